Background: an optimization exercise with open tools, aiming at small area, a short achievable clock period and few clock cycles per item. Do not read the settings as production practice.
In this exercise RTL edits were held to simulation tests only and were not proved equivalent to the original.
Runs are listed by start time; runs that overlapped did not see each other's results, and the first one shown may already differ from the original design.
Some runs may be left out. An edit can pass the tests and still lose a function that they never use.
No activity file was given, so power comes from the tool's default toggle rates.

--- flow/config.mk ---
export PLATFORM = sky130hd
export DESIGN_NAME = trig_slots
export DESIGN_NICKNAME = trig_slots
export VERILOG_FILES = /design/flow/design.v
export SDC_FILE = /design/flow/constraint.sdc
export NUM_CORES = 4
export LEC_CHECK = 0
export CAP_MARGIN = 20
export CORE_MARGIN = 2
export CORE_UTILIZATION = 30
export PLACE_DENSITY = 0.5
export SLEW_MARGIN = 20
--- flow/constraint.sdc ---
create_clock -name core_clock -period 34.0 [get_ports {clk}]
set_input_delay 6.8000 -clock core_clock [delete_from_list [all_inputs] [get_ports {clk}]]
set_output_delay 6.8000 -clock core_clock [all_outputs]
set_load 0.01 [all_outputs]
--- flow/design.v ---
module trig_slots (
    input  wire         clk,
    input  wire         rst,           
    input  wire         arm,
    input  wire [7:0]   cfg_kind,      
    input  wire [7:0]   cfg_dir,       
    input  wire [3:0]   cfg_nosettle,
    input  wire [95:0]  cfg_level,     
    input  wire [63:0]  cfg_on,        
    input  wire [63:0]  cfg_off,       
    input  wire [19:0]  cfg_l,         
    input  wire [19:0]  cfg_s,         
    input  wire [3:0]   cfg_lfreeze,
    input  wire         in_valid,
    output wire         in_ready,
    input  wire [31:0]  in_data,
    output reg          res_valid,
    output reg  [3:0]   res_meet,
    output reg  [3:0]   res_active
);
    reg [1:0]  kind   [0:3];
    reg [1:0]  dir    [0:3];
    reg        nosettle [0:3];
    reg [23:0] level  [0:3];
    reg [15:0] on_r   [0:3];
    reg [15:0] off_r  [0:3];
    reg [4:0]  l_r    [0:3];
    reg [4:0]  s_r    [0:3];
    reg        lfreeze [0:3];
    reg [39:0] sta    [0:3];       
    reg [39:0] lta    [0:3];
    reg [20:0] nupd   [0:3];       
    reg        active [0:3];
    reg        has_prev [0:3];
    reg [23:0] prev   [0:3];
    assign in_ready = 1'b1;
    wire        take    = in_valid;
    wire [23:0] x       = in_data[31:8];
    wire        t_settle = in_data[0];
    wire        t_stale  = in_data[3];
    wire        t_fill   = in_data[6];
    wire [23:0] a       = x[23] ? (~x + 24'd1) : x;       
    wire [40:0] a_fx    = {1'b0, a, 16'd0};
    function [40:0] div_round;
        input [40:0] d;
        input [4:0]  sh;
        reg   [40:0] m;
        reg   [40:0] r;
        begin
            m = d[40] ? (~d + 41'd1) : d;
            if (sh == 5'd0)
                r = m;
            else
                r = (m + (41'd1 << (sh - 5'd1))) >> sh;
            div_round = d[40] ? (~r + 41'd1) : r;
        end
    endfunction
    integer i;
    reg        eval;
    reg [40:0] sta_n, lta_n;
    reg [39:0] lam;
    reg [55:0] lhs, rhs_on, rhs_off;
    reg [20:0] n_n;
    reg        up, dn;
    always @(posedge clk) begin
        if (rst) begin
            res_valid  <= 1'b0;
            res_meet   <= 4'd0;
            res_active <= 4'd0;
            for (i = 0; i < 4; i = i + 1) begin
                kind[i] <= 2'd0; dir[i] <= 2'd0; nosettle[i] <= 1'b0;
                level[i] <= 24'd0; on_r[i] <= 16'd0; off_r[i] <= 16'd0;
                l_r[i] <= 5'd0; s_r[i] <= 5'd0; lfreeze[i] <= 1'b0;
                sta[i] <= 40'd0; lta[i] <= 40'd0; nupd[i] <= 21'd0;
                active[i] <= 1'b0; has_prev[i] <= 1'b0; prev[i] <= 24'd0;
            end
        end else if (arm) begin
            res_valid <= 1'b0;
            res_meet  <= 4'd0;
            for (i = 0; i < 4; i = i + 1) begin
                kind[i]     <= cfg_kind[2*i +: 2];
                dir[i]      <= cfg_dir[2*i +: 2];
                nosettle[i] <= cfg_nosettle[i];
                level[i]    <= cfg_level[24*i +: 24];
                on_r[i]     <= cfg_on[16*i +: 16];
                off_r[i]    <= cfg_off[16*i +: 16];
                l_r[i]      <= cfg_l[5*i +: 5];
                s_r[i]      <= cfg_s[5*i +: 5];
                lfreeze[i]  <= cfg_lfreeze[i];
                sta[i]      <= 40'd0;
                lta[i]      <= 40'd0;
                nupd[i]     <= 21'd0;
                active[i]   <= 1'b0;
                has_prev[i] <= 1'b0;
                res_active[i] <= 1'b0;
            end
        end else begin
            res_valid <= take;
            if (take) begin
                for (i = 0; i < 4; i = i + 1) begin
                    res_meet[i]   <= 1'b0;
                    res_active[i] <= active[i];
                    eval = !t_fill && !t_stale && !(t_settle && nosettle[i]);
                    if (kind[i] == 2'd1) begin
                        if (t_fill || t_stale) begin
                            has_prev[i] <= 1'b0;
                        end else if (eval) begin
                            up = ($signed(prev[i]) < $signed(level[i])) && ($signed(level[i]) <= $signed(x));
                            dn = ($signed(prev[i]) > $signed(level[i])) && ($signed(level[i]) >= $signed(x));
                            if (has_prev[i] &&
                                ((dir[i] == 2'd0 && up) || (dir[i] == 2'd1 && dn) ||
                                 (dir[i] == 2'd2 && (up || dn))))
                                res_meet[i] <= 1'b1;
                            has_prev[i] <= 1'b1;
                            prev[i]     <= x;
                        end
                    end else if (kind[i] == 2'd3) begin
                        if (eval) begin
                            sta_n = {1'b0, sta[i]} + div_round(a_fx - {1'b0, sta[i]}, s_r[i]);
                            if (lfreeze[i] && active[i])
                                lta_n = {1'b0, lta[i]};
                            else
                                lta_n = {1'b0, lta[i]} + div_round(a_fx - {1'b0, lta[i]}, l_r[i]);
                            n_n = (nupd[i] > (21'd1 << l_r[i])) ? nupd[i] : nupd[i] + 21'd1;
                            lam = (lta_n[39:0] < 40'h10000) ? 40'h10000 : lta_n[39:0];
                            lhs     = {8'd0, sta_n[39:0], 8'd0};
                            rhs_on  = on_r[i] * lam;
                            rhs_off = off_r[i] * lam;
                            sta[i]  <= sta_n[39:0];
                            lta[i]  <= lta_n[39:0];
                            nupd[i] <= n_n;
                            if (n_n > (21'd1 << l_r[i])) begin
                                if (!active[i] && lhs >= rhs_on) begin
                                    active[i]     <= 1'b1;
                                    res_active[i] <= 1'b1;
                                    res_meet[i]   <= 1'b1;
                                end else if (active[i] && lhs < rhs_off) begin
                                    active[i]     <= 1'b0;
                                    res_active[i] <= 1'b0;
                                end
                            end
                        end
                    end
                end
            end
        end
    end
endmodule
--- flow/run.sh ---
#!/bin/bash
# synth_recipe.tcl (not shown) runs the flow's synth.tcl, then flattens the netlist and writes it again
# the make line also repeats each setting of config.mk as NAME=value (left out here)
make -C /OpenROAD-flow-scripts/flow DESIGN_CONFIG=/design/flow/config.mk WORK_HOME=/design/flow/orfs CLKGATE_MAP_FILE= SYNTH_SCRIPT=/design/flow/synth_recipe.tcl finish
==> flow_metrics.tcl, run 1 <==
set metrics [dict create \
    vias_per_cell 5.28 \
    synth_top_cells_by_area "fa_1 (29%), ha_1 (11%), nand2_1 (7.3%), inv_1 (6.5%), dfxtp_1 (5.5%)" \
    final_nets 44100 \
    crit_type "input pin to flop" \
    design.core.area_mm2 0.966 \
    cp_max_fo 11 \
    clockBufferDepth 4 \
    async_flop_share_pct 0 \
    syn_area_mm2 0.291 \
    worst_path_largest_cell_delay_ns 0.80 \
    drv_cap 0 \
    io_pins 334 \
    drive_gt1_share_pct 6.90 \
    fin_worst_skew_ns 0.128 \
    syn_nets 44200 \
    cpMaxStageDelayCell "a221oi_4" \
    worst_ep_required_time_ns 34.82 \
    ys_ff_latch 801 \
    end_kind "flop" \
    grt_pass1_wl_um 1660000 \
    min_period_over_period_pct 96.6 \
    routed_wl_um 1080000 \
    fmax_mhz 30.5 \
    synthFlopType "dfxtp_1" \
    syn_avg_cell_area_um2 7.83 \
    slew_viol_final 0 \
    h-tree-depth 4 \
    setup_tns_ns 0 \
    yosys.cell_count.top_type "nand2_1" \
    yosys.area.top_type "fa_1" \
    setup_slack_ns 1.17 \
    synth_commonest_cells "nand2_1 (5627), inv_1 (5057), fa_1 (4256)" \
    worstSkewPairLatency_ns 0.90 \
    fp-row-count 361 \
    hp-class "flop to flop" \
    slew_headroom_pct 19.0 \
    worstPathArrival_ns 33.65 \
    globalplace.congestion 0.928 \
    synth_edf_count 0 \
    period_needed_ns 32.83 \
    die-area_mm2 0.977 \
    synth_cell_types 128 \
    finalHoldViolCount 0 \
    cts.sinks 801 \
    gr-total-overflow 0 \
    cts_root_buf "clkbuf_16" \
    synthToLayoutAreaGrowth_pct 10.5 \
    yosysWarnings 16 \
    fin_cells 50100 \
    die_y_um 988 \
    antenna_left 0 \
    drt_iter0_drc 19600 \
    antenna_found_initial 64 \
    path_common_cell "buf_4" \
    path_clk_slew_ns 0.05 \
    tightest_slew_ns 1.20 \
    io_buffers 327 \
    numCtsBuffers 137 \
    seq_area_frac_synth_pct 5.52 \
    cts_tree "done" \
    dpl.hpwl_um 839000 \
    wl_per_cell_um 21.5 \
    start_util_pct 30.1 \
    grt_usage_pct 21.5 \
    placedCellCount 49800 \
    grt_start_max_net_pins 96 \
    vias 265000 \
    start_kind "input pin" \
    hold_buffers 0 \
    grt_pass1_vias 270000 \
    dr.pass1.iters 9 \
    status "no timing/DRC/antenna violations" \
    place_ws_ns 0.333 \
    post-route-util_pct 33.2 \
    synthCells 37100 \
    die_w_um 988 \
    synth_top_area_share_pct 29.3 \
    finalSetupViolCount 0 \
    drc 0 \
]
sequential cells by signal (all words and copies together) (netlist names):
| register | cells |
|---|---|
| active | 1 |
| dir | 8 |
| has_prev | 4 |
| kind | 8 |
| l_r | 20 |
| level | 96 |
| lfreeze | 4 |
| lta | 160 |
| nosettle | 4 |
| nupd | 84 |
| off_r | 64 |
| on_r | 64 |
| prev | 96 |
| res_active | 3 |
| res_meet | 4 |
| res_valid | 1 |
| s_r | 20 |
| sta | 160 |
final cells by class:
cell class,count,area (µm²)
antenna,47,118
clock buffer,179,3860
clock inverter,64,821
fill,103000,645000
inverter,5080,19100
multi-input combinational,29200,249000
sequential,801,16100
tap,12900,16100
timing repair buffer,1897,15900
layout by cell type (no fill, tap or decap), types with 280 or more instances in the layout:
cell             Yosys  final
buf_4               10   1505
nor2_1            2314   2304
dfxtp_1            801    763
nand2b_1           326    326
a21oi_1           1953   1881
xor2_1             712    712
fa_1              4256   4256
nor3_1             606    602
a31oi_1            283    280
a21o_1             565    565
xnor2_1           1156   1127
a211oi_1           425    420
nor2b_1            285    281
inv_1             5057   5057
and2_1            1608   1602
clkdlybuf4s50_1      0    323
o21ai_0           1140   1130
mux2i_1            597    597
nand4_1            342    342
and3_1             473    472
nand2_1           5627   5620
nand3_1            564    563
ha_1              2495   2495
through the flow:
step	hold WS (ns)	instance area, µm²
finish	0.455	321000
global route	0.475	321000
CTS	0.458	321000
detailed placement	0.451	316000
global placement	0.446	316000
floorplan	0.436	291000
logic make-up (layout without fill, tap and decap cells):
| group | after synthesis | after routing | synth area share, % |
|---|---|---|---|
| AOI/OAI and AO/OA | 6628 | 6628 | 14.9 |
| xor gates and xnor gates | 1878 | 1878 | 5.70 |
| adders and majority gates | 6751 | 6751 | 40.1 |
| buffers and inverters | 7169 | 7220 | 9.34 |
| DFF | 801 | 801 | 5.52 |
| muxes | 787 | 787 | 3.16 |
| other | 1 | 48 | 0.00129 |
| and+or+nand+nor | 13100 | 13100 | 21.3 |
routing by layer:
| metal | GRT usage [%] | wire length [µm] | vias up |
|---|---|---|---|
| met3 | 2.84 | 67300 | 1413 |
| met4 | 7.91 | 44800 | 16 |
| met5 | 0 | 121 | - |
| li1 | - | - | 122000 |
| met2 | 35.2 | 491000 | 8336 |
| met1 | 29.1 | 473000 | 133000 |
final timing paths:
check	start	endpoint	slack, ns	depth (start not counted)
max reg2reg	lta[0][0]$_SDFFE_PP0P_	res_active[0]$_SDFFE_PP0P_	8.43	101
min	sta[0][39]$_SDFFE_PP0P_	sta[0][39]$_SDFFE_PP0P_	0.45	2
min reg2reg	sta[0][39]$_SDFFE_PP0P_	sta[0][39]$_SDFFE_PP0P_	0.45	2
max	in_data[16]	res_active[0]$_SDFFE_PP0P_	1.17	109
worst max-delay path, delay by kind of cell:
kind,cells,cell delay [ns]
AO/OA/AOI/OAI,42,10.86
XOR/XNOR,6,1.40
adder cells (fa/ha/maj),11,4.12
buffers and inverters,18,3.65
multiplexers,1,0.57
AND/OR/NAND/NOR,31,6.16
timing repair:
item	CTS	global route
setup endpoints to repair	0	4
gates resized for setup	0	12
endpoints found under the hold margin	0	0
setup buffers	0	5
Testbench counts, summed over its fixed seeds: cycles 32,040, items 32,000.
Power of run 1 is not shown: the default activity estimate is doubtful for this run.
==> run 2: changes to the inputs <==
==> flow/design.v (replaced) <==
module trig_slots (
    input  wire         clk,
    input  wire         rst,           
    input  wire         arm,
    input  wire [7:0]   cfg_kind,
    input  wire [7:0]   cfg_dir,
    input  wire [3:0]   cfg_nosettle,
    input  wire [95:0]  cfg_level,
    input  wire [63:0]  cfg_on,
    input  wire [63:0]  cfg_off,
    input  wire [19:0]  cfg_l,
    input  wire [19:0]  cfg_s,
    input  wire [3:0]   cfg_lfreeze,
    input  wire         in_valid,
    output wire         in_ready,
    input  wire [31:0]  in_data,
    output reg          res_valid,
    output reg  [3:0]   res_meet,
    output reg  [3:0]   res_active
);
    assign in_ready = 1'b1;
    reg        smp_v;
    reg [23:0] smp_x;
    reg        smp_settle, smp_stale, smp_fill;
    always @(posedge clk) begin
        smp_v      <= in_valid & ~rst;
        smp_x      <= in_data[31:8];
        smp_settle <= in_data[0];
        smp_stale  <= in_data[3];
        smp_fill   <= in_data[6];
    end
    wire        forget = smp_fill | smp_stale;    
    wire        ev_all = ~forget;                 
    wire        ev_ns  = ~forget & ~smp_settle;   
    wire [23:0] a      = smp_x[23] ? (~smp_x + 24'd1) : smp_x;
    reg [20:0] cnt_all, cnt_ns;
    always @(posedge clk) begin
        if (arm) begin
            cnt_all <= 21'd0;
            cnt_ns  <= 21'd0;
        end else if (smp_v) begin
            cnt_all <= cnt_all + {20'd0, ev_all};
            cnt_ns  <= cnt_ns  + {20'd0, ev_ns};
        end
    end
    always @(posedge clk) begin
        res_valid <= smp_v & ~rst;
    end
    genvar g;
    generate
        for (g = 0; g < 4; g = g + 1) begin : slot
            reg [1:0]  kind;
            reg [1:0]  dir;
            reg        nosettle;
            reg [23:0] level;
            reg [15:0] on_r, off_r;
            reg [4:0]  l_r, s_r;
            reg        lfreeze;
            reg [39:0] sta, lta;
            reg        active, warm;
            reg        has_prev, p_lt, p_gt;
            wire is_lvl = (kind == 2'd1);
            wire is_sl  = (kind == 2'd3);
            wire eval   = nosettle ? ev_ns : ev_all;
            wire [20:0] n = nosettle ? cnt_ns : cnt_all;
            wire ready  = warm | (n == (21'd1 << l_r));
            wire x_lt = $signed(smp_x) < $signed(level);
            wire x_gt = $signed(smp_x) > $signed(level);
            wire up   = p_lt & ~x_lt;
            wire dn   = p_gt & ~x_gt;
            wire lvl_meet = has_prev &
                            (((dir == 2'd0 || dir == 2'd2) && up) ||
                             ((dir == 2'd1 || dir == 2'd2) && dn));
            wire [39:0] sta_n, lta_u;
            ts_upd u_sta (.v(sta), .a(a), .sh(s_r), .y(sta_n));
            ts_upd u_lta (.v(lta), .a(a), .sh(l_r), .y(lta_u));
            wire [39:0] lta_n = (lfreeze & active) ? lta : lta_u;
            wire [39:0] lam   = (lta_n[39:16] == 24'd0) ? 40'h10000 : lta_n;
            wire [15:0] k     = active ? off_r : on_r;
            wire        ge    = {8'd0, sta_n, 8'd0} >= (k * lam);
            wire        sl_meet = ready & ~active & ge;
            wire        act_n   = ready ? ge : active;
            always @(posedge clk) begin
                if (rst) begin
                    kind <= 2'd0;
                end else if (arm) begin
                    kind     <= cfg_kind[2*g +: 2];
                end
                if (arm) begin
                    dir      <= cfg_dir[2*g +: 2];
                    nosettle <= cfg_nosettle[g];
                    level    <= cfg_level[24*g +: 24];
                    on_r     <= cfg_on[16*g +: 16];
                    off_r    <= cfg_off[16*g +: 16];
                    l_r      <= cfg_l[5*g +: 5];
                    s_r      <= cfg_s[5*g +: 5];
                    lfreeze  <= cfg_lfreeze[g];
                    sta      <= 40'd0;
                    lta      <= 40'd0;
                    active   <= 1'b0;
                    warm     <= 1'b0;
                    has_prev <= 1'b0;
                end else if (smp_v) begin
                    if (is_lvl) begin
                        if (forget) begin
                            has_prev <= 1'b0;
                        end else if (eval) begin
                            has_prev <= 1'b1;
                            p_lt     <= x_lt;
                            p_gt     <= x_gt;
                        end
                    end
                    if (is_sl && eval) begin
                        sta    <= sta_n;
                        lta    <= lta_n;
                        warm   <= ready;
                        active <= act_n;
                    end
                end
            end
            always @(posedge clk) begin
                if (smp_v) begin
                    res_meet[g]   <= eval & ((is_lvl & lvl_meet) | (is_sl & sl_meet));
                    res_active[g] <= is_sl & (eval ? act_n : active);
                end
            end
        end
    endgenerate
endmodule
module ts_upd (
    input  wire [39:0] v,
    input  wire [23:0] a,
    input  wire [4:0]  sh,
    output wire [39:0] y
);
    wire [40:0] e   = {1'b0, v} - {1'b0, a, 16'd0};    
    wire        neg = ~e[40];                          
    wire [39:0] m   = e[40] ? ({a, 16'd0} - v) : e[39:0];
    wire [40:0] q   = {m, 1'b0} >> sh;                 
    assign y = v + ({40{neg}} ^ q[40:1]) + {39'd0, neg ^ q[0]};
endmodule
==> run 2 against run 1 <==
- die area down 40%
- non-clock buffer count down 1086
- flip-flop and latch count down 94
- critical path type is now flop to flop
- design area down 41%
- still clean on timing, DRC and antenna
- count of clock-buffer cells in the layout down 34
- synthesized cell count down 42%
- routed wire length down 33%
- first-iteration DRC count down 28%
- worst setup slack better by 5.9 ns
- worst hold slack better by 0.023 ns
- via count down 40%
==> flow_metrics.tcl, run 2 <==
set metrics [dict create \
    routed_wl_um 716000 \
    io_pins 334 \
    ys_ff_latch 707 \
    min_period_over_period_pct 79.2 \
    slew_viol_final 0 \
    timing.rr.end "res_meet[1]$_DFFE_PP_" \
    finalHoldViolCount 0 \
    synth_top_cells_by_area "fa_1 (25%), ha_1 (9.6%), nand2_1 (6.7%), inv_1 (5.6%), edfxtp_1 (5.1%)" \
    grt_start_max_net_pins 78 \
    slew_headroom_pct 12.5 \
    fp-row-count 280 \
    path_clk_slew_ns 0.07 \
    die_y_um 766 \
    worstHoldStart "slot[3].sta[16]$_SDFFE_PP0P_" \
    tightest_slew_ns 1.31 \
    r2r_slack_ns 7.08 \
    worst_path_largest_cell_delay_ns 0.98 \
    cp_max_fo 55 \
    die_w_um 766 \
    h-tree-depth 3 \
    crit_type "flop to flop" \
    drc 0 \
    drt_iter0_drc 14000 \
    design.core.area_mm2 0.580 \
    synth_commonest_cells "nand2_1 (3122), inv_1 (2600), fa_1 (2152)" \
    r2r_cells 76 \
    drive_gt1_share_pct 6.29 \
    cts_resized 0 \
    final_common_cell "nand2_1" \
    numCtsBuffers 110 \
    final_nets 25200 \
    yosys.area.top_type "fa_1" \
    period_needed_ns 26.92 \
    fillers 61700 \
    yosys.cell_count.top_type "nand2_1" \
    status "no timing/DRC/antenna violations" \
    grt_pass1_wl_um 1060000 \
    fmax_mhz 37.1 \
    start_util_pct 30.1 \
    drv_cap 0 \
    layout_common_cells "nand2_1 (3115), inv_1 (2594), fa_1 (2152)" \
    yosysWarnings 1 \
    syn_nets 25500 \
    setup_tns_ns 0 \
    vias 160000 \
    wl_per_cell_um 24.4 \
    dpl.hpwl_um 567000 \
    cts_tree "done" \
    worstPathArrival_ns 27.53 \
    cts.sinks 707 \
    start_kind "flop" \
    hold_slack_ns 0.478 \
    globalplace.congestion 0.962 \
    synthCells 21700 \
    synthFlopType "dfxtp_1" \
    seq_area_frac_synth_pct 9.81 \
    top_regs "slot.lta x160, slot.sta x160, slot.level x96" \
    die-area_mm2 0.587 \
    cts_root_buf "clkbuf_16" \
    clockBufferDepth 4 \
    hp-class "flop to flop" \
    dr.pass1.iters 8 \
    grt_pass1_vias 159000 \
    synth_cell_types 133 \
    worstSkewPairLatency_ns 0.98 \
    syn_area_mm2 0.174 \
    whs_path_depth 2 \
    reg2reg_from "smp_x[0]$_DFF_P_" \
    rsz0062_at_grt "no" \
    whs_endpoint "slot[3].sta[16]$_SDFFE_PP0P_" \
    syn_avg_cell_area_um2 8.05 \
    path_common_cell "fa_1" \
    cpMaxStageDelayCell "nor2_2" \
    antenna_left 0 \
    finalSetupViolCount 0 \
    synthToLayoutAreaGrowth_pct 9.35 \
    postCtsSetupBuffers 0 \
    fin_worst_skew_ns 0.114 \
    async_flop_share_pct 0 \
    gr-total-overflow 0 \
    vias_per_cell 5.46 \
    grt_usage_pct 23.7 \
    synth_top_area_share_pct 24.7 \
    end_kind "flop" \
    io_buffers 327 \
    antenna_found_initial 51 \
    worst_ep_required_time_ns 34.61 \
    synth_edf_count 296 \
    hold_buffers 0 \
]
run 2: changes by cell type after synthesis, moves of 322 or more:
cell	before	now
o21ai_0	1140	657
and3_1	473	151
clkbuf_1	1743	961
xor2_1	712	299
dfxtp_1	801	411
a21oi_1	1953	1343
nor2_1	2314	1745
inv_1	5057	2600
xnor2_1	1156	799
ha_1	2495	1338
fa_1	4256	2152
and2_1	1608	353
nand2_1	5627	3122
run 2: worst max path at each step:
| stage | cells after the start | from | slack (ns) | endpoint |
|---|---|---|---|---|
| 5_1_grt | 76 | smp_x[0]$_DFF_P_ | 5.92 | res_meet[1]$_DFFE_PP_ |
| 3_5_place_dp | 75 | smp_x[0]$_DFF_P_ | 7.63 | res_meet[1]$_DFFE_PP_ |
| 3_3_place_gp | 75 | smp_x[0]$_DFF_P_ | 7.75 | res_meet[1]$_DFFE_PP_ |
| 4_1_cts | 75 | smp_x[0]$_DFF_P_ | 7.53 | res_meet[1]$_DFFE_PP_ |
| 2_1_floorplan | 75 | smp_x[23]$_DFF_P_ | 14.45 | res_meet[0]$_DFFE_PP_ |
| 6_report | 76 | smp_x[0]$_DFF_P_ | 7.08 | res_meet[1]$_DFFE_PP_ |
run 2: area by class of cell:
class / instances / area, µm² / area share, %
timing repair buffer: 811 / 6920 / 3.63
clock inverter: 57 / 592 / 0.310
multi-input combinational: 17100 / 143000 / 75.2
tap: 7755 / 9700 / 5.09
clock buffer: 145 / 3100 / 1.63
inverter: 2625 / 9850 / 5.17
sequential: 707 / 17100 / 8.98
antenna: 34 / 85.1 / 0.0446
run 2: through the flow:
stage	instance area (µm²)	std cells	util, %	setup slack, ns
2_1_floorplan	174000	21700	-	14.45
3_3_place_gp	187000	29000	32.2	7.75
3_5_place_dp	187000	29000	32.2	7.63
4_1_cts	191000	29200	32.9	7.53
5_1_grt	191000	29300	32.9	5.92
6_report	191000	29300	32.9	7.08
run 2: kinds of logic (layout without fill, tap and decap cells):
kind of cell	after synthesis	count (layout)	synth area share, %
AND/OR/NAND/NOR	7137	7137	18.4
AO/OA/AOI/OAI	4337	4337	16.3
buffers and inverters	3813	3638	8.33
adder cells (fa/ha/maj)	3490	3490	34.3
XOR/XNOR	1104	1104	5.57
multiplexers	1078	1078	7.25
flip-flops	707	707	9.81
other	1	35	0.00215
run 2: routing by layer:
metal,track usage (%),vias to the layer above,wire length (µm)
li1,-,72600,-
met1,31.8,80000,309000
met2,37.3,5933,314000
met3,5.03,1161,58600
met4,9.21,36,34000
met5,0,-,554
run 2: worst max-delay path, delay by kind of cell (launching register included):
kind                       cells  cell delay [ns]
xor gates and xnor gates       2             0.37
DFF                            1             0.31
AOI/OAI and AO/OA             31            10.42
and+or+nand+nor               17             5.98
adders and majority gates     12             5.47
buffers and inverters         14             3.89
Testbench counts for the RTL of run 2, summed over its fixed seeds: cycles 32,048, items 32,000.
Power of run 2 is not shown: default switching activity piles up to over one toggle a cycle in this logic, so the estimate is an artifact.
==> run 3: changes to the inputs <==
==> flow/design.v (replaced) <==
module trig_slots (
    input  wire         clk,
    input  wire         rst,           
    input  wire         arm,
    input  wire [7:0]   cfg_kind,
    input  wire [7:0]   cfg_dir,
    input  wire [3:0]   cfg_nosettle,
    input  wire [95:0]  cfg_level,
    input  wire [63:0]  cfg_on,
    input  wire [63:0]  cfg_off,
    input  wire [19:0]  cfg_l,
    input  wire [19:0]  cfg_s,
    input  wire [3:0]   cfg_lfreeze,
    input  wire         in_valid,
    output wire         in_ready,
    input  wire [31:0]  in_data,
    output reg          res_valid,
    output reg  [3:0]   res_meet,
    output reg  [3:0]   res_active
);
    assign in_ready = 1'b1;
    reg        smp_v;
    reg [23:0] smp_x;
    reg [23:0] smp_a;                             
    reg        smp_settle, smp_stale, smp_fill;
    wire [23:0] in_x = in_data[31:8];
    always @(posedge clk) begin
        smp_v      <= in_valid & ~rst;
        smp_x      <= in_x;
        smp_a      <= in_x[23] ? (~in_x + 24'd1) : in_x;
        smp_settle <= in_data[0];
        smp_stale  <= in_data[3];
        smp_fill   <= in_data[6];
    end
    wire        forget = smp_fill | smp_stale;    
    wire        ev_all = ~forget;                 
    wire        ev_ns  = ~forget & ~smp_settle;   
    reg arm_d;
    always @(posedge clk) arm_d <= arm & ~rst;
    reg [20:0] cnt_all, cnt_ns;
    always @(posedge clk) begin
        if (arm) begin
            cnt_all <= 21'd0;
            cnt_ns  <= 21'd0;
        end else if (smp_v) begin
            cnt_all <= cnt_all + {20'd0, ev_all};
            cnt_ns  <= cnt_ns  + {20'd0, ev_ns};
        end
    end
    reg b_any;
    always @(posedge clk) begin
        b_any     <= smp_v & ~rst;
        res_valid <= b_any & ~rst;
    end
    genvar g;
    generate
        for (g = 0; g < 4; g = g + 1) begin : slot
            reg [1:0]  kind;
            reg [1:0]  dir;
            reg        nosettle;
            reg [23:0] level;
            reg [15:0] on_r, off_r;
            reg [4:0]  l_r, s_r;
            reg        lfreeze;
            reg [39:0] sta, lta;
            reg        active, warm;
            reg        big;           
            reg        has_prev, p_lt, p_gt;
            reg        b_v;           
            reg        b_sl;          
            reg        b_ready;       
            reg        b_lm;          
            reg [24:0] kb_r;          
            wire is_lvl = (kind == 2'd1);
            wire is_sl  = (kind == 2'd3);
            wire eval   = nosettle ? ev_ns : ev_all;
            wire [20:0] n = nosettle ? cnt_ns : cnt_all;
            wire ready  = warm | (n == (21'd1 << l_r));
            wire x_lt = $signed(smp_x) < $signed(level);
            wire x_gt = $signed(smp_x) > $signed(level);
            wire lvl_meet = has_prev &
                            (((dir == 2'd0 || dir == 2'd2) && p_lt && !x_lt) ||
                             ((dir == 2'd1 || dir == 2'd2) && p_gt && !x_gt));
            wire [39:0] sta_n, lta_n;
            ts_upd u_sta (.v(sta), .a(smp_a), .sh(s_r), .y(sta_n));
            ts_upd u_lta (.v(lta), .a(smp_a), .sh(l_r), .y(lta_n));
            wire a_sl = smp_v & is_sl & eval;
            wire [39:0] lam = {lta[39:17], lta[16] | ~big, lta[15:0] & {16{big}}};
            wire        ge;
            wire [24:0] kb_on, kb_off;
            ts_benc e_on  (.k(on_r),  .kb(kb_on));
            ts_benc e_off (.k(off_r), .kb(kb_off));
            ts_cmp u_cmp (.s(sta), .lam(lam), .kb(kb_r), .ge(ge));
            wire act_b  = b_ready ? ge : active;
            wire meet_b = b_ready & ~active & ge;
            wire act_nx = arm_d ? 1'b0 : (b_v ? act_b : active);
            always @(posedge clk) begin
                if (rst)
                    kind <= 2'd0;
                else if (arm)
                    kind <= cfg_kind[2*g +: 2];
                if (arm) begin
                    dir      <= cfg_dir[2*g +: 2];
                    nosettle <= cfg_nosettle[g];
                    level    <= cfg_level[24*g +: 24];
                    on_r     <= cfg_on[16*g +: 16];
                    off_r    <= cfg_off[16*g +: 16];
                    l_r      <= cfg_l[5*g +: 5];
                    s_r      <= cfg_s[5*g +: 5];
                    lfreeze  <= cfg_lfreeze[g];
                end
                b_v     <= a_sl & ~rst;
                b_sl    <= is_sl;
                b_ready <= ready;
                b_lm    <= smp_v & is_lvl & eval & lvl_meet;
                kb_r    <= act_nx ? kb_off : kb_on;
                if (arm_d) begin
                    sta      <= 40'd0;
                    lta      <= 40'd0;
                    big      <= 1'b0;
                    warm     <= 1'b0;
                    has_prev <= 1'b0;
                end else begin
                    if (a_sl) begin
                        sta  <= sta_n;
                        warm <= ready;
                        if (!(act_nx && lfreeze)) begin
                            lta <= lta_n;
                            big <= |lta_n[39:16];
                        end
                    end
                    if (smp_v && is_lvl) begin
                        if (forget) begin
                            has_prev <= 1'b0;
                        end else if (eval) begin
                            has_prev <= 1'b1;
                            p_lt     <= x_lt;
                            p_gt     <= x_gt;
                        end
                    end
                end
                active <= act_nx;
                if (b_any) begin
                    res_meet[g]   <= b_v ? meet_b : b_lm;
                    res_active[g] <= b_sl & (b_v ? act_b : active);
                end
            end
        end
    endgenerate
endmodule
module ts_upd (
    input  wire [39:0] v,
    input  wire [23:0] a,
    input  wire [4:0]  sh,
    output wire [39:0] y
);
    wire [40:0] d = {1'b0, a, 16'd0} - {1'b0, v};
    wire        n = d[40];
    wire [40:0] q = $signed(d) >>> sh;
    wire [20:0] f;
    assign f[0] = 1'b0;
    genvar j;
    generate
        for (j = 1; j <= 20; j = j + 1) begin : rc
            if (j == 1) begin : b1
                assign f[j] = d[0] & ~n;
            end else begin : bn
                assign f[j] = d[j-1] & (~n | (|d[j-2:0]));
            end
        end
    endgenerate
    wire rb = f[sh];
    assign y = v + q[39:0] + {39'd0, rb};
endmodule
module ts_benc (
    input  wire [15:0] k,
    output wire [24:0] kb
);
    wire [16:0] kx = {k, 1'b0};
    genvar i;
    generate
        for (i = 0; i < 8; i = i + 1) begin : d
            wire b0 = kx[2*i], b1 = kx[2*i+1], b2 = kx[2*i+2];
            assign kb[i]      = b1 ^ b0;
            assign kb[8 + i]  = (b2 & ~b1 & ~b0) | (~b2 & b1 & b0);
            assign kb[16 + i] = b2 & ~(b1 & b0);
        end
    endgenerate
    assign kb[24] = k[15];
endmodule
module ts_cmp (
    input  wire [39:0] s,
    input  wire [39:0] lam,
    input  wire [24:0] kb,
    output wire        ge
);
    wire sel1_0 = kb[0];
    wire sel2_0 = kb[8];
    wire neg_0 = kb[16];
    wire sel1_1 = kb[1];
    wire sel2_1 = kb[9];
    wire neg_1 = kb[17];
    wire sel1_2 = kb[2];
    wire sel2_2 = kb[10];
    wire neg_2 = kb[18];
    wire sel1_3 = kb[3];
    wire sel2_3 = kb[11];
    wire neg_3 = kb[19];
    wire sel1_4 = kb[4];
    wire sel2_4 = kb[12];
    wire neg_4 = kb[20];
    wire sel1_5 = kb[5];
    wire sel2_5 = kb[13];
    wire neg_5 = kb[21];
    wire sel1_6 = kb[6];
    wire sel2_6 = kb[14];
    wire neg_6 = kb[22];
    wire sel1_7 = kb[7];
    wire sel2_7 = kb[15];
    wire neg_7 = kb[23];
    wire t0 = ((sel1_0 & lam[0])) ^ neg_0;
    wire t1 = ((sel1_0 & lam[1]) | (sel2_0 & lam[0])) ^ neg_0;
    wire t2 = ((sel1_0 & lam[2]) | (sel2_0 & lam[1])) ^ neg_0;
    wire t3 = ((sel1_0 & lam[3]) | (sel2_0 & lam[2])) ^ neg_0;
    wire t4 = ((sel1_0 & lam[4]) | (sel2_0 & lam[3])) ^ neg_0;
    wire t5 = ((sel1_0 & lam[5]) | (sel2_0 & lam[4])) ^ neg_0;
    wire t6 = ((sel1_0 & lam[6]) | (sel2_0 & lam[5])) ^ neg_0;
    wire t7 = ((sel1_0 & lam[7]) | (sel2_0 & lam[6])) ^ neg_0;
    wire t8 = ((sel1_0 & lam[8]) | (sel2_0 & lam[7])) ^ neg_0;
    wire t9 = ((sel1_0 & lam[9]) | (sel2_0 & lam[8])) ^ neg_0;
    wire t10 = ((sel1_0 & lam[10]) | (sel2_0 & lam[9])) ^ neg_0;
    wire t11 = ((sel1_0 & lam[11]) | (sel2_0 & lam[10])) ^ neg_0;
    wire t12 = ((sel1_0 & lam[12]) | (sel2_0 & lam[11])) ^ neg_0;
    wire t13 = ((sel1_0 & lam[13]) | (sel2_0 & lam[12])) ^ neg_0;
    wire t14 = ((sel1_0 & lam[14]) | (sel2_0 & lam[13])) ^ neg_0;
    wire t15 = ((sel1_0 & lam[15]) | (sel2_0 & lam[14])) ^ neg_0;
    wire t16 = ((sel1_0 & lam[16]) | (sel2_0 & lam[15])) ^ neg_0;
    wire t17 = ((sel1_0 & lam[17]) | (sel2_0 & lam[16])) ^ neg_0;
    wire t18 = ((sel1_0 & lam[18]) | (sel2_0 & lam[17])) ^ neg_0;
    wire t19 = ((sel1_0 & lam[19]) | (sel2_0 & lam[18])) ^ neg_0;
    wire t20 = ((sel1_0 & lam[20]) | (sel2_0 & lam[19])) ^ neg_0;
    wire t21 = ((sel1_0 & lam[21]) | (sel2_0 & lam[20])) ^ neg_0;
    wire t22 = ((sel1_0 & lam[22]) | (sel2_0 & lam[21])) ^ neg_0;
    wire t23 = ((sel1_0 & lam[23]) | (sel2_0 & lam[22])) ^ neg_0;
    wire t24 = ((sel1_0 & lam[24]) | (sel2_0 & lam[23])) ^ neg_0;
    wire t25 = ((sel1_0 & lam[25]) | (sel2_0 & lam[24])) ^ neg_0;
    wire t26 = ((sel1_0 & lam[26]) | (sel2_0 & lam[25])) ^ neg_0;
    wire t27 = ((sel1_0 & lam[27]) | (sel2_0 & lam[26])) ^ neg_0;
    wire t28 = ((sel1_0 & lam[28]) | (sel2_0 & lam[27])) ^ neg_0;
    wire t29 = ((sel1_0 & lam[29]) | (sel2_0 & lam[28])) ^ neg_0;
    wire t30 = ((sel1_0 & lam[30]) | (sel2_0 & lam[29])) ^ neg_0;
    wire t31 = ((sel1_0 & lam[31]) | (sel2_0 & lam[30])) ^ neg_0;
    wire t32 = ((sel1_0 & lam[32]) | (sel2_0 & lam[31])) ^ neg_0;
    wire t33 = ((sel1_0 & lam[33]) | (sel2_0 & lam[32])) ^ neg_0;
    wire t34 = ((sel1_0 & lam[34]) | (sel2_0 & lam[33])) ^ neg_0;
    wire t35 = ((sel1_0 & lam[35]) | (sel2_0 & lam[34])) ^ neg_0;
    wire t36 = ((sel1_0 & lam[36]) | (sel2_0 & lam[35])) ^ neg_0;
    wire t37 = ((sel1_0 & lam[37]) | (sel2_0 & lam[36])) ^ neg_0;
    wire t38 = ((sel1_0 & lam[38]) | (sel2_0 & lam[37])) ^ neg_0;
    wire t39 = ((sel1_0 & lam[39]) | (sel2_0 & lam[38])) ^ neg_0;
    wire t40 = ((sel2_0 & lam[39])) ^ neg_0;
    wire t41 = ~neg_0;
    wire t42 = ((sel1_1 & lam[0])) ^ neg_1;
    wire t43 = ((sel1_1 & lam[1]) | (sel2_1 & lam[0])) ^ neg_1;
    wire t44 = ((sel1_1 & lam[2]) | (sel2_1 & lam[1])) ^ neg_1;
    wire t45 = ((sel1_1 & lam[3]) | (sel2_1 & lam[2])) ^ neg_1;
    wire t46 = ((sel1_1 & lam[4]) | (sel2_1 & lam[3])) ^ neg_1;
    wire t47 = ((sel1_1 & lam[5]) | (sel2_1 & lam[4])) ^ neg_1;
    wire t48 = ((sel1_1 & lam[6]) | (sel2_1 & lam[5])) ^ neg_1;
    wire t49 = ((sel1_1 & lam[7]) | (sel2_1 & lam[6])) ^ neg_1;
    wire t50 = ((sel1_1 & lam[8]) | (sel2_1 & lam[7])) ^ neg_1;
    wire t51 = ((sel1_1 & lam[9]) | (sel2_1 & lam[8])) ^ neg_1;
    wire t52 = ((sel1_1 & lam[10]) | (sel2_1 & lam[9])) ^ neg_1;
    wire t53 = ((sel1_1 & lam[11]) | (sel2_1 & lam[10])) ^ neg_1;
    wire t54 = ((sel1_1 & lam[12]) | (sel2_1 & lam[11])) ^ neg_1;
    wire t55 = ((sel1_1 & lam[13]) | (sel2_1 & lam[12])) ^ neg_1;
    wire t56 = ((sel1_1 & lam[14]) | (sel2_1 & lam[13])) ^ neg_1;
    wire t57 = ((sel1_1 & lam[15]) | (sel2_1 & lam[14])) ^ neg_1;
    wire t58 = ((sel1_1 & lam[16]) | (sel2_1 & lam[15])) ^ neg_1;
    wire t59 = ((sel1_1 & lam[17]) | (sel2_1 & lam[16])) ^ neg_1;
    wire t60 = ((sel1_1 & lam[18]) | (sel2_1 & lam[17])) ^ neg_1;
    wire t61 = ((sel1_1 & lam[19]) | (sel2_1 & lam[18])) ^ neg_1;
    wire t62 = ((sel1_1 & lam[20]) | (sel2_1 & lam[19])) ^ neg_1;
    wire t63 = ((sel1_1 & lam[21]) | (sel2_1 & lam[20])) ^ neg_1;
    wire t64 = ((sel1_1 & lam[22]) | (sel2_1 & lam[21])) ^ neg_1;
    wire t65 = ((sel1_1 & lam[23]) | (sel2_1 & lam[22])) ^ neg_1;
    wire t66 = ((sel1_1 & lam[24]) | (sel2_1 & lam[23])) ^ neg_1;
    wire t67 = ((sel1_1 & lam[25]) | (sel2_1 & lam[24])) ^ neg_1;
    wire t68 = ((sel1_1 & lam[26]) | (sel2_1 & lam[25])) ^ neg_1;
    wire t69 = ((sel1_1 & lam[27]) | (sel2_1 & lam[26])) ^ neg_1;
    wire t70 = ((sel1_1 & lam[28]) | (sel2_1 & lam[27])) ^ neg_1;
    wire t71 = ((sel1_1 & lam[29]) | (sel2_1 & lam[28])) ^ neg_1;
    wire t72 = ((sel1_1 & lam[30]) | (sel2_1 & lam[29])) ^ neg_1;
    wire t73 = ((sel1_1 & lam[31]) | (sel2_1 & lam[30])) ^ neg_1;
    wire t74 = ((sel1_1 & lam[32]) | (sel2_1 & lam[31])) ^ neg_1;
    wire t75 = ((sel1_1 & lam[33]) | (sel2_1 & lam[32])) ^ neg_1;
    wire t76 = ((sel1_1 & lam[34]) | (sel2_1 & lam[33])) ^ neg_1;
    wire t77 = ((sel1_1 & lam[35]) | (sel2_1 & lam[34])) ^ neg_1;
    wire t78 = ((sel1_1 & lam[36]) | (sel2_1 & lam[35])) ^ neg_1;
    wire t79 = ((sel1_1 & lam[37]) | (sel2_1 & lam[36])) ^ neg_1;
    wire t80 = ((sel1_1 & lam[38]) | (sel2_1 & lam[37])) ^ neg_1;
    wire t81 = ((sel1_1 & lam[39]) | (sel2_1 & lam[38])) ^ neg_1;
    wire t82 = ((sel2_1 & lam[39])) ^ neg_1;
    wire t83 = ~neg_1;
    wire t84 = ((sel1_2 & lam[0])) ^ neg_2;
    wire t85 = ((sel1_2 & lam[1]) | (sel2_2 & lam[0])) ^ neg_2;
    wire t86 = ((sel1_2 & lam[2]) | (sel2_2 & lam[1])) ^ neg_2;
    wire t87 = ((sel1_2 & lam[3]) | (sel2_2 & lam[2])) ^ neg_2;
    wire t88 = ((sel1_2 & lam[4]) | (sel2_2 & lam[3])) ^ neg_2;
    wire t89 = ((sel1_2 & lam[5]) | (sel2_2 & lam[4])) ^ neg_2;
    wire t90 = ((sel1_2 & lam[6]) | (sel2_2 & lam[5])) ^ neg_2;
    wire t91 = ((sel1_2 & lam[7]) | (sel2_2 & lam[6])) ^ neg_2;
    wire t92 = ((sel1_2 & lam[8]) | (sel2_2 & lam[7])) ^ neg_2;
    wire t93 = ((sel1_2 & lam[9]) | (sel2_2 & lam[8])) ^ neg_2;
    wire t94 = ((sel1_2 & lam[10]) | (sel2_2 & lam[9])) ^ neg_2;
    wire t95 = ((sel1_2 & lam[11]) | (sel2_2 & lam[10])) ^ neg_2;
    wire t96 = ((sel1_2 & lam[12]) | (sel2_2 & lam[11])) ^ neg_2;
    wire t97 = ((sel1_2 & lam[13]) | (sel2_2 & lam[12])) ^ neg_2;
    wire t98 = ((sel1_2 & lam[14]) | (sel2_2 & lam[13])) ^ neg_2;
    wire t99 = ((sel1_2 & lam[15]) | (sel2_2 & lam[14])) ^ neg_2;
    wire t100 = ((sel1_2 & lam[16]) | (sel2_2 & lam[15])) ^ neg_2;
    wire t101 = ((sel1_2 & lam[17]) | (sel2_2 & lam[16])) ^ neg_2;
    wire t102 = ((sel1_2 & lam[18]) | (sel2_2 & lam[17])) ^ neg_2;
    wire t103 = ((sel1_2 & lam[19]) | (sel2_2 & lam[18])) ^ neg_2;
    wire t104 = ((sel1_2 & lam[20]) | (sel2_2 & lam[19])) ^ neg_2;
    wire t105 = ((sel1_2 & lam[21]) | (sel2_2 & lam[20])) ^ neg_2;
    wire t106 = ((sel1_2 & lam[22]) | (sel2_2 & lam[21])) ^ neg_2;
    wire t107 = ((sel1_2 & lam[23]) | (sel2_2 & lam[22])) ^ neg_2;
    wire t108 = ((sel1_2 & lam[24]) | (sel2_2 & lam[23])) ^ neg_2;
    wire t109 = ((sel1_2 & lam[25]) | (sel2_2 & lam[24])) ^ neg_2;
    wire t110 = ((sel1_2 & lam[26]) | (sel2_2 & lam[25])) ^ neg_2;
    wire t111 = ((sel1_2 & lam[27]) | (sel2_2 & lam[26])) ^ neg_2;
    wire t112 = ((sel1_2 & lam[28]) | (sel2_2 & lam[27])) ^ neg_2;
    wire t113 = ((sel1_2 & lam[29]) | (sel2_2 & lam[28])) ^ neg_2;
    wire t114 = ((sel1_2 & lam[30]) | (sel2_2 & lam[29])) ^ neg_2;
    wire t115 = ((sel1_2 & lam[31]) | (sel2_2 & lam[30])) ^ neg_2;
    wire t116 = ((sel1_2 & lam[32]) | (sel2_2 & lam[31])) ^ neg_2;
    wire t117 = ((sel1_2 & lam[33]) | (sel2_2 & lam[32])) ^ neg_2;
    wire t118 = ((sel1_2 & lam[34]) | (sel2_2 & lam[33])) ^ neg_2;
    wire t119 = ((sel1_2 & lam[35]) | (sel2_2 & lam[34])) ^ neg_2;
    wire t120 = ((sel1_2 & lam[36]) | (sel2_2 & lam[35])) ^ neg_2;
    wire t121 = ((sel1_2 & lam[37]) | (sel2_2 & lam[36])) ^ neg_2;
    wire t122 = ((sel1_2 & lam[38]) | (sel2_2 & lam[37])) ^ neg_2;
    wire t123 = ((sel1_2 & lam[39]) | (sel2_2 & lam[38])) ^ neg_2;
    wire t124 = ((sel2_2 & lam[39])) ^ neg_2;
    wire t125 = ~neg_2;
    wire t126 = ((sel1_3 & lam[0])) ^ neg_3;
    wire t127 = ((sel1_3 & lam[1]) | (sel2_3 & lam[0])) ^ neg_3;
    wire t128 = ((sel1_3 & lam[2]) | (sel2_3 & lam[1])) ^ neg_3;
    wire t129 = ((sel1_3 & lam[3]) | (sel2_3 & lam[2])) ^ neg_3;
    wire t130 = ((sel1_3 & lam[4]) | (sel2_3 & lam[3])) ^ neg_3;
    wire t131 = ((sel1_3 & lam[5]) | (sel2_3 & lam[4])) ^ neg_3;
    wire t132 = ((sel1_3 & lam[6]) | (sel2_3 & lam[5])) ^ neg_3;
    wire t133 = ((sel1_3 & lam[7]) | (sel2_3 & lam[6])) ^ neg_3;
    wire t134 = ((sel1_3 & lam[8]) | (sel2_3 & lam[7])) ^ neg_3;
    wire t135 = ((sel1_3 & lam[9]) | (sel2_3 & lam[8])) ^ neg_3;
    wire t136 = ((sel1_3 & lam[10]) | (sel2_3 & lam[9])) ^ neg_3;
    wire t137 = ((sel1_3 & lam[11]) | (sel2_3 & lam[10])) ^ neg_3;
    wire t138 = ((sel1_3 & lam[12]) | (sel2_3 & lam[11])) ^ neg_3;
    wire t139 = ((sel1_3 & lam[13]) | (sel2_3 & lam[12])) ^ neg_3;
    wire t140 = ((sel1_3 & lam[14]) | (sel2_3 & lam[13])) ^ neg_3;
    wire t141 = ((sel1_3 & lam[15]) | (sel2_3 & lam[14])) ^ neg_3;
    wire t142 = ((sel1_3 & lam[16]) | (sel2_3 & lam[15])) ^ neg_3;
    wire t143 = ((sel1_3 & lam[17]) | (sel2_3 & lam[16])) ^ neg_3;
    wire t144 = ((sel1_3 & lam[18]) | (sel2_3 & lam[17])) ^ neg_3;
    wire t145 = ((sel1_3 & lam[19]) | (sel2_3 & lam[18])) ^ neg_3;
    wire t146 = ((sel1_3 & lam[20]) | (sel2_3 & lam[19])) ^ neg_3;
    wire t147 = ((sel1_3 & lam[21]) | (sel2_3 & lam[20])) ^ neg_3;
    wire t148 = ((sel1_3 & lam[22]) | (sel2_3 & lam[21])) ^ neg_3;
    wire t149 = ((sel1_3 & lam[23]) | (sel2_3 & lam[22])) ^ neg_3;
    wire t150 = ((sel1_3 & lam[24]) | (sel2_3 & lam[23])) ^ neg_3;
    wire t151 = ((sel1_3 & lam[25]) | (sel2_3 & lam[24])) ^ neg_3;
    wire t152 = ((sel1_3 & lam[26]) | (sel2_3 & lam[25])) ^ neg_3;
    wire t153 = ((sel1_3 & lam[27]) | (sel2_3 & lam[26])) ^ neg_3;
    wire t154 = ((sel1_3 & lam[28]) | (sel2_3 & lam[27])) ^ neg_3;
    wire t155 = ((sel1_3 & lam[29]) | (sel2_3 & lam[28])) ^ neg_3;
    wire t156 = ((sel1_3 & lam[30]) | (sel2_3 & lam[29])) ^ neg_3;
    wire t157 = ((sel1_3 & lam[31]) | (sel2_3 & lam[30])) ^ neg_3;
    wire t158 = ((sel1_3 & lam[32]) | (sel2_3 & lam[31])) ^ neg_3;
    wire t159 = ((sel1_3 & lam[33]) | (sel2_3 & lam[32])) ^ neg_3;
    wire t160 = ((sel1_3 & lam[34]) | (sel2_3 & lam[33])) ^ neg_3;
    wire t161 = ((sel1_3 & lam[35]) | (sel2_3 & lam[34])) ^ neg_3;
    wire t162 = ((sel1_3 & lam[36]) | (sel2_3 & lam[35])) ^ neg_3;
    wire t163 = ((sel1_3 & lam[37]) | (sel2_3 & lam[36])) ^ neg_3;
    wire t164 = ((sel1_3 & lam[38]) | (sel2_3 & lam[37])) ^ neg_3;
    wire t165 = ((sel1_3 & lam[39]) | (sel2_3 & lam[38])) ^ neg_3;
    wire t166 = ((sel2_3 & lam[39])) ^ neg_3;
    wire t167 = ~neg_3;
    wire t168 = ((sel1_4 & lam[0])) ^ neg_4;
    wire t169 = ((sel1_4 & lam[1]) | (sel2_4 & lam[0])) ^ neg_4;
    wire t170 = ((sel1_4 & lam[2]) | (sel2_4 & lam[1])) ^ neg_4;
    wire t171 = ((sel1_4 & lam[3]) | (sel2_4 & lam[2])) ^ neg_4;
    wire t172 = ((sel1_4 & lam[4]) | (sel2_4 & lam[3])) ^ neg_4;
    wire t173 = ((sel1_4 & lam[5]) | (sel2_4 & lam[4])) ^ neg_4;
    wire t174 = ((sel1_4 & lam[6]) | (sel2_4 & lam[5])) ^ neg_4;
    wire t175 = ((sel1_4 & lam[7]) | (sel2_4 & lam[6])) ^ neg_4;
    wire t176 = ((sel1_4 & lam[8]) | (sel2_4 & lam[7])) ^ neg_4;
    wire t177 = ((sel1_4 & lam[9]) | (sel2_4 & lam[8])) ^ neg_4;
    wire t178 = ((sel1_4 & lam[10]) | (sel2_4 & lam[9])) ^ neg_4;
    wire t179 = ((sel1_4 & lam[11]) | (sel2_4 & lam[10])) ^ neg_4;
    wire t180 = ((sel1_4 & lam[12]) | (sel2_4 & lam[11])) ^ neg_4;
    wire t181 = ((sel1_4 & lam[13]) | (sel2_4 & lam[12])) ^ neg_4;
    wire t182 = ((sel1_4 & lam[14]) | (sel2_4 & lam[13])) ^ neg_4;
    wire t183 = ((sel1_4 & lam[15]) | (sel2_4 & lam[14])) ^ neg_4;
    wire t184 = ((sel1_4 & lam[16]) | (sel2_4 & lam[15])) ^ neg_4;
    wire t185 = ((sel1_4 & lam[17]) | (sel2_4 & lam[16])) ^ neg_4;
    wire t186 = ((sel1_4 & lam[18]) | (sel2_4 & lam[17])) ^ neg_4;
    wire t187 = ((sel1_4 & lam[19]) | (sel2_4 & lam[18])) ^ neg_4;
    wire t188 = ((sel1_4 & lam[20]) | (sel2_4 & lam[19])) ^ neg_4;
    wire t189 = ((sel1_4 & lam[21]) | (sel2_4 & lam[20])) ^ neg_4;
    wire t190 = ((sel1_4 & lam[22]) | (sel2_4 & lam[21])) ^ neg_4;
    wire t191 = ((sel1_4 & lam[23]) | (sel2_4 & lam[22])) ^ neg_4;
    wire t192 = ((sel1_4 & lam[24]) | (sel2_4 & lam[23])) ^ neg_4;
    wire t193 = ((sel1_4 & lam[25]) | (sel2_4 & lam[24])) ^ neg_4;
    wire t194 = ((sel1_4 & lam[26]) | (sel2_4 & lam[25])) ^ neg_4;
    wire t195 = ((sel1_4 & lam[27]) | (sel2_4 & lam[26])) ^ neg_4;
    wire t196 = ((sel1_4 & lam[28]) | (sel2_4 & lam[27])) ^ neg_4;
    wire t197 = ((sel1_4 & lam[29]) | (sel2_4 & lam[28])) ^ neg_4;
    wire t198 = ((sel1_4 & lam[30]) | (sel2_4 & lam[29])) ^ neg_4;
    wire t199 = ((sel1_4 & lam[31]) | (sel2_4 & lam[30])) ^ neg_4;
    wire t200 = ((sel1_4 & lam[32]) | (sel2_4 & lam[31])) ^ neg_4;
    wire t201 = ((sel1_4 & lam[33]) | (sel2_4 & lam[32])) ^ neg_4;
    wire t202 = ((sel1_4 & lam[34]) | (sel2_4 & lam[33])) ^ neg_4;
    wire t203 = ((sel1_4 & lam[35]) | (sel2_4 & lam[34])) ^ neg_4;
    wire t204 = ((sel1_4 & lam[36]) | (sel2_4 & lam[35])) ^ neg_4;
    wire t205 = ((sel1_4 & lam[37]) | (sel2_4 & lam[36])) ^ neg_4;
    wire t206 = ((sel1_4 & lam[38]) | (sel2_4 & lam[37])) ^ neg_4;
    wire t207 = ((sel1_4 & lam[39]) | (sel2_4 & lam[38])) ^ neg_4;
    wire t208 = ((sel2_4 & lam[39])) ^ neg_4;
    wire t209 = ~neg_4;
    wire t210 = ((sel1_5 & lam[0])) ^ neg_5;
    wire t211 = ((sel1_5 & lam[1]) | (sel2_5 & lam[0])) ^ neg_5;
    wire t212 = ((sel1_5 & lam[2]) | (sel2_5 & lam[1])) ^ neg_5;
    wire t213 = ((sel1_5 & lam[3]) | (sel2_5 & lam[2])) ^ neg_5;
    wire t214 = ((sel1_5 & lam[4]) | (sel2_5 & lam[3])) ^ neg_5;
    wire t215 = ((sel1_5 & lam[5]) | (sel2_5 & lam[4])) ^ neg_5;
    wire t216 = ((sel1_5 & lam[6]) | (sel2_5 & lam[5])) ^ neg_5;
    wire t217 = ((sel1_5 & lam[7]) | (sel2_5 & lam[6])) ^ neg_5;
    wire t218 = ((sel1_5 & lam[8]) | (sel2_5 & lam[7])) ^ neg_5;
    wire t219 = ((sel1_5 & lam[9]) | (sel2_5 & lam[8])) ^ neg_5;
    wire t220 = ((sel1_5 & lam[10]) | (sel2_5 & lam[9])) ^ neg_5;
    wire t221 = ((sel1_5 & lam[11]) | (sel2_5 & lam[10])) ^ neg_5;
    wire t222 = ((sel1_5 & lam[12]) | (sel2_5 & lam[11])) ^ neg_5;
    wire t223 = ((sel1_5 & lam[13]) | (sel2_5 & lam[12])) ^ neg_5;
    wire t224 = ((sel1_5 & lam[14]) | (sel2_5 & lam[13])) ^ neg_5;
    wire t225 = ((sel1_5 & lam[15]) | (sel2_5 & lam[14])) ^ neg_5;
    wire t226 = ((sel1_5 & lam[16]) | (sel2_5 & lam[15])) ^ neg_5;
    wire t227 = ((sel1_5 & lam[17]) | (sel2_5 & lam[16])) ^ neg_5;
    wire t228 = ((sel1_5 & lam[18]) | (sel2_5 & lam[17])) ^ neg_5;
    wire t229 = ((sel1_5 & lam[19]) | (sel2_5 & lam[18])) ^ neg_5;
    wire t230 = ((sel1_5 & lam[20]) | (sel2_5 & lam[19])) ^ neg_5;
    wire t231 = ((sel1_5 & lam[21]) | (sel2_5 & lam[20])) ^ neg_5;
    wire t232 = ((sel1_5 & lam[22]) | (sel2_5 & lam[21])) ^ neg_5;
    wire t233 = ((sel1_5 & lam[23]) | (sel2_5 & lam[22])) ^ neg_5;
    wire t234 = ((sel1_5 & lam[24]) | (sel2_5 & lam[23])) ^ neg_5;
    wire t235 = ((sel1_5 & lam[25]) | (sel2_5 & lam[24])) ^ neg_5;
    wire t236 = ((sel1_5 & lam[26]) | (sel2_5 & lam[25])) ^ neg_5;
    wire t237 = ((sel1_5 & lam[27]) | (sel2_5 & lam[26])) ^ neg_5;
    wire t238 = ((sel1_5 & lam[28]) | (sel2_5 & lam[27])) ^ neg_5;
    wire t239 = ((sel1_5 & lam[29]) | (sel2_5 & lam[28])) ^ neg_5;
    wire t240 = ((sel1_5 & lam[30]) | (sel2_5 & lam[29])) ^ neg_5;
    wire t241 = ((sel1_5 & lam[31]) | (sel2_5 & lam[30])) ^ neg_5;
    wire t242 = ((sel1_5 & lam[32]) | (sel2_5 & lam[31])) ^ neg_5;
    wire t243 = ((sel1_5 & lam[33]) | (sel2_5 & lam[32])) ^ neg_5;
    wire t244 = ((sel1_5 & lam[34]) | (sel2_5 & lam[33])) ^ neg_5;
    wire t245 = ((sel1_5 & lam[35]) | (sel2_5 & lam[34])) ^ neg_5;
    wire t246 = ((sel1_5 & lam[36]) | (sel2_5 & lam[35])) ^ neg_5;
    wire t247 = ((sel1_5 & lam[37]) | (sel2_5 & lam[36])) ^ neg_5;
    wire t248 = ((sel1_5 & lam[38]) | (sel2_5 & lam[37])) ^ neg_5;
    wire t249 = ((sel1_5 & lam[39]) | (sel2_5 & lam[38])) ^ neg_5;
    wire t250 = ((sel2_5 & lam[39])) ^ neg_5;
    wire t251 = ~neg_5;
    wire t252 = ((sel1_6 & lam[0])) ^ neg_6;
    wire t253 = ((sel1_6 & lam[1]) | (sel2_6 & lam[0])) ^ neg_6;
    wire t254 = ((sel1_6 & lam[2]) | (sel2_6 & lam[1])) ^ neg_6;
    wire t255 = ((sel1_6 & lam[3]) | (sel2_6 & lam[2])) ^ neg_6;
    wire t256 = ((sel1_6 & lam[4]) | (sel2_6 & lam[3])) ^ neg_6;
    wire t257 = ((sel1_6 & lam[5]) | (sel2_6 & lam[4])) ^ neg_6;
    wire t258 = ((sel1_6 & lam[6]) | (sel2_6 & lam[5])) ^ neg_6;
    wire t259 = ((sel1_6 & lam[7]) | (sel2_6 & lam[6])) ^ neg_6;
    wire t260 = ((sel1_6 & lam[8]) | (sel2_6 & lam[7])) ^ neg_6;
    wire t261 = ((sel1_6 & lam[9]) | (sel2_6 & lam[8])) ^ neg_6;
    wire t262 = ((sel1_6 & lam[10]) | (sel2_6 & lam[9])) ^ neg_6;
    wire t263 = ((sel1_6 & lam[11]) | (sel2_6 & lam[10])) ^ neg_6;
    wire t264 = ((sel1_6 & lam[12]) | (sel2_6 & lam[11])) ^ neg_6;
    wire t265 = ((sel1_6 & lam[13]) | (sel2_6 & lam[12])) ^ neg_6;
    wire t266 = ((sel1_6 & lam[14]) | (sel2_6 & lam[13])) ^ neg_6;
    wire t267 = ((sel1_6 & lam[15]) | (sel2_6 & lam[14])) ^ neg_6;
    wire t268 = ((sel1_6 & lam[16]) | (sel2_6 & lam[15])) ^ neg_6;
    wire t269 = ((sel1_6 & lam[17]) | (sel2_6 & lam[16])) ^ neg_6;
    wire t270 = ((sel1_6 & lam[18]) | (sel2_6 & lam[17])) ^ neg_6;
    wire t271 = ((sel1_6 & lam[19]) | (sel2_6 & lam[18])) ^ neg_6;
    wire t272 = ((sel1_6 & lam[20]) | (sel2_6 & lam[19])) ^ neg_6;
    wire t273 = ((sel1_6 & lam[21]) | (sel2_6 & lam[20])) ^ neg_6;
    wire t274 = ((sel1_6 & lam[22]) | (sel2_6 & lam[21])) ^ neg_6;
    wire t275 = ((sel1_6 & lam[23]) | (sel2_6 & lam[22])) ^ neg_6;
    wire t276 = ((sel1_6 & lam[24]) | (sel2_6 & lam[23])) ^ neg_6;
    wire t277 = ((sel1_6 & lam[25]) | (sel2_6 & lam[24])) ^ neg_6;
    wire t278 = ((sel1_6 & lam[26]) | (sel2_6 & lam[25])) ^ neg_6;
    wire t279 = ((sel1_6 & lam[27]) | (sel2_6 & lam[26])) ^ neg_6;
    wire t280 = ((sel1_6 & lam[28]) | (sel2_6 & lam[27])) ^ neg_6;
    wire t281 = ((sel1_6 & lam[29]) | (sel2_6 & lam[28])) ^ neg_6;
    wire t282 = ((sel1_6 & lam[30]) | (sel2_6 & lam[29])) ^ neg_6;
    wire t283 = ((sel1_6 & lam[31]) | (sel2_6 & lam[30])) ^ neg_6;
    wire t284 = ((sel1_6 & lam[32]) | (sel2_6 & lam[31])) ^ neg_6;
    wire t285 = ((sel1_6 & lam[33]) | (sel2_6 & lam[32])) ^ neg_6;
    wire t286 = ((sel1_6 & lam[34]) | (sel2_6 & lam[33])) ^ neg_6;
    wire t287 = ((sel1_6 & lam[35]) | (sel2_6 & lam[34])) ^ neg_6;
    wire t288 = ((sel1_6 & lam[36]) | (sel2_6 & lam[35])) ^ neg_6;
    wire t289 = ((sel1_6 & lam[37]) | (sel2_6 & lam[36])) ^ neg_6;
    wire t290 = ((sel1_6 & lam[38]) | (sel2_6 & lam[37])) ^ neg_6;
    wire t291 = ((sel1_6 & lam[39]) | (sel2_6 & lam[38])) ^ neg_6;
    wire t292 = ((sel2_6 & lam[39])) ^ neg_6;
    wire t293 = ~neg_6;
    wire t294 = ((sel1_7 & lam[0])) ^ neg_7;
    wire t295 = ((sel1_7 & lam[1]) | (sel2_7 & lam[0])) ^ neg_7;
    wire t296 = ((sel1_7 & lam[2]) | (sel2_7 & lam[1])) ^ neg_7;
    wire t297 = ((sel1_7 & lam[3]) | (sel2_7 & lam[2])) ^ neg_7;
    wire t298 = ((sel1_7 & lam[4]) | (sel2_7 & lam[3])) ^ neg_7;
    wire t299 = ((sel1_7 & lam[5]) | (sel2_7 & lam[4])) ^ neg_7;
    wire t300 = ((sel1_7 & lam[6]) | (sel2_7 & lam[5])) ^ neg_7;
    wire t301 = ((sel1_7 & lam[7]) | (sel2_7 & lam[6])) ^ neg_7;
    wire t302 = ((sel1_7 & lam[8]) | (sel2_7 & lam[7])) ^ neg_7;
    wire t303 = ((sel1_7 & lam[9]) | (sel2_7 & lam[8])) ^ neg_7;
    wire t304 = ((sel1_7 & lam[10]) | (sel2_7 & lam[9])) ^ neg_7;
    wire t305 = ((sel1_7 & lam[11]) | (sel2_7 & lam[10])) ^ neg_7;
    wire t306 = ((sel1_7 & lam[12]) | (sel2_7 & lam[11])) ^ neg_7;
    wire t307 = ((sel1_7 & lam[13]) | (sel2_7 & lam[12])) ^ neg_7;
    wire t308 = ((sel1_7 & lam[14]) | (sel2_7 & lam[13])) ^ neg_7;
    wire t309 = ((sel1_7 & lam[15]) | (sel2_7 & lam[14])) ^ neg_7;
    wire t310 = ((sel1_7 & lam[16]) | (sel2_7 & lam[15])) ^ neg_7;
    wire t311 = ((sel1_7 & lam[17]) | (sel2_7 & lam[16])) ^ neg_7;
    wire t312 = ((sel1_7 & lam[18]) | (sel2_7 & lam[17])) ^ neg_7;
    wire t313 = ((sel1_7 & lam[19]) | (sel2_7 & lam[18])) ^ neg_7;
    wire t314 = ((sel1_7 & lam[20]) | (sel2_7 & lam[19])) ^ neg_7;
    wire t315 = ((sel1_7 & lam[21]) | (sel2_7 & lam[20])) ^ neg_7;
    wire t316 = ((sel1_7 & lam[22]) | (sel2_7 & lam[21])) ^ neg_7;
    wire t317 = ((sel1_7 & lam[23]) | (sel2_7 & lam[22])) ^ neg_7;
    wire t318 = ((sel1_7 & lam[24]) | (sel2_7 & lam[23])) ^ neg_7;
    wire t319 = ((sel1_7 & lam[25]) | (sel2_7 & lam[24])) ^ neg_7;
    wire t320 = ((sel1_7 & lam[26]) | (sel2_7 & lam[25])) ^ neg_7;
    wire t321 = ((sel1_7 & lam[27]) | (sel2_7 & lam[26])) ^ neg_7;
    wire t322 = ((sel1_7 & lam[28]) | (sel2_7 & lam[27])) ^ neg_7;
    wire t323 = ((sel1_7 & lam[29]) | (sel2_7 & lam[28])) ^ neg_7;
    wire t324 = ((sel1_7 & lam[30]) | (sel2_7 & lam[29])) ^ neg_7;
    wire t325 = ((sel1_7 & lam[31]) | (sel2_7 & lam[30])) ^ neg_7;
    wire t326 = ((sel1_7 & lam[32]) | (sel2_7 & lam[31])) ^ neg_7;
    wire t327 = ((sel1_7 & lam[33]) | (sel2_7 & lam[32])) ^ neg_7;
    wire t328 = ((sel1_7 & lam[34]) | (sel2_7 & lam[33])) ^ neg_7;
    wire t329 = ((sel1_7 & lam[35]) | (sel2_7 & lam[34])) ^ neg_7;
    wire t330 = ((sel1_7 & lam[36]) | (sel2_7 & lam[35])) ^ neg_7;
    wire t331 = ((sel1_7 & lam[37]) | (sel2_7 & lam[36])) ^ neg_7;
    wire t332 = ((sel1_7 & lam[38]) | (sel2_7 & lam[37])) ^ neg_7;
    wire t333 = ((sel1_7 & lam[39]) | (sel2_7 & lam[38])) ^ neg_7;
    wire t334 = ((sel2_7 & lam[39])) ^ neg_7;
    wire t335 = ~neg_7;
    wire t336 = kb[24] & lam[0];
    wire t337 = kb[24] & lam[1];
    wire t338 = kb[24] & lam[2];
    wire t339 = kb[24] & lam[3];
    wire t340 = kb[24] & lam[4];
    wire t341 = kb[24] & lam[5];
    wire t342 = kb[24] & lam[6];
    wire t343 = kb[24] & lam[7];
    wire t344 = kb[24] & lam[8];
    wire t345 = kb[24] & lam[9];
    wire t346 = kb[24] & lam[10];
    wire t347 = kb[24] & lam[11];
    wire t348 = kb[24] & lam[12];
    wire t349 = kb[24] & lam[13];
    wire t350 = kb[24] & lam[14];
    wire t351 = kb[24] & lam[15];
    wire t352 = kb[24] & lam[16];
    wire t353 = kb[24] & lam[17];
    wire t354 = kb[24] & lam[18];
    wire t355 = kb[24] & lam[19];
    wire t356 = kb[24] & lam[20];
    wire t357 = kb[24] & lam[21];
    wire t358 = kb[24] & lam[22];
    wire t359 = kb[24] & lam[23];
    wire t360 = kb[24] & lam[24];
    wire t361 = kb[24] & lam[25];
    wire t362 = kb[24] & lam[26];
    wire t363 = kb[24] & lam[27];
    wire t364 = kb[24] & lam[28];
    wire t365 = kb[24] & lam[29];
    wire t366 = kb[24] & lam[30];
    wire t367 = kb[24] & lam[31];
    wire t368 = kb[24] & lam[32];
    wire t369 = kb[24] & lam[33];
    wire t370 = kb[24] & lam[34];
    wire t371 = kb[24] & lam[35];
    wire t372 = kb[24] & lam[36];
    wire t373 = kb[24] & lam[37];
    wire t374 = kb[24] & lam[38];
    wire t375 = kb[24] & lam[39];
    wire t376 = ~s[0];
    wire t377 = ~s[1];
    wire t378 = ~s[2];
    wire t379 = ~s[3];
    wire t380 = ~s[4];
    wire t381 = ~s[5];
    wire t382 = ~s[6];
    wire t383 = ~s[7];
    wire t384 = ~s[8];
    wire t385 = ~s[9];
    wire t386 = ~s[10];
    wire t387 = ~s[11];
    wire t388 = ~s[12];
    wire t389 = ~s[13];
    wire t390 = ~s[14];
    wire t391 = ~s[15];
    wire t392 = ~s[16];
    wire t393 = ~s[17];
    wire t394 = ~s[18];
    wire t395 = ~s[19];
    wire t396 = ~s[20];
    wire t397 = ~s[21];
    wire t398 = ~s[22];
    wire t399 = ~s[23];
    wire t400 = ~s[24];
    wire t401 = ~s[25];
    wire t402 = ~s[26];
    wire t403 = ~s[27];
    wire t404 = ~s[28];
    wire t405 = ~s[29];
    wire t406 = ~s[30];
    wire t407 = ~s[31];
    wire t408 = ~s[32];
    wire t409 = ~s[33];
    wire t410 = ~s[34];
    wire t411 = ~s[35];
    wire t412 = ~s[36];
    wire t413 = ~s[37];
    wire t414 = ~s[38];
    wire t415 = ~s[39];
    wire t416, t417;
    assign {t417, t416} = {1'b0, t14} + {1'b0, t54};
    wire t418, t419;
    assign {t419, t418} = {1'b0, t15} + {1'b0, t55};
    wire t420, t421;
    assign {t421, t420} = {1'b0, t16} + {1'b0, t56} + {1'b0, t96};
    wire t422, t423;
    assign {t423, t422} = {1'b0, t17} + {1'b0, t57} + {1'b0, t97};
    wire t424, t425;
    assign {t425, t424} = {1'b0, t18} + {1'b0, t58} + {1'b0, t98};
    wire t426, t427;
    assign {t427, t426} = {1'b0, t19} + {1'b0, t59} + {1'b0, t99};
    wire t428, t429;
    assign {t429, t428} = {1'b0, t20} + {1'b0, t60} + {1'b0, t100};
    wire t430, t431;
    assign {t431, t430} = {1'b0, t21} + {1'b0, t61} + {1'b0, t101};
    wire t432, t433;
    assign {t433, t432} = {1'b0, t22} + {1'b0, t62} + {1'b0, t102};
    wire t434, t435;
    assign {t435, t434} = {1'b0, t23} + {1'b0, t63} + {1'b0, t103};
    wire t436, t437;
    assign {t437, t436} = {1'b0, t24} + {1'b0, t64} + {1'b0, t104};
    wire t438, t439;
    assign {t439, t438} = {1'b0, t25} + {1'b0, t65} + {1'b0, t105};
    wire t440, t441;
    assign {t441, t440} = {1'b0, t26} + {1'b0, t66} + {1'b0, t106};
    wire t442, t443;
    assign {t443, t442} = {1'b0, t27} + {1'b0, t67} + {1'b0, t107};
    wire t444, t445;
    assign {t445, t444} = {1'b0, t28} + {1'b0, t68} + {1'b0, t108};
    wire t446, t447;
    assign {t447, t446} = {1'b0, t29} + {1'b0, t69} + {1'b0, t109};
    wire t448, t449;
    assign {t449, t448} = {1'b0, t30} + {1'b0, t70} + {1'b0, t110};
    wire t450, t451;
    assign {t451, t450} = {1'b0, t31} + {1'b0, t71} + {1'b0, t111};
    wire t452, t453;
    assign {t453, t452} = {1'b0, t32} + {1'b0, t72} + {1'b0, t112};
    wire t454, t455;
    assign {t455, t454} = {1'b0, t33} + {1'b0, t73} + {1'b0, t113};
    wire t456, t457;
    assign {t457, t456} = {1'b0, t34} + {1'b0, t74} + {1'b0, t114};
    wire t458, t459;
    assign {t459, t458} = {1'b0, t35} + {1'b0, t75} + {1'b0, t115};
    wire t460, t461;
    assign {t461, t460} = {1'b0, t36} + {1'b0, t76} + {1'b0, t116};
    wire t462, t463;
    assign {t463, t462} = {1'b0, t37} + {1'b0, t77} + {1'b0, t117};
    wire t464, t465;
    assign {t465, t464} = {1'b0, t38} + {1'b0, t78} + {1'b0, t118};
    wire t466, t467;
    assign {t467, t466} = {1'b0, t39} + {1'b0, t79} + {1'b0, t119};
    wire t468, t469;
    assign {t469, t468} = {1'b0, t40} + {1'b0, t80} + {1'b0, t120};
    wire t470, t471;
    assign {t471, t470} = {1'b0, t41} + {1'b0, t81} + {1'b0, t121};
    wire t472, t473;
    assign {t473, t472} = {1'b0, t161} + {1'b0, t201};
    wire t474, t475;
    assign {t475, t474} = {1'b0, t82} + {1'b0, t122} + {1'b0, t162};
    wire t476, t477;
    assign {t477, t476} = {1'b0, t202} + {1'b0, t242};
    wire t478, t479;
    assign {t479, t478} = {1'b0, t83} + {1'b0, t123} + {1'b0, t163};
    wire t480, t481;
    assign {t481, t480} = {1'b0, t124} + {1'b0, t164};
    wire t482, t483;
    assign {t483, t482} = {1'b0, t8} + {1'b0, t48};
    wire t484, t485;
    assign {t485, t484} = {1'b0, t9} + {1'b0, t49};
    wire t486, t487;
    assign {t487, t486} = {1'b0, t10} + {1'b0, t50} + {1'b0, t90};
    wire t488, t489;
    assign {t489, t488} = {1'b0, t130} + {1'b0, t170};
    wire t490, t491;
    assign {t491, t490} = {1'b0, t11} + {1'b0, t51} + {1'b0, t91};
    wire t492, t493;
    assign {t493, t492} = {1'b0, t131} + {1'b0, t171};
    wire t494, t495;
    assign {t495, t494} = {1'b0, t12} + {1'b0, t52} + {1'b0, t92};
    wire t496, t497;
    assign {t497, t496} = {1'b0, t132} + {1'b0, t172} + {1'b0, t212};
    wire t498, t499;
    assign {t499, t498} = {1'b0, t252} + {1'b0, neg_6};
    wire t500, t501;
    assign {t501, t500} = {1'b0, t13} + {1'b0, t53} + {1'b0, t93};
    wire t502, t503;
    assign {t503, t502} = {1'b0, t133} + {1'b0, t173} + {1'b0, t213};
    wire t504, t505;
    assign {t505, t504} = {1'b0, t253} + {1'b0, t381};
    wire t506, t507;
    assign {t507, t506} = {1'b0, t416} + {1'b0, t94} + {1'b0, t134};
    wire t508, t509;
    assign {t509, t508} = {1'b0, t174} + {1'b0, t214} + {1'b0, t254};
    wire t510, t511;
    assign {t511, t510} = {1'b0, t294} + {1'b0, neg_7} + {1'b0, t382};
    wire t512, t513;
    assign {t513, t512} = {1'b0, t417} + {1'b0, t418} + {1'b0, t95};
    wire t514, t515;
    assign {t515, t514} = {1'b0, t135} + {1'b0, t175} + {1'b0, t215};
    wire t516, t517;
    assign {t517, t516} = {1'b0, t255} + {1'b0, t295} + {1'b0, t383};
    wire t518, t519;
    assign {t519, t518} = {1'b0, t419} + {1'b0, t420} + {1'b0, t136};
    wire t520, t521;
    assign {t521, t520} = {1'b0, t176} + {1'b0, t216} + {1'b0, t256};
    wire t522, t523;
    assign {t523, t522} = {1'b0, t296} + {1'b0, t336} + {1'b0, t384};
    wire t524, t525;
    assign {t525, t524} = {1'b0, t421} + {1'b0, t422} + {1'b0, t137};
    wire t526, t527;
    assign {t527, t526} = {1'b0, t177} + {1'b0, t217} + {1'b0, t257};
    wire t528, t529;
    assign {t529, t528} = {1'b0, t297} + {1'b0, t337} + {1'b0, t385};
    wire t530, t531;
    assign {t531, t530} = {1'b0, t423} + {1'b0, t424} + {1'b0, t138};
    wire t532, t533;
    assign {t533, t532} = {1'b0, t178} + {1'b0, t218} + {1'b0, t258};
    wire t534, t535;
    assign {t535, t534} = {1'b0, t298} + {1'b0, t338} + {1'b0, t386};
    wire t536, t537;
    assign {t537, t536} = {1'b0, t425} + {1'b0, t426} + {1'b0, t139};
    wire t538, t539;
    assign {t539, t538} = {1'b0, t179} + {1'b0, t219} + {1'b0, t259};
    wire t540, t541;
    assign {t541, t540} = {1'b0, t299} + {1'b0, t339} + {1'b0, t387};
    wire t542, t543;
    assign {t543, t542} = {1'b0, t427} + {1'b0, t428} + {1'b0, t140};
    wire t544, t545;
    assign {t545, t544} = {1'b0, t180} + {1'b0, t220} + {1'b0, t260};
    wire t546, t547;
    assign {t547, t546} = {1'b0, t300} + {1'b0, t340} + {1'b0, t388};
    wire t548, t549;
    assign {t549, t548} = {1'b0, t429} + {1'b0, t430} + {1'b0, t141};
    wire t550, t551;
    assign {t551, t550} = {1'b0, t181} + {1'b0, t221} + {1'b0, t261};
    wire t552, t553;
    assign {t553, t552} = {1'b0, t301} + {1'b0, t341} + {1'b0, t389};
    wire t554, t555;
    assign {t555, t554} = {1'b0, t431} + {1'b0, t432} + {1'b0, t142};
    wire t556, t557;
    assign {t557, t556} = {1'b0, t182} + {1'b0, t222} + {1'b0, t262};
    wire t558, t559;
    assign {t559, t558} = {1'b0, t302} + {1'b0, t342} + {1'b0, t390};
    wire t560, t561;
    assign {t561, t560} = {1'b0, t433} + {1'b0, t434} + {1'b0, t143};
    wire t562, t563;
    assign {t563, t562} = {1'b0, t183} + {1'b0, t223} + {1'b0, t263};
    wire t564, t565;
    assign {t565, t564} = {1'b0, t303} + {1'b0, t343} + {1'b0, t391};
    wire t566, t567;
    assign {t567, t566} = {1'b0, t435} + {1'b0, t436} + {1'b0, t144};
    wire t568, t569;
    assign {t569, t568} = {1'b0, t184} + {1'b0, t224} + {1'b0, t264};
    wire t570, t571;
    assign {t571, t570} = {1'b0, t304} + {1'b0, t344} + {1'b0, t392};
    wire t572, t573;
    assign {t573, t572} = {1'b0, t437} + {1'b0, t438} + {1'b0, t145};
    wire t574, t575;
    assign {t575, t574} = {1'b0, t185} + {1'b0, t225} + {1'b0, t265};
    wire t576, t577;
    assign {t577, t576} = {1'b0, t305} + {1'b0, t345} + {1'b0, t393};
    wire t578, t579;
    assign {t579, t578} = {1'b0, t439} + {1'b0, t440} + {1'b0, t146};
    wire t580, t581;
    assign {t581, t580} = {1'b0, t186} + {1'b0, t226} + {1'b0, t266};
    wire t582, t583;
    assign {t583, t582} = {1'b0, t306} + {1'b0, t346} + {1'b0, t394};
    wire t584, t585;
    assign {t585, t584} = {1'b0, t441} + {1'b0, t442} + {1'b0, t147};
    wire t586, t587;
    assign {t587, t586} = {1'b0, t187} + {1'b0, t227} + {1'b0, t267};
    wire t588, t589;
    assign {t589, t588} = {1'b0, t307} + {1'b0, t347} + {1'b0, t395};
    wire t590, t591;
    assign {t591, t590} = {1'b0, t443} + {1'b0, t444} + {1'b0, t148};
    wire t592, t593;
    assign {t593, t592} = {1'b0, t188} + {1'b0, t228} + {1'b0, t268};
    wire t594, t595;
    assign {t595, t594} = {1'b0, t308} + {1'b0, t348} + {1'b0, t396};
    wire t596, t597;
    assign {t597, t596} = {1'b0, t445} + {1'b0, t446} + {1'b0, t149};
    wire t598, t599;
    assign {t599, t598} = {1'b0, t189} + {1'b0, t229} + {1'b0, t269};
    wire t600, t601;
    assign {t601, t600} = {1'b0, t309} + {1'b0, t349} + {1'b0, t397};
    wire t602, t603;
    assign {t603, t602} = {1'b0, t447} + {1'b0, t448} + {1'b0, t150};
    wire t604, t605;
    assign {t605, t604} = {1'b0, t190} + {1'b0, t230} + {1'b0, t270};
    wire t606, t607;
    assign {t607, t606} = {1'b0, t310} + {1'b0, t350} + {1'b0, t398};
    wire t608, t609;
    assign {t609, t608} = {1'b0, t449} + {1'b0, t450} + {1'b0, t151};
    wire t610, t611;
    assign {t611, t610} = {1'b0, t191} + {1'b0, t231} + {1'b0, t271};
    wire t612, t613;
    assign {t613, t612} = {1'b0, t311} + {1'b0, t351} + {1'b0, t399};
    wire t614, t615;
    assign {t615, t614} = {1'b0, t451} + {1'b0, t452} + {1'b0, t152};
    wire t616, t617;
    assign {t617, t616} = {1'b0, t192} + {1'b0, t232} + {1'b0, t272};
    wire t618, t619;
    assign {t619, t618} = {1'b0, t312} + {1'b0, t352} + {1'b0, t400};
    wire t620, t621;
    assign {t621, t620} = {1'b0, t453} + {1'b0, t454} + {1'b0, t153};
    wire t622, t623;
    assign {t623, t622} = {1'b0, t193} + {1'b0, t233} + {1'b0, t273};
    wire t624, t625;
    assign {t625, t624} = {1'b0, t313} + {1'b0, t353} + {1'b0, t401};
    wire t626, t627;
    assign {t627, t626} = {1'b0, t455} + {1'b0, t456} + {1'b0, t154};
    wire t628, t629;
    assign {t629, t628} = {1'b0, t194} + {1'b0, t234} + {1'b0, t274};
    wire t630, t631;
    assign {t631, t630} = {1'b0, t314} + {1'b0, t354} + {1'b0, t402};
    wire t632, t633;
    assign {t633, t632} = {1'b0, t457} + {1'b0, t458} + {1'b0, t155};
    wire t634, t635;
    assign {t635, t634} = {1'b0, t195} + {1'b0, t235} + {1'b0, t275};
    wire t636, t637;
    assign {t637, t636} = {1'b0, t315} + {1'b0, t355} + {1'b0, t403};
    wire t638, t639;
    assign {t639, t638} = {1'b0, t459} + {1'b0, t460} + {1'b0, t156};
    wire t640, t641;
    assign {t641, t640} = {1'b0, t196} + {1'b0, t236} + {1'b0, t276};
    wire t642, t643;
    assign {t643, t642} = {1'b0, t316} + {1'b0, t356} + {1'b0, t404};
    wire t644, t645;
    assign {t645, t644} = {1'b0, t461} + {1'b0, t462} + {1'b0, t157};
    wire t646, t647;
    assign {t647, t646} = {1'b0, t197} + {1'b0, t237} + {1'b0, t277};
    wire t648, t649;
    assign {t649, t648} = {1'b0, t317} + {1'b0, t357} + {1'b0, t405};
    wire t650, t651;
    assign {t651, t650} = {1'b0, t463} + {1'b0, t464} + {1'b0, t158};
    wire t652, t653;
    assign {t653, t652} = {1'b0, t198} + {1'b0, t238} + {1'b0, t278};
    wire t654, t655;
    assign {t655, t654} = {1'b0, t318} + {1'b0, t358} + {1'b0, t406};
    wire t656, t657;
    assign {t657, t656} = {1'b0, t465} + {1'b0, t466} + {1'b0, t159};
    wire t658, t659;
    assign {t659, t658} = {1'b0, t199} + {1'b0, t239} + {1'b0, t279};
    wire t660, t661;
    assign {t661, t660} = {1'b0, t319} + {1'b0, t359} + {1'b0, t407};
    wire t662, t663;
    assign {t663, t662} = {1'b0, t467} + {1'b0, t468} + {1'b0, t160};
    wire t664, t665;
    assign {t665, t664} = {1'b0, t200} + {1'b0, t240} + {1'b0, t280};
    wire t666, t667;
    assign {t667, t666} = {1'b0, t320} + {1'b0, t360} + {1'b0, t408};
    wire t668, t669;
    assign {t669, t668} = {1'b0, t469} + {1'b0, t470} + {1'b0, t472};
    wire t670, t671;
    assign {t671, t670} = {1'b0, t241} + {1'b0, t281} + {1'b0, t321};
    wire t672, t673;
    assign {t673, t672} = {1'b0, t361} + {1'b0, t409} + {1'b0, 1'b1};
    wire t674, t675;
    assign {t675, t674} = {1'b0, t471} + {1'b0, t473} + {1'b0, t474};
    wire t676, t677;
    assign {t677, t676} = {1'b0, t476} + {1'b0, t282} + {1'b0, t322};
    wire t678, t679;
    assign {t679, t678} = {1'b0, t362} + {1'b0, t410} + {1'b0, 1'b1};
    wire t680, t681;
    assign {t681, t680} = {1'b0, t475} + {1'b0, t477} + {1'b0, t478};
    wire t682, t683;
    assign {t683, t682} = {1'b0, t203} + {1'b0, t243} + {1'b0, t283};
    wire t684, t685;
    assign {t685, t684} = {1'b0, t323} + {1'b0, t363} + {1'b0, t411};
    wire t686, t687;
    assign {t687, t686} = {1'b0, t479} + {1'b0, t480} + {1'b0, t204};
    wire t688, t689;
    assign {t689, t688} = {1'b0, t244} + {1'b0, t284} + {1'b0, t324};
    wire t690, t691;
    assign {t691, t690} = {1'b0, t364} + {1'b0, t412} + {1'b0, 1'b1};
    wire t692, t693;
    assign {t693, t692} = {1'b0, t481} + {1'b0, t125} + {1'b0, t165};
    wire t694, t695;
    assign {t695, t694} = {1'b0, t205} + {1'b0, t245} + {1'b0, t285};
    wire t696, t697;
    assign {t697, t696} = {1'b0, t325} + {1'b0, t365} + {1'b0, t413};
    wire t698, t699;
    assign {t699, t698} = {1'b0, t166} + {1'b0, t206} + {1'b0, t246};
    wire t700, t701;
    assign {t701, t700} = {1'b0, t286} + {1'b0, t326} + {1'b0, t366};
    wire t702, t703;
    assign {t703, t702} = {1'b0, t414} + {1'b0, 1'b1};
    wire t704, t705;
    assign {t705, t704} = {1'b0, t167} + {1'b0, t207} + {1'b0, t247};
    wire t706, t707;
    assign {t707, t706} = {1'b0, t287} + {1'b0, t327} + {1'b0, t367};
    wire t708, t709;
    assign {t709, t708} = {1'b0, t208} + {1'b0, t248};
    wire t710, t711;
    assign {t711, t710} = {1'b0, t4} + {1'b0, t44};
    wire t712, t713;
    assign {t713, t712} = {1'b0, t5} + {1'b0, t45};
    wire t714, t715;
    assign {t715, t714} = {1'b0, t6} + {1'b0, t46} + {1'b0, t86};
    wire t716, t717;
    assign {t717, t716} = {1'b0, t126} + {1'b0, neg_3};
    wire t718, t719;
    assign {t719, t718} = {1'b0, t7} + {1'b0, t47} + {1'b0, t87};
    wire t720, t721;
    assign {t721, t720} = {1'b0, t127} + {1'b0, 1'b1};
    wire t722, t723;
    assign {t723, t722} = {1'b0, t482} + {1'b0, t88} + {1'b0, t128};
    wire t724, t725;
    assign {t725, t724} = {1'b0, t168} + {1'b0, neg_4} + {1'b0, t376};
    wire t726, t727;
    assign {t727, t726} = {1'b0, t483} + {1'b0, t484} + {1'b0, t89};
    wire t728, t729;
    assign {t729, t728} = {1'b0, t129} + {1'b0, t169} + {1'b0, t377};
    wire t730, t731;
    assign {t731, t730} = {1'b0, t485} + {1'b0, t486} + {1'b0, t488};
    wire t732, t733;
    assign {t733, t732} = {1'b0, t210} + {1'b0, neg_5} + {1'b0, t378};
    wire t734, t735;
    assign {t735, t734} = {1'b0, t487} + {1'b0, t489} + {1'b0, t490};
    wire t736, t737;
    assign {t737, t736} = {1'b0, t492} + {1'b0, t211} + {1'b0, t379};
    wire t738, t739;
    assign {t739, t738} = {1'b0, t491} + {1'b0, t493} + {1'b0, t494};
    wire t740, t741;
    assign {t741, t740} = {1'b0, t496} + {1'b0, t498} + {1'b0, t380};
    wire t742, t743;
    assign {t743, t742} = {1'b0, t495} + {1'b0, t497} + {1'b0, t499};
    wire t744, t745;
    assign {t745, t744} = {1'b0, t500} + {1'b0, t502} + {1'b0, t504};
    wire t746, t747;
    assign {t747, t746} = {1'b0, t501} + {1'b0, t503} + {1'b0, t505};
    wire t748, t749;
    assign {t749, t748} = {1'b0, t506} + {1'b0, t508} + {1'b0, t510};
    wire t750, t751;
    assign {t751, t750} = {1'b0, t507} + {1'b0, t509} + {1'b0, t511};
    wire t752, t753;
    assign {t753, t752} = {1'b0, t512} + {1'b0, t514} + {1'b0, t516};
    wire t754, t755;
    assign {t755, t754} = {1'b0, t513} + {1'b0, t515} + {1'b0, t517};
    wire t756, t757;
    assign {t757, t756} = {1'b0, t518} + {1'b0, t520} + {1'b0, t522};
    wire t758, t759;
    assign {t759, t758} = {1'b0, t519} + {1'b0, t521} + {1'b0, t523};
    wire t760, t761;
    assign {t761, t760} = {1'b0, t524} + {1'b0, t526} + {1'b0, t528};
    wire t762, t763;
    assign {t763, t762} = {1'b0, t525} + {1'b0, t527} + {1'b0, t529};
    wire t764, t765;
    assign {t765, t764} = {1'b0, t530} + {1'b0, t532} + {1'b0, t534};
    wire t766, t767;
    assign {t767, t766} = {1'b0, t531} + {1'b0, t533} + {1'b0, t535};
    wire t768, t769;
    assign {t769, t768} = {1'b0, t536} + {1'b0, t538} + {1'b0, t540};
    wire t770, t771;
    assign {t771, t770} = {1'b0, t537} + {1'b0, t539} + {1'b0, t541};
    wire t772, t773;
    assign {t773, t772} = {1'b0, t542} + {1'b0, t544} + {1'b0, t546};
    wire t774, t775;
    assign {t775, t774} = {1'b0, t543} + {1'b0, t545} + {1'b0, t547};
    wire t776, t777;
    assign {t777, t776} = {1'b0, t548} + {1'b0, t550} + {1'b0, t552};
    wire t778, t779;
    assign {t779, t778} = {1'b0, t549} + {1'b0, t551} + {1'b0, t553};
    wire t780, t781;
    assign {t781, t780} = {1'b0, t554} + {1'b0, t556} + {1'b0, t558};
    wire t782, t783;
    assign {t783, t782} = {1'b0, t555} + {1'b0, t557} + {1'b0, t559};
    wire t784, t785;
    assign {t785, t784} = {1'b0, t560} + {1'b0, t562} + {1'b0, t564};
    wire t786, t787;
    assign {t787, t786} = {1'b0, t561} + {1'b0, t563} + {1'b0, t565};
    wire t788, t789;
    assign {t789, t788} = {1'b0, t566} + {1'b0, t568} + {1'b0, t570};
    wire t790, t791;
    assign {t791, t790} = {1'b0, t567} + {1'b0, t569} + {1'b0, t571};
    wire t792, t793;
    assign {t793, t792} = {1'b0, t572} + {1'b0, t574} + {1'b0, t576};
    wire t794, t795;
    assign {t795, t794} = {1'b0, t573} + {1'b0, t575} + {1'b0, t577};
    wire t796, t797;
    assign {t797, t796} = {1'b0, t578} + {1'b0, t580} + {1'b0, t582};
    wire t798, t799;
    assign {t799, t798} = {1'b0, t579} + {1'b0, t581} + {1'b0, t583};
    wire t800, t801;
    assign {t801, t800} = {1'b0, t584} + {1'b0, t586} + {1'b0, t588};
    wire t802, t803;
    assign {t803, t802} = {1'b0, t585} + {1'b0, t587} + {1'b0, t589};
    wire t804, t805;
    assign {t805, t804} = {1'b0, t590} + {1'b0, t592} + {1'b0, t594};
    wire t806, t807;
    assign {t807, t806} = {1'b0, t591} + {1'b0, t593} + {1'b0, t595};
    wire t808, t809;
    assign {t809, t808} = {1'b0, t596} + {1'b0, t598} + {1'b0, t600};
    wire t810, t811;
    assign {t811, t810} = {1'b0, t597} + {1'b0, t599} + {1'b0, t601};
    wire t812, t813;
    assign {t813, t812} = {1'b0, t602} + {1'b0, t604} + {1'b0, t606};
    wire t814, t815;
    assign {t815, t814} = {1'b0, t603} + {1'b0, t605} + {1'b0, t607};
    wire t816, t817;
    assign {t817, t816} = {1'b0, t608} + {1'b0, t610} + {1'b0, t612};
    wire t818, t819;
    assign {t819, t818} = {1'b0, t609} + {1'b0, t611} + {1'b0, t613};
    wire t820, t821;
    assign {t821, t820} = {1'b0, t614} + {1'b0, t616} + {1'b0, t618};
    wire t822, t823;
    assign {t823, t822} = {1'b0, t615} + {1'b0, t617} + {1'b0, t619};
    wire t824, t825;
    assign {t825, t824} = {1'b0, t620} + {1'b0, t622} + {1'b0, t624};
    wire t826, t827;
    assign {t827, t826} = {1'b0, t621} + {1'b0, t623} + {1'b0, t625};
    wire t828, t829;
    assign {t829, t828} = {1'b0, t626} + {1'b0, t628} + {1'b0, t630};
    wire t830, t831;
    assign {t831, t830} = {1'b0, t627} + {1'b0, t629} + {1'b0, t631};
    wire t832, t833;
    assign {t833, t832} = {1'b0, t632} + {1'b0, t634} + {1'b0, t636};
    wire t834, t835;
    assign {t835, t834} = {1'b0, t633} + {1'b0, t635} + {1'b0, t637};
    wire t836, t837;
    assign {t837, t836} = {1'b0, t638} + {1'b0, t640} + {1'b0, t642};
    wire t838, t839;
    assign {t839, t838} = {1'b0, t639} + {1'b0, t641} + {1'b0, t643};
    wire t840, t841;
    assign {t841, t840} = {1'b0, t644} + {1'b0, t646} + {1'b0, t648};
    wire t842, t843;
    assign {t843, t842} = {1'b0, t645} + {1'b0, t647} + {1'b0, t649};
    wire t844, t845;
    assign {t845, t844} = {1'b0, t650} + {1'b0, t652} + {1'b0, t654};
    wire t846, t847;
    assign {t847, t846} = {1'b0, t651} + {1'b0, t653} + {1'b0, t655};
    wire t848, t849;
    assign {t849, t848} = {1'b0, t656} + {1'b0, t658} + {1'b0, t660};
    wire t850, t851;
    assign {t851, t850} = {1'b0, t657} + {1'b0, t659} + {1'b0, t661};
    wire t852, t853;
    assign {t853, t852} = {1'b0, t662} + {1'b0, t664} + {1'b0, t666};
    wire t854, t855;
    assign {t855, t854} = {1'b0, t663} + {1'b0, t665} + {1'b0, t667};
    wire t856, t857;
    assign {t857, t856} = {1'b0, t668} + {1'b0, t670} + {1'b0, t672};
    wire t858, t859;
    assign {t859, t858} = {1'b0, t669} + {1'b0, t671} + {1'b0, t673};
    wire t860, t861;
    assign {t861, t860} = {1'b0, t674} + {1'b0, t676} + {1'b0, t678};
    wire t862, t863;
    assign {t863, t862} = {1'b0, t675} + {1'b0, t677} + {1'b0, t679};
    wire t864, t865;
    assign {t865, t864} = {1'b0, t680} + {1'b0, t682} + {1'b0, t684};
    wire t866, t867;
    assign {t867, t866} = {1'b0, t681} + {1'b0, t683} + {1'b0, t685};
    wire t868, t869;
    assign {t869, t868} = {1'b0, t686} + {1'b0, t688} + {1'b0, t690};
    wire t870, t871;
    assign {t871, t870} = {1'b0, t687} + {1'b0, t689} + {1'b0, t691};
    wire t872, t873;
    assign {t873, t872} = {1'b0, t692} + {1'b0, t694} + {1'b0, t696};
    wire t874, t875;
    assign {t875, t874} = {1'b0, t693} + {1'b0, t695} + {1'b0, t697};
    wire t876, t877;
    assign {t877, t876} = {1'b0, t698} + {1'b0, t700} + {1'b0, t702};
    wire t878, t879;
    assign {t879, t878} = {1'b0, t699} + {1'b0, t701} + {1'b0, t703};
    wire t880, t881;
    assign {t881, t880} = {1'b0, t704} + {1'b0, t706} + {1'b0, t415};
    wire t882, t883;
    assign {t883, t882} = {1'b0, t705} + {1'b0, t707} + {1'b0, t708};
    wire t884, t885;
    assign {t885, t884} = {1'b0, t288} + {1'b0, t328} + {1'b0, t368};
    wire t886, t887;
    assign {t887, t886} = {1'b0, t709} + {1'b0, t209} + {1'b0, t249};
    wire t888, t889;
    assign {t889, t888} = {1'b0, t289} + {1'b0, t329} + {1'b0, t369};
    wire t890, t891;
    assign {t891, t890} = {1'b0, t250} + {1'b0, t290} + {1'b0, t330};
    wire t892, t893;
    assign {t893, t892} = {1'b0, t370} + {1'b0, 1'b1};
    wire t894, t895;
    assign {t895, t894} = {1'b0, t251} + {1'b0, t291} + {1'b0, t331};
    wire t896, t897;
    assign {t897, t896} = {1'b0, t292} + {1'b0, t332};
    wire t898, t899;
    assign {t899, t898} = {1'b0, t2} + {1'b0, t42};
    wire t900, t901;
    assign {t901, t900} = {1'b0, t3} + {1'b0, t43};
    wire t902, t903;
    assign {t903, t902} = {1'b0, t710} + {1'b0, t84} + {1'b0, neg_2};
    wire t904, t905;
    assign {t905, t904} = {1'b0, t711} + {1'b0, t712} + {1'b0, t85};
    wire t906, t907;
    assign {t907, t906} = {1'b0, t713} + {1'b0, t714} + {1'b0, t716};
    wire t908, t909;
    assign {t909, t908} = {1'b0, t715} + {1'b0, t717} + {1'b0, t718};
    wire t910, t911;
    assign {t911, t910} = {1'b0, t719} + {1'b0, t721} + {1'b0, t722};
    wire t912, t913;
    assign {t913, t912} = {1'b0, t723} + {1'b0, t725} + {1'b0, t726};
    wire t914, t915;
    assign {t915, t914} = {1'b0, t727} + {1'b0, t729} + {1'b0, t730};
    wire t916, t917;
    assign {t917, t916} = {1'b0, t731} + {1'b0, t733} + {1'b0, t734};
    wire t918, t919;
    assign {t919, t918} = {1'b0, t735} + {1'b0, t737} + {1'b0, t738};
    wire t920, t921;
    assign {t921, t920} = {1'b0, t739} + {1'b0, t741} + {1'b0, t742};
    wire t922, t923;
    assign {t923, t922} = {1'b0, t743} + {1'b0, t745} + {1'b0, t746};
    wire t924, t925;
    assign {t925, t924} = {1'b0, t747} + {1'b0, t749} + {1'b0, t750};
    wire t926, t927;
    assign {t927, t926} = {1'b0, t751} + {1'b0, t753} + {1'b0, t754};
    wire t928, t929;
    assign {t929, t928} = {1'b0, t755} + {1'b0, t757} + {1'b0, t758};
    wire t930, t931;
    assign {t931, t930} = {1'b0, t759} + {1'b0, t761} + {1'b0, t762};
    wire t932, t933;
    assign {t933, t932} = {1'b0, t763} + {1'b0, t765} + {1'b0, t766};
    wire t934, t935;
    assign {t935, t934} = {1'b0, t767} + {1'b0, t769} + {1'b0, t770};
    wire t936, t937;
    assign {t937, t936} = {1'b0, t771} + {1'b0, t773} + {1'b0, t774};
    wire t938, t939;
    assign {t939, t938} = {1'b0, t775} + {1'b0, t777} + {1'b0, t778};
    wire t940, t941;
    assign {t941, t940} = {1'b0, t779} + {1'b0, t781} + {1'b0, t782};
    wire t942, t943;
    assign {t943, t942} = {1'b0, t783} + {1'b0, t785} + {1'b0, t786};
    wire t944, t945;
    assign {t945, t944} = {1'b0, t787} + {1'b0, t789} + {1'b0, t790};
    wire t946, t947;
    assign {t947, t946} = {1'b0, t791} + {1'b0, t793} + {1'b0, t794};
    wire t948, t949;
    assign {t949, t948} = {1'b0, t795} + {1'b0, t797} + {1'b0, t798};
    wire t950, t951;
    assign {t951, t950} = {1'b0, t799} + {1'b0, t801} + {1'b0, t802};
    wire t952, t953;
    assign {t953, t952} = {1'b0, t803} + {1'b0, t805} + {1'b0, t806};
    wire t954, t955;
    assign {t955, t954} = {1'b0, t807} + {1'b0, t809} + {1'b0, t810};
    wire t956, t957;
    assign {t957, t956} = {1'b0, t811} + {1'b0, t813} + {1'b0, t814};
    wire t958, t959;
    assign {t959, t958} = {1'b0, t815} + {1'b0, t817} + {1'b0, t818};
    wire t960, t961;
    assign {t961, t960} = {1'b0, t819} + {1'b0, t821} + {1'b0, t822};
    wire t962, t963;
    assign {t963, t962} = {1'b0, t823} + {1'b0, t825} + {1'b0, t826};
    wire t964, t965;
    assign {t965, t964} = {1'b0, t827} + {1'b0, t829} + {1'b0, t830};
    wire t966, t967;
    assign {t967, t966} = {1'b0, t831} + {1'b0, t833} + {1'b0, t834};
    wire t968, t969;
    assign {t969, t968} = {1'b0, t835} + {1'b0, t837} + {1'b0, t838};
    wire t970, t971;
    assign {t971, t970} = {1'b0, t839} + {1'b0, t841} + {1'b0, t842};
    wire t972, t973;
    assign {t973, t972} = {1'b0, t843} + {1'b0, t845} + {1'b0, t846};
    wire t974, t975;
    assign {t975, t974} = {1'b0, t847} + {1'b0, t849} + {1'b0, t850};
    wire t976, t977;
    assign {t977, t976} = {1'b0, t851} + {1'b0, t853} + {1'b0, t854};
    wire t978, t979;
    assign {t979, t978} = {1'b0, t855} + {1'b0, t857} + {1'b0, t858};
    wire t980, t981;
    assign {t981, t980} = {1'b0, t859} + {1'b0, t861} + {1'b0, t862};
    wire t982, t983;
    assign {t983, t982} = {1'b0, t863} + {1'b0, t865} + {1'b0, t866};
    wire t984, t985;
    assign {t985, t984} = {1'b0, t867} + {1'b0, t869} + {1'b0, t870};
    wire t986, t987;
    assign {t987, t986} = {1'b0, t871} + {1'b0, t873} + {1'b0, t874};
    wire t988, t989;
    assign {t989, t988} = {1'b0, t875} + {1'b0, t877} + {1'b0, t878};
    wire t990, t991;
    assign {t991, t990} = {1'b0, t879} + {1'b0, t881} + {1'b0, t882};
    wire t992, t993;
    assign {t993, t992} = {1'b0, t883} + {1'b0, t885} + {1'b0, t886};
    wire t994, t995;
    assign {t995, t994} = {1'b0, t887} + {1'b0, t889} + {1'b0, t890};
    wire t996, t997;
    assign {t997, t996} = {1'b0, t891} + {1'b0, t893} + {1'b0, t894};
    wire t998, t999;
    assign {t999, t998} = {1'b0, t895} + {1'b0, t896} + {1'b0, t372};
    wire t1000, t1001;
    assign {t1001, t1000} = {1'b0, t897} + {1'b0, t293} + {1'b0, t333};
    wire t1002, t1003;
    assign {t1003, t1002} = {1'b0, t334} + {1'b0, t374};
    wire t1004, t1005;
    assign {t1005, t1004} = {1'b0, t0} + {1'b0, neg_0};
    wire t1006, t1007;
    assign {t1007, t1006} = {1'b0, t1} + {1'b0, 1'b1};
    wire t1008, t1009;
    assign {t1009, t1008} = {1'b0, t898} + {1'b0, neg_1} + {1'b0, 1'b1};
    wire t1010, t1011;
    assign {t1011, t1010} = {1'b0, t899} + {1'b0, t900} + {1'b0, 1'b1};
    wire t1012, t1013;
    assign {t1013, t1012} = {1'b0, t901} + {1'b0, t902} + {1'b0, 1'b1};
    wire t1014, t1015;
    assign {t1015, t1014} = {1'b0, t903} + {1'b0, t904} + {1'b0, 1'b1};
    wire t1016, t1017;
    assign {t1017, t1016} = {1'b0, t905} + {1'b0, t906} + {1'b0, 1'b1};
    wire t1018, t1019;
    assign {t1019, t1018} = {1'b0, t907} + {1'b0, t908} + {1'b0, t720};
    wire t1020, t1021;
    assign {t1021, t1020} = {1'b0, t909} + {1'b0, t910} + {1'b0, t724};
    wire t1022, t1023;
    assign {t1023, t1022} = {1'b0, t911} + {1'b0, t912} + {1'b0, t728};
    wire t1024, t1025;
    assign {t1025, t1024} = {1'b0, t913} + {1'b0, t914} + {1'b0, t732};
    wire t1026, t1027;
    assign {t1027, t1026} = {1'b0, t915} + {1'b0, t916} + {1'b0, t736};
    wire t1028, t1029;
    assign {t1029, t1028} = {1'b0, t917} + {1'b0, t918} + {1'b0, t740};
    wire t1030, t1031;
    assign {t1031, t1030} = {1'b0, t919} + {1'b0, t920} + {1'b0, t744};
    wire t1032, t1033;
    assign {t1033, t1032} = {1'b0, t921} + {1'b0, t922} + {1'b0, t748};
    wire t1034, t1035;
    assign {t1035, t1034} = {1'b0, t923} + {1'b0, t924} + {1'b0, t752};
    wire t1036, t1037;
    assign {t1037, t1036} = {1'b0, t925} + {1'b0, t926} + {1'b0, t756};
    wire t1038, t1039;
    assign {t1039, t1038} = {1'b0, t927} + {1'b0, t928} + {1'b0, t760};
    wire t1040, t1041;
    assign {t1041, t1040} = {1'b0, t929} + {1'b0, t930} + {1'b0, t764};
    wire t1042, t1043;
    assign {t1043, t1042} = {1'b0, t931} + {1'b0, t932} + {1'b0, t768};
    wire t1044, t1045;
    assign {t1045, t1044} = {1'b0, t933} + {1'b0, t934} + {1'b0, t772};
    wire t1046, t1047;
    assign {t1047, t1046} = {1'b0, t935} + {1'b0, t936} + {1'b0, t776};
    wire t1048, t1049;
    assign {t1049, t1048} = {1'b0, t937} + {1'b0, t938} + {1'b0, t780};
    wire t1050, t1051;
    assign {t1051, t1050} = {1'b0, t939} + {1'b0, t940} + {1'b0, t784};
    wire t1052, t1053;
    assign {t1053, t1052} = {1'b0, t941} + {1'b0, t942} + {1'b0, t788};
    wire t1054, t1055;
    assign {t1055, t1054} = {1'b0, t943} + {1'b0, t944} + {1'b0, t792};
    wire t1056, t1057;
    assign {t1057, t1056} = {1'b0, t945} + {1'b0, t946} + {1'b0, t796};
    wire t1058, t1059;
    assign {t1059, t1058} = {1'b0, t947} + {1'b0, t948} + {1'b0, t800};
    wire t1060, t1061;
    assign {t1061, t1060} = {1'b0, t949} + {1'b0, t950} + {1'b0, t804};
    wire t1062, t1063;
    assign {t1063, t1062} = {1'b0, t951} + {1'b0, t952} + {1'b0, t808};
    wire t1064, t1065;
    assign {t1065, t1064} = {1'b0, t953} + {1'b0, t954} + {1'b0, t812};
    wire t1066, t1067;
    assign {t1067, t1066} = {1'b0, t955} + {1'b0, t956} + {1'b0, t816};
    wire t1068, t1069;
    assign {t1069, t1068} = {1'b0, t957} + {1'b0, t958} + {1'b0, t820};
    wire t1070, t1071;
    assign {t1071, t1070} = {1'b0, t959} + {1'b0, t960} + {1'b0, t824};
    wire t1072, t1073;
    assign {t1073, t1072} = {1'b0, t961} + {1'b0, t962} + {1'b0, t828};
    wire t1074, t1075;
    assign {t1075, t1074} = {1'b0, t963} + {1'b0, t964} + {1'b0, t832};
    wire t1076, t1077;
    assign {t1077, t1076} = {1'b0, t965} + {1'b0, t966} + {1'b0, t836};
    wire t1078, t1079;
    assign {t1079, t1078} = {1'b0, t967} + {1'b0, t968} + {1'b0, t840};
    wire t1080, t1081;
    assign {t1081, t1080} = {1'b0, t969} + {1'b0, t970} + {1'b0, t844};
    wire t1082, t1083;
    assign {t1083, t1082} = {1'b0, t971} + {1'b0, t972} + {1'b0, t848};
    wire t1084, t1085;
    assign {t1085, t1084} = {1'b0, t973} + {1'b0, t974} + {1'b0, t852};
    wire t1086, t1087;
    assign {t1087, t1086} = {1'b0, t975} + {1'b0, t976} + {1'b0, t856};
    wire t1088, t1089;
    assign {t1089, t1088} = {1'b0, t977} + {1'b0, t978} + {1'b0, t860};
    wire t1090, t1091;
    assign {t1091, t1090} = {1'b0, t979} + {1'b0, t980} + {1'b0, t864};
    wire t1092, t1093;
    assign {t1093, t1092} = {1'b0, t981} + {1'b0, t982} + {1'b0, t868};
    wire t1094, t1095;
    assign {t1095, t1094} = {1'b0, t983} + {1'b0, t984} + {1'b0, t872};
    wire t1096, t1097;
    assign {t1097, t1096} = {1'b0, t985} + {1'b0, t986} + {1'b0, t876};
    wire t1098, t1099;
    assign {t1099, t1098} = {1'b0, t987} + {1'b0, t988} + {1'b0, t880};
    wire t1100, t1101;
    assign {t1101, t1100} = {1'b0, t989} + {1'b0, t990} + {1'b0, t884};
    wire t1102, t1103;
    assign {t1103, t1102} = {1'b0, t991} + {1'b0, t992} + {1'b0, t888};
    wire t1104, t1105;
    assign {t1105, t1104} = {1'b0, t993} + {1'b0, t994} + {1'b0, t892};
    wire t1106, t1107;
    assign {t1107, t1106} = {1'b0, t995} + {1'b0, t996} + {1'b0, t371};
    wire t1108, t1109;
    assign {t1109, t1108} = {1'b0, t997} + {1'b0, t998} + {1'b0, 1'b1};
    wire t1110, t1111;
    assign {t1111, t1110} = {1'b0, t999} + {1'b0, t1000} + {1'b0, t373};
    wire t1112, t1113;
    assign {t1113, t1112} = {1'b0, t1001} + {1'b0, t1002} + {1'b0, 1'b1};
    wire t1114, t1115;
    assign {t1115, t1114} = {1'b0, t1003} + {1'b0, t335} + {1'b0, t375};
    wire [57:0] ra = {1'b1, t1115, t1113, t1111, t1109, t1107, t1105, t1103, t1101, t1099, t1097, t1095, t1093, t1091, t1089, t1087, t1085, t1083, t1081, t1079, t1077, t1075, t1073, t1071, t1069, t1067, t1065, t1063, t1061, t1059, t1057, t1055, t1053, t1051, t1049, t1047, t1045, t1043, t1041, t1039, t1037, t1035, t1033, t1031, t1029, t1027, t1025, t1023, t1021, t1019, t1017, t1015, t1013, t1011, t1009, t1007, t1005, t1004};
    wire [57:0] rb = {1'b0, 1'b1, t1114, t1112, t1110, t1108, t1106, t1104, t1102, t1100, t1098, t1096, t1094, t1092, t1090, t1088, t1086, t1084, t1082, t1080, t1078, t1076, t1074, t1072, t1070, t1068, t1066, t1064, t1062, t1060, t1058, t1056, t1054, t1052, t1050, t1048, t1046, t1044, t1042, t1040, t1038, t1036, t1034, t1032, t1030, t1028, t1026, t1024, t1022, t1020, t1018, t1016, t1014, t1012, t1010, t1008, t1006, 1'b1};
    wire [56:0] g0 = ra[56:0] & rb[56:0];
    wire [56:0] p0 = ra[56:0] | rb[56:0];
    wire cg0_0 = g0[1] | (p0[1] & g0[0]);
    wire cg0_1 = g0[3] | (p0[3] & g0[2]);
    wire cp0_1 = p0[3] & p0[2];
    wire cg0_2 = g0[5] | (p0[5] & g0[4]);
    wire cp0_2 = p0[5] & p0[4];
    wire cg0_3 = g0[7] | (p0[7] & g0[6]);
    wire cp0_3 = p0[7] & p0[6];
    wire cg0_4 = g0[9] | (p0[9] & g0[8]);
    wire cp0_4 = p0[9] & p0[8];
    wire cg0_5 = g0[11] | (p0[11] & g0[10]);
    wire cp0_5 = p0[11] & p0[10];
    wire cg0_6 = g0[13] | (p0[13] & g0[12]);
    wire cp0_6 = p0[13] & p0[12];
    wire cg0_7 = g0[15] | (p0[15] & g0[14]);
    wire cp0_7 = p0[15] & p0[14];
    wire cg0_8 = g0[17] | (p0[17] & g0[16]);
    wire cp0_8 = p0[17] & p0[16];
    wire cg0_9 = g0[19] | (p0[19] & g0[18]);
    wire cp0_9 = p0[19] & p0[18];
    wire cg0_10 = g0[21] | (p0[21] & g0[20]);
    wire cp0_10 = p0[21] & p0[20];
    wire cg0_11 = g0[23] | (p0[23] & g0[22]);
    wire cp0_11 = p0[23] & p0[22];
    wire cg0_12 = g0[25] | (p0[25] & g0[24]);
    wire cp0_12 = p0[25] & p0[24];
    wire cg0_13 = g0[27] | (p0[27] & g0[26]);
    wire cp0_13 = p0[27] & p0[26];
    wire cg0_14 = g0[29] | (p0[29] & g0[28]);
    wire cp0_14 = p0[29] & p0[28];
    wire cg0_15 = g0[31] | (p0[31] & g0[30]);
    wire cp0_15 = p0[31] & p0[30];
    wire cg0_16 = g0[33] | (p0[33] & g0[32]);
    wire cp0_16 = p0[33] & p0[32];
    wire cg0_17 = g0[35] | (p0[35] & g0[34]);
    wire cp0_17 = p0[35] & p0[34];
    wire cg0_18 = g0[37] | (p0[37] & g0[36]);
    wire cp0_18 = p0[37] & p0[36];
    wire cg0_19 = g0[39] | (p0[39] & g0[38]);
    wire cp0_19 = p0[39] & p0[38];
    wire cg0_20 = g0[41] | (p0[41] & g0[40]);
    wire cp0_20 = p0[41] & p0[40];
    wire cg0_21 = g0[43] | (p0[43] & g0[42]);
    wire cp0_21 = p0[43] & p0[42];
    wire cg0_22 = g0[45] | (p0[45] & g0[44]);
    wire cp0_22 = p0[45] & p0[44];
    wire cg0_23 = g0[47] | (p0[47] & g0[46]);
    wire cp0_23 = p0[47] & p0[46];
    wire cg0_24 = g0[49] | (p0[49] & g0[48]);
    wire cp0_24 = p0[49] & p0[48];
    wire cg0_25 = g0[51] | (p0[51] & g0[50]);
    wire cp0_25 = p0[51] & p0[50];
    wire cg0_26 = g0[53] | (p0[53] & g0[52]);
    wire cp0_26 = p0[53] & p0[52];
    wire cg0_27 = g0[55] | (p0[55] & g0[54]);
    wire cp0_27 = p0[55] & p0[54];
    wire cg1_0 = cg0_1 | (cp0_1 & cg0_0);
    wire cg1_1 = cg0_3 | (cp0_3 & cg0_2);
    wire cp1_1 = cp0_3 & cp0_2;
    wire cg1_2 = cg0_5 | (cp0_5 & cg0_4);
    wire cp1_2 = cp0_5 & cp0_4;
    wire cg1_3 = cg0_7 | (cp0_7 & cg0_6);
    wire cp1_3 = cp0_7 & cp0_6;
    wire cg1_4 = cg0_9 | (cp0_9 & cg0_8);
    wire cp1_4 = cp0_9 & cp0_8;
    wire cg1_5 = cg0_11 | (cp0_11 & cg0_10);
    wire cp1_5 = cp0_11 & cp0_10;
    wire cg1_6 = cg0_13 | (cp0_13 & cg0_12);
    wire cp1_6 = cp0_13 & cp0_12;
    wire cg1_7 = cg0_15 | (cp0_15 & cg0_14);
    wire cp1_7 = cp0_15 & cp0_14;
    wire cg1_8 = cg0_17 | (cp0_17 & cg0_16);
    wire cp1_8 = cp0_17 & cp0_16;
    wire cg1_9 = cg0_19 | (cp0_19 & cg0_18);
    wire cp1_9 = cp0_19 & cp0_18;
    wire cg1_10 = cg0_21 | (cp0_21 & cg0_20);
    wire cp1_10 = cp0_21 & cp0_20;
    wire cg1_11 = cg0_23 | (cp0_23 & cg0_22);
    wire cp1_11 = cp0_23 & cp0_22;
    wire cg1_12 = cg0_25 | (cp0_25 & cg0_24);
    wire cp1_12 = cp0_25 & cp0_24;
    wire cg1_13 = cg0_27 | (cp0_27 & cg0_26);
    wire cp1_13 = cp0_27 & cp0_26;
    wire cg2_0 = cg1_1 | (cp1_1 & cg1_0);
    wire cg2_1 = cg1_3 | (cp1_3 & cg1_2);
    wire cp2_1 = cp1_3 & cp1_2;
    wire cg2_2 = cg1_5 | (cp1_5 & cg1_4);
    wire cp2_2 = cp1_5 & cp1_4;
    wire cg2_3 = cg1_7 | (cp1_7 & cg1_6);
    wire cp2_3 = cp1_7 & cp1_6;
    wire cg2_4 = cg1_9 | (cp1_9 & cg1_8);
    wire cp2_4 = cp1_9 & cp1_8;
    wire cg2_5 = cg1_11 | (cp1_11 & cg1_10);
    wire cp2_5 = cp1_11 & cp1_10;
    wire cg2_6 = cg1_13 | (cp1_13 & cg1_12);
    wire cp2_6 = cp1_13 & cp1_12;
    wire cg3_0 = cg2_1 | (cp2_1 & cg2_0);
    wire cg3_1 = cg2_3 | (cp2_3 & cg2_2);
    wire cp3_1 = cp2_3 & cp2_2;
    wire cg3_2 = cg2_5 | (cp2_5 & cg2_4);
    wire cp3_2 = cp2_5 & cp2_4;
    wire cg3_3 = g0[56] | (p0[56] & cg2_6);
    wire cp3_3 = p0[56] & cp2_6;
    wire cg4_0 = cg3_1 | (cp3_1 & cg3_0);
    wire cg4_1 = cg3_3 | (cp3_3 & cg3_2);
    wire cp4_1 = cp3_3 & cp3_2;
    wire cg5_0 = cg4_1 | (cp4_1 & cg4_0);
    assign ge = ra[57] ^ rb[57] ^ cg5_0;
endmodule
==> run 3 against run 2 <==
- still clean on timing, DRC and antenna
- utilization grew 0.055 points
- fmax grew to 2.7 times the previous value
- sequential share of layout area grew 3.7 points
- clock skew grew 0.016 ns
- global-route usage shrank 2.0 points
- final cell count shrank 19%
- first-iteration DRC count shrank 8.7%
- area after synthesis shrank 17%
- largest cell class unchanged
==> flow_metrics.tcl, run 3 <==
set metrics [dict create \
    dpl.hpwl_um 400000 \
    min_period_over_period_pct 28.8 \
    routed_wl_um 551000 \
    syn_area_mm2 0.145 \
    grt_pass1_wl_um 830000 \
    fp-row-count 255 \
    pwr-share-comb_pct 68.7 \
    syn_nets 20200 \
    h-tree-depth 3 \
    hp-class "flop to flop" \
    r2r_slack_ns 24.20 \
    drv_cap 0 \
    finalSetupViolCount 0 \
    whs_endpoint "slot[2].b_lm$_DFF_P_" \
    path_clk_slew_ns 0.07 \
    setup_tns_ns 0 \
    cpLargestDelayFamily "compound AO/OA/AOI/OAI gates" \
    fmax_mhz 102 \
    final_common_cell "inv_1" \
    cts_root_buf "clkbuf_16" \
    postCtsSetupBuffers 0 \
    drive_gt1_share_pct 6.27 \
    p_int_uw 4130 \
    p_switching_uw 4020 \
    antenna_left 0 \
    seq_area_frac_synth_pct 13.8 \
    worstSkewPairLatency_ns 0.98 \
    busiest_layer "met2" \
    crit_type "flop to flop" \
    numCtsBuffers 122 \
    gr-total-overflow 0 \
    grt_usage_pct 21.7 \
    period_needed_ns 9.80 \
    slew_headroom_pct 21.2 \
    synth_commonest_cells "inv_1 (1490), nand2_1 (1390), a22oi_1 (1295)" \
    reg2reg_from "smp_a[1]$_DFF_P_" \
    finalHoldViolCount 0 \
    drc 0 \
    layout_common_cells "inv_1 (1490), nand2_1 (1390), a22oi_1 (1295)" \
    die_y_um 700 \
    die_w_um 700 \
    placed_cell_area_mm2 0.155 \
    synthToLayoutAreaGrowth_pct 9.22 \
    async_flop_share_pct 0 \
    timing.rr.end "slot[1].sta[38]$_SDFFE_PP0P_" \
    rsz0062_at_grt "no" \
    final_nets 19700 \
    io_pins 334 \
    top_regs "slot.lta x160, slot.sta x160, slot.kb_r x100" \
    vias_per_cell 5.54 \
    peakVddDrop_v 0.0000600 \
    yosys.cell_count.top_type "inv_1" \
    start_kind "flop" \
    grt_util_met3_pct 3.54 \
    wl_per_cell_um 23.1 \
    use_met1_pct 30.6 \
    hold_buffers 0 \
    pwr-share-clk_pct 17.0 \
    whs_path_depth 2 \
    yosysWarnings 1 \
    power_leakage_uw 0.0618 \
    synthFlopType "dfxtp_1" \
    tightest_slew_ns 1.18 \
    drt_iter0_drc 12800 \
    start_util_pct 30.1 \
    fin_area_mm2 0.159 \
    dr.pass1.iters 8 \
    antenna_found_initial 63 \
    cp_max_fo 14 \
    cts.sinks 852 \
    synth_top_area_share_pct 17.4 \
    grt_start_max_net_pins 77 \
    worstHoldStart "slot[2].has_prev$_SDFFE_PP0P_" \
    power_density_mw_per_mm2 51.3 \
    end_kind "flop" \
    clockBufferDepth 4 \
    io_buffers 327 \
    die-area_mm2 0.490 \
    synthCells 17900 \
    use_met2_pct 34.2 \
    globalplace.congestion 0.919 \
    worst_path_largest_cell_delay_ns 0.96 \
    slew_viol_final 0 \
    cts_resized 0 \
    r2r_cells 30 \
    critical_path_buf_inv_count 3 \
    vias 132000 \
    status "no timing/DRC/antenna violations" \
    design.core.area_mm2 0.482 \
    cts_tree "done" \
    synth_cell_types 103 \
    cpMaxStageDelayCell "a211oi_1" \
    worstPathArrival_ns 10.56 \
    yosys.area.top_type "fa_1" \
    ys_ff_latch 852 \
    syn_avg_cell_area_um2 8.14 \
    synth_edf_count 296 \
    synth_top_cells_by_area "fa_1 (17%), dfxtp_1 (7.7%), ha_1 (6.9%), a22oi_1 (6.7%), xor2_1 (6.5%)" \
    p_seq_share_pct 14.3 \
    fillers 50800 \
    fin_worst_skew_ns 0.131 \
    power.share.switching_pct 49.3 \
    worst_ep_required_time_ns 34.76 \
    grt_pass1_vias 128000 \
]
## run 3: power groups by stage
stage / clock (µW) / sequential (µW) / combinational [µW]
after global placement: 0 / 1190 / 5540
final: 1380 / 1160 / 5600
after detailed placement: 0 / 1190 / 5560
after floorplan: 0 / 1160 / 4020
after global routing: 1460 / 1170 / 6290
after CTS: 1430 / 1160 / 5590
## run 3: routing by layer
| metal | part of all wire (%) | vias to the layer above |
|---|---|---|
| li1 | - | 61600 |
| met1 | 45 | 65100 |
| met2 | 44 | 4720 |
| met3 | 7.3 | 722 |
| met4 | 2.9 | 50 |
| met5 | 0.058 | - |
## run 3: worst max-delay path by stage
| stage | end | start | slack (ns) | cells past startpoint |
|---|---|---|---|---|
| 2_1_floorplan | smp_a[21]$_DFF_P_ | in_data[11] | 25.55 | 8 |
| 3_3_place_gp | slot[3].off_r[0]$_DFFE_PP_ | arm | 23.69 | 4 |
| 3_5_place_dp | slot[3].off_r[0]$_DFFE_PP_ | arm | 23.68 | 4 |
| 4_1_cts | slot[1].sta[38]$_SDFFE_PP0P_ | smp_a[1]$_DFF_P_ | 24.55 | 30 |
| 5_1_grt | slot[1].sta[38]$_SDFFE_PP0P_ | smp_a[1]$_DFF_P_ | 23.82 | 30 |
| 6_report | slot[1].sta[38]$_SDFFE_PP0P_ | smp_a[1]$_DFF_P_ | 24.20 | 30 |
## run 3: logic make-up after synthesis
kind of cell / after synthesis / share of synthesized area, %
other: 1 / 0.00258
XOR/XNOR: 1903 / 11.5
buffers and inverters: 2922 / 7.56
multiplexers: 707 / 5.57
flip-flops: 852 / 13.8
adder cells (fa/ha/maj): 2089 / 24.4
AND/OR/NAND/NOR: 4234 / 13.6
AO/OA/AOI/OAI: 5155 / 23.6
## run 3: layout make-up
type / count / area [µm²] / area share, %
timing repair buffer: 726 / 6290 / 3.96
tap: 6425 / 8040 / 5.06
multi-input combinational: 14100 / 115000 / 72.1
antenna: 18 / 45.0 / 0.0284
clock inverter: 73 / 761 / 0.479
inverter: 1512 / 5680 / 3.57
sequential: 852 / 20100 / 12.6
clock buffer: 154 / 3420 / 2.15
## run 3: per-stage QoR
step / util, % / setup WS (ns) / total power [µW] / instances / hold slack (ns)
floorplan: - / 25.55 / 5180 / 17900 / 0.412
global placement: 32.0 / 23.69 / 6730 / 23600 / 0.430
detailed placement: 32.0 / 23.68 / 6740 / 23600 / 0.430
CTS: 32.9 / 24.55 / 8190 / 23800 / 0.440
global route: 32.9 / 23.82 / 8920 / 23800 / 0.452
finish: 32.9 / 24.20 / 8150 / 23800 / 0.442
## run 3: worst register-to-register path, delay by kind of cell (launching register included)
family,cells,cell delay [ns]
adder cells (fa/ha/maj),3,1.11
AND/OR/NAND/NOR,5,0.96
buffers and inverters,3,0.77
AO/OA/AOI/OAI,18,6.23
flip-flops,1,0.32
XOR/XNOR,1,0.17
Testbench counts for the RTL of run 3, summed over its fixed seeds: cycles 32,056, items 32,000.
==> run 4: changes to the inputs <==
--- a/flow/config.mk
+++ b/flow/config.mk
@@ -7,6 +7,6 @@
 export LEC_CHECK = 0
 export CAP_MARGIN = 20
 export CORE_MARGIN = 2
-export CORE_UTILIZATION = 30
-export PLACE_DENSITY = 0.5
+export CORE_UTILIZATION = 50
+export PLACE_DENSITY = 0.65
 export SLEW_MARGIN = 20
==> run 4 against run 3 <==
- clock skew shrank 0.031 ns
- utilization grew 21 points
- routed wire length down 8.7%
- worst setup slack improved by 0.30 ns
- register-to-register slack improved by 0.30 ns
- design area shrank 2.3%
- largest power group unchanged
==> flow_metrics.tcl, run 4 <==
set metrics [dict create \
    numCtsBuffers 111 \
    synthFlopType "dfxtp_1" \
    slew_viol_final 0 \
    post-route-util_pct 53.5 \
    h-tree-depth 3 \
    dr.pass1.iters 6 \
    worstSkewPairLatency_ns 0.94 \
    vias 134000 \
    p_seq_share_pct 14.5 \
    power_leakage_uw 0.0615 \
    die_w_um 543 \
    async_flop_share_pct 0 \
    dpl.hpwl_um 365000 \
    p_int_uw 4090 \
    antenna_found_initial 29 \
    die_y_um 543 \
    period_needed_ns 9.51 \
    synthToLayoutAreaGrowth_pct 6.67 \
    clockBufferDepth 4 \
    power.share.switching_pct 48.8 \
    cpMaxStageDelayCell "a211oi_1" \
    grt_pass1_wl_um 774000 \
    start_kind "flop" \
    antenna_left 0 \
    end_kind "flop" \
    pwr-share-clk_pct 15.9 \
    cp_max_fo 14 \
    io_pins 334 \
    syn_avg_cell_area_um2 8.14 \
    rsz0062_at_grt "no" \
    path_clk_slew_ns 0.06 \
    fin_worst_skew_ns 0.0999 \
    slew_headroom_pct 15.9 \
    worst_ep_required_time_ns 34.75 \
    synthCells 17900 \
    hold_buffers 0 \
    top_regs "slot.lta x160, slot.sta x160, slot.kb_r x100" \
    start_util_pct 50.1 \
    peakVddDrop_v 0.0000614 \
    busiest_layer "met2" \
    synth_commonest_cells "inv_1 (1490), nand2_1 (1390), a22oi_1 (1295)" \
    fillers 27500 \
    worstPathArrival_ns 10.25 \
    min_period_over_period_pct 28.0 \
    multiInputGateArea_mm2 0.115 \
    fmax_mhz 105 \
    crit_type "flop to flop" \
    synth_cell_types 103 \
    postCtsSetupBuffers 0 \
    grt_usage_pct 33.4 \
    yosys.cell_count.top_type "inv_1" \
    fp-row-count 198 \
    status "no timing/DRC/antenna violations" \
    gr-total-overflow 0 \
    final_common_cell "inv_1" \
    finalHoldViolCount 0 \
    cts_root_buf "clkbuf_16" \
    cpLargestDelayFamily "compound AO/OA/AOI/OAI gates" \
    use_met1_pct 44.5 \
    tightest_slew_ns 1.25 \
    io_buffers 327 \
    cts.sinks 852 \
    grt_pass1_vias 128000 \
    globalplace.congestion 0.987 \
    grt_util_met3_pct 6.88 \
    syn_area_mm2 0.145 \
    pwr-share-comb_pct 69.5 \
    grt_start_max_net_pins 88 \
    drc 0 \
    syn_nets 20200 \
    seq_area_frac_synth_pct 13.8 \
    layout_common_cells "inv_1 (1490), nand2_1 (1390), a22oi_1 (1295)" \
    design.core.area_mm2 0.290 \
    worst_path_largest_cell_delay_ns 0.80 \
    routed_wl_um 503000 \
    yosys.area.top_type "fa_1" \
    yosysWarnings 1 \
    setup_tns_ns 0 \
    finalSetupViolCount 0 \
    drive_gt1_share_pct 5.88 \
    synth_edf_count 296 \
    synth_top_area_share_pct 17.4 \
    p_total_uw 7980 \
    p_switching_uw 3890 \
    cts_tree "done" \
    wl_per_cell_um 23.7 \
    vias_per_cell 6.29 \
    critical_path_buf_inv_count 2 \
    drv_cap 0 \
    ff_latch_area_mm2 0.0201 \
    power_density_mw_per_mm2 51.5 \
    die-area_mm2 0.295 \
    cts_resized 0 \
    ys_ff_latch 852 \
    final_nets 19600 \
    drt_iter0_drc 14500 \
    use_met2_pct 51.4 \
    hp-class "flop to flop" \
    synth_top_cells_by_area "fa_1 (17%), dfxtp_1 (7.7%), ha_1 (6.9%), a22oi_1 (6.7%), xor2_1 (6.5%)" \
]
## run 4: cell counts after synthesis
Identical to the previous run, type by type.
## run 4: through the flow
| step | worst slack (ns) | hold WS (ns) | cells | cell area, µm² |
|---|---|---|---|---|
| 3_5_place_dp | 23.70 | 0.433 | 21000 | 151000 |
| 3_3_place_gp | 23.78 | 0.431 | 21000 | 151000 |
| 5_1_grt | 23.90 | 0.461 | 21300 | 155000 |
| 4_1_cts | 24.70 | 0.444 | 21300 | 155000 |
| 6_report | 24.49 | 0.446 | 21300 | 155000 |
| 2_1_floorplan | 25.55 | 0.412 | 17900 | 145000 |
## run 4: area by class of cell
| class | count | area share (%) |
|---|---|---|
| antenna | 16 | 0.0258 |
| clock buffer | 142 | 2.00 |
| clock inverter | 62 | 0.486 |
| inverter | 1512 | 3.66 |
| multi-input combinational | 14100 | 73.8 |
| sequential | 852 | 12.9 |
| tap | 3900 | 3.15 |
| timing repair buffer | 697 | 3.92 |
## run 4: cell families after synthesis
logic type / synth area share (%)
compound gates: 23.6
simple gates: 13.6
buf+inv: 7.56
fa+ha+maj: 24.4
xor+xnor: 11.5
flops: 13.8
mux: 5.57
other cells: 0.00258
## run 4: path summary, 6_finish.rpt
check	from	to	slack (ns)	cells after the start
hold reg to reg	slot[2].has_prev$_SDFFE_PP0P_	slot[2].b_lm$_DFF_P_	0.45	2
hold / removal	slot[2].has_prev$_SDFFE_PP0P_	slot[2].b_lm$_DFF_P_	0.45	2
setup reg to reg	smp_a[1]$_DFF_P_	slot[1].sta[38]$_SDFFE_PP0P_	24.49	29
setup / recovery	smp_a[1]$_DFF_P_	slot[1].sta[38]$_SDFFE_PP0P_	24.49	29
## run 4: per-layer routing
metal	routed length (µm)	up-vias
met5	140	-
met4	27300	24
met3	48900	1094
met2	220000	6281
met1	207000	64900
li1	-	61600
## run 4: power by group through the flow
stage / logic [µW] / registers, µW / clock network (µW)
after floorplan: 4020 / 1160 / 0
after global placement: 5370 / 1180 / 0
after detailed placement: 5440 / 1180 / 0
after CTS: 5470 / 1160 / 1300
after global routing: 6210 / 1170 / 1330
final: 5550 / 1160 / 1270
## run 4: worst min-delay path, cell delays in order (launching register included)
cell	delay (ns)
dfxtp_1	0.31
inv_1	0.05
a211oi_1	0.04
==> run 5: changes to the inputs <==
--- a/flow/design.v
+++ b/flow/design.v
@@ -56,9 +56,7 @@
     generate
         for (g = 0; g < 4; g = g + 1) begin : slot
             reg [1:0]  kind;
-            reg [1:0]  dir;
             reg        nosettle;
-            reg [23:0] level;
             reg [15:0] on_r, off_r;
             reg [4:0]  l_r, s_r;
             reg        lfreeze;
@@ -72,6 +70,8 @@
             reg        b_lm;          
             reg [24:0] kb_r;          
             wire is_lvl = (kind == 2'd1);
+            wire [23:0] level = {off_r[7:0], on_r};
+            wire [1:0]  dir   = off_r[9:8];
             wire is_sl  = (kind == 2'd3);
             wire eval   = nosettle ? ev_ns : ev_all;
             wire [20:0] n = nosettle ? cnt_ns : cnt_all;
@@ -100,11 +100,15 @@
                 else if (arm)
                     kind <= cfg_kind[2*g +: 2];
                 if (arm) begin
-                    dir      <= cfg_dir[2*g +: 2];
                     nosettle <= cfg_nosettle[g];
-                    level    <= cfg_level[24*g +: 24];
-                    on_r     <= cfg_on[16*g +: 16];
-                    off_r    <= cfg_off[16*g +: 16];
+                    if (cfg_kind[2*g +: 2] == 2'd1) begin
+                        on_r       <= cfg_level[24*g +: 16];
+                        off_r[9:0] <= {cfg_dir[2*g +: 2], cfg_level[24*g+16 +: 8]};
+                    end else begin
+                        on_r       <= cfg_on[16*g +: 16];
+                        off_r[9:0] <= cfg_off[16*g +: 10];
+                    end
+                    off_r[15:10] <= cfg_off[16*g+10 +: 6];
                     l_r      <= cfg_l[5*g +: 5];
                     s_r      <= cfg_s[5*g +: 5];
                     lfreeze  <= cfg_lfreeze[g];
==> run 5 against run 4 <==
- still clean on timing, DRC and antenna
- synthesized cell count up 1.2%
- die area decreased by 0.33%
- global-route usage up 2.6 points
- worst hold slack better by 0.010 ns
- critical path type unchanged
- critical endpoint is now slot[3].big$_SDFFE_PP0P_
- largest cell class unchanged
- largest power group unchanged
==> flow_metrics.tcl, run 5 <==
set metrics [dict create \
    cp_max_fo 8 \
    yosys.area.top_type "fa_1" \
    seq_area_frac_synth_pct 11.7 \
    synth_commonest_cells "inv_1 (1501), nand2_1 (1371), a22oi_1 (1308)" \
    synth_cell_types 98 \
    synth_top_area_share_pct 17.5 \
    synthFlopType "dfxtp_1" \
    io_buffers 327 \
    start_kind "flop" \
    grt_pass1_wl_um 820000 \
    status "no timing/DRC/antenna violations" \
    post-route-util_pct 53.6 \
    h-tree-depth 3 \
    period_needed_ns 9.88 \
    ys_ff_latch 748 \
    cts_tree "done" \
    hp-class "flop to flop" \
    antenna_left 0 \
    routed_wl_um 543000 \
    cts_resized 0 \
    power_leakage_uw 0.0610 \
    dr.pass1.iters 9 \
    drc 0 \
    die-area_mm2 0.294 \
    globalplace.congestion 1.01 \
    synth_edf_count 192 \
    fp-row-count 197 \
    rsz0062_at_grt "no" \
    yosys.cell_count.top_type "inv_1" \
    vias_per_cell 6.39 \
    slew_viol_final 0 \
    start_util_pct 50.3 \
    grt_pass1_vias 130000 \
    io_pins 334 \
    vias 137000 \
    top_regs "slot.lta x160, slot.sta x160, slot.kb_r x100" \
    grt_start_max_net_pins 110 \
    drt_iter0_drc 14900 \
    worstSkewPairLatency_ns 0.89 \
    path_common_cell "o21ai_0" \
    drv_cap 0 \
    clockBufferDepth 4 \
    wl_per_cell_um 25.4 \
    setup_tns_ns 0 \
    slew_headroom_pct 16.3 \
    hold_buffers 0 \
    synthToLayoutAreaGrowth_pct 6.61 \
    fin_worst_skew_ns 0.0886 \
    final_nets 19900 \
    postCtsSetupBuffers 0 \
    worstPathArrival_ns 10.58 \
    critical_path_buf_inv_count 0 \
    min_period_over_period_pct 29.1 \
    die_y_um 542 \
    gr-total-overflow 0 \
    peakVddDrop_v 0.0000713 \
    worst_path_largest_cell_delay_ns 1.07 \
    cts_root_buf "clkbuf_16" \
    path_clk_slew_ns 0.06 \
    crit_type "flop to flop" \
    yosysWarnings 1 \
    power_density_mw_per_mm2 54.7 \
    antenna_found_initial 50 \
    worst_ep_required_time_ns 34.70 \
    placed_cell_area_mm2 0.151 \
    syn_avg_cell_area_um2 8.01 \
    end_kind "flop" \
    design.core.area_mm2 0.288 \
    synth_top_cells_by_area "fa_1 (17%), dfxtp_1 (7.7%), ha_1 (6.9%), a22oi_1 (6.8%), xor2_1 (6.5%)" \
    layout_common_cells "inv_1 (1501), nand2_1 (1371), a22oi_1 (1308)" \
    finalHoldViolCount 0 \
    synthCells 18100 \
    finalSetupViolCount 0 \
    syn_area_mm2 0.145 \
    async_flop_share_pct 0 \
    fmax_mhz 101 \
    numCtsBuffers 104 \
    grt_usage_pct 36.0 \
    cts.sinks 748 \
    drive_gt1_share_pct 6.36 \
    fin_area_mm2 0.155 \
    syn_nets 20500 \
    cpLargestDelayFamily "compound AO/OA/AOI/OAI gates" \
    die_w_um 542 \
    dpl.hpwl_um 402000 \
    tightest_slew_ns 1.25 \
    final_common_cell "inv_1" \
    cpMaxStageDelayCell "dfxtp_2" \
]
==> run 5: changes by cell type after synthesis, moves of 41 or more <==
cell and change:
edfxtp_1 -104, nor3_1 +101, o31ai_1 +41, mux2_2 +50, nand2b_1 -50, nand3_1 +55
mux2i_1 +56
==> run 5: worst paths after layout <==
| path | from | end | cells past startpoint | slack (ns) |
|---|---|---|---|---|
| setup / recovery | smp_a[1]$_DFF_P_ | slot[3].big$_SDFFE_PP0P_ | 25 | 24.12 |
| hold / removal | slot[2].lta[33]$_SDFFE_PP0P_ | slot[2].lta[33]$_SDFFE_PP0P_ | 2 | 0.46 |
| hold reg to reg | slot[2].lta[33]$_SDFFE_PP0P_ | slot[2].lta[33]$_SDFFE_PP0P_ | 2 | 0.46 |
| setup reg to reg | smp_a[1]$_DFF_P_ | slot[3].big$_SDFFE_PP0P_ | 25 | 24.12 |
==> run 5: through the flow <==
step	hold slack, ns	worst slack [ns]	total power (µW)	std cells
6_report	0.456	24.12	8460	21400
5_1_grt	0.474	23.75	9230	21400
4_1_cts	0.458	24.41	8400	21300
3_5_place_dp	0.449	24.50	7160	21200
3_3_place_gp	0.445	24.42	7080	21200
2_1_floorplan	0.434	25.67	5540	18100
==> run 5: worst reg2reg max path: stages, from the launching register on <==
cell and delay, ns:
dfxtp_2 1.07, ha_1 0.47, a21o_1 0.20, a221oi_1 0.36
o31ai_1 0.22, o211a_1 0.30, o21ai_0 0.45, mux2_2 0.40
o21ai_0 0.28, o21ai_0 0.18, mux2i_1 0.52, nor2_1 0.08
a311oi_1 0.42, mux2i_1 0.22, ha_1 0.41, a2111oi_0 0.44
o21ai_0 0.17, a22o_1 0.25, nor2_1 0.47, xnor2_1 0.15
or4b_2 0.71, nor4_1 0.36, nand4_1 0.20, or4_1 0.55
nor4_1 0.73, a211oi_1 0.09
==> run 5: area by class of cell <==
| type | count | area (µm²) |
|---|---|---|
| Fill cell | 27500 | 134000 |
| Sequential cell | 748 | 17000 |
| Antenna cell | 68 | 170 |
| Timing Repair Buffer | 731 | 6330 |
| Multi-Input combinational cell | 14400 | 117000 |
| Tap cell | 3781 | 4730 |
| Clock inverter | 68 | 808 |
| Inverter | 1523 | 5720 |
| Clock buffer | 121 | 2800 |
==> run 5: metal layers <==
layer | GRT usage [%] | share of wire, % | up-vias
met1 | 46.8 | 40 | 66500
li1 | - | - | 62500
met2 | 54.6 | 44 | 6549
met4 | 21.6 | 6.6 | 18
met5 | 0 | 0.022 | -
met3 | 7.90 | 9.6 | 1274
==> run 5: cell families after synthesis <==
kind of cell / count (synthesis) / share of synthesized area (%)
AO/OA/AOI/OAI: 5178 / 23.9
AND/OR/NAND/NOR: 4371 / 14.1
multiplexers: 818 / 6.45
buffers and inverters: 2964 / 7.70
other: 1 / 0.00259
adder cells (fa/ha/maj): 2091 / 24.6
flip-flops: 748 / 11.7
XOR/XNOR: 1915 / 11.6
==> run 5: power by group <==
group | total [µW] | internal, µW | switching, µW
clock network | 1200 | 694 | 502
logic | 6220 | 2530 | 3690
registers | 1050 | 961 | 85.4
total | 8460 | 4190 | 4270
Testbench counts for the RTL of run 5, summed over its fixed seeds: cycles 32,056, items 32,000.
==> run 6: changes to the inputs <==
--- a/flow/config.mk
+++ b/flow/config.mk
@@ -5,8 +5,8 @@
 export SDC_FILE = /design/flow/constraint.sdc
 export NUM_CORES = 4
 export LEC_CHECK = 0
-export CAP_MARGIN = 20
+export CAP_MARGIN = 60
 export CORE_MARGIN = 2
 export CORE_UTILIZATION = 50
 export PLACE_DENSITY = 0.65
-export SLEW_MARGIN = 20
+export SLEW_MARGIN = 60
==> run 6 against run 5 <==
- still clean
- clock power is essentially flat
- first-iteration DRC count shrank 3.3%
- area after synthesis is the same
- worst setup slack gained 0.51 ns
- register-to-register slack gained 0.51 ns
- count of clock-buffer cells in the layout shrank 7
- fmax grew 5.4%
- worst hold slack is essentially flat
- power grew 0.72%
- sequential power is essentially flat
- critical endpoint is now slot[1].big$_SDFFE_PP0P_
- largest cell class unchanged
==> flow_metrics.tcl, run 6 <==
set metrics [dict create \
    synth_top_cells_by_area "fa_1 (17%), dfxtp_1 (7.7%), ha_1 (6.9%), a22oi_1 (6.8%), xor2_1 (6.5%)" \
    tightest_slew_ns 0.670 \
    start_util_pct 50.3 \
    fin_worst_skew_ns 0.0871 \
    h-tree-depth 3 \
    seq_area_frac_synth_pct 11.7 \
    grt_pass1_vias 131000 \
    final_common_cell "inv_1" \
    drv_cap 0 \
    hp-class "flop to flop" \
    drive_gt1_share_pct 7.76 \
    critPathLaunch "smp_a[2]$_DFF_P_" \
    cts_root_buf "clkbuf_16" \
    drt_iter0_drc 14400 \
    layout_common_cells "inv_1 (1490), nand2_1 (1367), a22oi_1 (1308)" \
    status "no timing/DRC/antenna violations" \
    fmax_mhz 107 \
    worst_path_largest_cell_delay_ns 0.66 \
    wl_per_cell_um 25.4 \
    dr.pass1.iters 7 \
    antenna_left 0 \
    fin_cells 21400 \
    worstPathArrival_ns 10.09 \
    ys_ff_latch 748 \
    peakVddDrop_v 0.0000774 \
    cts_tree "done" \
    syn_nets 20500 \
    routed_wl_um 544000 \
    cp_max_fo 8 \
    reg2reg_from "smp_a[2]$_DFF_P_" \
    vias 137000 \
    end_kind "flop" \
    finalHoldViolCount 0 \
    io_pins 334 \
    io_buffers 327 \
    yosys.cell_count.top_type "inv_1" \
    fp-row-count 197 \
    synth_cell_types 98 \
    design.core.area_mm2 0.288 \
    syn_area_mm2 0.145 \
    synth_edf_count 192 \
    setup_tns_ns 0 \
    synthFlopType "dfxtp_1" \
    synthCells 18100 \
    hold_buffers 0 \
    antenna_found_initial 33 \
    power_density_mw_per_mm2 54.5 \
    rsz0062_at_grt "no" \
    path_common_cell "o2111ai_1" \
    period_needed_ns 9.37 \
    dpl.hpwl_um 405000 \
    start_kind "flop" \
    crit_type "flop to flop" \
    power_leakage_uw 0.0616 \
    synth_top_area_share_pct 17.5 \
    worstHoldStart "slot[2].lta[33]$_SDFFE_PP0P_" \
    grt_pass1_wl_um 822000 \
    postCtsSetupBuffers 0 \
    cts.sinks 748 \
    vias_per_cell 6.40 \
    async_flop_share_pct 0 \
    numCtsBuffers 103 \
    min_period_over_period_pct 27.6 \
    die_y_um 542 \
    syn_avg_cell_area_um2 8.01 \
    yosysWarnings 1 \
    gr-total-overflow 0 \
    cts_resized 0 \
    cpMaxStageDelayCell "dfxtp_2" \
    synthToLayoutAreaGrowth_pct 7.81 \
    hold_slack_ns 0.456 \
    clockBufferDepth 4 \
    slew_headroom_pct 55.2 \
    path_clk_slew_ns 0.06 \
    yosys.area.top_type "fa_1" \
    die-area_mm2 0.294 \
    worstSkewPairLatency_ns 0.87 \
    die_w_um 542 \
    globalplace.congestion 1.01 \
    grt_usage_pct 36.0 \
    final_nets 19900 \
    top_regs "slot.lta x160, slot.sta x160, slot.kb_r x100" \
    synth_commonest_cells "inv_1 (1501), nand2_1 (1371), a22oi_1 (1308)" \
    placedCellCount 21200 \
    drc 0 \
    slew_viol_final 0 \
    finalSetupViolCount 0 \
    grt_start_max_net_pins 74 \
    worst_ep_required_time_ns 34.72 \
]
[run 6: power breakdown]
| group | total (µW) | internal, µW | switching, µW | leakage, µW |
|---|---|---|---|---|
| sequential | 1050 | 961 | 84.6 | 0.00643 |
| clock | 1200 | 694 | 502 | 0.00175 |
| combinational | 6280 | 2560 | 3710 | 0.0534 |
[run 6: logic make-up (layout without fill, tap and decap cells)]
kind of cell | count (synthesis) | after routing | synth area share, %
multiplexers | 818 | 818 | 6.45
flip-flops | 748 | 748 | 11.7
other | 1 | 48 | 0.00259
AND/OR/NAND/NOR | 4371 | 4371 | 14.1
buffers and inverters | 2964 | 2484 | 7.70
adder cells (fa/ha/maj) | 2091 | 2091 | 24.6
XOR/XNOR | 1915 | 1915 | 11.6
AO/OA/AOI/OAI | 5178 | 5178 | 23.9
[run 6: area by class of cell]
| class | instances | area [µm²] |
|---|---|---|
| diodes | 47 | 118 |
| clock buffers | 114 | 2700 |
| clock inverters | 74 | 895 |
| fillers | 27300 | 132000 |
| inverters | 1523 | 5730 |
| multi-input cells | 14400 | 118000 |
| flip-flops and latches | 748 | 17100 |
| well taps | 3781 | 4730 |
| repair buffers | 773 | 7320 |
[run 6: worst paths after layout]
check        cells after the start                           end  slack [ns]
min                              2  slot[2].lta[33]$_SDFFE_PP0P_        0.46
max                             28      slot[1].big$_SDFFE_PP0P_       24.63
min reg2reg                      2  slot[2].lta[33]$_SDFFE_PP0P_        0.46
max reg2reg                     28      slot[1].big$_SDFFE_PP0P_       24.63
[run 6: critical path, delay by kind of cell (launching register included)]
kind,cells,cell delay (ns)
XOR/XNOR,2,0.52
buffers and inverters,2,0.67
multiplexers,2,0.56
AO/OA/AOI/OAI,14,3.94
AND/OR/NAND/NOR,6,2.15
adder cells (fa/ha/maj),2,0.69
flip-flops,1,0.66
[run 6: per-stage QoR]
| stage | util (%) | setup WS, ns | cell area, µm² | total power (µW) |
|---|---|---|---|---|
| detailed placement | 52.7 | 24.69 | 152000 | 7200 |
| floorplan | - | 25.67 | 145000 | 5540 |
| global placement | 52.3 | 24.42 | 151000 | 7080 |
| CTS | 54.0 | 24.73 | 156000 | 8440 |
| finish | 54.2 | 24.63 | 156000 | 8520 |
| global route | 54.2 | 24.42 | 156000 | 9290 |
[run 6: layer usage]
layer,share of wire (%),vias up,track usage (%)
met5,0.014,-,0
met4,6.9,12,22.4
met3,9.7,1252,7.80
met2,44,6612,54.8
met1,40,66700,46.4
li1,-,62600,-
==> run 7: changes to the inputs <==
--- a/flow/design.v
+++ b/flow/design.v
@@ -62,7 +62,6 @@
             reg        lfreeze;
             reg [39:0] sta, lta;
             reg        active, warm;
-            reg        big;           
             reg        has_prev, p_lt, p_gt;
             reg        b_v;           
             reg        b_sl;          
@@ -85,6 +84,7 @@
             ts_upd u_sta (.v(sta), .a(smp_a), .sh(s_r), .y(sta_n));
             ts_upd u_lta (.v(lta), .a(smp_a), .sh(l_r), .y(lta_n));
             wire a_sl = smp_v & is_sl & eval;
+            wire        big = |lta[39:16];
             wire [39:0] lam = {lta[39:17], lta[16] | ~big, lta[15:0] & {16{big}}};
             wire        ge;
             wire [24:0] kb_on, kb_off;
@@ -121,17 +121,14 @@
                 if (arm_d) begin
                     sta      <= 40'd0;
                     lta      <= 40'd0;
-                    big      <= 1'b0;
                     warm     <= 1'b0;
                     has_prev <= 1'b0;
                 end else begin
                     if (a_sl) begin
                         sta  <= sta_n;
                         warm <= ready;
-                        if (!(act_nx && lfreeze)) begin
+                        if (!(act_nx && lfreeze))
                             lta <= lta_n;
-                            big <= |lta_n[39:16];
-                        end
                     end
                     if (smp_v && is_lvl) begin
                         if (forget) begin
==> run 7 against run 6 <==
- design area decreased by 1.2%
- clock power decreased by 3%
- critical path depth unchanged
- global-route usage decreased by 0.57 points
- still clean
- synthesized cell count decreased by 3.6%
- first-iteration DRC count decreased by 2.6%
- final cell count decreased by 2.9%
- non-clock buffer count decreased by 5
==> flow_metrics.tcl, run 7 <==
set metrics [dict create \
    globalplace.congestion 0.988 \
    timing.rr.end "slot[3].sta[39]$_SDFFE_PP0P_" \
    reg2reg_from "smp_a[6]$_DFF_P_" \
    place_ws_ns 24.50 \
    drt_iter0_drc 14000 \
    io_buffers 327 \
    wl_per_cell_um 25.5 \
    path_clk_slew_ns 0.06 \
    synthToLayoutAreaGrowth_pct 8.05 \
    hold_buffers 0 \
    setup_slack_ns 24.36 \
    grt_pass1_vias 128000 \
    yosys.cell_count.top_type "inv_1" \
    r2r_slack_ns 24.36 \
    worstPathArrival_ns 10.35 \
    cts.sinks 744 \
    whs_path_depth 2 \
    power_density_mw_per_mm2 54.2 \
    numCtsBuffers 98 \
    gr-total-overflow 0 \
    cpMaxStageDelayCell "or4_1" \
    dpl.hpwl_um 381000 \
    synth-adder-area-share_pct 25.1 \
    dr.pass1.iters 6 \
    drv_cap 0 \
    synth_compound_area_share_pct 23.6 \
    vias_per_cell 6.42 \
    worstHoldStart "slot[2].has_prev$_SDFFE_PP0P_" \
    worst_ep_required_time_ns 34.71 \
    synth_comb_area_leader "adder cells" \
    syn_nets 19800 \
    cp_max_fo 12 \
    path_common_cell "a211o_1" \
    crit_type "flop to flop" \
    grt_start_max_net_pins 82 \
    synth.area.mux_share_pct 6.96 \
    syn_avg_cell_area_um2 8.20 \
    fillers 26900 \
    min_period_over_period_pct 28.4 \
    final_common_cell "inv_1" \
    die_y_um 539 \
    synthFlopType "dfxtp_1" \
    fp-row-count 196 \
    peakVddDrop_v 0.0000668 \
    seq_area_frac_synth_pct 11.8 \
    tightest_slew_ns 0.642 \
    grt_pass1_wl_um 801000 \
    grt_usage_pct 35.4 \
    ys_ff_latch 744 \
    antenna_left 0 \
    vias 134000 \
    yosys.area_share.simple_pct 13.5 \
    whs_endpoint "slot[2].b_lm$_DFF_P_" \
    synth_top_area_share_pct 17.7 \
    design.core.area_mm2 0.285 \
    finalHoldViolCount 0 \
    hp-class "flop to flop" \
    syn_area_mm2 0.143 \
    drc 0 \
    synth_commonest_cells "inv_1 (1427), nand2_1 (1269), fa_1 (1264)" \
    synthCells 17400 \
    top_regs "slot.lta x160, slot.sta x160, slot.kb_r x100" \
    postCtsSetupBuffers 0 \
    yosys.area.top_type "fa_1" \
    async_flop_share_pct 0 \
    clockBufferDepth 3 \
    drive_gt1_share_pct 8.39 \
    synth-xor-area-share_pct 11.7 \
    yosysWarnings 1 \
    cts_resized 0 \
    period_needed_ns 9.64 \
    layout_common_cells "inv_1 (1421), nand2_1 (1265), fa_1 (1264)" \
    io_pins 334 \
    h-tree-depth 3 \
    fin_worst_skew_ns 0.0454 \
    slew_headroom_pct 56.0 \
    start_kind "flop" \
    cts_root_buf "clkbuf_16" \
    hold_slack_ns 0.443 \
    routed_wl_um 530000 \
    worst_path_largest_cell_delay_ns 0.60 \
    r2r_cells 28 \
    die_w_um 539 \
    setup_tns_ns 0 \
    synth_cell_types 109 \
    worstSkewPairLatency_ns 0.80 \
    start_util_pct 50.2 \
    synth_top_cells_by_area "fa_1 (18%), dfxtp_1 (7.7%), ha_1 (7.0%), a22oi_1 (6.5%), xor2_1 (6.3%)" \
    final_nets 19300 \
    finalSetupViolCount 0 \
    synth_edf_count 192 \
    antenna_found_initial 31 \
    status "no timing/DRC/antenna violations" \
    fmax_mhz 104 \
    rsz0062_at_grt "no" \
    power_leakage_uw 0.0605 \
    slew_viol_final 0 \
    cts_tree "done" \
    post-route-util_pct 54.2 \
    die-area_mm2 0.290 \
    end_kind "flop" \
]
[run 7: cell count changes after synthesis, moves of 53 or more]
cell and delta:
nor2_1 -151, nand2_1 -102, a21oi_1 -83, a22oi_1 -80
inv_1 -74, o21ai_0 -68, mux2i_1 -66, a22o_1 +64
clkbuf_1 -61, xor2_1 -53
[run 7: cell families after synthesis]
group / count (synthesis)
buffers and inverters: 2821
adder cells (fa/ha/maj): 2121
XOR/XNOR: 1900
AO/OA/AOI/OAI: 4969
multiplexers: 820
other: 1
flip-flops: 744
AND/OR/NAND/NOR: 4058
[run 7: critical path: cells and delay by family, from the launching register on]
| family | cells | cell delay [ns] |
|---|---|---|
| buf+inv | 2 | 0.54 |
| simple gates | 7 | 2.49 |
| fa+ha+maj | 2 | 0.83 |
| compound gates | 17 | 5.32 |
| flops | 1 | 0.32 |
[run 7: worst max path at each step]
| stage | start | to | depth (start not counted) |
|---|---|---|---|
| final | smp_a[6]$_DFF_P_ | slot[3].sta[39]$_SDFFE_PP0P_ | 28 |
| after CTS | smp_a[6]$_DFF_P_ | slot[3].sta[39]$_SDFFE_PP0P_ | 28 |
| after floorplan | in_data[11] | smp_a[21]$_DFF_P_ | 7 |
| after global placement | slot[2].lta[28]$_SDFFE_PP0P_ | slot[2].lta[39]$_SDFFE_PP0P_ | 25 |
| after global routing | smp_a[6]$_DFF_P_ | slot[3].sta[39]$_SDFFE_PP0P_ | 28 |
| after detailed placement | smp_a[6]$_DFF_P_ | slot[3].sta[39]$_SDFFE_PP0P_ | 28 |
[run 7: cell type report]
| cell class | count | area, µm² | area share, % |
|---|---|---|---|
| Antenna cell | 36 | 90.1 | 0.0584 |
| Clock buffer | 133 | 2800 | 1.81 |
| Clock inverter | 52 | 697 | 0.451 |
| Inverter | 1455 | 5480 | 3.55 |
| Multi-Input combinational cell | 13900 | 116000 | 75.3 |
| Sequential cell | 744 | 17000 | 11.0 |
| Tap cell | 3762 | 4710 | 3.05 |
| Timing Repair Buffer | 768 | 7430 | 4.81 |
[run 7: per-stage QoR]
stage	total power, µW	cells	area [µm²]
2_1_floorplan	5450	17400	143000
3_3_place_gp	6960	20600	149000
3_5_place_dp	7070	20600	150000
4_1_cts	8270	20800	154000
5_1_grt	9120	20800	154000
6_report	8370	20800	154000
[run 7: power breakdown]
| group | total (µW) | switching [µW] | internal [µW] | leakage [µW] |
|---|---|---|---|---|
| clock network | 1160 | 487 | 674 | 0.00170 |
| registers | 1020 | 65.1 | 957 | 0.00639 |
| logic | 6180 | 3600 | 2580 | 0.0524 |
[run 7: layer usage]
metal | up-vias | wire [µm] | track usage [%] | share of wire [%]
met4 | 28 | 36600 | 22.4 | 6.9
met1 | 64700 | 209000 | 45.0 | 39
met5 | - | 371 | 0.526 | 0.070
met2 | 6951 | 231000 | 53.9 | 44
met3 | 1389 | 53500 | 8.69 | 10
li1 | 60600 | - | - | -
Testbench counts for the RTL of run 7, summed over its fixed seeds: cycles 32,056, items 32,000.
==> run 8: changes to the inputs <==
--- a/flow/design.v
+++ b/flow/design.v
@@ -62,6 +62,7 @@
             reg        lfreeze;
             reg [39:0] sta, lta;
             reg        active, warm;
+            reg        big;           
             reg        has_prev, p_lt, p_gt;
             reg        b_v;           
             reg        b_sl;          
@@ -84,7 +85,6 @@
             ts_upd u_sta (.v(sta), .a(smp_a), .sh(s_r), .y(sta_n));
             ts_upd u_lta (.v(lta), .a(smp_a), .sh(l_r), .y(lta_n));
             wire a_sl = smp_v & is_sl & eval;
-            wire        big = |lta[39:16];
             wire [39:0] lam = {lta[39:17], lta[16] | ~big, lta[15:0] & {16{big}}};
             wire        ge;
             wire [24:0] kb_on, kb_off;
@@ -121,14 +121,17 @@
                 if (arm_d) begin
                     sta      <= 40'd0;
                     lta      <= 40'd0;
+                    big      <= 1'b0;
                     warm     <= 1'b0;
                     has_prev <= 1'b0;
                 end else begin
                     if (a_sl) begin
                         sta  <= sta_n;
                         warm <= ready;
-                        if (!(act_nx && lfreeze))
+                        if (!(act_nx && lfreeze)) begin
                             lta <= lta_n;
+                            big <= |lta_n[39:16];
+                        end
                     end
                     if (smp_v && is_lvl) begin
                         if (forget) begin
==> flow/flow/run.sh (new file) <==
#!/bin/bash
set -e
export SETUP_SLACK_MARGIN=25.5
echo "export SETUP_SLACK_MARGIN = 25.5" >> config.mk
bash standard.sh > standard.log 2>&1
==> flow/standard.sh (new file) <==
#!/bin/bash
# synth_recipe.tcl (not shown) runs the flow's synth.tcl, then flattens the netlist and writes it again
# the make line also repeats each setting of config.mk as NAME=value (left out here)
make -C /OpenROAD-flow-scripts/flow DESIGN_CONFIG=/design/flow/config.mk WORK_HOME=/design/flow/orfs CLKGATE_MAP_FILE= SYNTH_SCRIPT=/design/flow/synth_recipe.tcl "${@:-finish}"
--- a/flow/config.mk
+++ b/flow/config.mk
@@ -10,3 +10,4 @@
 export CORE_UTILIZATION = 50
 export PLACE_DENSITY = 0.65
 export SLEW_MARGIN = 60
+export SETUP_SLACK_MARGIN = 25.5
removed: flow/run.sh
==> run 8 against run 7 <==
- sequential share of layout area shrank 0.094 points
- largest power group unchanged
- final cell count grew 3.0%
- sequential power is essentially flat
- still clean
- critical path depth shrank 27
- global-route usage grew 0.58 points
- largest cell class unchanged
- flip-flop and latch count grew 4
- highest routed layer unchanged
- power grew 2.0%
- routed wire length grew 2.7%
==> flow_metrics.tcl, run 8 <==
set metrics [dict create \
    p_int_uw 4220 \
    synthFlopType "dfxtp_1" \
    worstPathCellList "dlygate4sd2_1" \
    cpMaxStageDelayCell "edfxtp_1" \
    slew_headroom_pct 54.8 \
    drv_cap 0 \
    period_needed_ns 8.44 \
    synth_cell_types 98 \
    finalSetupViolCount 0 \
    die-area_mm2 0.294 \
    cts_tree "done" \
    topRoutingLayerUsed "met5" \
    yosys.area_share.simple_pct 14.1 \
    grt_usage_pct 36.0 \
    worst_ep_required_time_ns 27.20 \
    tightest_slew_ns 0.678 \
    critical_path_buf_inv_count 1 \
    slew_viol_final 0 \
    setup_tns_ns 0 \
    p_seq_share_pct 12.3 \
    worstPathArrival_ns 1.64 \
    hold_buffers 0 \
    fin_worst_skew_ns 0.0879 \
    cpLargestDelayFamily "flip-flops" \
    hp-class "flop to flop" \
    antenna_left 0 \
    m1WireLength_um 216000 \
    synthCells 18100 \
    crit_type "flop to primary output" \
    wl_met3_um 52300 \
    synth_top_cells_by_area "fa_1 (17%), dfxtp_1 (7.7%), ha_1 (6.9%), a22oi_1 (6.8%), xor2_1 (6.5%)" \
    grt_pass1_vias 131000 \
    drt_iter0_drc 14600 \
    synth_comb_area_leader "adder cells" \
    final_common_cell "inv_1" \
    drive_gt1_share_pct 8.17 \
    grt_start_max_net_pins 74 \
    fp-row-count 197 \
    p_switching_uw 4310 \
    die_y_um 542 \
    synth.area.mux_share_pct 6.45 \
    final_nets 19900 \
    min_period_over_period_pct 24.8 \
    cts_root_buf "clkbuf_16" \
    peakVddDrop_v 0.0000774 \
    synth_top_area_share_pct 17.5 \
    pwr-share-comb_pct 73.7 \
    async_flop_share_pct 0 \
    cp_max_fo 1 \
    gr-total-overflow 0 \
    design.core.area_mm2 0.288 \
    hold_slack_ns 0.454 \
    synth-adder-area-share_pct 24.6 \
    finalHoldViolCount 0 \
    numCtsBuffers 103 \
    vias_per_cell 6.40 \
    power_density_mw_per_mm2 54.4 \
    setup_slack_ns 25.56 \
    clockBufferDepth 4 \
    vias 137000 \
    fmax_mhz 118 \
    path_clk_slew_ns 0.07 \
    layout_common_cells "inv_1 (1488), nand2_1 (1366), a22oi_1 (1308)" \
    p_total_uw 8530 \
    synth_compound_area_share_pct 23.9 \
    io_buffers 327 \
    seq_area_frac_synth_pct 11.7 \
    dpl.hpwl_um 405000 \
    ys_ff_latch 748 \
    wl_met2_um 237000 \
    synthToLayoutAreaGrowth_pct 8.16 \
    end_kind "primary output" \
    yosys.area.top_type "fa_1" \
    h-tree-depth 3 \
    pwr-share-clk_pct 14.0 \
    io_pins 334 \
    routed_wl_um 544000 \
    worstSkewPairLatency_ns 0.87 \
    placed_cell_area_mm2 0.152 \
    wl_per_cell_um 25.4 \
    power_leakage_uw 0.0617 \
    worst_path_largest_cell_delay_ns 0.48 \
    synth-xor-area-share_pct 11.6 \
    power.share.switching_pct 50.5 \
    synth_commonest_cells "inv_1 (1501), nand2_1 (1371), a22oi_1 (1308)" \
    syn_avg_cell_area_um2 8.01 \
    start_kind "flop" \
    fin_area_mm2 0.157 \
    start_util_pct 50.3 \
    place_ws_ns 24.69 \
    yosysWarnings 1 \
    antenna_found_initial 31 \
    yosys.cell_count.top_type "inv_1" \
    drc 0 \
    syn_area_mm2 0.145 \
    cts.sinks 748 \
    die_w_um 542 \
    status "no timing/DRC/antenna violations" \
    top_regs "slot.lta x160, slot.sta x160, slot.kb_r x100" \
    rsz0062_at_grt "yes" \
    dr.pass1.iters 7 \
    syn_nets 20500 \
    globalplace.congestion 1.01 \
    grt_pass1_wl_um 822000 \
    synth_edf_count 192 \
]
[run 8: worst min-delay path, cell delays in order, from the launching register on]
cell     delay, ns
dfxtp_1       0.31
nand2_1       0.05
a21oi_1       0.05
[run 8: final timing paths]
check                                    start                      endpoint  slack [ns]  depth (start not counted)
setup / recovery         res_meet[3]$_DFFE_PP_                   res_meet[3]       25.56                          1
hold / removal    slot[2].lta[33]$_SDFFE_PP0P_  slot[2].lta[33]$_SDFFE_PP0P_        0.45                          2
setup reg to reg              smp_a[2]$_DFF_P_      slot[1].big$_SDFFE_PP0P_       25.64                         29
hold reg to reg   slot[2].lta[33]$_SDFFE_PP0P_  slot[2].lta[33]$_SDFFE_PP0P_        0.45                          2
[run 8: layout make-up]
type,count,area (µm²)
multi-input combinational,14400,118000
clock inverter,74,895
antenna,52,130
inverter,1523,5740
clock buffer,114,2700
fill,27200,131000
timing repair buffer,786,7440
sequential,748,17100
tap,3781,4730
[run 8: logic make-up (layout without fill, tap and decap cells)]
| kind of cell | Yosys count | count (layout) |
|---|---|---|
| fa+ha+maj | 2091 | 2091 |
| buf+inv | 2964 | 2497 |
| xor+xnor | 1915 | 1915 |
| simple gates | 4371 | 4371 |
| compound gates | 5178 | 5178 |
| flops | 748 | 748 |
| other cells | 1 | 53 |
| mux | 818 | 818 |
[run 8: metal layers]
layer  global-route usage (%)  up-vias
li1                         -    62700
met1                     46.5    66700
met2                     54.9     6527
met3                     7.73     1277
met4                     22.2       10
met5                        0        -
[run 8: metrics by stage]
step	std cells	utilization (%)
6_report	21500	54.4
5_1_grt	21400	54.4
4_1_cts	21400	54.0
3_5_place_dp	21200	52.7
3_3_place_gp	21200	52.3
2_1_floorplan	18100	-
[run 8: power by group through the flow]
stage	Combinational (µW)	Clock (µW)	Sequential (µW)
after global placement	6020	0	1060
final	6290	1200	1050
after CTS	6190	1210	1040
after global routing	7010	1240	1050
after floorplan	4530	0	1010
after detailed placement	6140	0	1060
[run 8: timing repair]
item	4_1_cts	5_1_grt
setup buffers	1	13
gates resized for setup	30	78
endpoints found under the setup margin	14	16
cloned	0	0
pin swaps	0	6
Testbench counts for the RTL of run 8, summed over its fixed seeds: cycles 32,056, items 32,000.
==> run 9: changes to the inputs <==
--- a/flow/design.v
+++ b/flow/design.v
@@ -62,7 +62,6 @@
             reg        lfreeze;
             reg [39:0] sta, lta;
             reg        active, warm;
-            reg        big;           
             reg        has_prev, p_lt, p_gt;
             reg        b_v;           
             reg        b_sl;          
@@ -85,6 +84,7 @@
             ts_upd u_sta (.v(sta), .a(smp_a), .sh(s_r), .y(sta_n));
             ts_upd u_lta (.v(lta), .a(smp_a), .sh(l_r), .y(lta_n));
             wire a_sl = smp_v & is_sl & eval;
+            wire        big = |lta[39:16];
             wire [39:0] lam = {lta[39:17], lta[16] | ~big, lta[15:0] & {16{big}}};
             wire        ge;
             wire [24:0] kb_on, kb_off;
@@ -121,17 +121,14 @@
                 if (arm_d) begin
                     sta      <= 40'd0;
                     lta      <= 40'd0;
-                    big      <= 1'b0;
                     warm     <= 1'b0;
                     has_prev <= 1'b0;
                 end else begin
                     if (a_sl) begin
                         sta  <= sta_n;
                         warm <= ready;
-                        if (!(act_nx && lfreeze)) begin
+                        if (!(act_nx && lfreeze))
                             lta <= lta_n;
-                            big <= |lta_n[39:16];
-                        end
                     end
                     if (smp_v && is_lvl) begin
                         if (forget) begin
==> run 9 against run 8 <==
- non-clock buffer count rose by 4
- power fell by 1.6%
- count of clock-buffer cells in the layout rose by 19
- design area fell by 1.1%
- die area fell by 1.4%
- critical endpoint is now res_meet[2]
- flip-flop and latch count fell by 4
- sequential power barely moved
- global-route usage fell by 0.52 points
- highest routed layer unchanged
- worst hold slack got worse by 0.0082 ns
- synthesized cell count fell by 3.6%
==> flow_metrics.tcl, run 9 <==
set metrics [dict create \
    gr-total-overflow 0 \
    worst_path_largest_cell_delay_ns 0.55 \
    cts_root_buf "clkbuf_16" \
    h-tree-depth 3 \
    cts_tree "done" \
    fin_worst_skew_ns 0.0451 \
    yosysWarnings 1 \
    min_period_over_period_pct 24.9 \
    power_leakage_uw 0.0608 \
    crit_path_end "res_meet[2]" \
    top_regs "slot.lta x160, slot.sta x160, slot.kb_r x100" \
    finalHoldViolCount 0 \
    dpl.hpwl_um 381000 \
    cpLargestDelayFamily "flip-flops" \
    r2r_slack_ns 25.70 \
    setup_tns_ns 0 \
    seq_area_frac_synth_pct 11.8 \
    synth_commonest_cells "inv_1 (1427), nand2_1 (1269), fa_1 (1264)" \
    antenna_left 0 \
    r2r_cells 28 \
    worstPathArrival_ns 1.68 \
    cts.sinks 744 \
    drive_gt1_share_pct 8.89 \
    fp-row-count 196 \
    synthCells 17400 \
    io_pins 334 \
    critPathLaunch "res_meet[2]$_DFFE_PP_" \
    cpMaxStageDelayCell "edfxtp_1" \
    timing.rr.end "slot[3].sta[39]$_SDFFE_PP0P_" \
    wl_per_cell_um 25.5 \
    final_nets 19400 \
    worst_ep_required_time_ns 27.20 \
    cp_max_fo 1 \
    synth_cell_types 109 \
    globalplace.congestion 0.988 \
    die-area_mm2 0.290 \
    drc 0 \
    critical_path_buf_inv_count 1 \
    die_y_um 539 \
    path_clk_slew_ns 0.06 \
    end_kind "primary output" \
    drv_cap 0 \
    finalSetupViolCount 0 \
    ys_ff_latch 744 \
    grt_start_max_net_pins 82 \
    hold_buffers 0 \
    start_kind "flop" \
    p_int_uw 4220 \
    synthToLayoutAreaGrowth_pct 8.57 \
    slew_viol_final 0 \
    grt_pass1_vias 128000 \
    rsz0062_at_grt "yes" \
    slew_headroom_pct 55.5 \
    synth_top_cells_by_area "fa_1 (18%), dfxtp_1 (7.7%), ha_1 (7.0%), a22oi_1 (6.5%), xor2_1 (6.3%)" \
    worstPathCellList "dlygate4sd2_1" \
    yosys.cell_count.top_type "inv_1" \
    synth_edf_count 192 \
    pwr-share-clk_pct 13.8 \
    reg2reg_from "smp_a[5]$_DFF_P_" \
    syn_avg_cell_area_um2 8.20 \
    dr.pass1.iters 7 \
    grt_pass1_wl_um 802000 \
    fin_area_mm2 0.155 \
    syn_nets 19800 \
    worst-path-stages 1 \
    fmax_mhz 118 \
    worstSkewPairLatency_ns 0.80 \
    routed_wl_um 531000 \
    io_buffers 327 \
    vias 134000 \
    peakVddDrop_v 0.0000684 \
    p_seq_share_pct 12.2 \
    final_common_cell "inv_1" \
    pwr-share-comb_pct 74.0 \
    layout_common_cells "inv_1 (1421), nand2_1 (1265), fa_1 (1263)" \
    clockBufferDepth 3 \
    status "no timing/DRC/antenna violations" \
    synth_top_area_share_pct 17.7 \
    yosys.area.top_type "fa_1" \
    crit_type "flop to primary output" \
    grt_usage_pct 35.5 \
    start_util_pct 50.2 \
    period_needed_ns 8.48 \
    placed_cell_area_mm2 0.150 \
    design.core.area_mm2 0.285 \
    numCtsBuffers 98 \
    synthFlopType "dfxtp_1" \
    drt_iter0_drc 14100 \
    p_switching_uw 4170 \
    die_w_um 539 \
    async_flop_share_pct 0 \
    power.share.switching_pct 49.7 \
    hp-class "flop to flop" \
    syn_area_mm2 0.143 \
    vias_per_cell 6.42 \
    antenna_found_initial 33 \
    tightest_slew_ns 0.650 \
    power_density_mw_per_mm2 54.1 \
]
## run 9: cell count changes after synthesis, sizes merged, moves of 45 or more
cell and change:
nand2 -102, clkbuf -60, mux2i -66, a22oi -80, mux4 +45, a21oi -81
nor2b +45, nor2 -149, a22o +64, xor2 -53, inv -71, o21ai -60
## run 9: per-stage QoR
stage	total power (µW)	setup WS (ns)	hold slack, ns	cells	utilization [%]
after floorplan	5450	25.58	0.412	17400	-
after CTS	8280	25.29	0.444	20800	54.1
after global placement	6960	24.11	0.428	20600	52.3
final	8390	25.52	0.446	20800	54.5
after global routing	9140	25.38	0.474	20800	54.5
after detailed placement	7070	24.50	0.436	20600	52.8
## run 9: cells by family after synthesis
group	share of synthesized area (%)
flip-flops	11.8
multiplexers	6.96
other	0.00262
XOR/XNOR	11.7
adder cells (fa/ha/maj)	25.1
AO/OA/AOI/OAI	23.6
buffers and inverters	7.44
AND/OR/NAND/NOR	13.5
## run 9: routing by layer
layer	part of all wire [%]	wire length, µm	global-route usage, %	vias up
met1	39	209000	45.0	64900
met4	7.2	38500	23.1	34
met2	43	229000	53.8	6795
li1	-	-	-	60700
met5	0.045	241	0.526	-
met3	10	53600	8.65	1454
## run 9: worst min-delay path by stage
stage                                             start              endpoint  depth (start not counted)
after global routing      slot[2].has_prev$_SDFFE_PP0P_  slot[2].b_lm$_DFF_P_                          2
after global placement    slot[2].has_prev$_SDFFE_PP0P_  slot[2].b_lm$_DFF_P_                          2
final                     slot[2].has_prev$_SDFFE_PP0P_  slot[2].b_lm$_DFF_P_                          2
after detailed placement  slot[2].has_prev$_SDFFE_PP0P_  slot[2].b_lm$_DFF_P_                          2
after floorplan           slot[0].has_prev$_SDFFE_PP0P_  slot[0].b_lm$_DFF_P_                          2
after CTS                 slot[2].has_prev$_SDFFE_PP0P_  slot[2].b_lm$_DFF_P_                          2
## run 9: what timing repair did
action,4_1_cts,5_1_grt
cloned,3,1
resized for setup,40,92
pin swaps,9,16
endpoints found under the setup margin,178,131
setup buffers,13,7
## run 9: layout make-up
class	instances	area, µm²
Antenna cell	30	75.1
Clock buffer	133	2800
Clock inverter	52	697
Fill cell	26800	130000
Inverter	1455	5480
Multi-Input combinational cell	13900	117000
Sequential cell	744	17000
Tap cell	3762	4710
Timing Repair Buffer	790	7710
## run 9: power by group through the flow
stage               Clock, µW  Sequential [µW]  Combinational [µW]
detailed placement          0             1040                6030
CTS                      1180             1020                6080
global placement            0             1040                5920
finish                   1160             1020                6210
floorplan                   0             1010                4450
global route             1210             1020                6910
Testbench counts for the RTL of run 9, summed over its fixed seeds: cycles 32,056, items 32,000.
==> run 10: changes to the inputs <==
--- a/flow/design.v
+++ b/flow/design.v
@@ -22,12 +22,14 @@
     reg        smp_v;
     reg [23:0] smp_x;
     reg [23:0] smp_a;                             
+    reg        smp_neg;                           
     reg        smp_settle, smp_stale, smp_fill;
     wire [23:0] in_x = in_data[31:8];
     always @(posedge clk) begin
         smp_v      <= in_valid & ~rst;
         smp_x      <= in_x;
-        smp_a      <= in_x[23] ? (~in_x + 24'd1) : in_x;
+        smp_a      <= in_x ^ {24{in_x[23]}};
+        smp_neg    <= in_x[23];
         smp_settle <= in_data[0];
         smp_stale  <= in_data[3];
         smp_fill   <= in_data[6];
@@ -62,6 +64,7 @@
             reg        lfreeze;
             reg [39:0] sta, lta;
             reg        active, warm;
+            reg        big;           
             reg        has_prev, p_lt, p_gt;
             reg        b_v;           
             reg        b_sl;          
@@ -81,10 +84,9 @@
                             (((dir == 2'd0 || dir == 2'd2) && p_lt && !x_lt) ||
                              ((dir == 2'd1 || dir == 2'd2) && p_gt && !x_gt));
             wire [39:0] sta_n, lta_n;
-            ts_upd u_sta (.v(sta), .a(smp_a), .sh(s_r), .y(sta_n));
-            ts_upd u_lta (.v(lta), .a(smp_a), .sh(l_r), .y(lta_n));
+            ts_upd u_sta (.v(sta), .a(smp_a), .ai(smp_neg), .sh(s_r), .y(sta_n));
+            ts_upd u_lta (.v(lta), .a(smp_a), .ai(smp_neg), .sh(l_r), .y(lta_n));
             wire a_sl = smp_v & is_sl & eval;
-            wire        big = |lta[39:16];
             wire [39:0] lam = {lta[39:17], lta[16] | ~big, lta[15:0] & {16{big}}};
             wire        ge;
             wire [24:0] kb_on, kb_off;
@@ -121,14 +123,17 @@
                 if (arm_d) begin
                     sta      <= 40'd0;
                     lta      <= 40'd0;
+                    big      <= 1'b0;
                     warm     <= 1'b0;
                     has_prev <= 1'b0;
                 end else begin
                     if (a_sl) begin
                         sta  <= sta_n;
                         warm <= ready;
-                        if (!(act_nx && lfreeze))
+                        if (!(act_nx && lfreeze)) begin
                             lta <= lta_n;
+                            big <= |lta_n[39:16];
+                        end
                     end
                     if (smp_v && is_lvl) begin
                         if (forget) begin
@@ -141,10 +146,8 @@
                     end
                 end
                 active <= act_nx;
-                if (b_any) begin
-                    res_meet[g]   <= b_v ? meet_b : b_lm;
-                    res_active[g] <= b_sl & (b_v ? act_b : active);
-                end
+                res_meet[g]   <= b_v ? meet_b : b_lm;
+                res_active[g] <= b_sl & (b_v ? act_b : active);
             end
         end
     endgenerate
@@ -152,10 +155,14 @@
 module ts_upd (
     input  wire [39:0] v,
     input  wire [23:0] a,
+    input  wire        ai,
     input  wire [4:0]  sh,
     output wire [39:0] y
 );
-    wire [40:0] d = {1'b0, a, 16'd0} - {1'b0, v};
+    wire        bl = |v[15:0];
+    wire [24:0] dh = {1'b0, a} + {1'b1, ~v[39:16]} + {24'd0, ai} + {24'd0, ~bl};
+    wire [15:0] dl = 16'd0 - v[15:0];
+    wire [40:0] d  = {dh, dl};
     wire        n = d[40];
     wire [40:0] q = $signed(d) >>> sh;
     wire [20:0] f;
==> run 10 against run 9 <==
- still clean on timing, DRC and antenna
- critical path depth grew 32
- fmax decreased by 0.34%
- utilization increased by 0.42 points
- routed wire length grew 2.5%
- synthesized cell count is 1.4% higher
- die area is 0.74% higher
- design area increased by 1.1%
- worst setup slack worse by 0.029 ns
- sequential power grew 4%
- non-clock buffer count up 4
- critical path type is now flop to flop
- largest power group unchanged
==> flow_metrics.tcl, run 10 <==
set metrics [dict create \
    status "no timing/DRC/antenna violations" \
    numCtsBuffers 102 \
    critPathLaunch "smp_a[0]$_DFF_P_" \
    grt_pass1_wl_um 814000 \
    drv_cap 0 \
    worstPathArrival_ns 9.25 \
    synth_comb_area_leader "adder cells" \
    synth_top_cells_by_area "fa_1 (18%), ha_1 (8.5%), dfxtp_1 (7.8%), a22oi_1 (6.7%), xor2_1 (6.5%)" \
    synth_compound_area_share_pct 22.9 \
    yosysWarnings 1 \
    p_int_uw 4430 \
    layout_common_cells "inv_1 (1424), nand2_1 (1337), a22oi_1 (1291)" \
    pwr-share-clk_pct 13.2 \
    power_density_mw_per_mm2 57.9 \
    pwr-share-comb_pct 75.1 \
    grt_start_max_net_pins 78 \
    synthFlopType "dfxtp_1" \
    reg2reg_from "smp_a[0]$_DFF_P_" \
    fillers 26700 \
    finalHoldViolCount 0 \
    fin_worst_skew_ns 0.102 \
    cts_tree "done" \
    yosys.area.top_type "fa_1" \
    cts_root_buf "clkbuf_16" \
    synth_commonest_cells "inv_1 (1446), nand2_1 (1347), a22oi_1 (1293)" \
    crit_path_end "slot[2].big$_SDFFE_PP0P_" \
    die_y_um 541 \
    grt_pass1_vias 127000 \
    start_kind "flop" \
    die_w_um 541 \
    routed_wl_um 544000 \
    drt_iter0_drc 15700 \
    synth_top_area_share_pct 17.8 \
    die-area_mm2 0.292 \
    syn_avg_cell_area_um2 8.15 \
    crit_type "flop to flop" \
    top_regs "slot.lta x160, slot.sta x160, slot.kb_r x100" \
    setup_tns_ns 0 \
    synthCells 17700 \
    yosys.cell_count.top_type "inv_1" \
    hold_buffers 0 \
    io_buffers 327 \
    p_switching_uw 4660 \
    path_clk_slew_ns 0.06 \
    grt_usage_pct 36.1 \
    rsz0062_at_grt "yes" \
    cts.sinks 748 \
    worstSkewPairLatency_ns 0.90 \
    r2r_slack_ns 25.50 \
    start_util_pct 50.4 \
    dpl.hpwl_um 400000 \
    ys_ff_latch 748 \
    synth_edf_count 184 \
    fmax_mhz 118 \
    h-tree-depth 3 \
    slew_viol_final 0 \
    timing.rr.end "slot[2].big$_SDFFE_PP0P_" \
    worst_path_largest_cell_delay_ns 0.55 \
    drc 0 \
    hold_slack_ns 0.447 \
    synth.area.mux_share_pct 6.63 \
    peakVddDrop_v 0.0000823 \
    min_period_over_period_pct 25.0 \
    slew_headroom_pct 55.1 \
    final_nets 19800 \
    period_needed_ns 8.50 \
    io_pins 334 \
    power.share.switching_pct 51.3 \
    syn_nets 20300 \
    synthToLayoutAreaGrowth_pct 8.98 \
    antenna_left 0 \
    tightest_slew_ns 0.668 \
    cpMaxStageDelayCell "or4b_1" \
    end_kind "flop" \
    power_leakage_uw 0.0622 \
    syn_area_mm2 0.144 \
    synth-xor-area-share_pct 11.6 \
    cp_max_fo 5 \
    fp-row-count 196 \
    vias_per_cell 6.41 \
    seq_area_frac_synth_pct 11.7 \
    worst_ep_required_time_ns 34.74 \
    hp-class "flop to flop" \
    fin_area_mm2 0.157 \
    antenna_found_initial 37 \
    finalSetupViolCount 0 \
    dr.pass1.iters 8 \
    wl_per_cell_um 25.8 \
    clockBufferDepth 4 \
    p_seq_share_pct 11.7 \
    placed_cell_area_mm2 0.151 \
    synth_cell_types 112 \
    final_common_cell "inv_1" \
    globalplace.congestion 0.986 \
    vias 135000 \
    drive_gt1_share_pct 9.18 \
    synth-adder-area-share_pct 26.5 \
    design.core.area_mm2 0.286 \
    async_flop_share_pct 0 \
    r2r_cells 33 \
    gr-total-overflow 0 \
    yosys.area_share.simple_pct 13.2 \
]
[run 10: cell count changes after synthesis, sizes merged, moves of 42 or more]
cell	before	now
ha	801	976
a21oi	1118	1231
nand2	1269	1347
mux2i	417	490
a22oi	1228	1293
a22o	82	19
nor2	1076	1132
mux4	110	57
o21ai	671	717
xor2	1020	1062
[run 10: worst min path at each step]
stage                              startpoint  depth (start not counted)                      end  slack, ns
floorplan           slot[0].warm$_SDFFE_PP0P_                          1  slot[0].b_ready$_DFF_P_       0.41
global placement    slot[0].warm$_SDFFE_PP0P_                          1  slot[0].b_ready$_DFF_P_       0.42
detailed placement       slot[2].b_sl$_DFF_P_                          1    res_active[2]$_DFF_P_       0.43
CTS                      slot[2].b_sl$_DFF_P_                          1    res_active[2]$_DFF_P_       0.44
global route             slot[1].b_lm$_DFF_P_                          2      res_meet[1]$_DFF_P_       0.46
finish                   slot[2].b_sl$_DFF_P_                          1    res_active[2]$_DFF_P_       0.45
[run 10: layer usage]
layer	share of wire [%]	GRT usage, %	vias up
li1	-	-	61300
met1	40	48.7	65500
met2	42	52.6	7000
met3	11	8.48	1279
met4	6.7	21.0	8
met5	0.0090	0	-
[run 10: layout make-up]
| class | count | area, µm² | area share, % |
|---|---|---|---|
| Antenna cell | 28 | 70.1 | 0.0447 |
| Clock buffer | 123 | 2800 | 1.78 |
| Clock inverter | 64 | 803 | 0.512 |
| Inverter | 1474 | 5590 | 3.57 |
| Multi-Input combinational cell | 14100 | 118000 | 75.5 |
| Sequential cell | 748 | 17000 | 10.8 |
| Tap cell | 3762 | 4710 | 3.00 |
| Timing Repair Buffer | 794 | 7480 | 4.77 |
[run 10: timing repair]
action / 4_1_cts / 5_1_grt
pin swaps: 24 / 86
setup buffers: 17 / 67
gates resized for setup: 118 / 216
endpoints found under the setup margin: 69 / 66
[run 10: power groups by stage]
stage | logic (µW) | clock network [µW] | registers [µW]
floorplan | 4810 | 0 | 1010
global placement | 6450 | 0 | 1080
detailed placement | 6570 | 0 | 1080
CTS | 6650 | 1220 | 1060
global route | 7560 | 1250 | 1060
finish | 6820 | 1200 | 1060
[run 10: cells by family after synthesis]
| group | Yosys count |
|---|---|
| buffers and inverters | 2845 |
| muxes | 844 |
| DFF | 748 |
| other | 1 |
| xor gates and xnor gates | 1902 |
| and+or+nand+nor | 4082 |
| AOI/OAI and AO/OA | 4957 |
| adders and majority gates | 2292 |
[run 10: stage by stage]
step	instances	setup slack, ns	power, µW	util (%)
after floorplan	17700	25.84	5820	-
after global placement	20700	24.00	7530	52.3
after detailed placement	20800	24.34	7650	52.7
after CTS	21000	25.35	8930	54.2
after global routing	21100	25.24	9880	54.9
final	21100	25.50	9090	54.9
[run 10: worst max-delay path, delay by kind of cell, from the launching register on]
family	cells	cell delay, ns
flip-flops	1	0.42
buffers and inverters	6	0.78
AO/OA/AOI/OAI	15	3.56
multiplexers	1	0.09
AND/OR/NAND/NOR	6	1.70
adder cells (fa/ha/maj)	5	1.69
Testbench counts for the RTL of run 10, summed over its fixed seeds: cycles 32,056, items 32,000.
==> run 11: changes to the inputs <==
--- a/flow/design.v
+++ b/flow/design.v
@@ -64,7 +64,6 @@
             reg        lfreeze;
             reg [39:0] sta, lta;
             reg        active, warm;
-            reg        big;           
             reg        has_prev, p_lt, p_gt;
             reg        b_v;           
             reg        b_sl;          
@@ -87,6 +86,7 @@
             ts_upd u_sta (.v(sta), .a(smp_a), .ai(smp_neg), .sh(s_r), .y(sta_n));
             ts_upd u_lta (.v(lta), .a(smp_a), .ai(smp_neg), .sh(l_r), .y(lta_n));
             wire a_sl = smp_v & is_sl & eval;
+            wire        big = |lta[39:16];
             wire [39:0] lam = {lta[39:17], lta[16] | ~big, lta[15:0] & {16{big}}};
             wire        ge;
             wire [24:0] kb_on, kb_off;
@@ -123,17 +123,14 @@
                 if (arm_d) begin
                     sta      <= 40'd0;
                     lta      <= 40'd0;
-                    big      <= 1'b0;
                     warm     <= 1'b0;
                     has_prev <= 1'b0;
                 end else begin
                     if (a_sl) begin
                         sta  <= sta_n;
                         warm <= ready;
-                        if (!(act_nx && lfreeze)) begin
+                        if (!(act_nx && lfreeze))
                             lta <= lta_n;
-                            big <= |lta_n[39:16];
-                        end
                     end
                     if (smp_v && is_lvl) begin
                         if (forget) begin
==> run 11 against run 10 <==
- worst hold slack gained 0.0060 ns
- synthesized cell count decreased by 1.9%
- count of clock-buffer cells in the layout rose by 7
- first-iteration DRC count fell by 11%
- critical endpoint is now res_meet[0]
- routed wire length decreased by 4.8%
- design area down 0.89%
- utilization decreased by 0.35 points
- clock skew fell by 0.063 ns
- largest power group unchanged
- area after synthesis down 0.63%
- sequential power is 4% lower
- via count down 1.8%
- critical path type is now flop to primary output
- flip-flop and latch count down 4
==> flow_metrics.tcl, run 11 <==
set metrics [dict create \
    status "no timing/DRC/antenna violations" \
    cpLargestDelayFamily "buffers and inverters" \
    gr-total-overflow 0 \
    grt_usage_pct 34.6 \
    yosysWarnings 1 \
    layout_common_cells "inv_1 (1398), a22oi_1 (1296), fa_1 (1276)" \
    drive_gt1_share_pct 8.65 \
    setup_tns_ns 0 \
    fmax_mhz 121 \
    vias_per_cell 6.37 \
    p_int_uw 4470 \
    period_needed_ns 8.29 \
    start_kind "flop" \
    cts.sinks 744 \
    yosys.area.top_type "fa_1" \
    finalSetupViolCount 0 \
    die_w_um 539 \
    syn_nets 19900 \
    rsz0062_at_grt "yes" \
    worstPathCellList "dlygate4sd2_1" \
    cpMaxStageDelayCell "dlygate4sd2_1" \
    syn_avg_cell_area_um2 8.25 \
    cts_tree "done" \
    clockBufferDepth 4 \
    slew_viol_final 0 \
    peakVddDrop_v 0.0000518 \
    dr.pass1.iters 7 \
    crit_path_end "res_meet[0]" \
    fin_worst_skew_ns 0.0393 \
    async_flop_share_pct 0 \
    post-route-util_pct 54.6 \
    ys_ff_latch 744 \
    timing.rr.end "slot[1].sta[38]$_SDFFE_PP0P_" \
    power.share.switching_pct 50.8 \
    place_ws_ns 24.44 \
    p_seq_share_pct 11.2 \
    p_switching_uw 4620 \
    synthFlopType "dfxtp_1" \
    hold_slack_ns 0.453 \
    reg2reg_from "smp_a[0]$_DFF_P_" \
    synth_top_area_share_pct 17.9 \
    drv_cap 0 \
    critical_path_buf_inv_count 1 \
    placedCellCount 20500 \
    fp-row-count 196 \
    ff_latch_area_mm2 0.0169 \
    top_regs "slot.lta x160, slot.sta x160, slot.kb_r x100" \
    synthCells 17300 \
    drt_iter0_drc 14000 \
    end_kind "primary output" \
    hp-class "flop to flop" \
    h-tree-depth 3 \
    multiInputGateArea_mm2 0.117 \
    numCtsBuffers 103 \
    worstPathArrival_ns 1.49 \
    grt_pass1_vias 127000 \
    synth_top_cells_by_area "fa_1 (18%), ha_1 (8.5%), dfxtp_1 (7.8%), a22oi_1 (6.8%), xor2_1 (6.3%)" \
    io_pins 334 \
    worst_ep_required_time_ns 27.20 \
    syn_area_mm2 0.143 \
    globalplace.congestion 0.958 \
    worst_path_largest_cell_delay_ns 0.32 \
    grt_start_max_net_pins 83 \
    die-area_mm2 0.290 \
    fin_cells 20800 \
    design.core.area_mm2 0.285 \
    worst-path-stages 1 \
    critPathLaunch "res_meet[0]$_DFF_P_" \
    tightest_slew_ns 0.670 \
    antenna_found_initial 41 \
    pwr-share-comb_pct 76.1 \
    setup_slack_ns 25.71 \
    pwr-share-clk_pct 12.7 \
    path_clk_slew_ns 0.06 \
    vias 133000 \
    r2r_cells 34 \
    power_leakage_uw 0.0624 \
    slew_headroom_pct 55.1 \
    yosys.cell_count.top_type "inv_1" \
    dpl.hpwl_um 379000 \
    synth_edf_count 184 \
    finalHoldViolCount 0 \
    final_nets 19500 \
    min_period_over_period_pct 24.4 \
    worstSkewPairLatency_ns 0.88 \
    hold_buffers 0 \
    seq_area_frac_synth_pct 11.7 \
    r2r_slack_ns 25.76 \
    power_density_mw_per_mm2 58.4 \
    cts_root_buf "clkbuf_16" \
    cp_max_fo 1 \
    routed_wl_um 519000 \
    drc 0 \
    antenna_left 0 \
    final_common_cell "inv_1" \
    wl_per_cell_um 24.9 \
    crit_type "flop to primary output" \
    synth_cell_types 99 \
    die_y_um 539 \
    start_util_pct 50.2 \
    synth_commonest_cells "inv_1 (1414), a22oi_1 (1298), fa_1 (1280)" \
    synthToLayoutAreaGrowth_pct 8.69 \
    grt_pass1_wl_um 787000 \
    fillers 26800 \
    io_buffers 327 \
]
## run 11: kinds of logic after synthesis
| logic type | share of synthesized area (%) |
|---|---|
| muxes | 7.28 |
| xor gates and xnor gates | 11.6 |
| DFF | 11.7 |
| buffers and inverters | 7.33 |
| other | 0.00262 |
| and+or+nand+nor | 12.9 |
| adders and majority gates | 26.8 |
| AOI/OAI and AO/OA | 22.4 |
## run 11: worst min-delay path by stage
| stage | end | depth (start not counted) | start | slack, ns |
|---|---|---|---|---|
| finish | res_active[0]$_DFF_P_ | 1 | slot[0].b_sl$_DFF_P_ | 0.45 |
| global route | res_active[0]$_DFF_P_ | 1 | slot[0].b_sl$_DFF_P_ | 0.46 |
| CTS | res_active[0]$_DFF_P_ | 1 | slot[0].b_sl$_DFF_P_ | 0.45 |
| detailed placement | res_active[0]$_DFF_P_ | 1 | slot[0].b_sl$_DFF_P_ | 0.43 |
| global placement | res_active[0]$_DFF_P_ | 1 | slot[0].b_sl$_DFF_P_ | 0.42 |
| floorplan | res_meet[1]$_DFF_P_ | 1 | slot[1].active$_DFF_P_ | 0.40 |
## run 11: power groups by stage
stage | combinational (µW) | sequential [µW] | clock (µW)
4_1_cts | 6750 | 1010 | 1170
3_3_place_gp | 6550 | 1030 | 0
5_1_grt | 7670 | 1020 | 1200
2_1_floorplan | 4890 | 1010 | 0
3_5_place_dp | 6680 | 1030 | 0
6_report | 6910 | 1020 | 1150
## run 11: through the flow
stage	power, µW	cell area [µm²]
after CTS	8940	154000
after detailed placement	7720	150000
after global placement	7580	149000
after global routing	9890	155000
final	9080	155000
after floorplan	5900	143000
## run 11: worst register-to-register path, delay by kind of cell (launching register included)
family	cells	cell delay [ns]
adder cells (fa/ha/maj)	5	2.07
buffers and inverters	5	0.75
AND/OR/NAND/NOR	6	1.12
AO/OA/AOI/OAI	17	3.64
flip-flops	1	0.42
XOR/XNOR	1	0.14
## run 11: cell type report
cell class | instances | area share, %
Tap cell | 3762 | 3.03
Antenna cell | 32 | 0.0515
Clock buffer | 130 | 1.84
Inverter | 1439 | 3.50
Sequential cell | 744 | 10.9
Clock inverter | 56 | 0.400
Multi-Input combinational cell | 13800 | 75.3
Timing Repair Buffer | 829 | 5.00
## run 11: routing by layer
layer	vias up	track usage, %	part of all wire, %
met2	6586	53.2	44
li1	60200	-	-
met5	-	0	0.037
met4	22	16.5	5.2
met1	64600	46.4	41
met3	1194	7.02	9.8
## run 11: repair_timing
action,in CTS,in global routing
setup buffers,16,38
pin swaps,13,31
cloned,1,1
endpoints found under the setup margin,182,195
resized for setup,66,143
Testbench counts for the RTL of run 11, summed over its fixed seeds: cycles 32,056, items 32,000.

[what the ideal ports hide]
The flow's constraints put no driver on any port. The routed layouts listed below were extracted and timed again, unchanged, in two steps.
Step 1 (the two cells are an assumption about what drives the block):
set clk [get_ports {clk}]
set_driving_cell -lib_cell sky130_fd_sc_hd__clkbuf_16 $clk
set_driving_cell -lib_cell sky130_fd_sc_hd__buf_2 [delete_from_list [all_inputs] $clk]
Step 2 moves the port delays by t, midway between the first and last clock arrival at a register: inputs arrive t later, outputs are due t later. That takes back most of the time a late clock gives input paths.
a / b / c = ideal ports / drivers / drivers and shift; a / b = the first two.
| run | shift t [ns] | slack for setup (ns) | worst hold slack (ns) |
|---|---|---|---|
| run 1 | 0.979 | 1.166 / 1.274 / 0.295 | 0.455 / 0.455 / 0.455 |
| run 2 | 1.044 | 7.076 / 7.076 / 7.076 | 0.478 / 0.478 / 0.478 |
| run 3 | 1.026 | 24.198 / 24.198 / 23.799 | 0.442 / 0.442 / 0.442 |
| run 4 | 0.994 | 24.494 / 24.494 / 23.786 | 0.446 / 0.446 / 0.446 |
| run 5 | 0.951 | 24.123 / 24.123 / 24.123 | 0.456 / 0.456 / 0.456 |
| run 6 | 0.933 | 24.630 / 24.630 / 24.483 | 0.456 / 0.456 / 0.456 |
| run 7 | 0.887 | 24.356 / 24.356 / 24.356 | 0.443 / 0.443 / 0.443 |
| run 8 | 0.937 | 25.557 / 25.453 / 24.603 | 0.454 / 0.454 / 0.454 |
| run 9 | 0.882 | 25.524 / 25.419 / 24.774 | 0.446 / 0.446 / 0.446 |
| run 10 | 0.964 | 25.496 / 25.496 / 24.997 | 0.447 / 0.447 / 0.447 |
| run 11 | 0.962 | 25.714 / 25.621 / 25.000 | 0.453 / 0.453 / 0.453 |
After both steps every run listed still meets setup and hold. For run 8, which loses most, drivers alone change the setup slack by -0.104 ns; drivers and shift together by -0.954 ns.
